This design comes from an exercise in tuning for small area, a short achievable clock period and few clock cycles on the open sky130 flow, not from production work.
Where RTL was checked, it was by simulation tests only, not by an equivalence proof against the original.
Runs are listed by start time; runs that overlapped did not see each other's results, and the first one shown may already differ from the original design.
The series may have gaps, and a smaller design here may also do less where the tests do not look.
No functional check of the RTL was part of runs 5, 7 to 10 and 14.
Power figures rest on the tool's default switching activity, not on a simulated workload.

<file path="flow/design.v">
module pq_engine (
    input  wire        clk,
    input  wire        rst,
    input  wire        in_valid,
    output wire        in_ready,
    input  wire [63:0] in_data,
    input  wire [1:0]  in_layout,
    input  wire [31:0] in_erase,
    output wire        out_valid,
    input  wire        out_ready,
    output wire [63:0] out_data,
    output wire [4:0]  out_idx,
    output wire        out_last
);
    function [7:0] gf_mul2;
        input [7:0] a;
        begin
            gf_mul2 = {a[6:0], 1'b0} ^ (a[7] ? 8'h1D : 8'h00);
        end
    endfunction
    function [7:0] gf_mul;
        input [7:0] a;
        input [7:0] b;
        integer i;
        reg [7:0] acc;
        reg [7:0] t;
        begin
            acc = 8'h00;
            t   = a;
            for (i = 0; i < 8; i = i + 1) begin
                if (b[i])
                    acc = acc ^ t;
                t = gf_mul2(t);
            end
            gf_mul = acc;
        end
    endfunction
    function [63:0] gf_mul_word;    
        input [63:0] w;
        input [7:0]  s;
        integer k;
        begin
            for (k = 0; k < 8; k = k + 1)
                gf_mul_word[8*k +: 8] = gf_mul(w[8*k +: 8], s);
        end
    endfunction
    function [4:0] data_units;
        input [1:0] layout;
        begin
            case (layout)
                2'd0:    data_units = 5'd30;   
                2'd1:    data_units = 5'd14;   
                default: data_units = 5'd6;    
            endcase
        end
    endfunction
    localparam S_IN    = 3'd0;   
    localparam S_SOLVE = 3'd1;   
    localparam S_CALC  = 3'd2;   
    localparam S_OUT0  = 3'd3;   
    localparam S_OUT1  = 3'd4;   
    reg [2:0]  state;
    reg [4:0]  beat;         
    reg [4:0]  nd;           
    reg [31:0] erase;        
    reg [63:0] acc_a;        
    reg [63:0] acc_b;        
    reg [7:0]  coef;
    reg        have_e0, have_e1;
    reg [4:0]  e0, e1;
    reg [7:0]  g0, g1;       
    reg [2:0]  step;
    reg [7:0]  sq;
    reg [7:0]  inv;
    reg [63:0] res0, res1;
    reg [4:0]  idx0, idx1;
    reg        two;
    wire        take     = (state == S_IN) && in_valid;
    wire        first    = (beat == 5'd0);
    wire [4:0]  cur_nd   = first ? data_units(in_layout) : nd;
    wire [31:0] cur_er   = first ? in_erase : erase;
    wire        erased   = cur_er[beat];
    wire        is_data  = (beat < cur_nd);
    wire        is_p     = (beat == cur_nd);
    wire        is_q     = (beat == cur_nd + 5'd1);
    wire [63:0] a_base   = first ? 64'd0 : acc_a;
    wire [63:0] b_base   = first ? 64'd0 : acc_b;
    wire [7:0]  c_base   = first ? 8'h01 : coef;
    wire        he0_base = first ? 1'b0  : have_e0;
    wire [7:0]  inv_op   = (have_e1 && e1 < nd) ? (g0 ^ g1) : g0;
    wire [63:0] in_weighted = gf_mul_word(in_data, c_base);    
    wire [7:0]  op_sq       = gf_mul(inv_op, inv_op);
    wire [7:0]  sq_sq       = gf_mul(sq, sq);
    wire [7:0]  inv_step    = gf_mul(inv, sq_sq);
    wire [63:0] gx_a        = gf_mul_word(acc_a, g0);          
    wire [63:0] b_div       = gf_mul_word(acc_b, inv);         
    wire [63:0] dy          = gf_mul_word(acc_b ^ gx_a, inv);  
    always @(posedge clk) begin
        if (rst) begin
            state   <= S_IN;
            beat    <= 5'd0;
            have_e0 <= 1'b0;
            have_e1 <= 1'b0;
        end else begin
            case (state)
                S_IN: if (take) begin
                    if (first) begin
                        nd      <= cur_nd;
                        erase   <= in_erase;
                        have_e1 <= 1'b0;
                    end
                    acc_a   <= a_base;
                    acc_b   <= b_base;
                    have_e0 <= he0_base;
                    if (erased) begin
                        if (!he0_base) begin
                            have_e0 <= 1'b1;
                            e0      <= beat;
                            g0      <= c_base;
                        end else begin
                            have_e1 <= 1'b1;
                            e1      <= beat;
                            g1      <= c_base;
                        end
                    end else if (is_data) begin
                        acc_a <= a_base ^ in_data;
                        acc_b <= b_base ^ in_weighted;
                    end else if (is_p) begin
                        acc_a <= a_base ^ in_data;
                    end else if (is_q) begin
                        acc_b <= b_base ^ in_data;
                    end
                    coef <= gf_mul2(c_base);
                    if (is_q) begin
                        beat  <= 5'd0;
                        step  <= 3'd0;
                        state <= S_SOLVE;
                    end else begin
                        beat <= beat + 5'd1;
                    end
                end
                S_SOLVE: begin
                    if (step == 3'd0) begin
                        sq  <= op_sq;
                        inv <= op_sq;
                    end else begin
                        sq  <= sq_sq;
                        inv <= inv_step;
                    end
                    step <= step + 3'd1;
                    if (step == 3'd6)
                        state <= S_CALC;
                end
                S_CALC: begin
                    idx0 <= e0;
                    idx1 <= e1;
                    two  <= have_e1;
                    if (!have_e1) begin
                        res0 <= (e0 == nd + 5'd1) ? acc_b : acc_a;
                    end else if (e0 == nd) begin
                        res0 <= acc_a;
                        res1 <= acc_b;
                    end else if (e1 == nd) begin
                        res0 <= b_div;
                        res1 <= acc_a ^ b_div;
                    end else if (e1 == nd + 5'd1) begin
                        res0 <= acc_a;
                        res1 <= acc_b ^ gx_a;
                    end else begin
                        res1 <= dy;
                        res0 <= acc_a ^ dy;
                    end
                    state <= S_OUT0;
                end
                S_OUT0: if (out_ready)
                    state <= two ? S_OUT1 : S_IN;
                S_OUT1: if (out_ready)
                    state <= S_IN;
                default: state <= S_IN;
            endcase
        end
    end
    assign in_ready  = (state == S_IN);
    assign out_valid = (state == S_OUT0) || (state == S_OUT1);
    assign out_data  = (state == S_OUT1) ? res1 : res0;
    assign out_idx   = (state == S_OUT1) ? idx1 : idx0;
    assign out_last  = (state == S_OUT1) || !two;
endmodule
</file>
<file path="flow/constraint.sdc">
create_clock -name core_clock -period 10.0 [get_ports {clk}]
set_input_delay 2.0000 -clock core_clock [delete_from_list [all_inputs] [get_ports {clk}]]
set_output_delay 2.0000 -clock core_clock [all_outputs]
set_load 0.01 [all_outputs]
</file>
<file path="flow/config.mk">
export PLATFORM = sky130hd
export DESIGN_NAME = pq_engine
export DESIGN_NICKNAME = pq_engine
export VERILOG_FILES = /design/flow/design.v
export SDC_FILE = /design/flow/constraint.sdc
export NUM_CORES = 4
export LEC_CHECK = 0
export CAP_MARGIN = 20
export CORE_MARGIN = 2
export CORE_UTILIZATION = 40
export SLEW_MARGIN = 20
</file>
<file path="flow/run.sh">
#!/bin/bash
# synth_recipe.tcl (not shown) runs the flow's synth.tcl, then flattens the netlist and writes it again
# the make line also repeats each setting of config.mk as NAME=value (left out here)
make -C /OpenROAD-flow-scripts/flow DESIGN_CONFIG=/design/flow/config.mk WORK_HOME=/design/flow/orfs CLKGATE_MAP_FILE= SYNTH_SCRIPT=/design/flow/synth_recipe.tcl finish
</file>
==> results.tsv, run 1 <==
stage	metric	value	unit
clock_network	maximum clock insertion buffer count	3	
grt	first-pass GRT wire length	358	mm
synthesis	Post-synth ARST share	0	%
clock_network	H-tree depth	2	
worst_setup_path	worst-path fanout max	44	
run_status	status	no timing/DRC/antenna violations	
sta	worst slew pin tran	1.20	ns
detailed_routing	Pre-antenna DRT Iters	8	
clock_network	CTS resizes	0	
worst_setup_path	CP required	8.00	ns
detailed_routing	Wirelength per Cell	24.0	um
sta	crit share post-route	58.1	%
synthesis	Mapped Cells	8349	
floorplan	num ports	174	
cells_and_area	footprint of the multi-input gates	0.0484	mm2
synthesis	sequential share of the synthesized area	17.4	%
sta	unrepaired setup endpoints after global routing	false	
grt	initial antenna violation count	11	
cells_and_area	Register Area	0.0109	mm2
worst_setup_path	WS Path Type	reg2out	
place	GP Congestion	0.978	
sta	slew margin rel.	19.9	%
detailed_routing	DRC	0	
place	PortBufs	173	
hold_path	Hold Path Class	reg2reg	
floorplan	# rows	145	
sta	Setup TNS	0	ns
grt	largest net degree at the start of global routing	138	
cells_and_area	nets	8087	
worst_setup_path	Setup crit start kind	flip-flop	
floorplan	core area	0.156	mm2
floorplan	Starting Density	40.2	%
grt	Remaining Overflow, GRT	0	
detailed_routing	WL final	242	mm
synthesis	Syn Nets	8470	
synthesis	Synth cell types	85	
synthesis	Syn Area/Cell	7.51	um2
synthesis	Yosys reg bits	367	
worst_setup_path	Worst EP arrival	3.81	ns
worst_setup_path	Worst setup EP type	output port	
detailed_routing	Vias/cell	5.81	
detailed_routing	Final ANT Viol Nets	0	
floorplan	die height	400	um
worst_setup_path	CP Launch Point	state[2]	
detailed_routing	vias	58519	
grt	number of global-route vias before repair	54150	
grt	gr usage total	29.4	%
synthesis	Synth Flop Type	edfxtp_1	
clock_network	setup bufs post-CTS	0	
synthesis	warnings from Yosys	1	
cells_and_area	fraction of layout cells with a size suffix above 1	5.82	%
cells_and_area	area grow syn2layout	6.95	%
clock_network	clock latency on the worst-skew pair	0.67	ns
sta	Peak Freq	172	MHz
flow_run	maxcap violations	0	
worst_setup_path	Worst R2R Start	beat[0]	
floorplan	die width	400	um
sta	number of setup violations in the final report	0	
clock_network	CTS Sinks	367	
synthesis	Mapped Area	0.0627	mm2
clock_network	CTS root buf	clkbuf_16	
sta	crit path time final	5.81	ns
cells_and_area	filler instances	15614	
sta	Final Skew	0.0331	ns
clock_network	CTS tree	built	
place	DP Wirelength	166	mm
sta	final hold vios	0	
sta	fin. max-slew vios	0	
floorplan	Die Area	0.160	mm2
clock_network	hold-fix buffers at CTS	0	
clock_network	total CTS buffers	48	
hold_path	hold path start	e0[3]	
clock_network	clock transition at the registers of the reported paths	0.06	ns
synthesis	number of flops mapped to enable cells by yosys	357	
detailed_routing	initial DRC count	8388	
-- critical path: stages, from the launching register on --
cell	delay (ns)
dfxtp_1	0.52
inv_1	0.15
nor3_2	0.12
buf_4	0.47
buf_4	0.73
mux2_2	0.51
clkdlybuf4s50_1	0.57
-- per-stage QoR --
| step | cells | cell area (um2) | setup slack [ns] | hold slack [ns] | util (%) |
|---|---|---|---|---|---|
| floorplan | 8349 | 62700 | 1.61 | 0.406 | - |
| global placement | 9974 | 65400 | 4.19 | 0.466 | 41.9 |
| detailed placement | 9974 | 65400 | 4.20 | 0.455 | 41.9 |
| CTS | 10064 | 67000 | 4.16 | 0.465 | 43.0 |
| global route | 10066 | 67000 | 3.99 | 0.482 | 43.0 |
| finish | 10067 | 67000 | 4.19 | 0.468 | 43.0 |
-- Yosys cell counts, types with 19 or more instances --
cell type / instances / area share, %
a211oi_1: 59 / 0.71
a21oi_1: 300 / 2.4
a221oi_1: 26 / 0.36
a22o_1: 26 / 0.36
a22oi_1: 173 / 2.1
a31oi_1: 23 / 0.23
buf_1: 147 / 0.88
buf_2: 135 / 1.1
buf_4: 20 / 0.24
clkbuf_1: 477 / 2.9
edfxtp_1: 357 / 17
ha_1: 19 / 0.38
inv_1: 68 / 0.41
mux2_2: 84 / 1.5
mux2i_1: 134 / 2.1
nand2_1: 1997 / 12
nand2b_1: 34 / 0.34
nand3_1: 109 / 0.87
nor2_1: 592 / 3.5
nor2b_1: 24 / 0.24
nor3_1: 48 / 0.38
o211ai_1: 44 / 0.53
o21ai_0: 366 / 2.9
o221ai_1: 44 / 0.61
o22ai_1: 90 / 0.90
xnor2_1: 1878 / 26
xnor2_2: 27 / 0.70
xnor3_1: 105 / 3.8
xor2_1: 656 / 9.2
-- final timing paths --
check / slack, ns / cells after the start / to
worst min register to register: 0.47 / 0 / idx0[3]
worst max register to register: 4.25 / 16 / acc_b[29]
worst min-delay path: 0.47 / 0 / idx0[3]
worst max-delay path: 4.19 / 6 / out_data[29]
-- layer usage --
layer  track usage [%]  wire (um)
met5                 0         51
met4              10.6       9590
met3              6.50      29600
met2              41.7      97800
met1              43.1     105000
-- layout make-up --
type	instances	share of cell area, %
Sequential cell	367	16.3
Tap cell	2058	3.84
Antenna cell	3	0.0112
Clock inverter	32	0.549
Clock buffer	58	1.91
Inverter	83	0.465
Multi-Input combinational cell	7114	72.2
Timing Repair Buffer	352	4.74
-- registers in the layout, indices dropped and copies added (netlist names), 5 cells and up --
register	flops
acc_b	64
g1	8
erase	32
nd	5
e0	5
idx1	5
res0	64
coef	8
res1	64
acc_a	64
inv	8
g0	8
sq	8
e1	5
beat	5
idx0	5
-- cell families after synthesis --
family | count (synthesis) | share of synthesized area [%]
and+or+nand+nor | 2865 | 18.0
xor gates and xnor gates | 2712 | 41.6
AOI/OAI and AO/OA | 1290 | 13.0
buffers and inverters | 868 | 5.65
DFF | 367 | 17.4
muxes | 228 | 4.00
adders and majority gates | 19 | 0.379
-- cell usage in the layout (no fill, tap or decap), drive strengths merged, types with 85 or more instances in the layout --
| master | count |
|---|---|
| edfxtp | 357 |
| mux2i | 134 |
| clkdlybuf4s50 | 173 |
| xor2 | 671 |
| buf | 179 |
| xnor3 | 112 |
| a21oi | 301 |
| inv | 85 |
| o22ai | 90 |
| a22oi | 176 |
| mux2 | 85 |
| nand3 | 109 |
| xnor2 | 1911 |
| o21ai | 372 |
| nor2 | 593 |
| nand2 | 1997 |
Testbench counts, summed over its fixed seeds: cycles 60,888.
Power of run 1 is not shown: the default activity estimate is doubtful for this run.
==> run 2: changes to the inputs <==
==> flow/design.v (replaced) <==
module pq_engine (
    input  wire        clk,
    input  wire        rst,
    input  wire        in_valid,
    output wire        in_ready,
    input  wire [63:0] in_data,
    input  wire [1:0]  in_layout,
    input  wire [31:0] in_erase,
    output wire        out_valid,
    input  wire        out_ready,
    output wire [63:0] out_data,
    output wire [4:0]  out_idx,
    output wire        out_last
);
    function [7:0] mul2;             
        input [7:0] a;
        begin
            mul2 = {a[6:0], 1'b0} ^ (a[7] ? 8'h1D : 8'h00);
        end
    endfunction
    function [7:0] div2;             
        input [7:0] a;
        begin
            div2 = {1'b0, a[7:1]} ^ (a[0] ? 8'h8E : 8'h00);
        end
    endfunction
    function [63:0] mul2_word;
        input [63:0] w;
        integer k;
        begin
            for (k = 0; k < 8; k = k + 1)
                mul2_word[8*k +: 8] = mul2(w[8*k +: 8]);
        end
    endfunction
    function [63:0] div2_word;
        input [63:0] w;
        integer k;
        begin
            for (k = 0; k < 8; k = k + 1)
                div2_word[8*k +: 8] = div2(w[8*k +: 8]);
        end
    endfunction
    function [4:0] data_units;
        input [1:0] layout;
        begin
            case (layout)
                2'd0:    data_units = 5'd30;   
                2'd1:    data_units = 5'd14;   
                default: data_units = 5'd6;    
            endcase
        end
    endfunction
    function [7:0] alpha;
        input [4:0] d;
        begin
            case (d)
                5'd1:  alpha = 8'hF4;  5'd2:  alpha = 8'hA7;
                5'd3:  alpha = 8'h9D;  5'd4:  alpha = 8'h72;
                5'd5:  alpha = 8'hED;  5'd6:  alpha = 8'h5F;
                5'd7:  alpha = 8'h54;  5'd8:  alpha = 8'hA0;
                5'd9:  alpha = 8'hA9;  5'd10: alpha = 8'hFB;
                5'd11: alpha = 8'h74;  5'd12: alpha = 8'h85;
                5'd13: alpha = 8'hE4;  5'd14: alpha = 8'hC0;
                5'd15: alpha = 8'h8A;  5'd16: alpha = 8'h67;
                5'd17: alpha = 8'hDC;  5'd18: alpha = 8'h26;
                5'd19: alpha = 8'h63;  5'd20: alpha = 8'hF2;
                5'd21: alpha = 8'hE9;  5'd22: alpha = 8'hB4;
                5'd23: alpha = 8'hD2;  5'd24: alpha = 8'h02;
                5'd25: alpha = 8'h8E;  5'd26: alpha = 8'hBA;
                5'd27: alpha = 8'hAA;  5'd28: alpha = 8'hDE;
                5'd29: alpha = 8'h89;  5'd30: alpha = 8'h57;
                5'd31: alpha = 8'h59;
                default: alpha = 8'h00;
            endcase
        end
    endfunction
    reg [4:0]  bi;           
    reg [1:0]  lay;          
    reg [31:0] em;           
    reg        xseen;        
    reg [63:0] acc_a;        
    reg [63:0] acc_h;        
    reg [7:0]  kq;           
    reg [7:0]  kh;           
    wire [4:0] nd      = data_units(lay);
    wire       first   = (bi == 5'd0);
    wire       is_last = !first && (bi == nd + 5'd1);
    wire       is_p    = !first && (bi == nd);
    wire       is_data = first || (bi < nd);
    wire       erased  = first ? in_erase[0] : em[bi];
    wire [31:0] vmask = (lay == 2'd0) ? 32'hFFFF_FFFF :
                        (lay == 2'd1) ? 32'h0000_FFFF : 32'h0000_00FF;
    wire [31:0] mv    = em & vmask;
    wire [31:0] mv2   = mv & (mv - 32'd1);       
    reg  [4:0]  ex, ey;
    integer j;
    always @(*) begin
        ex = 5'd0;
        ey = 5'd0;
        for (j = 31; j >= 0; j = j - 1) begin
            if (mv[j])  ex = j;
            if (mv2[j]) ey = j;
        end
    end
    wire        pe       = em[nd];
    wire        qe       = em[nd + 5'd1];
    wire        two_data = (mv2 != 32'd0) && (ey < nd);
    wire [7:0]  a_comb   = two_data ? alpha(ey - ex) : 8'h01;
    reg        o_p0, o_p1;   
    reg [3:0]  mcnt;         
    reg [63:0] s_a, s_h, s_q;
    reg [7:0]  s_ka, s_kh, s_kq;
    reg [4:0]  idx0, idx1;
    reg        two, use_a0, use_r0;
    reg [63:0] r;
    wire busy = o_p0 || o_p1;
    assign in_ready = !(is_last && busy);
    wire take = in_valid && in_ready;
    wire snap = is_last && !busy;
    wire r_ok = (mcnt == 4'd0);
    assign out_valid = o_p0 ? (!use_r0 || r_ok) : (o_p1 && r_ok);
    assign out_data  = o_p0 ? ((use_a0 ? s_a : 64'd0) ^ (use_r0 ? r : 64'd0)) : r;
    assign out_idx   = o_p0 ? idx0 : idx1;
    assign out_last  = o_p0 ? !two : 1'b1;
    wire give = out_valid && out_ready;
    wire [7:0] kq_base = (bi == 5'd1) ? a_comb : kq;
    wire [7:0] kh_base = (bi == 5'd1) ? a_comb : kh;
    wire [63:0] din_a = (!erased && (is_data || is_p)) ? in_data : 64'd0;
    wire [63:0] din_h = !erased ? in_data : 64'd0;
    always @(posedge clk) begin
        if (take) begin
            if (first) begin
                lay   <= in_layout;
                em    <= in_erase;
                xseen <= in_erase[0];
            end else if (erased && is_data) begin
                xseen <= 1'b1;
            end
            acc_a <= (first ? 64'd0 : acc_a) ^ din_a;
            if (is_data)
                acc_h <= div2_word((first ? 64'd0 : acc_h) ^ din_h);
            if (!first) begin
                kq <= xseen ? kq_base : (qe ? mul2(kq_base) : div2(kq_base));
                kh <= ((xseen || qe) && !is_last) ? mul2(kh_base) : kh_base;
            end
        end
        if (snap) begin
            s_a    <= acc_a;
            s_h    <= acc_h;
            s_q    <= in_data;
            s_ka   <= qe ? (xseen ? kq : 8'h00) : a_comb;
            s_kh   <= kh;
            s_kq   <= qe ? 8'h00 : kq;
            idx0   <= ex;
            idx1   <= ey;
            two    <= xseen ? (two_data || pe || qe) : (pe && qe);
            use_a0 <= !(qe && !pe && !xseen);
            use_r0 <= two_data || (xseen && pe) || (qe && !pe && !xseen);
        end
        if (mcnt != 4'd0) begin
            r    <= mul2_word((mcnt == 4'd8) ? 64'd0 : r)
                    ^ (s_ka[7] ? s_a : 64'd0)
                    ^ (s_kh[7] ? s_h : 64'd0)
                    ^ (s_kq[7] ? s_q : 64'd0);
            s_ka <= {s_ka[6:0], 1'b0};
            s_kh <= {s_kh[6:0], 1'b0};
            s_kq <= {s_kq[6:0], 1'b0};
            mcnt <= mcnt - 4'd1;
        end
        if (give) begin
            if (o_p0)
                o_p0 <= 1'b0;
            else
                o_p1 <= 1'b0;
        end
        if (take) begin
            if (is_last) begin
                bi   <= 5'd0;
                o_p0 <= 1'b1;
                o_p1 <= xseen ? (two_data || pe || qe) : (pe && qe);
                mcnt <= (two_data || (xseen && pe) || qe) ? 4'd8 : 4'd0;
            end else begin
                bi <= bi + 5'd1;
            end
        end
        if (rst) begin
            bi   <= 5'd0;
            o_p0 <= 1'b0;
            o_p1 <= 1'b0;
            mcnt <= 4'd0;
        end
    end
endmodule
==> run 2 against run 1 <==
  * Still clean on timing, DRC and antenna
  * Hold slack got worse by 0.025 ns
  * Via count is 71% lower
  * Global-route usage shrank 9.8 points
  * Final cell count fell by 67%
  * Non-clock buffer count shrank 155
  * Largest cell class is now flip-flops and latches
==> results.tsv, run 2 <==
stage	metric	value	unit
sta	crit path time final	7.10	ns
power_and_ir_drop	Leak	10.1	nW
grt	largest net degree at the start of global routing	96	
worst_setup_path	reg-to-reg slack, setup	2.90	ns
detailed_routing	DRC	0	
hold_path	hold path start	acc_h[1]	
sta	number of setup violations in the final report	0	
run_status	status	no timing/DRC/antenna violations	
floorplan	Starting Density	40.6	%
power_and_ir_drop	Combinational Power Share	34.5	%
worst_setup_path	most frequent CP cell	a21oi_1	
clock_network	CTS resizes	0	
cells_and_area	Register Area	0.0144	mm2
sta	Final Skew	0.0290	ns
worst_setup_path	CP required	10.37	ns
synthesis	number of flops mapped to enable cells by yosys	469	
worst_setup_path	WS Path Type	reg2reg	
cells_and_area	most common cell after layout, fill and taps aside	nand2_1	
worst_setup_path	cell family with most CP delay	compound AO/OA/AOI/OAI gates	
synthesis	sequential share of the synthesized area	57.1	%
clock_network	CTS tree	built	
sta	final hold vios	0	
synthesis	Yosys reg bits	483	
synthesis	Mapped Area	0.0251	mm2
synthesis	Yosys top cell area share	56.0	%
clock_network	setup bufs post-CTS	0	
clock_network	H-tree depth	2	
clock_network	maximum clock insertion buffer count	3	
detailed_routing	vias	16895	
flow_run	maxcap violations	0	
cells_and_area	fraction of layout cells with a size suffix above 1	6.67	%
cells_and_area	design area	0.0295	mm2
place	DP Wirelength	40.7	mm
cells_and_area	nets	2545	
clock_network	CTS Sinks	483	
floorplan	num ports	174	
detailed_routing	initial DRC count	1088	
worst_setup_path	worst-case reg-to-reg path depth	25	
worst_setup_path	Worst path slowest cell	a211oi_1	
clock_network	clock latency on the worst-skew pair	0.62	ns
synthesis	Synth Flop Type	edfxtp_1	
sta	crit share post-route	71.0	%
sta	Setup TNS	0	ns
detailed_routing	Pre-antenna DRT Iters	5	
place	PortBufs	173	
synthesis	most frequent cell after synthesis	nand2_1	
power_and_ir_drop	Pint	5.07	mW
cells_and_area	filler instances	5690	
cells_and_area	area grow syn2layout	17.1	%
worst_setup_path	FF-to-FF End	kq[2]	
worst_setup_path	Worst R2R Start	em[3]	
cells_and_area	most frequent cells in the layout	727 x nand2_1, 469 x edfxtp_1, 263 x xor2_1	
cells_and_area	Final Util	47.5	%
clock_network	hold-fix buffers at CTS	0	
grt	number of global-route vias before repair	16965	
hold_path	Hold Path Class	reg2reg	
floorplan	core area	0.0619	mm2
floorplan	die height	255	um
detailed_routing	Vias/cell	5.10	
detailed_routing	Wirelength per Cell	19.1	um
power_and_ir_drop	switching power	2.54	mW
synthesis	synth top area cells	edfxtp_1 56%, nand2_1 11%, xor2_1 9.2%	
synthesis	Synth cell types	85	
detailed_routing	Final ANT Viol Nets	0	
synthesis	Post-synth ARST share	0	%
sta	slew margin rel.	30.8	%
clock_network	clock transition at the registers of the reported paths	0.06	ns
power_and_ir_drop	peak supply drop	138	uV
hold_path	hold endpoint	s_h[1]	
grt	initial antenna violation count	3	
cells_and_area	footprint of the multi-input gates	0.0102	mm2
clock_network	CTS root buf	clkbuf_16	
sta	worst slew pin tran	1.03	ns
power_and_ir_drop	Pwr Density	259	mW/mm2
worst_setup_path	CP bufs+invs	1	
synthesis	Mapped Cells	2296	
worst_setup_path	slowest stage delay, CP	0.66	ns
sta	unrepaired setup endpoints after global routing	false	
grt	gr usage total	19.6	%
hold_path	hold depth	0	
power_and_ir_drop	sequential share of power	39.4	%
synthesis	Syn Area/Cell	11.0	um2
worst_setup_path	Setup crit start kind	flip-flop	
floorplan	Die Area	0.0649	mm2
synthesis	area leader, netlist	edfxtp_1	
detailed_routing	WL final	63.2	mm
worst_setup_path	Worst setup EP type	flip-flop	
grt	first-pass GRT wire length	98.5	mm
synthesis	Syn Nets	2413	
place	GP Congestion	0.889	
synthesis	top cells by count, synth	729 x nand2_1, 469 x edfxtp_1, 263 x xor2_1, 185 x xnor2_1, 94 x clkbuf_1	
power_and_ir_drop	Power, Total	7.62	mW
power_and_ir_drop	switching share of power	33.4	%
worst_setup_path	worst-path fanout max	13	
grt	Remaining Overflow, GRT	0	
worst_setup_path	Worst EP arrival	7.47	ns
sta	fin. max-slew vios	0	
clock_network	total CTS buffers	54	
worst_setup_path	Worst path depth	25	
place	dpl cell area	0.0277	mm2
synthesis	warnings from Yosys	1	
floorplan	# rows	91	
floorplan	die width	255	um
sta	Peak Freq	141	MHz
power_and_ir_drop	Clk pwr share	26.1	%
## run 2: cell type report
cell class	instances	share of cell area, %
diodes	1	0.00850
clock buffers	69	4.89
clock inverters	32	1.12
inverters	31	0.429
multi-input cells	1661	34.7
flip-flops and latches	483	48.8
well taps	837	3.56
repair buffers	197	6.50
## run 2: power by group through the flow
stage,Sequential (mW),Clock [mW],Combinational [mW]
after floorplan,2.93,0,1.89
after global placement,3.03,0,2.62
after detailed placement,3.04,0,2.66
after CTS,3.00,2.03,2.68
after global routing,3.04,2.11,2.92
final,3.00,1.99,2.63
## run 2: how the worst max path moves through the flow
stage / slack (ns) / from / end
after floorplan: 2.35 / lay[1] / s_kq[1]
after global placement: 3.01 / lay[1] / kq[2]
after detailed placement: 2.92 / em[3] / kq[2]
after CTS: 2.92 / em[3] / kq[2]
after global routing: 2.38 / em[0] / kq[1]
final: 2.90 / em[3] / kq[2]
## run 2: kinds of logic (layout without fill, tap and decap cells)
kind of cell	Yosys count	in the layout	synth area share, %
other cells	0	1	0
xor+xnor	448	448	15.6
fa+ha+maj	15	15	0.776
buf+inv	152	329	2.33
flops	483	483	57.1
simple gates	897	897	14.6
compound gates	272	272	7.82
mux	29	29	1.71
## run 2: metrics by stage
stage          hold WS (ns)  instances  worst slack, ns
6_report              0.442       3311             2.90
3_5_place_dp          0.434       3209             2.92
4_1_cts               0.438       3310             2.92
3_3_place_gp          0.429       3209             3.01
2_1_floorplan         0.426       2296             2.35
5_1_grt               0.444       3311             2.38
## run 2: routing by layer
| metal | routed length, um | global-route usage, % | part of all wire (%) | vias up |
|---|---|---|---|---|
| met3 | 3250 | 3.20 | 5.1 | 106 |
| met2 | 30000 | 32.2 | 47 | 438 |
| met1 | 28100 | 26.5 | 44 | 8166 |
| met5 | 26 | 0 | 0.041 | - |
| met4 | 1910 | 6.57 | 3.0 | 4 |
| li1 | - | - | - | 8181 |
Testbench counts for the RTL of run 2, summed over its fixed seeds: cycles 43,030.
==> run 3: changes to the inputs <==
==> flow/design.v (replaced) <==
module pq_engine (
    input  wire        clk,
    input  wire        rst,
    input  wire        in_valid,
    output wire        in_ready,
    input  wire [63:0] in_data,
    input  wire [1:0]  in_layout,
    input  wire [31:0] in_erase,
    output wire        out_valid,
    input  wire        out_ready,
    output wire [63:0] out_data,
    output wire [4:0]  out_idx,
    output wire        out_last
);
    function [7:0] mul2;             
        input [7:0] a;
        begin
            mul2 = {a[6:0], 1'b0} ^ (a[7] ? 8'h1D : 8'h00);
        end
    endfunction
    function [7:0] div2;             
        input [7:0] a;
        begin
            div2 = {1'b0, a[7:1]} ^ (a[0] ? 8'h8E : 8'h00);
        end
    endfunction
    function [63:0] mul2_word;
        input [63:0] w;
        integer k;
        begin
            for (k = 0; k < 8; k = k + 1)
                mul2_word[8*k +: 8] = mul2(w[8*k +: 8]);
        end
    endfunction
    function [63:0] div2_word;
        input [63:0] w;
        integer k;
        begin
            for (k = 0; k < 8; k = k + 1)
                div2_word[8*k +: 8] = div2(w[8*k +: 8]);
        end
    endfunction
    function [4:0] data_units;
        input [1:0] layout;
        begin
            case (layout)
                2'd0:    data_units = 5'd30;   
                2'd1:    data_units = 5'd14;   
                default: data_units = 5'd6;    
            endcase
        end
    endfunction
    function [7:0] alpha;
        input [4:0] d;
        begin
            case (d)
                5'd1:  alpha = 8'hF4;  5'd2:  alpha = 8'hA7;
                5'd3:  alpha = 8'h9D;  5'd4:  alpha = 8'h72;
                5'd5:  alpha = 8'hED;  5'd6:  alpha = 8'h5F;
                5'd7:  alpha = 8'h54;  5'd8:  alpha = 8'hA0;
                5'd9:  alpha = 8'hA9;  5'd10: alpha = 8'hFB;
                5'd11: alpha = 8'h74;  5'd12: alpha = 8'h85;
                5'd13: alpha = 8'hE4;  5'd14: alpha = 8'hC0;
                5'd15: alpha = 8'h8A;  5'd16: alpha = 8'h67;
                5'd17: alpha = 8'hDC;  5'd18: alpha = 8'h26;
                5'd19: alpha = 8'h63;  5'd20: alpha = 8'hF2;
                5'd21: alpha = 8'hE9;  5'd22: alpha = 8'hB4;
                5'd23: alpha = 8'hD2;  5'd24: alpha = 8'h02;
                5'd25: alpha = 8'h8E;  5'd26: alpha = 8'hBA;
                5'd27: alpha = 8'hAA;  5'd28: alpha = 8'hDE;
                5'd29: alpha = 8'h89;
                default: alpha = 8'h01;
            endcase
        end
    endfunction
    function [4:0] low_index;
        input [31:0] m;
        integer i;
        reg [31:0] below;
        reg [31:0] one;
        begin
            below = 32'd0;
            for (i = 1; i < 32; i = i + 1)
                below[i] = below[i-1] | m[i-1];
            one = m & ~below;
            low_index = 5'd0;
            for (i = 0; i < 32; i = i + 1)
                if (one[i]) low_index = low_index | i[4:0];
        end
    endfunction
    function [4:0] high_index;
        input [31:0] m;
        integer i;
        reg [31:0] above;
        reg [31:0] one;
        begin
            above = 32'd0;
            for (i = 30; i >= 0; i = i - 1)
                above[i] = above[i+1] | m[i+1];
            one = m & ~above;
            high_index = 5'd0;
            for (i = 0; i < 32; i = i + 1)
                if (one[i]) high_index = high_index | i[4:0];
        end
    endfunction
    reg [4:0]  bi;           
    reg [1:0]  lay;          
    reg [31:0] em;           
    reg        f_first;      
    reg        f_data;       
    reg        f_p;          
    reg        f_last;       
    reg        f_era;        
    reg [63:0] acc_a;        
    reg [63:0] acc_h;        
    wire [4:0] nd      = data_units(lay);
    reg [2:0]  ph;
    reg [4:0]  ex, ey;       
    reg        two;          
    reg [4:0]  dxy;          
    reg        c_dd;         
    reg        c_dp;         
    reg        c_dq;         
    reg        c_q;          
    reg        c_pq;         
    reg        qe;           
    reg [7:0]  kq, kh;
    reg [4:0]  cq, ch;       
    wire [31:0] vmask = (lay == 2'd0) ? 32'hFFFF_FFFF :
                        (lay == 2'd1) ? 32'h0000_FFFF : 32'h0000_00FF;
    wire [31:0] mv    = em & vmask;
    wire [7:0]  a_tab = alpha(dxy);
    wire [7:0]  a_col = c_dd ? a_tab : 8'h01;
    reg        o_p0, o_p1;   
    reg [3:0]  mcnt;         
    reg        r_ok;         
    reg [63:0] s_a, s_h, s_q;
    reg [7:0]  s_ka, s_kh, s_kq;
    reg [4:0]  idx0, idx1;
    reg        s_two, use_a0, use_r0;
    reg [63:0] r;
    wire busy = o_p0 || o_p1;
    assign in_ready = !(f_last && busy);
    wire take = in_valid && in_ready;
    wire snap = f_last && !busy;
    wire era  = f_first ? in_erase[0] : f_era;
    wire ga   = !era && (f_first || f_data || f_p);
    wire gh   = !era;
    wire [63:0] din_a = ga ? in_data : 64'd0;
    wire [63:0] din_h = gh ? in_data : 64'd0;
    assign out_valid = o_p0 ? (!use_r0 || r_ok) : (o_p1 && r_ok);
    assign out_data  = ((o_p0 && use_a0) ? s_a : 64'd0) ^ ((!o_p0 || use_r0) ? r : 64'd0);
    assign out_idx   = o_p0 ? idx0 : idx1;
    assign out_last  = o_p0 ? !s_two : 1'b1;
    wire give = out_valid && out_ready;
    wire [4:0] bn = bi + 5'd1;
    always @(posedge clk) begin
        if (take) begin
            acc_a <= (f_first ? 64'd0 : acc_a) ^ din_a;
            if (f_first || f_data)
                acc_h <= div2_word((f_first ? 64'd0 : acc_h) ^ din_h);
            if (f_first) begin
                lay    <= in_layout;
                em     <= in_erase;
                f_era  <= in_erase[1];
                f_data <= 1'b1;
                f_p    <= 1'b0;
                f_last <= 1'b0;
            end else begin
                f_era  <= em[bn];
                f_data <= (bn < nd);
                f_p    <= (bn == nd);
                f_last <= (bn == nd + 5'd1);
            end
            f_first <= f_last;
            bi      <= f_last ? 5'd0 : bn;
        end
        if (take && f_first)
            ph <= 3'd1;
        else if (ph != 3'd4 && ph != 3'd0)
            ph <= ph + 3'd1;
        if (ph == 3'd1) begin
            ex  <= low_index(mv);
            ey  <= high_index(mv);
            qe  <= em[nd + 5'd1];
        end
        if (ph == 3'd2) begin
            two  <= (ex != ey);
            dxy  <= ey - ex;
            c_dd <= (ex != ey) && (ey < nd);
            c_dp <= (ex < nd) && (ey == nd);
            c_dq <= (ex < nd) && (ey == nd + 5'd1);
            c_q  <= (ex == nd + 5'd1);
            c_pq <= (ex == nd) && (ey == nd + 5'd1);
            cq   <= ex;
            ch   <= qe ? nd : nd - ex;
        end
        if (ph == 3'd3) begin
            kq <= a_col;
            kh <= a_col;
        end
        if (ph == 3'd4) begin
            if (cq >= 5'd2) begin
                kq <= qe ? mul2(mul2(kq)) : div2(div2(kq));
                cq <= cq - 5'd2;
            end else if (cq == 5'd1) begin
                kq <= qe ? mul2(kq) : div2(kq);
                cq <= 5'd0;
            end
            if (ch >= 5'd2) begin
                kh <= mul2(mul2(kh));
                ch <= ch - 5'd2;
            end else if (ch == 5'd1) begin
                kh <= mul2(kh);
                ch <= 5'd0;
            end
        end
        if (snap) begin
            s_a    <= acc_a;
            s_h    <= acc_h;
            s_q    <= in_data;
            s_ka   <= (c_dd || c_dp) ? a_col : (c_dq ? kq : 8'h00);
            s_kh   <= kh;
            s_kq   <= qe ? 8'h00 : kq;
            idx0   <= ex;
            idx1   <= ey;
            s_two  <= two;
            use_a0 <= !c_q;
            use_r0 <= c_dd || c_dp || c_q;
        end
        if (mcnt != 4'd0) begin
            r    <= mul2_word((mcnt == 4'd8) ? 64'd0 : r)
                    ^ (s_ka[7] ? s_a : 64'd0)
                    ^ (s_kh[7] ? s_h : 64'd0)
                    ^ (s_kq[7] ? s_q : 64'd0);
            s_ka <= {s_ka[6:0], 1'b0};
            s_kh <= {s_kh[6:0], 1'b0};
            s_kq <= {s_kq[6:0], 1'b0};
            mcnt <= mcnt - 4'd1;
            r_ok <= (mcnt == 4'd1);
        end
        if (give) begin
            if (o_p0)
                o_p0 <= 1'b0;
            else
                o_p1 <= 1'b0;
        end
        if (take && f_last) begin
            o_p0 <= 1'b1;
            o_p1 <= two;
            mcnt <= (two || c_q) ? 4'd8 : 4'd0;
            r_ok <= 1'b0;
        end
        if (rst) begin
            bi      <= 5'd0;
            f_first <= 1'b1;
            f_last  <= 1'b0;
            ph      <= 3'd0;
            o_p0    <= 1'b0;
            o_p1    <= 1'b0;
            mcnt    <= 4'd0;
        end
    end
endmodule
==> run 3 against run 2 <==
  * Cell area up 4.5%
  * Total power increased by 5.4%
  * Non-clock buffer count down 7
  * Critical path depth decreased by 20
  * Critical endpoint is now out_data[39]
  * Largest cell class unchanged
  * Largest power group unchanged
==> results.tsv, run 3 <==
stage	metric	value	unit
run_status	status	no timing/DRC/antenna violations	
sta	unrepaired setup endpoints after global routing	false	
sta	Setup TNS	0	ns
floorplan	num ports	174	
flow_run	maxcap violations	0	
worst_setup_path	worst-case reg-to-reg path depth	9	
detailed_routing	DRC	0	
sta	slew margin rel.	24.0	%
place	setup slack after placement	5.29	ns
synthesis	Synth Flop Type	edfxtp_1	
sta	number of setup violations in the final report	0	
power_and_ir_drop	peak supply drop	152	uV
cells_and_area	most frequent cells in the layout	518 x nand2_1, 478 x edfxtp_1, 300 x xnor2_1	
clock_network	maximum clock insertion buffer count	3	
sta	worst slew pin tran	1.14	ns
sta	Peak Freq	189	MHz
sta	crit path time final	5.29	ns
worst_setup_path	WS Path Type	reg2out	
detailed_routing	Wirelength per Cell	18.2	um
clock_network	CTS resizes	0	
synthesis	Synth cell types	71	
synthesis	most frequent cell after synthesis	nand2_1	
synthesis	Yosys top cell area share	54.3	%
cells_and_area	Final Non-Filler Cells	3373	
place	DP Wirelength	38.6	mm
power_and_ir_drop	Power, Total	8.03	mW
place	Placed Cells	3271	
worst_setup_path	worst-path fanout max	64	
clock_network	CTS root buf	clkbuf_16	
clock_network	CTS Sinks	530	
grt	number of global-route vias before repair	17237	
grt	first-pass GRT wire length	96.7	mm
place	GP Congestion	0.851	
sta	worst setup margin	4.71	ns
worst_setup_path	CP required	8.00	ns
synthesis	warnings from Yosys	1	
synthesis	synth top area cells	edfxtp_1 54%, xnor2_1 9.9%, nand2_1 7.4%	
floorplan	die width	261	um
sta	final hold vios	0	
floorplan	Starting Density	40.3	%
grt	initial antenna violation count	8	
worst_setup_path	Worst setup EP type	output port	
synthesis	Mapped Area	0.0264	mm2
floorplan	# rows	94	
clock_network	setup bufs post-CTS	0	
sta	fin. max-slew vios	0	
grt	largest net degree at the start of global routing	140	
synthesis	Syn Area/Cell	11.3	um2
clock_network	clock transition at the registers of the reported paths	0.06	ns
detailed_routing	Final ANT Viol Nets	0	
detailed_routing	Vias/cell	5.06	
detailed_routing	WL final	61.4	mm
detailed_routing	initial DRC count	1072	
cells_and_area	nets	2601	
cells_and_area	Final Util	46.9	%
synthesis	top cells by count, synth	519 x nand2_1, 478 x edfxtp_1, 300 x xnor2_1, 161 x xor2_1, 112 x nor2b_1	
synthesis	number of flops mapped to enable cells by yosys	478	
worst_setup_path	Setup crit start kind	flip-flop	
floorplan	Die Area	0.0681	mm2
sta	crit share post-route	52.9	%
hold_path	Hold Path Class	reg2reg	
synthesis	Yosys reg bits	530	
hold_path	hold depth	0	
place	dpl cell area	0.0289	mm2
cells_and_area	fraction of layout cells with a size suffix above 1	5.58	%
power_and_ir_drop	Leak	10.5	nW
grt	Remaining Overflow, GRT	0	
grt	gr usage total	18.1	%
place	PortBufs	173	
synthesis	Post-synth ARST share	0	%
cells_and_area	design area	0.0308	mm2
clock_network	hold-fix buffers at CTS	0	
synthesis	sequential share of the synthesized area	58.3	%
detailed_routing	Pre-antenna DRT Iters	5	
floorplan	core area	0.0656	mm2
clock_network	total CTS buffers	56	
cells_and_area	area grow syn2layout	16.5	%
detailed_routing	vias	17058	
synthesis	Mapped Cells	2341	
synthesis	area leader, netlist	edfxtp_1	
clock_network	CTS tree	built	
synthesis	Syn Nets	2476	
sta	worst hold slack	0.424	ns
cells_and_area	most common cell after layout, fill and taps aside	nand2_1	
power_and_ir_drop	Pwr Density	261	mW/mm2
worst_setup_path	Worst EP arrival	3.29	ns
clock_network	H-tree depth	2	
floorplan	die height	261	um
sta	Final Skew	0.0258	ns
clock_network	clock latency on the worst-skew pair	0.63	ns
==> run 3: cell count changes in the layout (fill, tap and decap cells not counted), moves of 18 or more <==
cell      before  now
nand3_1       12   84
xor2_1       263  161
dfxtp_1       14   51
ha_1          14   32
nand2b_1       7   36
nand2_1      727  518
xnor2_1      185  300
nor2b_1        2  112
==> run 3: metal layers <==
metal	share of wire (%)	track usage, %	up-vias
met5	0.15	0	-
met4	2.6	5.76	14
met3	5.1	3.32	110
met2	49	30.7	386
met1	43	23.4	8286
li1	-	-	8262
==> run 3: report_power, final <==
part           internal (mW)  switching, mW
Combinational           1.19           1.39
Clock                   1.22          0.874
Sequential              3.06          0.300
Total                   5.46           2.57
==> run 3: cells by family after synthesis <==
group	count (synthesis)	synth area share, %
AO/OA/AOI/OAI	223	5.53
XOR/XNOR	461	15.3
adder cells (fa/ha/maj)	33	1.59
buffers and inverters	169	2.48
flip-flops	530	58.3
multiplexers	31	1.65
AND/OR/NAND/NOR	894	15.2
==> run 3: worst paths after layout <==
| kind | start | to | slack, ns |
|---|---|---|---|
| worst min register to register | acc_a[33] | s_a[33] | 0.42 |
| worst max-delay path | o_p0 | out_data[39] | 4.71 |
| worst min-delay path | acc_a[33] | s_a[33] | 0.42 |
| worst max register to register | ph[0] | a_tab[0] | 6.79 |
==> run 3: critical path: stages (launching register included) <==
cell and delay [ns]:
dfxtp_1 0.62, and2_2 0.23, buf_4 0.63, nand2_1 0.17, xor2_1 0.35, clkdlybuf4s50_1 0.61
==> run 3: area by class of cell <==
type / instances / area [um2]
fill: 5987 / 34800
sequential: 530 / 15400
multi-input combinational: 1642 / 10400
timing repair buffer: 190 / 1880
clock buffer: 69 / 1460
tap: 864 / 1080
clock inverter: 31 / 364
inverter: 46 / 181
antenna: 1 / 2.50
Testbench counts for the RTL of run 3, summed over its fixed seeds: cycles 43,030.
==> run 4: changes to the inputs <==
--- a/flow/config.mk
+++ b/flow/config.mk
@@ -8,4 +8,5 @@
 export CAP_MARGIN = 20
 export CORE_MARGIN = 2
-export CORE_UTILIZATION = 40
+export CORE_UTILIZATION = 60
+export SETUP_SLACK_MARGIN = 5
 export SLEW_MARGIN = 20
==> run 4 against run 3 <==
  * Clock power fell by 9.6%
  * First-iteration DRC count rose by 17%
  * Sequential cell count did not move
  * Largest cell class unchanged
  * Critical path type unchanged
  * Still clean on timing, DRC and antenna
  * Combinational power barely moved
  * Synthesized cell count did not move
  * Sequential power barely moved
  * Synthesized area did not move
  * Setup slack improved by 0.52 ns
  * Hold slack improved by 0.012 ns
  * Register-to-register slack got worse by 0.46 ns
==> results.tsv, run 4 <==
stage	metric	value	unit
power_and_ir_drop	peak supply drop	133	uV
sta	worst slew pin tran	1.02	ns
synthesis	mux share of post-synthesis cell area	1.65	%
detailed_routing	WL final	58.6	mm
detailed_routing	Final ANT Viol Nets	0	
flow_run	maxcap violations	0	
synthesis	Yosys reg bits	530	
hold_path	Hold Path Class	reg2reg	
worst_setup_path	worst-path fanout max	64	
place	DP Wirelength	36.7	mm
worst_setup_path	worst-case reg-to-reg path depth	5	
floorplan	Starting Density	61.1	%
floorplan	die width	214	um
sta	crit path time final	4.77	ns
sta	number of setup violations in the final report	0	
worst_setup_path	CP required	8.00	ns
cells_and_area	Register Area	0.0154	mm2
worst_setup_path	reg-to-reg slack, setup	6.33	ns
sta	Peak Freq	210	MHz
cells_and_area	most common cell after layout, fill and taps aside	nand2_1	
cells_and_area	design area	0.0303	mm2
clock_network	maximum clock insertion buffer count	3	
worst_setup_path	critical path, cell by cell	and2_2, buf_12, nand2_1, xor2_1, clkdlybuf4s50_1	
grt	first-pass GRT wire length	92.0	mm
run_status	status	no timing/DRC/antenna violations	
grt	number of global-route vias before repair	17376	
floorplan	Die Area	0.0457	mm2
power_and_ir_drop	Power, Total	7.86	mW
synthesis	area leader, netlist	edfxtp_1	
synthesis	top cells by count, synth	519 x nand2_1, 478 x edfxtp_1, 300 x xnor2_1, 161 x xor2_1, 112 x nor2b_1	
detailed_routing	vias	17261	
synthesis	most frequent cell after synthesis	nand2_1	
power_and_ir_drop	Combinational Power Share	33.0	%
floorplan	core area	0.0433	mm2
power_and_ir_drop	Clk pwr share	24.1	%
detailed_routing	Vias/cell	5.58	
clock_network	CTS tree	built	
clock_network	clock latency on the worst-skew pair	0.61	ns
power_and_ir_drop	switching share of power	32.4	%
sta	fin. max-slew vios	0	
synthesis	Yosys top cell area share	54.3	%
sta	slew margin rel.	31.9	%
worst_setup_path	Setup crit start kind	flip-flop	
synthesis	Adder-Cell Fraction of Synth Area	1.59	%
synthesis	Syn Area/Cell	11.3	um2
power_and_ir_drop	Pint	5.31	mW
clock_network	CTS root buf	clkbuf_16	
cells_and_area	footprint of the multi-input gates	0.0104	mm2
synthesis	largest family of logic cells by synthesized area	XOR/XNOR gates	
detailed_routing	Pre-antenna DRT Iters	6	
hold_path	hold endpoint	s_a[11]	
hold_path	hold path start	acc_a[11]	
floorplan	# rows	76	
sta	unrepaired setup endpoints after global routing	false	
worst_setup_path	WS Path Type	reg2out	
clock_network	H-tree depth	2	
cells_and_area	fraction of layout cells with a size suffix above 1	5.31	%
synthesis	Mapped Cells	2341	
detailed_routing	DRC	0	
cells_and_area	area grow syn2layout	14.7	%
synthesis	post-synthesis compound-gate area fraction	5.53	%
synthesis	Synth cell types	71	
clock_network	hold-fix buffers at CTS	0	
power_and_ir_drop	sequential share of power	42.9	%
synthesis	xor/xnor share of the synthesized area	15.3	%
place	GP Congestion	0.855	
power_and_ir_drop	Pwr Density	259	mW/mm2
cells_and_area	nets	2602	
sta	Final Skew	0.0189	ns
worst_setup_path	CP Launch Point	o_p0	
synthesis	Mapped Area	0.0264	mm2
worst_setup_path	Worst setup EP type	output port	
clock_network	CTS Sinks	530	
cells_and_area	Final Util	70.0	%
worst_setup_path	CP bufs+invs	2	
clock_network	clock transition at the registers of the reported paths	0.06	ns
grt	Remaining Overflow, GRT	0	
detailed_routing	initial DRC count	1256	
worst_setup_path	slowest stage delay, CP	0.62	ns
floorplan	num ports	174	
worst_setup_path	Worst path slowest cell	clkdlybuf4s50_1	
hold_path	hold depth	0	
floorplan	die height	214	um
worst_setup_path	cell family with most CP delay	buffers and inverters	
synthesis	Syn Nets	2476	
grt	largest net degree at the start of global routing	83	
synthesis	Synth Flop Type	edfxtp_1	
sta	Setup TNS	0	ns
synthesis	synth top area cells	edfxtp_1 54%, xnor2_1 9.9%, nand2_1 7.4%	
synthesis	post-synthesis simple-gate area fraction	15.2	%
power_and_ir_drop	Leak	10.4	nW
place	PortBufs	173	
synthesis	warnings from Yosys	1	
clock_network	total CTS buffers	55	
synthesis	sequential share of the synthesized area	58.3	%
cells_and_area	filler instances	3160	
worst_setup_path	Worst EP arrival	2.77	ns
synthesis	Post-synth ARST share	0	%
grt	initial antenna violation count	8	
synthesis	number of flops mapped to enable cells by yosys	478	
sta	final hold vios	0	
worst_setup_path	Worst R2R Start	f_first	
cells_and_area	most frequent cells in the layout	518 x nand2_1, 478 x edfxtp_1, 300 x xnor2_1	
place	dpl cell area	0.0286	mm2
grt	gr usage total	25.8	%
sta	crit share post-route	47.7	%
power_and_ir_drop	switching power	2.55	mW
worst_setup_path	FF-to-FF End	acc_h[59]	
detailed_routing	Wirelength per Cell	18.9	um
run 4: cell counts after synthesis:
No cell type changed its count.
run 4: power groups by stage:
stage	Combinational [mW]	Sequential, mW	Clock, mW
CTS	2.61	3.37	1.93
floorplan	1.94	3.26	0
global placement	2.53	3.40	0
detailed placement	2.60	3.41	0
finish	2.59	3.38	1.89
global route	2.85	3.42	2.01
run 4: worst register-to-register path, cell delays in order (launching register included):
cell,delay [ns]
dfxtp_4,0.91
mux2i_4,0.81
buf_4,0.80
nand2_1,0.26
xnor2_1,0.47
xnor2_1,0.14
run 4: metal layers:
layer / up-vias / global-route usage (%) / share of wire [%]
li1: 8263 / - / -
met3: 105 / 4.00 / 5.8
met4: 6 / 8.64 / 2.6
met1: 8380 / 33.3 / 41
met2: 507 / 44.9 / 50
met5: - / 0 / 0.056
run 4: stage by stage:
stage	worst slack, ns	hold slack (ns)	instances
4_1_cts	5.05	0.434	3089
3_3_place_gp	5.07	0.423	2992
5_1_grt	5.14	0.447	3095
6_report	5.23	0.436	3096
2_1_floorplan	5.49	0.418	2341
3_5_place_dp	5.01	0.424	2993
run 4: cell type report:
| class | count | area share, % |
|---|---|---|
| clock inverters | 20 | 0.384 |
| multi-input cells | 1642 | 34.4 |
| repair buffers | 192 | 6.35 |
| well taps | 585 | 2.42 |
| flip-flops and latches | 530 | 50.8 |
| diodes | 5 | 0.0413 |
| clock buffers | 76 | 5.04 |
| inverters | 46 | 0.582 |
run 4: worst max path at each step:
stage,to,slack [ns],cells after the start
final,out_data[38],5.23,5
after global routing,out_data[41],5.14,5
after CTS,out_data[41],5.05,5
after detailed placement,acc_h[58],5.01,6
after global placement,acc_h[1],5.07,6
after floorplan,s_ka[1],5.49,5
run 4: timing repair:
action / in CTS / in global routing
setup endpoints to repair: 64 / 7
setup buffers: 0 / 0
gates resized for setup: 4 / 1
run 4: logic make-up (layout without fill, tap and decap cells):
kind of cell    Yosys count  in the layout
other cells               0              5
xor+xnor                461            461
simple gates            894            894
fa+ha+maj                33             33
compound gates          223            223
flops                   530            530
buf+inv                 169            334
mux                      31             31
==> run 5: changes to the inputs <==
--- a/flow/design.v
+++ b/flow/design.v
@@ -133,10 +133,12 @@
     wire [7:0]  a_col = c_dd ? a_tab : 8'h01;
     reg        o_p0, o_p1;   
+    reg        ov;           
     reg [3:0]  mcnt;         
-    reg        r_ok;         
+    reg        mac_later;    
+    reg        fix;          
     reg [63:0] s_a, s_h, s_q;
     reg [7:0]  s_ka, s_kh, s_kq;
-    reg [4:0]  idx0, idx1;
-    reg        s_two, use_a0, use_r0;
+    reg [4:0]  oidx, idx1;
+    reg        olast;
     reg [63:0] r;
     wire busy = o_p0 || o_p1;
@@ -145,17 +147,21 @@
     wire snap = f_last && !busy;
     wire era  = f_first ? in_erase[0] : f_era;
-    wire ga   = !era && (f_first || f_data || f_p);
+    wire ga   = take && !era && (f_first || f_data || f_p);
     wire gh   = !era;
-    wire [63:0] din_a = ga ? in_data : 64'd0;
+    wire clr  = take && f_first;
     wire [63:0] din_h = gh ? in_data : 64'd0;
-    assign out_valid = o_p0 ? (!use_r0 || r_ok) : (o_p1 && r_ok);
-    assign out_data  = ((o_p0 && use_a0) ? s_a : 64'd0) ^ ((!o_p0 || use_r0) ? r : 64'd0);
-    assign out_idx   = o_p0 ? idx0 : idx1;
-    assign out_last  = o_p0 ? !s_two : 1'b1;
-    wire give = out_valid && out_ready;
+    assign out_valid = ov;
+    assign out_data  = r;
+    assign out_idx   = oidx;
+    assign out_last  = olast;
+    wire give = ov && out_ready;
     wire [4:0] bn = bi + 5'd1;
+    wire       r0a = !(c_dd || c_dp || c_q);      
+    wire [7:0] ka_col = c_dd ? (a_tab ^ 8'h1C) :
+                        c_dp ? 8'h1D :
+                        c_dq ? (kq ^ 8'h1D) : 8'h1D;
     always @(posedge clk) begin
+        acc_a <= (clr ? 64'd0 : acc_a) ^ (ga ? in_data : 64'd0);
         if (take) begin
-            acc_a <= (f_first ? 64'd0 : acc_a) ^ din_a;
             if (f_first || f_data)
                 acc_h <= div2_word((f_first ? 64'd0 : acc_h) ^ din_h);
@@ -217,18 +223,17 @@
         end
         if (snap) begin
-            s_a    <= acc_a;
-            s_h    <= acc_h;
-            s_q    <= in_data;
-            s_ka   <= (c_dd || c_dp) ? a_col : (c_dq ? kq : 8'h00);
-            s_kh   <= kh;
-            s_kq   <= qe ? 8'h00 : kq;
-            idx0   <= ex;
-            idx1   <= ey;
-            s_two  <= two;
-            use_a0 <= !c_q;
-            use_r0 <= c_dd || c_dp || c_q;
-        end
-        if (mcnt != 4'd0) begin
-            r    <= mul2_word((mcnt == 4'd8) ? 64'd0 : r)
+            r     <= acc_a;
+            s_a   <= acc_a;
+            s_h   <= acc_h;
+            s_q   <= in_data;
+            s_ka  <= ka_col;
+            s_kh  <= kh;
+            s_kq  <= qe ? 8'h00 : kq;
+            oidx  <= ex;
+            idx1  <= ey;
+            olast <= !two;
+            fix   <= c_dd || c_dp;
+        end else if (mcnt != 4'd0) begin
+            r    <= mul2_word(r)
                     ^ (s_ka[7] ? s_a : 64'd0)
                     ^ (s_kh[7] ? s_h : 64'd0)
@@ -237,27 +242,44 @@
             s_kh <= {s_kh[6:0], 1'b0};
             s_kq <= {s_kq[6:0], 1'b0};
+        end else if (give && o_p0 && fix) begin
+            r <= r ^ s_a;
+        end
+        if (mcnt != 4'd0) begin
             mcnt <= mcnt - 4'd1;
-            r_ok <= (mcnt == 4'd1);
+            if (mcnt == 4'd1)
+                ov <= 1'b1;
         end
         if (give) begin
-            if (o_p0)
-                o_p0 <= 1'b0;
-            else
+            if (o_p0) begin
+                o_p0  <= 1'b0;
+                oidx  <= idx1;
+                olast <= 1'b1;
+                ov    <= o_p1 && fix;
+                if (mac_later) begin
+                    mac_later <= 1'b0;
+                    mcnt      <= 4'd8;
+                end
+            end else begin
                 o_p1 <= 1'b0;
+                ov   <= 1'b0;
+            end
         end
         if (take && f_last) begin
-            o_p0 <= 1'b1;
-            o_p1 <= two;
-            mcnt <= (two || c_q) ? 4'd8 : 4'd0;
-            r_ok <= 1'b0;
+            o_p0      <= 1'b1;
+            o_p1      <= two;
+            ov        <= r0a;
+            mcnt      <= r0a ? 4'd0 : 4'd8;
+            mac_later <= r0a && two;
         end
         if (rst) begin
-            bi      <= 5'd0;
-            f_first <= 1'b1;
-            f_last  <= 1'b0;
-            ph      <= 3'd0;
-            o_p0    <= 1'b0;
-            o_p1    <= 1'b0;
-            mcnt    <= 4'd0;
+            bi        <= 5'd0;
+            f_first   <= 1'b1;
+            f_last    <= 1'b0;
+            ph        <= 3'd0;
+            o_p0      <= 1'b0;
+            o_p1      <= 1'b0;
+            ov        <= 1'b0;
+            mcnt      <= 4'd0;
+            mac_later <= 1'b0;
         end
     end
==> run 5 against run 4 <==
  * Still clean
  * Synthesized cell count rose by 5.4%
  * Total power rose by 13%
  * Clock power rose by 13%
  * Critical path depth rose by 2
  * Final cell count rose by 3.6%
  * Synthesized area fell by 0.17%
  * First-iteration DRC count rose by 14%
  * Hold slack improved by 0.0034 ns
  * Maximum frequency rose by 9.0%
  * Critical endpoint is now acc_a[50]
==> results.tsv, run 5 <==
stage	metric	value	unit
cells_and_area	most common cell after layout, fill and taps aside	nand2_1	
hold_path	Hold Path Class	reg2reg	
clock_network	CTS root buf	clkbuf_16	
grt	gr usage total	27.5	%
floorplan	Die Area	0.0457	mm2
synthesis	Mapped Area	0.0264	mm2
grt	Remaining Overflow, GRT	0	
grt	initial antenna violation count	4	
power_and_ir_drop	Power, Total	8.87	mW
worst_setup_path	WS Path Type	in2reg	
synthesis	Yosys top cell area share	46.7	%
worst_setup_path	Setup crit start kind	input port	
sta	slew margin rel.	26.9	%
power_and_ir_drop	Pint	5.82	mW
cells_and_area	area grow syn2layout	15.2	%
sta	Setup TNS	0	ns
cells_and_area	nets	2711	
place	GP Congestion	0.888	
flow_run	maxcap violations	0	
worst_setup_path	Worst setup EP type	flip-flop	
power_and_ir_drop	peak supply drop	287	uV
synthesis	Synth cell types	75	
clock_network	clock transition at the registers of the reported paths	0.06	ns
synthesis	Synth Flop Type	edfxtp_1	
place	setup slack after placement	5.03	ns
detailed_routing	vias	18559	
place	Placed Cells	3106	
detailed_routing	WL final	62.8	mm
power_and_ir_drop	sequential share of power	39.1	%
synthesis	Syn Area/Cell	10.7	um2
sta	crit path time final	4.38	ns
place	dpl cell area	0.0285	mm2
place	DP Wirelength	38.3	mm
floorplan	Starting Density	61.0	%
worst_setup_path	Worst EP arrival	4.85	ns
synthesis	top cells by count, synth	472 x nand2_1, 410 x edfxtp_1, 296 x xnor2_1, 143 x nor2_1, 120 x dfxtp_1	
place	PortBufs	173	
synthesis	Syn Nets	2601	
power_and_ir_drop	switching share of power	34.4	%
floorplan	die height	214	um
sta	final hold vios	0	
synthesis	Yosys reg bits	530	
sta	worst slew pin tran	1.10	ns
cells_and_area	footprint of the multi-input gates	0.0109	mm2
cells_and_area	fraction of layout cells with a size suffix above 1	5.60	%
synthesis	most frequent cell after synthesis	nand2_1	
synthesis	warnings from Yosys	1	
run_status	status	no timing/DRC/antenna violations	
worst_setup_path	CP required	10.48	ns
clock_network	H-tree depth	2	
detailed_routing	Pre-antenna DRT Iters	5	
grt	number of global-route vias before repair	18470	
detailed_routing	Final ANT Viol Nets	0	
clock_network	setup bufs post-CTS	0	
floorplan	die width	214	um
detailed_routing	initial DRC count	1435	
synthesis	Post-synth ARST share	0	%
detailed_routing	Vias/cell	5.79	
worst_setup_path	worst-path fanout max	74	
sta	worst setup margin	5.62	ns
sta	unrepaired setup endpoints after global routing	false	
synthesis	number of flops mapped to enable cells by yosys	410	
sta	Final Skew	0.0180	ns
sta	Peak Freq	229	MHz
synthesis	Mapped Cells	2468	
floorplan	core area	0.0433	mm2
clock_network	CTS Sinks	530	
floorplan	num ports	174	
detailed_routing	Wirelength per Cell	19.6	um
clock_network	maximum clock insertion buffer count	3	
sta	fin. max-slew vios	0	
power_and_ir_drop	switching power	3.05	mW
clock_network	clock latency on the worst-skew pair	0.60	ns
cells_and_area	Final Non-Filler Cells	3208	
sta	number of setup violations in the final report	0	
floorplan	# rows	76	
power_and_ir_drop	Pwr Density	292	mW/mm2
clock_network	hold-fix buffers at CTS	0	
detailed_routing	DRC	0	
sta	crit share post-route	43.8	%
power_and_ir_drop	Combinational Power Share	36.8	%
grt	largest net degree at the start of global routing	89	
cells_and_area	design area	0.0304	mm2
clock_network	CTS tree	built	
power_and_ir_drop	Clk pwr share	24.1	%
synthesis	synth top area cells	edfxtp_1 47%, xnor2_1 9.8%, dfxtp_1 9.1%	
synthesis	sequential share of the synthesized area	55.8	%
cells_and_area	most frequent cells in the layout	467 x nand2_1, 410 x edfxtp_1, 296 x xnor2_1	
cells_and_area	antenna fix cells	0	
cells_and_area	filler instances	3199	
clock_network	CTS resizes	0	
power_and_ir_drop	Leak	11.0	nW
clock_network	total CTS buffers	54	
cells_and_area	Register Area	0.0147	mm2
synthesis	area leader, netlist	edfxtp_1	
grt	first-pass GRT wire length	97.4	mm
==> run 5: routing by layer <==
layer  vias up  global-route usage (%)  wire, um
met5         -                       0        55
li1       8844                       -         -
met3       118                    5.02      3940
met1      9007                    35.0     26400
met2       582                    47.9     31000
met4         8                    8.24      1450
==> run 5: final timing paths <==
kind | endpoint | depth (start not counted) | slack (ns) | start
hold reg to reg | s_h[33] | 0 | 0.44 | acc_h[33]
setup reg to reg | acc_a[50] | 7 | 6.72 | f_last
hold / removal | s_h[33] | 0 | 0.44 | acc_h[33]
setup / recovery | acc_a[50] | 7 | 5.62 | in_valid
==> run 5: cells by family after synthesis <==
| family | synth area share (%) |
|---|---|
| adders and majority gates | 1.50 |
| DFF | 55.8 |
| and+or+nand+nor | 14.7 |
| AOI/OAI and AO/OA | 9.79 |
| muxes | 1.52 |
| xor gates and xnor gates | 13.7 |
| buffers and inverters | 3.00 |
==> run 5: layout make-up <==
cell class              count  area share [%]
multi-input cells        1736            36.0
clock inverters            18           0.881
flip-flops and latches    530            48.4
clock buffers              83            5.33
inverters                  63           0.803
repair buffers            193            6.21
well taps                 585            2.41
==> run 5: critical path, stage by stage <==
cell             delay, ns
clkdlybuf4s50_1       0.53
nand2_4               0.81
inv_2                 0.19
nand2_2               0.14
buf_4                 0.74
nand2_1               0.18
xnor2_1               0.17
==> run 5: power groups by stage <==
stage | Clock, mW | Combinational (mW) | Sequential [mW]
floorplan | 0 | 2.36 | 3.38
global placement | 0 | 3.14 | 3.50
detailed placement | 0 | 3.24 | 3.51
CTS | 2.16 | 3.27 | 3.48
global route | 2.25 | 3.59 | 3.52
finish | 2.14 | 3.27 | 3.47
==> run 5: per-stage QoR <==
stage               utilization, %  hold WS [ns]
finish                        70.3         0.440
global route                  70.3         0.444
CTS                           70.2         0.437
detailed placement            65.8         0.425
global placement              65.8         0.422
floorplan                        -         0.418
==> run 6: changes to the inputs <==
--- a/flow/design.v
+++ b/flow/design.v
@@ -107,4 +107,5 @@
     reg [1:0]  lay;          
     reg [31:0] em;           
+    reg        e2;           
     reg        f_first;      
     reg        f_data;       
@@ -162,4 +163,5 @@
                         c_dq ? (kq ^ 8'h1D) : 8'h1D;
     always @(posedge clk) begin
+        em <= in_erase;
         acc_a <= (clr ? 64'd0 : acc_a) ^ (ga ? in_data : 64'd0);
         if (take) begin
@@ -168,5 +170,5 @@
             if (f_first) begin
                 lay    <= in_layout;
-                em     <= in_erase;
+                e2     <= in_erase[2];
                 f_era  <= in_erase[1];
                 f_data <= 1'b1;
@@ -174,5 +176,5 @@
                 f_last <= 1'b0;
             end else begin
-                f_era  <= em[bn];
+                f_era  <= (bi == 5'd1) ? e2 : ((bn == ex) || (bn == ey));
                 f_data <= (bn < nd);
                 f_p    <= (bn == nd);
==> flow/flow/run.sh (new file) <==
#!/bin/bash
# The standard layout, with a stronger setup repair target.
# Synthesis is the standard flow's own (standard.sh synth), unchanged. The rest of the
# ORFS flow runs with the same settings except SETUP_SLACK_MARGIN, so that
# repair_timing keeps improving paths beyond the 10 ns constraint.
set -euo pipefail
MARGIN=$(cat flow/margin.txt)
bash standard.sh synth > synth.log 2>&1
if grep -q 'SETUP_SLACK_MARGIN=' standard.sh; then
  sed -e "s/SETUP_SLACK_MARGIN=[-0-9.]*/SETUP_SLACK_MARGIN=${MARGIN}/" standard.sh > layout.sh
else
  sed -e "s/\"\${@:-finish}\"/SETUP_SLACK_MARGIN=${MARGIN} \"\${@:-finish}\"/" standard.sh > layout.sh
fi
bash layout.sh > layout.log 2>&1
==> flow/flow/margin.txt (new file) <==
7
==> flow/standard.sh (new file) <==
#!/bin/bash
# synth_recipe.tcl (not shown) runs the flow's synth.tcl, then flattens the netlist and writes it again
# the make line also repeats each setting of config.mk as NAME=value (left out here)
make -C /OpenROAD-flow-scripts/flow DESIGN_CONFIG=/design/flow/config.mk WORK_HOME=/design/flow/orfs CLKGATE_MAP_FILE= SYNTH_SCRIPT=/design/flow/synth_recipe.tcl "${@:-finish}"
removed: flow/run.sh
==> run 6 against run 5 <==
  * Utilization rose by 4.2 points
  * Cell area rose by 5.1%
  * Via count increased by 3.0%
  * Highest routed layer unchanged
  * Wire length grew 8.4%
  * Clock skew rose by 0.0041 ns
  * Clock power fell by 3%
  * Sequential power fell by 4%
  * Combinational power is 15% higher
  * Critical path type is now reg2out
  * Sequential share of layout area down 3.2 points
  * Synthesized cell count down 0.53%
  * Still clean
  * Global-route usage increased by 2.3 points
  * Sequential cell count increased by 1
==> results.tsv, run 6 <==
stage	metric	value	unit
grt	number of global-route vias before repair	18793	
sta	worst hold slack	0.434	ns
grt	largest net degree at the start of global routing	147	
place	DP Wirelength	37.1	mm
cells_and_area	nets	2831	
synthesis	Mapped Cells	2455	
grt	gr usage total	29.7	%
worst_setup_path	critical path, cell by cell	o21ai_4, buf_2	
floorplan	die width	212	um
sta	slew margin rel.	20.5	%
power_and_ir_drop	peak supply drop	149	uV
worst_setup_path	WS Path Type	reg2out	
power_and_ir_drop	Leak	12.2	nW
floorplan	die height	212	um
cells_and_area	most common cell after layout, fill and taps aside	nand2_1	
worst_setup_path	reg-to-reg slack, setup	7.18	ns
worst_setup_path	Worst path slowest cell	dfxtp_2	
clock_network	clock transition at the registers of the reported paths	0.06	ns
clock_network	maximum clock insertion buffer count	3	
cells_and_area	fraction of layout cells with a size suffix above 1	17.5	%
cells_and_area	filler instances	2927	
worst_setup_path	Worst EP arrival	1.30	ns
sta	number of setup violations in the final report	0	
power_and_ir_drop	Pwr Density	287	mW/mm2
worst_setup_path	CP required	8.00	ns
synthesis	number of flops mapped to enable cells by yosys	379	
synthesis	Post-synth ARST share	0	%
synthesis	Mapped Area	0.0260	mm2
sta	worst setup margin	6.70	ns
worst_setup_path	Worst setup EP type	output port	
worst_setup_path	CP bufs+invs	1	
grt	Remaining Overflow, GRT	0	
detailed_routing	vias	19112	
synthesis	most frequent cell after synthesis	nand2_1	
hold_path	Hold Path Class	reg2reg	
sta	Setup TNS	0	ns
run_status	status	no timing/DRC/antenna violations	
synthesis	area leader, netlist	edfxtp_1	
clock_network	H-tree depth	2	
clock_network	CTS tree	built	
synthesis	sequential share of the synthesized area	55.5	%
floorplan	core area	0.0429	mm2
detailed_routing	initial DRC count	1368	
synthesis	Synth Flop Type	edfxtp_1	
sta	final hold vios	0	
detailed_routing	DRC	0	
synthesis	top cells by count, synth	469 x nand2_1, 379 x edfxtp_1, 302 x xnor2_1, 152 x dfxtp_1, 145 x nor2_1	
sta	crit share post-route	33.0	%
detailed_routing	Wirelength per Cell	20.4	um
worst_setup_path	cell family with most CP delay	flip-flops	
cells_and_area	footprint of the multi-input gates	0.0118	mm2
detailed_routing	WL final	68.0	mm
grt	initial antenna violation count	4	
sta	Peak Freq	303	MHz
floorplan	num ports	174	
clock_network	clock latency on the worst-skew pair	0.61	ns
clock_network	total CTS buffers	54	
detailed_routing	Final ANT Viol Nets	0	
cells_and_area	Register Area	0.0144	mm2
synthesis	Syn Area/Cell	10.6	um2
sta	worst slew pin tran	1.19	ns
synthesis	Yosys top cell area share	43.8	%
worst_setup_path	slowest stage delay, CP	0.34	ns
place	GP Congestion	0.860	
synthesis	warnings from Yosys	1	
cells_and_area	area grow syn2layout	23.1	%
sta	crit path time final	3.30	ns
place	PortBufs	173	
detailed_routing	Vias/cell	5.74	
floorplan	Starting Density	60.5	%
sta	fin. max-slew vios	0	
sta	Final Skew	0.0221	ns
detailed_routing	Pre-antenna DRT Iters	7	
clock_network	CTS Sinks	531	
clock_network	CTS root buf	clkbuf_16	
sta	unrepaired setup endpoints after global routing	true	
place	setup slack after placement	5.10	ns
flow_run	maxcap violations	0	
floorplan	Die Area	0.0450	mm2
worst_setup_path	worst-path fanout max	4	
clock_network	hold-fix buffers at CTS	0	
cells_and_area	most frequent cells in the layout	406 x nand2_1, 379 x edfxtp_1, 276 x xnor2_1	
worst_setup_path	Setup crit start kind	flip-flop	
synthesis	Synth cell types	83	
synthesis	synth top area cells	edfxtp_1 44%, dfxtp_1 12%, xnor2_1 10%	
floorplan	# rows	76	
synthesis	Yosys reg bits	531	
power_and_ir_drop	Power, Total	9.18	mW
grt	first-pass GRT wire length	103	mm
synthesis	Syn Nets	2589	
[run 6: logic make-up (layout without fill, tap and decap cells)]
group	Yosys count	in the layout	synth area share, %
and+or+nand+nor	882	885	15.2
DFF	531	531	55.5
AOI/OAI and AO/OA	405	409	9.76
xor gates and xnor gates	392	392	14.1
buffers and inverters	197	478	3.06
adders and majority gates	32	32	1.57
muxes	16	16	0.752
other	0	3	0
[run 6: report_power, final]
part | switching (mW) | internal, mW | total [mW] | leakage (nW)
registers | 0.332 | 3.00 | 3.33 | 4.92
logic | 2.04 | 1.73 | 3.77 | 6.38
clock network | 0.850 | 1.23 | 2.08 | 0.913
total | 3.23 | 5.96 | 9.18 | 12.2
[run 6: path summary, 6_finish.rpt]
kind             from  endpoint  cells past startpoint
max              o_p1  in_ready                      2
min          acc_h[0]    s_h[0]                      0
max reg2reg   mcnt[0]     r[17]                     10
min reg2reg  acc_h[0]    s_h[0]                      0
[run 6: repair_timing]
| item | in CTS | in global routing |
|---|---|---|
| gates resized for setup | 342 | 30 |
| cloned | 10 | 5 |
| setup endpoints to repair | 371 | 254 |
| pin swaps | 3 | 8 |
| setup buffers | 75 | 41 |
[run 6: worst register-to-register path: cells and delay by family (launching register included)]
family | cells | cell delay, ns
adder cells (fa/ha/maj) | 1 | 0.28
AND/OR/NAND/NOR | 3 | 0.81
flip-flops | 1 | 0.36
AO/OA/AOI/OAI | 3 | 0.41
buffers and inverters | 3 | 0.78
[run 6: through the flow]
stage          cells  cell area (um2)  utilization, %
2_1_floorplan   2455            26900               -
3_3_place_gp    3095            28900            67.3
3_5_place_dp    3095            28900            67.3
4_1_cts         3282            31300            73.1
5_1_grt         3329            32000            74.5
6_report        3331            32000            74.5
[run 6: layout make-up]
type,instances,area share [%]
clock buffer,78,4.99
timing repair buffer,314,8.95
tap,585,2.29
multi-input combinational,1734,37.0
antenna,3,0.0235
clock inverter,24,0.771
inverter,62,0.787
sequential,531,45.2
[run 6: per-layer routing]
layer	GRT usage [%]	share of wire, %	wire [um]
met5	0	0.051	35
met4	10.2	2.9	2000
met3	5.52	7.5	5120
met2	51.2	50	33800
met1	37.8	40	27100
Testbench counts for the RTL of run 6, summed over its fixed seeds: cycles 43,307.
==> run 7: changes to the inputs <==
--- a/flow/design.v
+++ b/flow/design.v
@@ -149,7 +149,6 @@
     wire era  = f_first ? in_erase[0] : f_era;
     wire ga   = take && !era && (f_first || f_data || f_p);
-    wire gh   = !era;
     wire clr  = take && f_first;
-    wire [63:0] din_h = gh ? in_data : 64'd0;
+    wire [63:0] din   = ga ? in_data : 64'd0;   
     assign out_valid = ov;
     assign out_data  = r;
@@ -164,8 +163,8 @@
     always @(posedge clk) begin
         em <= in_erase;
-        acc_a <= (clr ? 64'd0 : acc_a) ^ (ga ? in_data : 64'd0);
+        acc_a <= (clr ? 64'd0 : acc_a) ^ din;
         if (take) begin
             if (f_first || f_data)
-                acc_h <= div2_word((f_first ? 64'd0 : acc_h) ^ din_h);
+                acc_h <= div2_word((f_first ? 64'd0 : acc_h) ^ din);
             if (f_first) begin
                 lay    <= in_layout;
--- a/flow/flow/run.sh
+++ b/flow/flow/run.sh
@@ -12,3 +12,4 @@
   sed -e "s/\"\${@:-finish}\"/SETUP_SLACK_MARGIN=${MARGIN} \"\${@:-finish}\"/" standard.sh > layout.sh
 fi
+export BUFFER_PORTS_ARGS="$(cat flow/buffer_ports_args.txt)"
 bash layout.sh > layout.log 2>&1
==> flow/flow/buffer_ports_args.txt (new file) <==
-buffer_cell sky130_fd_sc_hd__buf_1
--- a/flow/config.mk
+++ b/flow/config.mk
@@ -9,4 +9,5 @@
 export CORE_MARGIN = 2
 export CORE_UTILIZATION = 60
+export CTS_BUF_LIST = sky130_fd_sc_hd__clkbuf_4 sky130_fd_sc_hd__clkbuf_8
 export SETUP_SLACK_MARGIN = 5
 export SLEW_MARGIN = 20
==> run 7 against run 6 <==
  * Synthesized cell count is 1.2% lower
  * Sequential share of layout area is 3.1 points higher
  * Largest power group unchanged
  * Critical path type unchanged
  * Clock-buffer cell count is 62 higher
  * Register-to-register slack worse by 0.05 ns
  * Non-clock buffer count is 24 lower
  * Die area is 0.75% lower
  * Sequential power hardly changed
  * Highest routed layer unchanged
  * Clock power is 3% lower
  * Cell area is 6.4% lower
==> results.tsv, run 7 <==
stage	metric	value	unit
run_status	status	no timing/DRC/antenna violations	
cells_and_area	Register Area	0.0144	mm2
worst_setup_path	Worst R2R Start	mcnt[0]	
synthesis	sequential share of the synthesized area	56.0	%
worst_setup_path	worst-case reg-to-reg path depth	8	
power_and_ir_drop	peak supply drop	208	uV
worst_setup_path	CP required	8.00	ns
sta	number of setup violations in the final report	0	
floorplan	num ports	174	
cells_and_area	footprint of the multi-input gates	0.0108	mm2
worst_setup_path	Worst path slowest cell	dfxtp_4	
sta	crit path time final	3.40	ns
worst_setup_path	WS Path Type	reg2out	
grt	first-pass GRT wire length	99.5	mm
grt	largest net degree at the start of global routing	90	
sta	worst slew pin tran	1.12	ns
floorplan	Starting Density	61.2	%
floorplan	# rows	75	
detailed_routing	WL final	64.3	mm
worst_setup_path	worst-path fanout max	4	
sta	Final Skew	0.0363	ns
clock_network	maximum clock insertion buffer count	3	
clock_network	clock transition at the registers of the reported paths	0.06	ns
detailed_routing	Vias/cell	5.65	
detailed_routing	Pre-antenna DRT Iters	5	
cells_and_area	Final Non-Filler Cells	3302	
clock_network	H-tree depth	3	
floorplan	die height	211	um
place	Placed Cells	3027	
place	DP Wirelength	36.7	mm
synthesis	most frequent cell after synthesis	nand2_1	
worst_setup_path	Setup crit start kind	flip-flop	
synthesis	Yosys top cell area share	44.2	%
detailed_routing	Wirelength per Cell	19.5	um
worst_setup_path	critical path, cell by cell	o21ai_4, buf_6	
cells_and_area	nets	2821	
place	GP Congestion	0.858	
synthesis	warnings from Yosys	1	
clock_network	CTS Sinks	531	
worst_setup_path	Worst setup EP type	output port	
clock_network	clock latency on the worst-skew pair	0.67	ns
cells_and_area	fraction of layout cells with a size suffix above 1	14.2	%
synthesis	Syn Nets	2560	
cells_and_area	most common cell after layout, fill and taps aside	nand2_1	
sta	Setup TNS	0	ns
sta	unrepaired setup endpoints after global routing	true	
synthesis	synth top area cells	edfxtp_1 44%, dfxtp_1 12%, xnor2_1 8.1%	
grt	number of global-route vias before repair	18612	
floorplan	Die Area	0.0446	mm2
synthesis	Mapped Cells	2426	
synthesis	Mapped Area	0.0258	mm2
detailed_routing	initial DRC count	1302	
cells_and_area	filler instances	3149	
power_and_ir_drop	Leak	11.2	nW
power_and_ir_drop	Power, Total	8.81	mW
clock_network	CTS root buf	clkbuf_8	
synthesis	top cells by count, synth	489 x nand2_1, 379 x edfxtp_1, 239 x xnor2_1, 175 x nor2_1, 163 x xor2_1	
cells_and_area	most frequent cells in the layout	485 x nand2_1, 379 x edfxtp_1, 239 x xnor2_1	
grt	Remaining Overflow, GRT	0	
power_and_ir_drop	Pwr Density	295	mW/mm2
clock_network	total CTS buffers	89	
flow_run	maxcap violations	0	
detailed_routing	DRC	0	
floorplan	die width	211	um
hold_path	hold path start	acc_h[14]	
grt	initial antenna violation count	3	
detailed_routing	vias	18656	
sta	crit share post-route	34.0	%
clock_network	CTS tree	built	
sta	slew margin rel.	25.3	%
synthesis	Post-synth ARST share	0	%
synthesis	Syn Area/Cell	10.6	um2
synthesis	number of flops mapped to enable cells by yosys	379	
synthesis	area leader, netlist	edfxtp_1	
synthesis	Yosys reg bits	531	
synthesis	Synth cell types	75	
place	PortBufs	173	
place	setup slack after placement	5.35	ns
sta	final hold vios	0	
sta	fin. max-slew vios	0	
worst_setup_path	Worst EP arrival	1.40	ns
synthesis	Synth Flop Type	edfxtp_1	
worst_setup_path	slowest stage delay, CP	0.36	ns
hold_path	hold endpoint	s_h[14]	
grt	gr usage total	28.9	%
hold_path	hold depth	0	
sta	worst setup margin	6.60	ns
clock_network	hold-fix buffers at CTS	0	
detailed_routing	Final ANT Viol Nets	0	
cells_and_area	area grow syn2layout	16.0	%
sta	Peak Freq	294	MHz
worst_setup_path	FF-to-FF End	r[54]	
floorplan	core area	0.0421	mm2
hold_path	Hold Path Class	reg2reg	
worst_setup_path	reg-to-reg slack, setup	7.13	ns
==> run 7: cell families after synthesis <==
group | share of synthesized area [%]
multiplexers | 0.728
adder cells (fa/ha/maj) | 1.58
flip-flops | 56.0
AO/OA/AOI/OAI | 9.69
XOR/XNOR | 15.1
AND/OR/NAND/NOR | 14.1
buffers and inverters | 2.82
==> run 7: critical path, delay by kind of cell (launching register included) <==
| kind | cells | cell delay (ns) |
|---|---|---|
| AO/OA/AOI/OAI | 1 | 0.23 |
| flip-flops | 1 | 0.36 |
| buffers and inverters | 1 | 0.14 |
==> run 7: metrics by stage <==
| step | instance area, um2 | util [%] | hold WS (ns) |
|---|---|---|---|
| after floorplan | 25800 | - | 0.418 |
| after global placement | 26800 | 63.6 | 0.423 |
| after detailed placement | 26800 | 63.6 | 0.427 |
| after CTS | 29500 | 70.1 | 0.440 |
| after global routing | 29900 | 71.0 | 0.447 |
| final | 29900 | 71.0 | 0.435 |
==> run 7: final cells by class <==
cell class | count | share of cell area, %
multi-input combinational | 1713 | 36.1
inverter | 61 | 0.904
clock buffer | 140 | 5.84
tap | 539 | 2.26
clock inverter | 26 | 0.485
antenna | 1 | 0.00837
sequential | 531 | 48.3
timing repair buffer | 290 | 6.05
timing repair inverter | 1 | 0.0293
==> run 7: power by group <==
part           switching, mW  internal [mW]  leakage, nW
logic                   1.93           1.55         5.30
clock network          0.879           1.13        0.999
registers              0.335           2.98         4.93
==> run 7: metal layers <==
metal / vias to the layer above / routed length (um) / global-route usage [%]
met5: - / 37 / 0
met1: 9065 / 26600 / 37.3
met3: 117 / 3940 / 4.91
met4: 6 / 1830 / 11.0
met2: 573 / 31900 / 49.0
li1: 8895 / - / -
==> run 7: repair_timing <==
action                     CTS  global route
gates cloned                 5             1
setup buffers               77            25
pin swaps                    3             1
gates resized for setup     83            66
setup endpoints to repair  452           300
==> run 7: worst max path at each step <==
stage / start / end
2_1_floorplan: in_valid / acc_h[0]
3_3_place_gp: in_valid / acc_h[45]
3_5_place_dp: in_valid / acc_h[32]
4_1_cts: o_p1 / in_ready
5_1_grt: o_p0 / in_ready
6_report: o_p0 / in_ready
==> run 8: changes to the inputs <==
==> flow/flow/margin.txt (replaced) <==
6.5
--- a/flow/config.mk
+++ b/flow/config.mk
@@ -9,5 +9,4 @@
 export CORE_MARGIN = 2
 export CORE_UTILIZATION = 60
-export CTS_BUF_LIST = sky130_fd_sc_hd__clkbuf_4 sky130_fd_sc_hd__clkbuf_8
 export SETUP_SLACK_MARGIN = 5
 export SLEW_MARGIN = 20
==> run 8 against run 7 <==
  * Highest routed layer unchanged
  * Sequential cell count unchanged
  * Largest power group is now sequential cells
  * Combinational power decreased by 15%
  * Critical path type unchanged
  * Non-clock buffer count decreased by 98
  * Via count decreased by 4.5%
  * Clock power about the same
  * Still clean
  * Critical endpoint is now out_data[31]
  * Setup slack got worse by 0.027 ns
  * Register-to-register slack got worse by 0.33 ns
  * Global-route usage decreased by 2.3 points
  * Utilization decreased by 3.2 points
==> results.tsv, run 8 <==
stage	metric	value	unit
worst_setup_path	critical path, cell by cell	buf_1	
synthesis	Yosys top cell area share	44.2	%
hold_path	Hold Path Class	reg2reg	
synthesis	sequential share of the synthesized area	56.0	%
clock_network	CTS root buf	clkbuf_16	
sta	fin. max-slew vios	0	
floorplan	Starting Density	61.2	%
cells_and_area	Register Area	0.0144	mm2
sta	final hold vios	0	
sta	slew margin rel.	25.1	%
cells_and_area	nets	2682	
sta	number of setup violations in the final report	0	
clock_network	maximum clock insertion buffer count	3	
place	dpl cell area	0.0268	mm2
grt	Remaining Overflow, GRT	0	
cells_and_area	design area	0.0286	mm2
worst_setup_path	Worst R2R Start	ph[0]	
floorplan	Die Area	0.0446	mm2
grt	largest net degree at the start of global routing	158	
grt	initial antenna violation count	4	
floorplan	die width	211	um
synthesis	number of flops mapped to enable cells by yosys	379	
place	DP Wirelength	36.4	mm
grt	gr usage total	26.6	%
worst_setup_path	slowest stage delay, CP	0.60	ns
synthesis	top cells by count, synth	489 x nand2_1, 379 x edfxtp_1, 239 x xnor2_1, 175 x nor2_1, 163 x xor2_1	
sta	crit path time final	3.42	ns
cells_and_area	filler instances	3328	
worst_setup_path	cell family with most CP delay	flip-flops	
sta	worst slew pin tran	1.12	ns
clock_network	CTS Sinks	531	
detailed_routing	Final ANT Viol Nets	0	
synthesis	Syn Nets	2560	
power_and_ir_drop	Power, Total	8.35	mW
synthesis	warnings from Yosys	1	
hold_path	hold path start	acc_h[21]	
sta	crit share post-route	34.2	%
floorplan	die height	211	um
worst_setup_path	Setup crit start kind	flip-flop	
power_and_ir_drop	Pwr Density	292	mW/mm2
synthesis	area leader, netlist	edfxtp_1	
synthesis	Mapped Area	0.0258	mm2
grt	number of global-route vias before repair	17461	
sta	Setup TNS	0	ns
place	PortBufs	173	
synthesis	Syn Area/Cell	10.6	um2
clock_network	CTS tree	built	
synthesis	Yosys reg bits	531	
worst_setup_path	Worst EP arrival	1.42	ns
worst_setup_path	CP Launch Point	r[31]	
detailed_routing	Wirelength per Cell	18.9	um
cells_and_area	fraction of layout cells with a size suffix above 1	4.90	%
worst_setup_path	WS Path Type	reg2out	
sta	unrepaired setup endpoints after global routing	false	
flow_run	maxcap violations	0	
clock_network	H-tree depth	2	
floorplan	# rows	75	
worst_setup_path	reg-to-reg slack, setup	6.80	ns
clock_network	clock transition at the registers of the reported paths	0.06	ns
synthesis	synth top area cells	edfxtp_1 44%, dfxtp_1 12%, xnor2_1 8.1%	
worst_setup_path	worst-path fanout max	7	
worst_setup_path	CP required	8.00	ns
grt	first-pass GRT wire length	93.3	mm
run_status	status	no timing/DRC/antenna violations	
worst_setup_path	Worst path slowest cell	edfxtp_1	
cells_and_area	footprint of the multi-input gates	0.0107	mm2
sta	Peak Freq	292	MHz
detailed_routing	WL final	59.2	mm
synthesis	Post-synth ARST share	0	%
detailed_routing	DRC	0	
cells_and_area	area grow syn2layout	10.9	%
detailed_routing	vias	17813	
cells_and_area	most common cell after layout, fill and taps aside	nand2_1	
floorplan	core area	0.0421	mm2
power_and_ir_drop	peak supply drop	196	uV
cells_and_area	most frequent cells in the layout	485 x nand2_1, 379 x edfxtp_1, 239 x xnor2_1	
power_and_ir_drop	Leak	10.3	nW
floorplan	num ports	174	
sta	Final Skew	0.0137	ns
synthesis	Synth cell types	75	
detailed_routing	initial DRC count	1322	
clock_network	total CTS buffers	54	
worst_setup_path	Worst setup EP type	output port	
synthesis	Synth Flop Type	edfxtp_1	
detailed_routing	Vias/cell	5.68	
detailed_routing	Pre-antenna DRT Iters	7	
place	GP Congestion	0.852	
worst_setup_path	CP bufs+invs	1	
clock_network	clock latency on the worst-skew pair	0.59	ns
synthesis	Mapped Cells	2426	
synthesis	most frequent cell after synthesis	nand2_1	
[run 8: path summary, 6_finish.rpt]
| path | end | depth (start not counted) |
|---|---|---|
| max | out_data[31] | 1 |
| min | s_h[21] | 0 |
| max reg2reg | a_tab[2] | 9 |
| min reg2reg | s_h[21] | 0 |
[run 8: metal layers]
| layer | routed length, um | part of all wire, % | GRT usage (%) | up-vias |
|---|---|---|---|---|
| met4 | 884 | 1.5 | 5.71 | 6 |
| met3 | 3740 | 6.3 | 4.88 | 72 |
| met2 | 28700 | 49 | 44.7 | 508 |
| li1 | - | - | - | 8600 |
| met5 | 41 | 0.069 | 0 | - |
| met1 | 25800 | 44 | 36.2 | 8627 |
[run 8: repair_timing]
action | 4_1_cts | 5_1_grt
resized for setup | 5 | 4
hold buffers | 0 | 0
endpoints found under the setup margin | 103 | 44
setup buffers | 2 | 0
[run 8: cells by family (layout without fill, tap and decap cells)]
family | count (synthesis) | after routing | share of synthesized area (%)
buf+inv | 187 | 354 | 2.82
compound gates | 401 | 401 | 9.69
flops | 531 | 531 | 56.0
simple gates | 839 | 839 | 14.1
fa+ha+maj | 32 | 32 | 1.58
xor+xnor | 419 | 419 | 15.1
mux | 17 | 17 | 0.728
other cells | 0 | 2 | 0
[run 8: where the power goes]
| part | switching, mW | internal, mW |
|---|---|---|
| logic | 1.71 | 1.24 |
| registers | 0.428 | 2.98 |
| clock network | 0.830 | 1.16 |
| total | 2.96 | 5.38 |
[run 8: cell type report]
cell class	instances	share of cell area (%)
clock buffer	70	5.27
inverter	61	0.828
tap	539	2.36
clock inverter	31	0.815
sequential	531	50.5
timing repair buffer	192	2.80
antenna	2	0.0175
multi-input combinational	1708	37.4
[run 8: stage by stage]
| stage | util, % | setup WS [ns] | hold WS [ns] | instances |
|---|---|---|---|---|
| 5_1_grt | 67.8 | 6.49 | 0.453 | 3133 |
| 6_report | 67.8 | 6.58 | 0.443 | 3134 |
| 4_1_cts | 67.8 | 6.52 | 0.441 | 3132 |
| 2_1_floorplan | - | 6.44 | 0.418 | 2426 |
| 3_5_place_dp | 63.6 | 5.62 | 0.426 | 3029 |
| 3_3_place_gp | 63.6 | 5.74 | 0.429 | 3029 |
==> run 9: changes to the inputs <==
--- a/flow/design.v
+++ b/flow/design.v
@@ -143,7 +143,8 @@
     reg        olast;
     reg [63:0] r;
+    reg        rdy;          
     wire busy = o_p0 || o_p1;
-    assign in_ready = !(f_last && busy);
-    wire take = in_valid && in_ready;
+    assign in_ready = rdy;
+    wire take = in_valid && rdy;
     wire snap = f_last && !busy;
     wire era  = f_first ? in_erase[0] : f_era;
@@ -155,7 +156,11 @@
     assign out_idx   = oidx;
     assign out_last  = olast;
-    wire give = ov && out_ready;
     wire [4:0] bn = bi + 5'd1;
     wire       r0a = !(c_dd || c_dp || c_q);      
+    wire       give = ov && out_ready;
+    wire       mstep = (mcnt != 4'd0) || (give && o_p0 && mac_later);
+    wire f_last_n = take ? (!f_first && (bn == nd + 5'd1)) : f_last;
+    wire o_p0_n   = (take && f_last) || (o_p0 && !give);
+    wire o_p1_n   = (take && f_last) ? two : (o_p1 && !(give && !o_p0));
     wire [7:0] ka_col = c_dd ? (a_tab ^ 8'h1C) :
                         c_dp ? 8'h1D :
@@ -235,5 +240,5 @@
             olast <= !two;
             fix   <= c_dd || c_dp;
-        end else if (mcnt != 4'd0) begin
+        end else if (mstep) begin
             r    <= mul2_word(r)
                     ^ (s_ka[7] ? s_a : 64'd0)
@@ -259,5 +264,5 @@
                 if (mac_later) begin
                     mac_later <= 1'b0;
-                    mcnt      <= 4'd8;
+                    mcnt      <= 4'd7;    
                 end
             end else begin
@@ -273,5 +278,7 @@
             mac_later <= r0a && two;
         end
+        rdy <= !(f_last_n && (o_p0_n || o_p1_n));
         if (rst) begin
+            rdy       <= 1'b1;
             bi        <= 5'd0;
             f_first   <= 1'b1;
==> flow/flow/margin.txt (replaced) <==
7
--- a/flow/config.mk
+++ b/flow/config.mk
@@ -9,4 +9,7 @@
 export CORE_MARGIN = 2
 export CORE_UTILIZATION = 60
+export CTS_BUF_LIST = sky130_fd_sc_hd__clkbuf_16
+export CTS_CLUSTER_DIAMETER = 80
+export CTS_CLUSTER_SIZE = 30
 export SETUP_SLACK_MARGIN = 5
 export SLEW_MARGIN = 20
==> run 9 against run 8 <==
  * Still clean
  * Synthesized area is 0.99% lower
  * Hold slack got worse by 0.012 ns
  * Synthesized cell count shrank 2.4%
  * Total power decreased by 1.7%
  * Clock skew rose by 0.027 ns
  * Final cell count rose by 0.35%
  * Clock-buffer cell count down 43
  * Critical path depth did not move
  * Wire length rose by 7.1%
  * Largest cell class unchanged
==> results.tsv, run 9 <==
stage	metric	value	unit
sta	Final Skew	0.0403	ns
grt	number of global-route vias before repair	17454	
hold_path	hold depth	0	
cells_and_area	footprint of the multi-input gates	0.0113	mm2
cells_and_area	most common cell after layout, fill and taps aside	nand2_1	
clock_network	CTS root buf	clkbuf_16	
clock_network	H-tree depth	1	
cells_and_area	nets	2717	
worst_setup_path	Worst EP arrival	1.24	ns
hold_path	hold endpoint	s_h[9]	
detailed_routing	Pre-antenna DRT Iters	5	
cells_and_area	area grow syn2layout	16.0	%
synthesis	Yosys reg bits	532	
floorplan	die width	210	um
synthesis	Mapped Cells	2367	
detailed_routing	vias	17679	
worst_setup_path	slowest stage delay, CP	0.48	ns
power_and_ir_drop	Leak	11.1	nW
clock_network	CTS tree	built	
sta	crit path time final	3.24	ns
cells_and_area	Final Non-Filler Cells	3145	
grt	Remaining Overflow, GRT	0	
flow_run	maxcap violations	0	
detailed_routing	DRC	0	
grt	gr usage total	28.5	%
synthesis	Post-synth ARST share	0	%
floorplan	Starting Density	60.8	%
detailed_routing	WL final	63.4	mm
clock_network	CTS Sinks	532	
sta	unrepaired setup endpoints after global routing	true	
worst_setup_path	Worst R2R Start	f_last	
sta	final hold vios	0	
synthesis	Mapped Area	0.0255	mm2
sta	slew margin rel.	25.5	%
clock_network	total CTS buffers	27	
place	GP Congestion	0.849	
detailed_routing	Vias/cell	5.62	
worst_setup_path	WS Path Type	reg2out	
synthesis	Synth Flop Type	edfxtp_1	
floorplan	# rows	75	
worst_setup_path	critical path, cell by cell	buf_6	
grt	first-pass GRT wire length	96.9	mm
power_and_ir_drop	Pwr Density	277	mW/mm2
sta	crit share post-route	32.4	%
cells_and_area	fraction of layout cells with a size suffix above 1	14.8	%
clock_network	maximum clock insertion buffer count	3	
synthesis	area leader, netlist	edfxtp_1	
hold_path	Hold Path Class	reg2reg	
detailed_routing	initial DRC count	1181	
floorplan	die height	210	um
worst_setup_path	CP required	8.00	ns
synthesis	top cells by count, synth	470 x nand2_1, 379 x edfxtp_1, 276 x xnor2_1, 182 x xor2_1, 153 x dfxtp_1	
place	PortBufs	173	
worst_setup_path	cell family with most CP delay	flip-flops	
worst_setup_path	Worst setup EP type	output port	
cells_and_area	Final Util	70.6	%
grt	initial antenna violation count	8	
power_and_ir_drop	Power, Total	8.20	mW
clock_network	clock transition at the registers of the reported paths	0.12	ns
synthesis	synth top area cells	edfxtp_1 45%, dfxtp_1 12%, xnor2_1 9.5%	
worst_setup_path	reg-to-reg slack, setup	7.19	ns
floorplan	Die Area	0.0442	mm2
sta	number of setup violations in the final report	0	
cells_and_area	most frequent cells in the layout	386 x nand2_1, 379 x edfxtp_1, 270 x xnor2_1	
cells_and_area	Register Area	0.0145	mm2
sta	worst hold slack	0.432	ns
grt	largest net degree at the start of global routing	146	
power_and_ir_drop	peak supply drop	168	uV
hold_path	hold path start	acc_h[9]	
sta	fin. max-slew vios	0	
synthesis	Syn Nets	2501	
sta	Peak Freq	309	MHz
place	Placed Cells	2974	
synthesis	most frequent cell after synthesis	nand2_1	
place	DP Wirelength	35.4	mm
synthesis	Syn Area/Cell	10.8	um2
worst_setup_path	Worst path slowest cell	edfxtp_1	
synthesis	warnings from Yosys	1	
worst_setup_path	worst-path fanout max	3	
synthesis	Yosys top cell area share	44.6	%
run_status	status	no timing/DRC/antenna violations	
detailed_routing	Final ANT Viol Nets	0	
floorplan	num ports	174	
synthesis	number of flops mapped to enable cells by yosys	379	
worst_setup_path	Setup crit start kind	flip-flop	
synthesis	sequential share of the synthesized area	56.6	%
floorplan	core area	0.0419	mm2
sta	worst slew pin tran	1.12	ns
synthesis	Synth cell types	78	
clock_network	clock latency on the worst-skew pair	0.60	ns
worst_setup_path	FF-to-FF End	r[3]	
sta	Setup TNS	0	ns
detailed_routing	Wirelength per Cell	20.2	um
cells_and_area	filler instances	3181	
worst_setup_path	worst-case reg-to-reg path depth	4	
worst_setup_path	CP bufs+invs	1	
[run 9: cell types whose count changed after synthesis, sizes merged, moves of 14 or more]
cell    before  now
xnor2      240  284
a31oi       39    5
nand2b       4   32
nor2       176  148
nand2      489  470
xor2       163  182
nand3b      24    6
xnor3       16    1
a211o       18    4
and2        24   10
[run 9: per-layer routing]
layer / GRT usage (%) / routed length (um)
met1: 36.6 / 26100
met2: 49.8 / 31600
met3: 4.47 / 3810
met4: 8.66 / 1850
met5: 0 / 73
[run 9: per-stage QoR]
step / worst slack [ns] / instance area (um2)
4_1_cts: 6.71 / 29200
6_report: 6.76 / 29600
2_1_floorplan: 6.32 / 26400
3_5_place_dp: 5.31 / 27200
5_1_grt: 6.72 / 29600
3_3_place_gp: 5.35 / 27200
[run 9: power breakdown]
part           internal [mW]  leakage, nW  switching (mW)
registers               2.95         4.85           0.317
logic                   1.64         5.76            1.95
clock network          0.562        0.459           0.780
total                   5.15         11.1            3.05
[run 9: cell families (layout without fill, tap and decap cells)]
family	after synthesis	in the layout	synth area share (%)
simple gates	799	803	13.6
flops	532	532	56.6
xor+xnor	467	467	16.3
compound gates	352	359	8.41
buf+inv	167	392	2.65
fa+ha+maj	33	33	1.64
mux	17	17	0.731
other cells	0	3	0
[run 9: worst max-delay path by stage]
stage	depth (start not counted)	endpoint	startpoint	slack, ns
final	1	out_data[0]	r[0]	6.76
after global routing	1	out_data[39]	r[39]	6.72
after global placement	6	r[48]	out_ready	5.35
after CTS	1	out_data[0]	r[0]	6.71
after detailed placement	6	r[25]	out_ready	5.31
after floorplan	6	r[0]	out_ready	6.32
[run 9: cell type report]
type                    instances  area share [%]
flip-flops and latches        532            48.9
clock buffers                  27            2.28
multi-input cells            1679            38.3
clock inverters                22           0.930
diodes                          3          0.0254
well taps                     539            2.28
inverters                      50           0.710
repair buffers                293            6.65
[run 9: timing repair]
item	CTS	global route
endpoints found under the setup margin	530	207
setup buffers	70	32
pin swaps	4	2
resized for setup	83	62
gates cloned	15	2
hold buffers	0	0
==> run 10: changes to the inputs <==
==> flow/flow/margin.txt (replaced) <==
6.5
==> run 10 against run 9 <==
  * Maximum frequency down 5.7%
  * Sequential share of layout area up 3.5 points
  * First-iteration DRC count down 5.2%
  * Via count down 4.4%
  * Non-clock buffer count down 105
  * Final cell count down 3.6%
  * Wire length down 11%
  * Cell area down 6.8%
  * Highest routed layer unchanged
  * Critical path type unchanged
  * Combinational power down 22%
  * Hold slack better by 0.019 ns
  * Clock power up 4%
  * Register-to-register slack worse by 0.38 ns
==> results.tsv, run 10 <==
stage	metric	value	unit
clock_network	H-tree depth	1	
grt	Remaining Overflow, GRT	0	
sta	Final Skew	0.0217	ns
synthesis	synth top area cells	edfxtp_1 45%, dfxtp_1 12%, xnor2_1 9.5%	
clock_network	clock latency on the worst-skew pair	0.61	ns
clock_network	maximum clock insertion buffer count	3	
power_and_ir_drop	Leak	9.70	nW
power_and_ir_drop	Pwr Density	274	mW/mm2
synthesis	Post-synth ARST share	0	%
grt	gr usage total	25.7	%
detailed_routing	Vias/cell	5.58	
hold_path	Hold Path Class	reg2reg	
worst_setup_path	WS Path Type	reg2out	
floorplan	Die Area	0.0442	mm2
grt	number of global-route vias before repair	16736	
worst_setup_path	CP bufs+invs	1	
synthesis	number of flops mapped to enable cells by yosys	379	
worst_setup_path	Setup crit start kind	flip-flop	
worst_setup_path	CP required	8.00	ns
cells_and_area	Final Util	65.8	%
sta	worst slew pin tran	1.03	ns
floorplan	Starting Density	60.8	%
worst_setup_path	Worst path slowest cell	edfxtp_1	
worst_setup_path	Worst setup EP type	output port	
synthesis	Syn Area/Cell	10.8	um2
power_and_ir_drop	Power, Total	7.56	mW
grt	largest net degree at the start of global routing	118	
place	PortBufs	173	
sta	number of setup violations in the final report	0	
clock_network	CTS tree	built	
detailed_routing	Pre-antenna DRT Iters	5	
synthesis	Yosys top cell area share	44.6	%
sta	slew margin rel.	31.1	%
synthesis	Mapped Area	0.0255	mm2
sta	Peak Freq	291	MHz
detailed_routing	Wirelength per Cell	18.7	um
clock_network	clock transition at the registers of the reported paths	0.11	ns
floorplan	# rows	75	
detailed_routing	DRC	0	
place	DP Wirelength	35.3	mm
detailed_routing	vias	16902	
cells_and_area	most common cell after layout, fill and taps aside	nand2_1	
detailed_routing	WL final	56.7	mm
sta	Setup TNS	0	ns
worst_setup_path	worst-path fanout max	6	
sta	worst hold slack	0.450	ns
cells_and_area	area grow syn2layout	8.14	%
sta	crit share post-route	34.3	%
place	GP Congestion	0.869	
clock_network	total CTS buffers	28	
synthesis	sequential share of the synthesized area	56.6	%
worst_setup_path	Worst EP arrival	1.43	ns
floorplan	die width	210	um
synthesis	Synth cell types	78	
power_and_ir_drop	peak supply drop	226	uV
floorplan	die height	210	um
synthesis	Synth Flop Type	edfxtp_1	
synthesis	Yosys reg bits	532	
synthesis	most frequent cell after synthesis	nand2_1	
floorplan	num ports	174	
synthesis	Mapped Cells	2367	
sta	crit path time final	3.43	ns
synthesis	warnings from Yosys	1	
worst_setup_path	critical path, cell by cell	buf_1	
cells_and_area	nets	2603	
sta	unrepaired setup endpoints after global routing	true	
flow_run	maxcap violations	0	
clock_network	CTS Sinks	532	
cells_and_area	fraction of layout cells with a size suffix above 1	4.34	%
detailed_routing	initial DRC count	1119	
sta	final hold vios	0	
cells_and_area	filler instances	3353	
grt	first-pass GRT wire length	89.8	mm
grt	initial antenna violation count	3	
sta	fin. max-slew vios	0	
synthesis	Syn Nets	2501	
run_status	status	no timing/DRC/antenna violations	
cells_and_area	most frequent cells in the layout	467 x nand2_1, 379 x edfxtp_1, 276 x xnor2_1	
worst_setup_path	slowest stage delay, CP	0.60	ns
floorplan	core area	0.0419	mm2
worst_setup_path	cell family with most CP delay	flip-flops	
detailed_routing	Final ANT Viol Nets	0	
clock_network	hold-fix buffers at CTS	0	
synthesis	top cells by count, synth	470 x nand2_1, 379 x edfxtp_1, 276 x xnor2_1, 182 x xor2_1, 153 x dfxtp_1	
clock_network	CTS root buf	clkbuf_16	
synthesis	area leader, netlist	edfxtp_1	
[run 10: cell counts after synthesis]
Identical to the previous run, type by type.
[run 10: worst paths after layout]
| path | start | endpoint | slack (ns) | cells after the start |
|---|---|---|---|---|
| setup reg to reg | ph[0] | a_tab[2] | 6.81 | 11 |
| hold / removal | acc_h[59] | s_h[59] | 0.45 | 0 |
| setup / recovery | r[47] | out_data[47] | 6.57 | 1 |
| hold reg to reg | acc_h[59] | s_h[59] | 0.45 | 0 |
[run 10: logic make-up after synthesis]
logic type | share of synthesized area, %
compound gates | 8.41
xor+xnor | 16.3
fa+ha+maj | 1.64
buf+inv | 2.65
flops | 56.6
mux | 0.731
simple gates | 13.6
[run 10: timing repair]
action                                  in CTS  in global routing
gates resized for setup                      5                  3
setup buffers                                2                  0
endpoints found under the setup margin     164                 66
gates cloned                                 1                  0
[run 10: per-layer routing]
layer / routed length, um / part of all wire [%] / global-route usage (%) / up-vias
li1: - / - / - / 8240
met1: 24900 / 44 / 34.3 / 8239
met2: 28100 / 50 / 45.6 / 350
met3: 2470 / 4.4 / 2.55 / 69
met4: 1140 / 2.0 / 5.77 / 4
met5: 30 / 0.053 / 0 / -
[run 10: layout make-up]
| type | instances | area [um2] | area share, % |
|---|---|---|---|
| Inverter | 50 | 195 | 0.708 |
| Clock buffer | 29 | 726 | 2.63 |
| Sequential cell | 532 | 14400 | 52.4 |
| Timing Repair Buffer | 188 | 787 | 2.85 |
| Antenna cell | 1 | 2.50 | 0.00907 |
| Clock inverter | 23 | 277 | 1.00 |
| Tap cell | 539 | 674 | 2.44 |
| Multi-Input combinational cell | 1669 | 10500 | 38.0 |
[run 10: per-stage QoR]
step                      cells  worst slack (ns)  instance area, um2
final                      3031              6.57               27600
after global routing       3031              6.45               27600
after CTS                  3030              6.50               27600
after detailed placement   2975              5.32               26500
after global placement     2975              5.36               26500
after floorplan            2367              6.32               25600
[run 10: where the power goes]
| group | switching (mW) | total (mW) | internal, mW |
|---|---|---|---|
| clock | 0.809 | 1.39 | 0.585 |
| combinational | 1.59 | 2.79 | 1.20 |
| sequential | 0.411 | 3.37 | 2.96 |
| total | 2.81 | 7.56 | 4.74 |
==> run 11: changes to the inputs <==
--- a/flow/design.v
+++ b/flow/design.v
@@ -119,5 +119,5 @@
     reg [4:0]  ex, ey;       
     reg        two;          
-    reg [4:0]  dxy;          
+    reg [7:0]  a_tab;        
     reg        c_dd;         
     reg        c_dp;         
@@ -131,5 +131,4 @@
                         (lay == 2'd1) ? 32'h0000_FFFF : 32'h0000_00FF;
     wire [31:0] mv    = em & vmask;
-    wire [7:0]  a_tab = alpha(dxy);
     wire [7:0]  a_col = c_dd ? a_tab : 8'h01;
     reg        o_p0, o_p1;   
@@ -199,5 +198,5 @@
         if (ph == 3'd2) begin
             two  <= (ex != ey);
-            dxy  <= ey - ex;
+            a_tab <= alpha(ey - ex);
             c_dd <= (ex != ey) && (ey < nd);
             c_dp <= (ex < nd) && (ey == nd);
==> flow/flow/margin.txt (replaced) <==
7
--- a/flow/config.mk
+++ b/flow/config.mk
@@ -11,5 +11,5 @@
 export CTS_BUF_LIST = sky130_fd_sc_hd__clkbuf_16
 export CTS_CLUSTER_DIAMETER = 80
-export CTS_CLUSTER_SIZE = 30
+export CTS_CLUSTER_SIZE = 25
 export SETUP_SLACK_MARGIN = 5
 export SLEW_MARGIN = 20
==> run 11 against run 10 <==
  * Wire length increased by 9.4%
  * Maximum frequency grew 5.9%
  * Hold slack worse by 0.012 ns
  * Sequential power down 4%
  * Synthesized cell count fell by 0.72%
  * Via count grew 4.4%
  * Critical path type unchanged
  * Cell area rose by 7.2%
  * Still clean
  * Sequential share of layout area decreased by 3.7 points
==> results.tsv, run 11 <==
stage	metric	value	unit
grt	Remaining Overflow, GRT	0	
cells_and_area	design area	0.0296	mm2
synthesis	Synth Flop Type	edfxtp_1	
floorplan	Die Area	0.0436	mm2
grt	largest net degree at the start of global routing	72	
power_and_ir_drop	Pwr Density	290	mW/mm2
worst_setup_path	CP bufs+invs	1	
worst_setup_path	Worst setup EP type	output port	
synthesis	synth top area cells	edfxtp_1 46%, dfxtp_1 12%, xnor2_1 9.7%	
detailed_routing	Pre-antenna DRT Iters	5	
synthesis	Yosys top cell area share	45.5	%
floorplan	num ports	174	
power_and_ir_drop	Leak	11.1	nW
power_and_ir_drop	Power, Total	8.57	mW
cells_and_area	nets	2724	
clock_network	H-tree depth	1	
worst_setup_path	Worst EP arrival	1.24	ns
synthesis	Mapped Area	0.0252	mm2
clock_network	CTS Sinks	527	
synthesis	area leader, netlist	edfxtp_1	
cells_and_area	most common cell after layout, fill and taps aside	nand2_1	
synthesis	Yosys reg bits	527	
synthesis	most frequent cell after synthesis	nand2_1	
hold_path	Hold Path Class	reg2reg	
place	Placed Cells	2957	
worst_setup_path	CP required	8.00	ns
sta	crit share post-route	32.4	%
synthesis	post-synthesis simple-gate area fraction	13.4	%
clock_network	clock transition at the registers of the reported paths	0.10	ns
sta	crit path time final	3.24	ns
synthesis	top cells by count, synth	468 x nand2_1, 382 x edfxtp_1, 278 x xnor2_1, 186 x xor2_1, 157 x nor2_1	
synthesis	Syn Nets	2478	
clock_network	CTS root buf	clkbuf_16	
sta	Setup TNS	0	ns
sta	worst setup margin	6.76	ns
synthesis	Syn Area/Cell	10.7	um2
sta	fin. max-slew vios	0	
cells_and_area	fraction of layout cells with a size suffix above 1	16.1	%
synthesis	Post-synth ARST share	0	%
cells_and_area	Final Non-Filler Cells	3157	
clock_network	total CTS buffers	30	
place	DP Wirelength	35.4	mm
worst_setup_path	worst-path fanout max	2	
sta	number of setup violations in the final report	0	
floorplan	Starting Density	60.5	%
synthesis	Mapped Cells	2350	
place	GP Congestion	0.852	
synthesis	sequential share of the synthesized area	57.1	%
sta	worst slew pin tran	1.08	ns
place	PortBufs	173	
worst_setup_path	slowest stage delay, CP	0.47	ns
synthesis	xor/xnor share of the synthesized area	16.7	%
synthesis	mux share of post-synthesis cell area	0.214	%
synthesis	number of flops mapped to enable cells by yosys	382	
detailed_routing	WL final	62.0	mm
synthesis	largest family of logic cells by synthesized area	XOR/XNOR gates	
grt	gr usage total	27.7	%
synthesis	Adder-Cell Fraction of Synth Area	1.36	%
detailed_routing	initial DRC count	1442	
worst_setup_path	critical path, cell by cell	clkbuf_2	
power_and_ir_drop	peak supply drop	168	uV
detailed_routing	DRC	0	
sta	unrepaired setup endpoints after global routing	true	
sta	final hold vios	0	
floorplan	die height	209	um
place	setup slack after placement	5.12	ns
detailed_routing	vias	17644	
cells_and_area	most frequent cells in the layout	404 x nand2_1, 382 x edfxtp_1, 267 x xnor2_1	
detailed_routing	Wirelength per Cell	19.6	um
clock_network	clock latency on the worst-skew pair	0.61	ns
floorplan	core area	0.0417	mm2
worst_setup_path	Setup crit start kind	flip-flop	
floorplan	die width	209	um
detailed_routing	Final ANT Viol Nets	0	
clock_network	hold-fix buffers at CTS	0	
clock_network	maximum clock insertion buffer count	3	
grt	initial antenna violation count	2	
grt	number of global-route vias before repair	17001	
detailed_routing	Vias/cell	5.59	
floorplan	# rows	75	
cells_and_area	area grow syn2layout	17.4	%
cells_and_area	filler instances	3058	
synthesis	warnings from Yosys	1	
sta	Final Skew	0.0257	ns
grt	first-pass GRT wire length	94.8	mm
worst_setup_path	cell family with most CP delay	flip-flops	
synthesis	Synth cell types	75	
flow_run	maxcap violations	0	
worst_setup_path	Worst path slowest cell	edfxtp_1	
synthesis	post-synthesis compound-gate area fraction	8.80	%
worst_setup_path	WS Path Type	reg2out	
clock_network	CTS tree	built	
place	dpl cell area	0.0268	mm2
sta	Peak Freq	308	MHz
run_status	status	no timing/DRC/antenna violations	
sta	slew margin rel.	28.0	%
-- run 11: cell count changes after synthesis, moves of 7 or more --
cell	delta
a21oi_1	+15
buf_2	-9
clkbuf_1	+15
dfxtp_1	-8
mux2i_1	-11
nor2_1	+9
nor2b_1	-7
o21ai_0	+7
-- run 11: report_power, final --
group | switching (mW) | total, mW | internal [mW]
sequential | 0.297 | 3.23 | 2.93
combinational | 2.15 | 3.95 | 1.80
clock | 0.772 | 1.39 | 0.620
total | 3.21 | 8.57 | 5.35
-- run 11: what timing repair did --
item                                    in CTS  in global routing
resized for setup                           83                 71
endpoints found under the hold margin        0                  0
setup buffers                               81                 53
pin swaps                                    8                 11
endpoints found under the setup margin     503                193
gates cloned                                 9                  3
-- run 11: layout make-up --
cell class	instances	area, um2	area share [%]
multi-input cells	1668	11000	37.3
clock inverters	22	224	0.757
clock buffers	31	776	2.62
repair buffers	325	2260	7.66
diodes	1	2.50	0.00846
well taps	539	674	2.28
flip-flops and latches	527	14400	48.7
inverters	43	190	0.643
repair inverters	1	8.76	0.0296
-- run 11: path summary, 6_finish.rpt --
path,end,cells after the start,from,slack [ns]
worst max-delay path,out_data[39],1,r[39],6.76
worst min-delay path,s_h[29],0,acc_h[29],0.44
worst max register to register,a_tab[1],11,ey[0],7.09
worst min register to register,s_h[29],0,acc_h[29],0.44
-- run 11: logic make-up (layout without fill, tap and decap cells) --
kind of cell	Yosys count	count (layout)
mux	4	4
other cells	0	1
xor+xnor	473	473
flops	527	527
fa+ha+maj	27	27
buf+inv	161	422
simple gates	788	791
compound gates	370	373
-- run 11: metal layers --
layer  track usage [%]  wire, um  vias to the layer above
met3              3.32      3400                       64
met2              47.2     30500                      462
met5                 0        12                        -
met1              38.5     27200                     8620
met4              5.89       925                        2
li1                  -         -                     8496
-- run 11: through the flow --
step	hold WS, ns	utilization, %
floorplan	0.418	-
finish	0.439	71.0
global route	0.450	71.0
CTS	0.440	69.4
detailed placement	0.425	64.4
global placement	0.420	64.4
Testbench counts for the RTL of run 11, summed over its fixed seeds: cycles 43,030.
==> run 12: changes to the inputs <==
==> flow/flow/margin.txt (replaced) <==
6.75
==> run 12 against run 11 <==
  * Wire length down 5.7%
  * Synthesized cell count stayed put
  * Synthesized area unchanged
  * Largest power group unchanged
  * Setup slack lost 0.015 ns
  * Clock power down 6%
  * Still clean on timing, DRC and antenna
  * Global-route usage decreased by 1.6 points
==> results.tsv, run 12 <==
stage	metric	value	unit
worst_setup_path	Worst setup EP type	output port	
synthesis	most frequent cell after synthesis	nand2_1	
detailed_routing	DRC	0	
synthesis	top cells by count, synth	468 x nand2_1, 382 x edfxtp_1, 278 x xnor2_1, 186 x xor2_1, 157 x nor2_1	
floorplan	Starting Density	60.5	%
power_and_ir_drop	switching power	2.96	mW
detailed_routing	Vias/cell	5.61	
floorplan	die width	209	um
worst_setup_path	slowest stage delay, CP	0.49	ns
worst_setup_path	FF-to-FF End	a_tab[6]	
grt	first-pass GRT wire length	90.4	mm
power_and_ir_drop	Power, Total	7.94	mW
sta	final hold vios	0	
cells_and_area	fraction of layout cells with a size suffix above 1	7.46	%
power_and_ir_drop	peak supply drop	145	uV
cells_and_area	Register Area	0.0144	mm2
power_and_ir_drop	Leak	10.0	nW
power_and_ir_drop	Pint	4.98	mW
worst_setup_path	Worst Setup EP	out_data[62]	
synthesis	warnings from Yosys	1	
place	DP Wirelength	34.6	mm
worst_setup_path	Setup crit start kind	flip-flop	
worst_setup_path	reg-to-reg slack, setup	6.97	ns
synthesis	Syn Nets	2478	
flow_run	maxcap violations	0	
sta	fin. max-slew vios	0	
place	GP Congestion	0.852	
power_and_ir_drop	sequential share of power	40.6	%
floorplan	num ports	174	
clock_network	CTS tree	built	
sta	number of setup violations in the final report	0	
cells_and_area	nets	2653	
sta	Setup TNS	0	ns
sta	crit path time final	3.26	ns
grt	initial antenna violation count	4	
worst_setup_path	CP Launch Point	r[62]	
run_status	status	no timing/DRC/antenna violations	
clock_network	total CTS buffers	28	
synthesis	sequential share of the synthesized area	57.1	%
cells_and_area	Final Non-Filler Cells	3089	
power_and_ir_drop	Clk pwr share	16.5	%
power_and_ir_drop	switching share of power	37.3	%
detailed_routing	initial DRC count	1334	
grt	gr usage total	26.1	%
hold_path	Hold Path Class	reg2reg	
floorplan	# rows	75	
worst_setup_path	worst-path fanout max	3	
grt	Remaining Overflow, GRT	0	
worst_setup_path	Worst R2R Start	ey[0]	
cells_and_area	most frequent cells in the layout	463 x nand2_1, 382 x edfxtp_1, 275 x xnor2_1	
worst_setup_path	CP bufs+invs	1	
worst_setup_path	CP required	8.00	ns
sta	unrepaired setup endpoints after global routing	true	
synthesis	Mapped Area	0.0252	mm2
clock_network	H-tree depth	1	
worst_setup_path	Worst path depth	1	
detailed_routing	Final ANT Viol Nets	0	
worst_setup_path	Worst EP arrival	1.26	ns
grt	number of global-route vias before repair	16786	
synthesis	Mapped Cells	2350	
clock_network	CTS Sinks	527	
synthesis	Post-synth ARST share	0	%
sta	Final Skew	0.0154	ns
sta	slew margin rel.	32.2	%
cells_and_area	most common cell after layout, fill and taps aside	nand2_1	
worst_setup_path	Worst path slowest cell	edfxtp_1	
grt	largest net degree at the start of global routing	129	
power_and_ir_drop	Combinational Power Share	42.8	%
synthesis	Synth cell types	75	
power_and_ir_drop	Pwr Density	284	mW/mm2
sta	crit share post-route	32.6	%
place	Placed Cells	2957	
synthesis	number of flops mapped to enable cells by yosys	382	
sta	worst setup margin	6.74	ns
place	PortBufs	173	
worst_setup_path	WS Path Type	reg2out	
cells_and_area	filler instances	3287	
synthesis	Yosys reg bits	527	
clock_network	clock transition at the registers of the reported paths	0.10	ns
synthesis	area leader, netlist	edfxtp_1	
clock_network	clock latency on the worst-skew pair	0.60	ns
worst_setup_path	cell family with most CP delay	flip-flops	
synthesis	synth top area cells	edfxtp_1 46%, dfxtp_1 12%, xnor2_1 9.7%	
synthesis	Synth Flop Type	edfxtp_1	
place	setup slack after placement	5.20	ns
detailed_routing	Pre-antenna DRT Iters	5	
synthesis	Yosys top cell area share	45.5	%
floorplan	Die Area	0.0436	mm2
worst_setup_path	critical path, cell by cell	buf_1	
sta	Peak Freq	307	MHz
detailed_routing	WL final	58.5	mm
detailed_routing	vias	17321	
floorplan	core area	0.0417	mm2
synthesis	Syn Area/Cell	10.7	um2
detailed_routing	Wirelength per Cell	18.9	um
cells_and_area	area grow syn2layout	10.9	%
floorplan	die height	209	um
clock_network	hold-fix buffers at CTS	0	
clock_network	CTS root buf	clkbuf_16	
clock_network	maximum clock insertion buffer count	3	
sta	worst hold slack	0.436	ns
sta	worst slew pin tran	1.02	ns
cells_and_area	footprint of the multi-input gates	0.0104	mm2
worst_setup_path	worst-case reg-to-reg path depth	11	
## run 12: changes by cell type in the layout (fill, tap and decap cells not counted), sizes merged, moves of 2 or more
| cell | change |
|---|---|
| buf | -21 |
| clkbuf | -45 |
| clkinvlp | -3 |
| diode | +2 |
| inv | +2 |
| nand2 | -2 |
## run 12: layout make-up
cell class | instances | share of cell area [%]
sequential | 527 | 51.4
multi-input combinational | 1666 | 37.2
timing repair buffer | 259 | 4.99
clock buffer | 31 | 2.78
tap | 539 | 2.41
inverter | 43 | 0.622
clock inverter | 21 | 0.569
antenna | 3 | 0.0269
## run 12: cell families after synthesis
logic type	Yosys count	share of synthesized area, %
adders and majority gates	27	1.36
muxes	4	0.214
AOI/OAI and AO/OA	370	8.80
buffers and inverters	161	2.48
DFF	527	57.1
and+or+nand+nor	788	13.4
xor gates and xnor gates	473	16.7
## run 12: repair_timing
| action | 4_1_cts | 5_1_grt |
|---|---|---|
| resized for setup | 35 | 12 |
| setup buffers | 45 | 27 |
| gates cloned | 4 | 1 |
| endpoints found under the setup margin | 235 | 143 |
| pin swaps | 2 | 2 |
| endpoints found under the hold margin | 0 | 0 |
## run 12: power groups by stage
stage | Sequential [mW] | Clock, mW | Combinational, mW
after floorplan | 3.27 | 0 | 2.28
final | 3.23 | 1.31 | 3.40
after detailed placement | 3.39 | 0 | 2.91
after CTS | 3.24 | 1.34 | 3.25
after global placement | 3.38 | 0 | 2.81
after global routing | 3.27 | 1.41 | 3.74
## run 12: per-stage QoR
step                cell area, um2  utilization (%)
floorplan                    25300                -
global route                 27900             67.1
detailed placement           26200             62.9
global placement             26200             62.9
CTS                          27700             66.4
finish                       27900             67.1
## run 12: worst min path at each step
stage	to	start	slack, ns	cells past startpoint
3_3_place_gp	s_h[24]	acc_h[24]	0.42	0
5_1_grt	s_h[33]	acc_h[33]	0.43	0
6_report	s_h[33]	acc_h[33]	0.44	0
2_1_floorplan	s_h[0]	acc_h[0]	0.42	0
3_5_place_dp	s_h[8]	acc_h[8]	0.43	0
4_1_cts	s_h[33]	acc_h[33]	0.44	0
## run 12: worst register-to-register path: stages, from the launching register on
cell and delay [ns]:
edfxtp_1 0.48, inv_1 0.12, ha_1 0.14, inv_1 0.07, fa_1 0.43, a21o_1 0.23, a21oi_4 0.26, xnor2_2 0.26
nand2_1 0.18, a32oi_1 0.23, nor2_1 0.06, a311o_1 0.33
## run 12: per-layer routing
metal | part of all wire (%) | global-route usage, % | up-vias
li1 | - | - | 8344
met2 | 50 | 45.3 | 467
met4 | 1.9 | 6.60 | 2
met1 | 43 | 35.3 | 8438
met3 | 5.3 | 3.02 | 70
met5 | 0.019 | 0 | -
==> run 13: changes to the inputs <==
--- a/flow/config.mk
+++ b/flow/config.mk
@@ -8,5 +8,5 @@
 export CAP_MARGIN = 20
 export CORE_MARGIN = 2
-export CORE_UTILIZATION = 60
+export CORE_UTILIZATION = 68
 export CTS_BUF_LIST = sky130_fd_sc_hd__clkbuf_16
 export CTS_CLUSTER_DIAMETER = 80
==> run 13 against run 12 <==
  * Non-clock buffer count down 37
  * First-iteration DRC count down 4.0%
  * Largest cell class unchanged
  * Highest routed layer unchanged
  * Still clean on timing, DRC and antenna
  * Wire length down 2.4%
==> results.tsv, run 13 <==
stage	metric	value	unit
clock_network	maximum clock insertion buffer count	3	
floorplan	Starting Density	69.0	%
clock_network	H-tree depth	1	
place	DP Wirelength	33.6	mm
clock_network	CTS Sinks	527	
sta	Final Skew	0.0150	ns
detailed_routing	WL final	57.0	mm
cells_and_area	nets	2614	
sta	number of setup violations in the final report	0	
synthesis	sequential share of the synthesized area	57.1	%
sta	Setup TNS	0	ns
worst_setup_path	Worst setup EP type	flip-flop	
floorplan	core area	0.0365	mm2
sta	slew margin rel.	32.9	%
floorplan	num ports	174	
clock_network	total CTS buffers	25	
worst_setup_path	CP bufs+invs	1	
worst_setup_path	Worst path slowest cell	and3_1	
worst_setup_path	slowest stage delay, CP	0.74	ns
grt	Remaining Overflow, GRT	0	
floorplan	die height	196	um
synthesis	most frequent cell after synthesis	nand2_1	
detailed_routing	Top Metal Used	met5	
hold_path	hold path start	acc_h[61]	
grt	first-pass GRT wire length	87.1	mm
synthesis	Mapped Area	0.0252	mm2
place	GP Congestion	0.884	
worst_setup_path	cell family with most CP delay	simple AND/OR/NAND/NOR gates	
cells_and_area	most frequent cells in the layout	463 x nand2_1, 382 x edfxtp_1, 275 x xnor2_1	
power_and_ir_drop	Pwr Density	279	mW/mm2
clock_network	clock transition at the registers of the reported paths	0.10	ns
worst_setup_path	WS Path Type	in2reg	
cells_and_area	Final Non-Filler Cells	2973	
hold_path	Hold Path Class	reg2reg	
worst_setup_path	Worst R2R Start	ey[0]	
sta	crit path time final	3.29	ns
cells_and_area	fraction of layout cells with a size suffix above 1	5.55	%
detailed_routing	Pre-antenna DRT Iters	5	
power_and_ir_drop	peak supply drop	190	uV
synthesis	Mapped Cells	2350	
cells_and_area	most common cell after layout, fill and taps aside	nand2_1	
synthesis	warnings from Yosys	1	
power_and_ir_drop	Leak	9.72	nW
sta	worst slew pin tran	1.01	ns
worst_setup_path	Setup crit start kind	input port	
worst_setup_path	worst-path fanout max	16	
sta	fin. max-slew vios	0	
detailed_routing	Final ANT Viol Nets	0	
floorplan	Die Area	0.0386	mm2
detailed_routing	initial DRC count	1281	
grt	number of global-route vias before repair	16545	
clock_network	clock latency on the worst-skew pair	0.57	ns
place	PortBufs	173	
run_status	status	no timing/DRC/antenna violations	
clock_network	CTS tree	built	
synthesis	synth top area cells	edfxtp_1 46%, dfxtp_1 12%, xnor2_1 9.7%	
detailed_routing	vias	17209	
grt	initial antenna violation count	4	
worst_setup_path	CP Launch Point	out_ready	
synthesis	top cells by count, synth	468 x nand2_1, 382 x edfxtp_1, 278 x xnor2_1, 186 x xor2_1, 157 x nor2_1	
sta	Peak Freq	304	MHz
synthesis	Post-synth ARST share	0	%
clock_network	hold-fix buffers at CTS	0	
place	setup slack after placement	5.26	ns
sta	crit share post-route	32.9	%
sta	worst setup margin	6.71	ns
clock_network	CTS root buf	clkbuf_16	
synthesis	area leader, netlist	edfxtp_1	
detailed_routing	metal3 WL	3.34	mm
synthesis	Yosys top cell area share	45.5	%
worst_setup_path	CP required	10.21	ns
grt	gr usage total	28.5	%
synthesis	Syn Area/Cell	10.7	um2
detailed_routing	routed wl met2	28.2	mm
floorplan	die width	196	um
detailed_routing	Vias/cell	5.79	
flow_run	maxcap violations	0	
cells_and_area	area grow syn2layout	8.64	%
sta	unrepaired setup endpoints after global routing	true	
synthesis	Yosys reg bits	527	
worst_setup_path	critical path, cell by cell	buf_1, and3_1, a21o_2	
grt	largest net degree at the start of global routing	117	
worst_setup_path	Worst EP arrival	3.50	ns
place	Placed Cells	2885	
synthesis	Synth Flop Type	edfxtp_1	
detailed_routing	DRC	0	
detailed_routing	Wirelength per Cell	19.2	um
synthesis	Synth cell types	75	
synthesis	number of flops mapped to enable cells by yosys	382	
detailed_routing	Metal-1 WL	24.0	mm
synthesis	Syn Nets	2478	
floorplan	# rows	70	
sta	final hold vios	0	
## run 13: cell counts after synthesis
No cell type changed its count.
## run 13: final cells by class
class,count,area [um2]
repair buffers,222,1090
clock buffers,25,626
well taps,468,586
clock inverters,20,88.8
multi-input cells,1667,10400
flip-flops and latches,527,14400
diodes,1,2.50
fillers,2533,9160
inverters,43,169
## run 13: where the power goes
part | internal [mW] | leakage (nW) | switching, mW
registers | 2.94 | 4.81 | 0.340
logic | 1.36 | 4.51 | 1.86
clock network | 0.462 | 0.409 | 0.662
## run 13: final timing paths
check | to | slack, ns | cells past startpoint
setup / recovery | r[59] | 6.71 | 3
hold / removal | s_h[61] | 0.45 | 0
setup reg to reg | a_tab[6] | 6.89 | 12
hold reg to reg | s_h[61] | 0.45 | 0
## run 13: layer usage
metal | global-route usage [%] | vias up
li1 | - | 8266
met1 | 38.2 | 8379
met2 | 49.9 | 471
met3 | 3.18 | 87
met4 | 7.80 | 6
met5 | 0 | -
## run 13: cells by family after synthesis
kind of cell	after synthesis	share of synthesized area, %
compound gates	370	8.80
buf+inv	161	2.48
mux	4	0.214
fa+ha+maj	27	1.36
flops	527	57.1
xor+xnor	473	16.7
simple gates	788	13.4
## run 13: metrics by stage
| step | instance area, um2 | power [mW] | hold WS [ns] | util (%) |
|---|---|---|---|---|
| after floorplan | 25300 | 5.55 | 0.418 | - |
| after global placement | 26100 | 6.14 | 0.421 | 71.5 |
| after detailed placement | 26100 | 6.27 | 0.424 | 71.5 |
| after CTS | 27100 | 7.48 | 0.447 | 74.2 |
| after global routing | 27400 | 8.08 | 0.457 | 74.9 |
| final | 27400 | 7.63 | 0.449 | 74.9 |
## run 13: worst reg2reg max path: cells and delay by family, from the launching register on
| kind | cells | cell delay (ns) |
|---|---|---|
| XOR/XNOR | 1 | 0.19 |
| AO/OA/AOI/OAI | 4 | 1.08 |
| AND/OR/NAND/NOR | 2 | 0.12 |
| adder cells (fa/ha/maj) | 2 | 0.60 |
| buffers and inverters | 3 | 0.37 |
| flip-flops | 1 | 0.51 |
## run 13: timing repair
| action | 4_1_cts | 5_1_grt |
|---|---|---|
| gates resized for setup | 26 | 14 |
| gates cloned | 3 | 3 |
| pin swaps | 4 | 0 |
| setup buffers | 15 | 21 |
| setup endpoints to repair | 216 | 107 |
==> run 14: changes to the inputs <==
--- a/flow/design.v
+++ b/flow/design.v
@@ -106,9 +106,6 @@
     reg [4:0]  bi;           
     reg [1:0]  lay;          
-    reg [31:0] em;           
-    reg        e2;           
     reg        f_first;      
     reg        f_data;       
-    reg        f_p;          
     reg        f_last;       
     reg        f_era;        
@@ -116,20 +113,22 @@
     reg [63:0] acc_h;        
     wire [4:0] nd      = data_units(lay);
-    reg [2:0]  ph;
+    reg [1:0]  ph;
     reg [4:0]  ex, ey;       
     reg        two;          
-    reg [7:0]  a_tab;        
     reg        c_dd;         
     reg        c_dp;         
     reg        c_dq;         
     reg        c_q;          
-    reg        c_pq;         
     reg        qe;           
     reg [7:0]  kq, kh;
     reg [4:0]  cq, ch;       
-    wire [31:0] vmask = (lay == 2'd0) ? 32'hFFFF_FFFF :
-                        (lay == 2'd1) ? 32'h0000_FFFF : 32'h0000_00FF;
-    wire [31:0] mv    = em & vmask;
-    wire [7:0]  a_col = c_dd ? a_tab : 8'h01;
+    wire [31:0] vmask = (in_layout == 2'd0) ? 32'hFFFF_FFFF :
+                        (in_layout == 2'd1) ? 32'h0000_FFFF : 32'h0000_00FF;
+    wire [31:0] mv    = in_erase & vmask;
+    wire        qe_in = (in_layout == 2'd0) ? in_erase[31] :
+                        (in_layout == 2'd1) ? in_erase[15] : in_erase[7];
+    wire        dd_now = (ex != ey) && (ey < nd);     
+    wire [7:0]  a_tab  = alpha(ey - ex);
+    wire [7:0]  a_col  = dd_now ? a_tab : 8'h01;
     reg        o_p0, o_p1;   
     reg        ov;           
@@ -148,5 +147,5 @@
     wire snap = f_last && !busy;
     wire era  = f_first ? in_erase[0] : f_era;
-    wire ga   = take && !era && (f_first || f_data || f_p);
+    wire ga   = take && !era && !f_last;
     wire clr  = take && f_first;
     wire [63:0] din   = ga ? in_data : 64'd0;   
@@ -166,5 +165,4 @@
                         c_dq ? (kq ^ 8'h1D) : 8'h1D;
     always @(posedge clk) begin
-        em <= in_erase;
         acc_a <= (clr ? 64'd0 : acc_a) ^ din;
         if (take) begin
@@ -173,13 +171,13 @@
             if (f_first) begin
                 lay    <= in_layout;
-                e2     <= in_erase[2];
+                ex     <= low_index(mv);
+                ey     <= high_index(mv);
+                qe     <= qe_in;
                 f_era  <= in_erase[1];
                 f_data <= 1'b1;
-                f_p    <= 1'b0;
                 f_last <= 1'b0;
             end else begin
-                f_era  <= (bi == 5'd1) ? e2 : ((bn == ex) || (bn == ey));
+                f_era  <= (bn == ex) || (bn == ey);
                 f_data <= (bn < nd);
-                f_p    <= (bn == nd);
                 f_last <= (bn == nd + 5'd1);
             end
@@ -188,41 +186,26 @@
         end
         if (take && f_first)
-            ph <= 3'd1;
-        else if (ph != 3'd4 && ph != 3'd0)
-            ph <= ph + 3'd1;
-        if (ph == 3'd1) begin
-            ex  <= low_index(mv);
-            ey  <= high_index(mv);
-            qe  <= em[nd + 5'd1];
-        end
-        if (ph == 3'd2) begin
+            ph <= 2'd1;
+        else if (ph == 2'd1)
+            ph <= 2'd2;
+        if (ph == 2'd1) begin
             two  <= (ex != ey);
-            a_tab <= alpha(ey - ex);
-            c_dd <= (ex != ey) && (ey < nd);
+            c_dd <= dd_now;
             c_dp <= (ex < nd) && (ey == nd);
             c_dq <= (ex < nd) && (ey == nd + 5'd1);
             c_q  <= (ex == nd + 5'd1);
-            c_pq <= (ex == nd) && (ey == nd + 5'd1);
+            kq   <= a_col;
+            kh   <= mul2(a_col);
             cq   <= ex;
-            ch   <= qe ? nd : nd - ex;
-        end
-        if (ph == 3'd3) begin
-            kq <= a_col;
-            kh <= a_col;
-        end
-        if (ph == 3'd4) begin
-            if (cq >= 5'd2) begin
-                kq <= qe ? mul2(mul2(kq)) : div2(div2(kq));
-                cq <= cq - 5'd2;
-            end else if (cq == 5'd1) begin
+            ch   <= (qe ? nd : nd - ex) - 5'd1;
+        end
+        if (ph == 2'd2) begin
+            if (cq != 5'd0) begin
                 kq <= qe ? mul2(kq) : div2(kq);
-                cq <= 5'd0;
-            end
-            if (ch >= 5'd2) begin
-                kh <= mul2(mul2(kh));
-                ch <= ch - 5'd2;
-            end else if (ch == 5'd1) begin
+                cq <= cq - 5'd1;
+            end
+            if (ch != 5'd0) begin
                 kh <= mul2(kh);
-                ch <= 5'd0;
+                ch <= ch - 5'd1;
             end
         end
@@ -283,5 +266,5 @@
             f_first   <= 1'b1;
             f_last    <= 1'b0;
-            ph        <= 3'd0;
+            ph        <= 2'd0;
             o_p0      <= 1'b0;
             o_p1      <= 1'b0;
--- a/flow/config.mk
+++ b/flow/config.mk
@@ -8,5 +8,5 @@
 export CAP_MARGIN = 20
 export CORE_MARGIN = 2
-export CORE_UTILIZATION = 68
+export CORE_UTILIZATION = 60
 export CTS_BUF_LIST = sky130_fd_sc_hd__clkbuf_16
 export CTS_CLUSTER_DIAMETER = 80
==> run 14 against run 13 <==
  * Critical path depth shrank 2
  * Clock power increased by 15%
  * Die area up 7.3%
  * Synthesized cell count decreased by 3.4%
  * Global-route usage is 0.68 points lower
  * Sequential power fell by 9.1%
  * Synthesized area down 5.2%
  * Via count fell by 0.87%
  * Final cell count rose by 2.3%
  * Clock skew grew 0.0035 ns
  * Combinational power is 5% higher
  * Cell area up 1.3%
  * Critical path type is now reg2out
  * Largest power group is now combinational logic
==> results.tsv, run 14 <==
stage	metric	value	unit
run_status	status	no timing/DRC/antenna violations	
sta	fin. max-slew vios	0	
worst_setup_path	CP Launch Point	r[4]	
place	PortBufs	173	
worst_setup_path	worst-case reg-to-reg path depth	13	
synthesis	Yosys reg bits	484	
grt	Remaining Overflow, GRT	0	
place	dpl cell area	0.0255	mm2
detailed_routing	Wirelength per Cell	19.4	um
cells_and_area	area grow syn2layout	16.1	%
synthesis	Post-synth ARST share	0	%
power_and_ir_drop	peak supply drop	180	uV
cells_and_area	most common cell after layout, fill and taps aside	nand2_1	
power_and_ir_drop	Leak	10.3	nW
detailed_routing	WL final	59.1	mm
detailed_routing	vias	17059	
power_and_ir_drop	Combinational Power Share	44.1	%
hold_path	hold depth	2	
clock_network	H-tree depth	1	
place	GP Congestion	0.915	
sta	unrepaired setup endpoints after global routing	true	
floorplan	core area	0.0395	mm2
worst_setup_path	slowest stage delay, CP	0.50	ns
power_and_ir_drop	Pwr Density	276	mW/mm2
worst_setup_path	Setup crit start kind	flip-flop	
worst_setup_path	FF-to-FF End	kh[4]	
floorplan	die height	204	um
grt	initial antenna violation count	2	
grt	gr usage total	27.9	%
synthesis	synth top area cells	edfxtp_1 47%, xnor2_1 10%, dfxtp_1 9.6%	
synthesis	sequential share of the synthesized area	56.1	%
synthesis	top cells by count, synth	503 x nand2_1, 370 x edfxtp_1, 284 x xnor2_1, 180 x xor2_1, 133 x nor2_1	
worst_setup_path	Worst R2R Start	ey[0]	
detailed_routing	Pre-antenna DRT Iters	6	
sta	worst slew pin tran	1.02	ns
clock_network	clock latency on the worst-skew pair	0.59	ns
worst_setup_path	Worst setup EP type	output port	
power_and_ir_drop	sequential share of power	39.0	%
clock_network	CTS tree	built	
synthesis	Syn Area/Cell	10.5	um2
synthesis	Synth Flop Type	edfxtp_1	
detailed_routing	initial DRC count	1321	
worst_setup_path	worst-path fanout max	3	
worst_setup_path	CP required	8.00	ns
synthesis	warnings from Yosys	1	
power_and_ir_drop	Clk pwr share	16.9	%
sta	Final Skew	0.0185	ns
worst_setup_path	Worst EP arrival	1.28	ns
cells_and_area	Final Util	70.1	%
clock_network	maximum clock insertion buffer count	3	
grt	first-pass GRT wire length	90.0	mm
worst_setup_path	Worst path slowest cell	edfxtp_1	
synthesis	Syn Nets	2393	
synthesis	most frequent cell after synthesis	nand2_1	
sta	number of setup violations in the final report	0	
power_and_ir_drop	Pint	4.78	mW
detailed_routing	Vias/cell	5.61	
hold_path	hold path start	oidx[4]	
clock_network	clock transition at the registers of the reported paths	0.10	ns
place	setup slack after placement	5.22	ns
synthesis	Synth cell types	73	
sta	worst setup margin	6.72	ns
detailed_routing	DRC	0	
synthesis	Mapped Cells	2271	
sta	final hold vios	0	
power_and_ir_drop	switching power	2.87	mW
worst_setup_path	CP bufs+invs	1	
synthesis	Mapped Area	0.0239	mm2
grt	largest net degree at the start of global routing	108	
sta	crit path time final	3.28	ns
power_and_ir_drop	switching share of power	37.5	%
hold_path	Hold Path Class	reg2reg	
cells_and_area	filler instances	3011	
flow_run	maxcap violations	0	
worst_setup_path	critical path, cell by cell	clkbuf_2	
cells_and_area	most frequent cells in the layout	443 x nand2_1, 370 x edfxtp_1, 267 x xnor2_1	
worst_setup_path	reg-to-reg slack, setup	6.82	ns
floorplan	die width	204	um
floorplan	Starting Density	60.4	%
cells_and_area	nets	2613	
sta	slew margin rel.	31.9	%
cells_and_area	fraction of layout cells with a size suffix above 1	12.7	%
worst_setup_path	cell family with most CP delay	flip-flops	
place	DP Wirelength	33.4	mm
grt	number of global-route vias before repair	16422	
clock_network	CTS root buf	clkbuf_16	
worst_setup_path	WS Path Type	reg2out	
sta	Peak Freq	305	MHz
clock_network	CTS Sinks	484	
clock_network	total CTS buffers	28	
detailed_routing	Final ANT Viol Nets	0	
floorplan	Die Area	0.0414	mm2
synthesis	number of flops mapped to enable cells by yosys	370	
floorplan	num ports	174	
synthesis	area leader, netlist	edfxtp_1	
floorplan	# rows	73	
sta	crit share post-route	32.8	%
hold_path	hold endpoint	oidx[4]	
clock_network	hold-fix buffers at CTS	0	
cells_and_area	design area	0.0277	mm2
synthesis	Yosys top cell area share	46.5	%
sta	Setup TNS	0	ns
==> run 14: cell types whose count changed in the layout (fill, tap and decap cells not counted), sizes merged, moves of 7 or more <==
cell and change:
buf +74, nand2 +33, a21oi -32, dfxtp -31, nor2 -27, o21ai +16, edfxtp -12, o221ai -9
xor2 -8, clkbuf +7
==> run 14: area by class of cell <==
type / instances / area, um2 / area share, %
Sequential cell: 484 / 13400 / 48.3
Tap cell: 525 / 657 / 2.37
Antenna cell: 2 / 5.00 / 0.0180
Multi-Input combinational cell: 1634 / 10800 / 38.8
Clock buffer: 29 / 726 / 2.62
Clock inverter: 23 / 215 / 0.776
Timing Repair Buffer: 301 / 1820 / 6.55
Inverter: 42 / 170 / 0.614
==> run 14: power groups by stage <==
stage                     Sequential, mW  Combinational, mW  Clock [mW]
after global routing                3.02               3.69        1.38
after global placement              3.13               2.66           0
final                               2.98               3.38        1.29
after floorplan                     3.05               2.17           0
after detailed placement            3.14               2.76           0
after CTS                           3.00               3.21        1.32
==> run 14: how the worst max path moves through the flow <==
stage | endpoint | slack [ns] | cells after the start
global route | out_data[4] | 6.68 | 1
detailed placement | r[62] | 5.22 | 10
CTS | out_data[4] | 6.70 | 1
finish | out_data[4] | 6.72 | 1
floorplan | r[0] | 5.87 | 5
global placement | r[62] | 5.29 | 10
==> run 14: logic make-up after synthesis <==
family	Yosys count	synth area share, %
and+or+nand+nor	792	14.0
DFF	484	56.1
xor gates and xnor gates	467	17.2
AOI/OAI and AO/OA	342	8.66
buffers and inverters	157	2.59
adders and majority gates	20	1.08
muxes	9	0.403
==> run 14: routing by layer <==
metal | routed length [um] | global-route usage, % | vias up
li1 | - | - | 8158
met5 | 0 | 0 | -
met3 | 3360 | 3.66 | 90
met2 | 28400 | 47.1 | 501
met4 | 1310 | 6.60 | 0
met1 | 26000 | 38.5 | 8310
==> run 14: repair_timing <==
action / 4_1_cts / 5_1_grt
resized for setup: 34 / 28
pin swaps: 8 / 8
setup buffers: 63 / 44
cloned: 9 / 1
endpoints found under the setup margin: 235 / 130
==> run 14: through the flow <==
step           std cells  hold slack, ns  total power [mW]
6_report            3040           0.443              7.65
5_1_grt             3038           0.464              8.09
2_1_floorplan       2271           0.418              5.21
4_1_cts             2993           0.442              7.52
3_5_place_dp        2869           0.428              5.90
3_3_place_gp        2869           0.422              5.79
==> run 15: changes to the inputs <==
--- a/flow/design.v
+++ b/flow/design.v
@@ -113,14 +113,8 @@
     reg [63:0] acc_h;        
     wire [4:0] nd      = data_units(lay);
-    reg [1:0]  ph;
+    reg        ph1;          
     reg [4:0]  ex, ey;       
-    reg        two;          
-    reg        c_dd;         
-    reg        c_dp;         
-    reg        c_dq;         
-    reg        c_q;          
     reg        qe;           
     reg [7:0]  kq, kh;
-    reg [4:0]  cq, ch;       
     wire [31:0] vmask = (in_layout == 2'd0) ? 32'hFFFF_FFFF :
                         (in_layout == 2'd1) ? 32'h0000_FFFF : 32'h0000_00FF;
@@ -128,5 +122,12 @@
     wire        qe_in = (in_layout == 2'd0) ? in_erase[31] :
                         (in_layout == 2'd1) ? in_erase[15] : in_erase[7];
-    wire        dd_now = (ex != ey) && (ey < nd);     
+    wire        two  = (ex != ey);                     
+    wire        c_dd = two && (ey < nd);               
+    wire        c_dp = (ex < nd) && (ey == nd);        
+    wire        c_dq = (ex < nd) && (ey == nd + 5'd1); 
+    wire        c_q  = (ex == nd + 5'd1);              
+    wire        dd_now = c_dd;
+    wire        past_x = ({1'b0, bi} > {1'b0, ex} + 6'd1);
+    wire        k_beat = take && (bi[4:1] != 4'd0);
     wire [7:0]  a_tab  = alpha(ey - ex);
     wire [7:0]  a_col  = dd_now ? a_tab : 8'h01;
@@ -185,28 +186,13 @@
             bi      <= f_last ? 5'd0 : bn;
         end
-        if (take && f_first)
-            ph <= 2'd1;
-        else if (ph == 2'd1)
-            ph <= 2'd2;
-        if (ph == 2'd1) begin
-            two  <= (ex != ey);
-            c_dd <= dd_now;
-            c_dp <= (ex < nd) && (ey == nd);
-            c_dq <= (ex < nd) && (ey == nd + 5'd1);
-            c_q  <= (ex == nd + 5'd1);
-            kq   <= a_col;
-            kh   <= mul2(a_col);
-            cq   <= ex;
-            ch   <= (qe ? nd : nd - ex) - 5'd1;
-        end
-        if (ph == 2'd2) begin
-            if (cq != 5'd0) begin
+        ph1 <= take && f_first;
+        if (ph1) begin
+            kq <= a_col;
+            kh <= mul2(a_col);
+        end else if (k_beat) begin
+            if (!past_x)
                 kq <= qe ? mul2(kq) : div2(kq);
-                cq <= cq - 5'd1;
-            end
-            if (ch != 5'd0) begin
+            if (!f_last && (qe || past_x))
                 kh <= mul2(kh);
-                ch <= ch - 5'd1;
-            end
         end
         if (snap) begin
@@ -266,5 +252,5 @@
             f_first   <= 1'b1;
             f_last    <= 1'b0;
-            ph        <= 2'd0;
+            ph1       <= 1'b0;
             o_p0      <= 1'b0;
             o_p1      <= 1'b0;
==> run 15 against run 14 <==
  * Maximum frequency rose by 0.50%
  * Still clean on timing, DRC and antenna
  * Critical path type unchanged
  * Register-to-register slack about the same
  * Critical path depth is the same
  * Largest cell class unchanged
  * Clock-buffer cell count is 1 lower
  * Wire length decreased by 2.2%
==> results.tsv, run 15 <==
stage	metric	value	unit
run_status	status	no timing/DRC/antenna violations	
detailed_routing	Metal-1 WL	25.0	mm
detailed_routing	Wirelength per Cell	19.7	um
worst_setup_path	CP required	8.00	ns
floorplan	die height	201	um
sta	unrepaired setup endpoints after global routing	true	
sta	worst slew pin tran	1.03	ns
synthesis	Yosys top cell area share	49.0	%
sta	worst hold slack	0.440	ns
detailed_routing	DRC	0	
detailed_routing	metal3 WL	3.57	mm
worst_setup_path	Worst path slowest cell	edfxtp_1	
clock_network	CTS root buf	clkbuf_16	
worst_setup_path	Setup crit start kind	flip-flop	
place	DP Wirelength	33.7	mm
worst_setup_path	Worst EP arrival	1.26	ns
synthesis	top cells by count, synth	494 x nand2_1, 381 x edfxtp_1, 279 x xnor2_1, 178 x xor2_1, 129 x o21ai_0	
worst_setup_path	WS Path Type	reg2out	
synthesis	sequential share of the synthesized area	56.5	%
detailed_routing	Top Metal Used	met5	
floorplan	num ports	174	
worst_setup_path	worst-path fanout max	2	
floorplan	die width	201	um
grt	gr usage total	28.4	%
clock_network	clock transition at the registers of the reported paths	0.10	ns
cells_and_area	fraction of layout cells with a size suffix above 1	14.2	%
detailed_routing	routed wl met2	27.9	mm
synthesis	warnings from Yosys	1	
place	setup slack after placement	4.90	ns
synthesis	synth top area cells	edfxtp_1 49%, xnor2_1 10%, nand2_1 7.9%	
synthesis	Syn Area/Cell	10.8	um2
sta	crit share post-route	32.6	%
clock_network	H-tree depth	1	
clock_network	maximum clock insertion buffer count	3	
worst_setup_path	slowest stage delay, CP	0.50	ns
clock_network	hold-fix buffers at CTS	0	
synthesis	Mapped Area	0.0233	mm2
place	dpl cell area	0.0250	mm2
power_and_ir_drop	Pwr Density	269	mW/mm2
place	PortBufs	173	
cells_and_area	nets	2516	
power_and_ir_drop	Power, Total	7.34	mW
worst_setup_path	cell family with most CP delay	flip-flops	
floorplan	Starting Density	60.5	%
grt	first-pass GRT wire length	89.8	mm
worst_setup_path	reg-to-reg slack, setup	6.82	ns
sta	Setup TNS	0	ns
detailed_routing	vias	16316	
sta	slew margin rel.	31.4	%
detailed_routing	Final ANT Viol Nets	0	
clock_network	CTS tree	built	
detailed_routing	Pre-antenna DRT Iters	7	
synthesis	Mapped Cells	2169	
clock_network	total CTS buffers	26	
clock_network	CTS Sinks	468	
grt	largest net degree at the start of global routing	140	
power_and_ir_drop	peak supply drop	176	uV
sta	Peak Freq	306	MHz
floorplan	Die Area	0.0405	mm2
synthesis	Post-synth ARST share	0	%
floorplan	# rows	72	
synthesis	most frequent cell after synthesis	nand2_1	
floorplan	core area	0.0386	mm2
cells_and_area	design area	0.0273	mm2
grt	number of global-route vias before repair	16088	
clock_network	clock latency on the worst-skew pair	0.60	ns
sta	number of setup violations in the final report	0	
worst_setup_path	CP bufs+invs	1	
cells_and_area	area grow syn2layout	16.9	%
worst_setup_path	critical path, cell by cell	buf_6	
detailed_routing	Vias/cell	5.56	
synthesis	area leader, netlist	edfxtp_1	
detailed_routing	initial DRC count	1151	
hold_path	Hold Path Class	reg2reg	
synthesis	number of flops mapped to enable cells by yosys	381	
synthesis	Synth Flop Type	edfxtp_1	
worst_setup_path	Worst setup EP type	output port	
sta	worst setup margin	6.74	ns
power_and_ir_drop	Leak	10.0	nW
grt	Remaining Overflow, GRT	0	
detailed_routing	WL final	57.7	mm
sta	fin. max-slew vios	0	
place	GP Congestion	0.861	
cells_and_area	most common cell after layout, fill and taps aside	nand2_1	
cells_and_area	most frequent cells in the layout	431 x nand2_1, 381 x edfxtp_1, 261 x xnor2_1	
synthesis	Syn Nets	2292	
sta	Final Skew	0.0381	ns
sta	final hold vios	0	
synthesis	Synth cell types	70	
sta	crit path time final	3.26	ns
flow_run	maxcap violations	0	
grt	initial antenna violation count	4	
synthesis	Yosys reg bits	468	
-- run 15: cell types whose count changed after synthesis, moves of 9 or more --
cell / previous run / this run
a21oi_1: 104 / 91
dfxtp_1: 114 / 87
edfxtp_1: 370 / 381
inv_1: 41 / 27
nand2_1: 503 / 494
nor2_1: 133 / 108
-- run 15: metrics by stage --
stage | utilization [%] | cells
2_1_floorplan | - | 2169
3_3_place_gp | 64.7 | 2762
3_5_place_dp | 64.7 | 2762
4_1_cts | 69.2 | 2882
5_1_grt | 70.8 | 2931
6_report | 70.8 | 2933
-- run 15: worst paths after layout --
path	cells after the start	startpoint	end
min	0	acc_h[57]	s_h[57]
max reg2reg	11	ex[0]	kh[3]
min reg2reg	0	acc_h[57]	s_h[57]
max	1	r[7]	out_data[7]
-- run 15: per-layer routing --
layer,track usage [%],vias up
li1,-,7801
met4,6.96,2
met1,40.0,7942
met3,4.37,79
met2,46.7,492
met5,0,-
-- run 15: area by class of cell --
class                           count  area (um2)
Clock buffer                       28         701
Sequential cell                   468       13200
Antenna cell                        3        7.51
Clock inverter                     19         158
Tap cell                          518         648
Multi-Input combinational cell   1567       10600
Fill cell                        2933       11300
Inverter                           27         135
Timing Repair Buffer              303        1870
-- run 15: cell families after synthesis --
family / Yosys count / share of synthesized area [%]
fa+ha+maj: 22 / 1.20
buf+inv: 139 / 2.40
compound gates: 313 / 7.99
xor+xnor: 465 / 17.9
mux: 5 / 0.225
flops: 468 / 56.5
simple gates: 757 / 13.8
-- run 15: power by group --
group	internal, mW	switching [mW]	leakage (nW)	total, mW
clock	0.533	0.674	0.446	1.21
combinational	1.42	1.83	5.24	3.25
sequential	2.64	0.236	4.31	2.88
total	4.60	2.74	10.0	7.34
-- run 15: timing repair --
action	CTS	global route
resized for setup	59	42
endpoints found under the setup margin	444	217
setup buffers	65	46
pin swaps	14	9
gates cloned	8	2
Testbench counts for the RTL of run 15, summed over its fixed seeds: cycles 43,030.
==> run 16: changes to the inputs <==
==> flow/flow/margin.txt (replaced) <==
7
==> run 16 against run 15 <==
  * Critical path depth rose by 11
  * Wire length rose by 2.6%
  * Combinational power rose by 13%
  * Sequential share of layout area fell by 2.4 points
  * Die area did not move
  * Setup slack improved by 0.024 ns
  * Final cell count rose by 2.6%
  * Cell area rose by 5.2%
  * Total power rose by 4.9%
  * Clock skew fell by 0.016 ns
  * Utilization rose by 3.7 points
  * Hold slack improved by 0.0079 ns
==> results.tsv, run 16 <==
stage	metric	value	unit
cells_and_area	design area	0.0287	mm2
worst_setup_path	critical path, cell by cell	inv_2, ha_4, inv_2, fa_2, a21o_1, a21oi_4, xor2_4, or3_4, a21oi_4, nor3_4, or3b_1, o221ai_2	
power_and_ir_drop	switching share of power	37.1	%
detailed_routing	vias	16640	
sta	worst slew pin tran	1.04	ns
power_and_ir_drop	switching power	2.85	mW
cells_and_area	footprint of the multi-input gates	0.0109	mm2
clock_network	clock latency on the worst-skew pair	0.58	ns
worst_setup_path	CP bufs+invs	2	
sta	Final Skew	0.0221	ns
clock_network	total CTS buffers	26	
cells_and_area	Final Util	74.5	%
hold_path	Hold Path Class	reg2reg	
worst_setup_path	worst-case reg-to-reg path depth	12	
synthesis	Mapped Cells	2169	
power_and_ir_drop	Clk pwr share	15.5	%
synthesis	warnings from Yosys	1	
synthesis	Yosys top cell area share	49.0	%
worst_setup_path	FF-to-FF End	kh[3]	
synthesis	number of flops mapped to enable cells by yosys	381	
floorplan	Die Area	0.0405	mm2
synthesis	Syn Nets	2292	
worst_setup_path	Worst R2R Start	ey[0]	
sta	Peak Freq	309	MHz
place	GP Congestion	0.857	
sta	slew margin rel.	30.7	%
grt	largest net degree at the start of global routing	137	
clock_network	H-tree depth	1	
worst_setup_path	Worst Setup EP	kh[3]	
clock_network	CTS Sinks	468	
sta	number of setup violations in the final report	0	
cells_and_area	area grow syn2layout	23.1	%
grt	number of global-route vias before repair	16524	
worst_setup_path	CP required	10.40	ns
worst_setup_path	Worst path depth	12	
place	PortBufs	173	
synthesis	Synth cell types	70	
worst_setup_path	worst-path fanout max	8	
synthesis	synth top area cells	edfxtp_1 49%, xnor2_1 10%, nand2_1 7.9%	
worst_setup_path	reg-to-reg slack, setup	6.76	ns
cells_and_area	fraction of layout cells with a size suffix above 1	20.4	%
detailed_routing	initial DRC count	1270	
place	DP Wirelength	32.1	mm
detailed_routing	Pre-antenna DRT Iters	5	
floorplan	die height	201	um
worst_setup_path	Worst setup EP type	flip-flop	
grt	Remaining Overflow, GRT	0	
cells_and_area	filler instances	2705	
synthesis	most frequent cell after synthesis	nand2_1	
sta	final hold vios	0	
power_and_ir_drop	Leak	10.8	nW
synthesis	top cells by count, synth	494 x nand2_1, 381 x edfxtp_1, 279 x xnor2_1, 178 x xor2_1, 129 x o21ai_0	
flow_run	maxcap violations	0	
power_and_ir_drop	Power, Total	7.69	mW
worst_setup_path	CP Launch Point	ey[0]	
worst_setup_path	cell family with most CP delay	simple AND/OR/NAND/NOR gates	
detailed_routing	Vias/cell	5.53	
floorplan	core area	0.0386	mm2
cells_and_area	nets	2592	
power_and_ir_drop	Pwr Density	268	mW/mm2
synthesis	Post-synth ARST share	0	%
sta	fin. max-slew vios	0	
synthesis	sequential share of the synthesized area	56.5	%
clock_network	CTS root buf	clkbuf_16	
clock_network	maximum clock insertion buffer count	3	
detailed_routing	DRC	0	
power_and_ir_drop	Combinational Power Share	47.6	%
grt	gr usage total	28.6	%
worst_setup_path	Setup crit start kind	flip-flop	
grt	first-pass GRT wire length	90.4	mm
synthesis	Synth Flop Type	edfxtp_1	
floorplan	# rows	72	
floorplan	num ports	174	
cells_and_area	most frequent cells in the layout	427 x nand2_1, 381 x edfxtp_1, 250 x xnor2_1	
synthesis	Mapped Area	0.0233	mm2
power_and_ir_drop	sequential share of power	36.9	%
clock_network	CTS tree	built	
cells_and_area	most common cell after layout, fill and taps aside	nand2_1	
worst_setup_path	Worst path slowest cell	edfxtp_1	
synthesis	area leader, netlist	edfxtp_1	
sta	crit path time final	3.24	ns
worst_setup_path	Worst EP arrival	3.64	ns
sta	Setup TNS	0	ns
synthesis	Syn Area/Cell	10.8	um2
power_and_ir_drop	peak supply drop	160	uV
worst_setup_path	slowest stage delay, CP	0.48	ns
sta	crit share post-route	32.4	%
detailed_routing	WL final	59.2	mm
sta	unrepaired setup endpoints after global routing	true	
worst_setup_path	WS Path Type	reg2reg	
grt	initial antenna violation count	4	
floorplan	Starting Density	60.5	%
place	dpl cell area	0.0250	mm2
detailed_routing	Final ANT Viol Nets	0	
clock_network	clock transition at the registers of the reported paths	0.10	ns
synthesis	Yosys reg bits	468	
power_and_ir_drop	Pint	4.84	mW
floorplan	die width	201	um
cells_and_area	Register Area	0.0132	mm2
run_status	status	no timing/DRC/antenna violations	
detailed_routing	Wirelength per Cell	19.7	um
==> run 16: changes by cell type in the layout (fill, tap and decap cells not counted), sizes merged <==
cell	previous run	this run
clkinv	5	7
buf	297	334
bufbuf	1	0
clkbuf	33	72
nand2b	44	45
clkinvlp	2	1
==> run 16: cells by family after synthesis <==
| group | count (synthesis) | synth area share (%) |
|---|---|---|
| simple gates | 757 | 13.8 |
| flops | 468 | 56.5 |
| xor+xnor | 465 | 17.9 |
| compound gates | 313 | 7.99 |
| buf+inv | 139 | 2.40 |
| fa+ha+maj | 22 | 1.20 |
| mux | 5 | 0.225 |
==> run 16: power by group through the flow <==
stage          combinational, mW  clock, mW  sequential (mW)
5_1_grt                     3.99       1.28             2.87
6_report                    3.66       1.20             2.84
4_1_cts                     3.44       1.21             2.83
3_5_place_dp                2.72          0             3.01
2_1_floorplan               2.10          0             2.94
3_3_place_gp                2.64          0             2.99
==> run 16: layout make-up <==
type / instances / area share (%)
Multi-Input combinational cell: 1568 / 38.1
Inverter: 27 / 0.457
Clock inverter: 20 / 0.558
Clock buffer: 28 / 2.44
Antenna cell: 3 / 0.0261
Sequential cell: 468 / 46.0
Tap cell: 518 / 2.26
Timing Repair Buffer: 378 / 10.3
==> run 16: layer usage <==
metal	vias to the layer above	share of wire [%]	track usage (%)
met4	2	2.6	8.17
met5	-	0.022	0
met1	8125	42	37.5
li1	7947	-	-
met3	106	5.1	3.03
met2	460	50	50.8
==> run 16: worst register-to-register path, delay by kind of cell (launching register included) <==
kind / cells / cell delay (ns)
and+or+nand+nor: 3 / 0.95
AOI/OAI and AO/OA: 4 / 0.59
adders and majority gates: 2 / 0.55
DFF: 1 / 0.48
xor gates and xnor gates: 1 / 0.32
buffers and inverters: 2 / 0.16
==> run 16: worst min path at each step <==
stage / startpoint / to / depth (start not counted)
floorplan: acc_h[0] / s_h[0] / 0
global placement: acc_h[56] / s_h[56] / 0
detailed placement: acc_h[5] / s_h[5] / 0
CTS: acc_h[49] / s_h[49] / 0
global route: acc_h[7] / s_h[7] / 0
finish: acc_h[49] / s_h[49] / 0
==> run 16: repair_timing <==
| action | in CTS | in global routing |
|---|---|---|
| resized for setup | 157 | 124 |
| hold buffers | 0 | 0 |
| setup endpoints to repair | 564 | 268 |
| cloned | 12 | 3 |
| pin swaps | 45 | 42 |
| setup buffers | 129 | 54 |
==> run 16: through the flow <==
| step | setup slack [ns] | hold WS [ns] | cells |
|---|---|---|---|
| 4_1_cts | 6.74 | 0.438 | 2950 |
| 3_5_place_dp | 4.66 | 0.424 | 2761 |
| 6_report | 6.76 | 0.448 | 3010 |
| 5_1_grt | 6.70 | 0.444 | 3010 |
| 2_1_floorplan | 6.17 | 0.418 | 2169 |
| 3_3_place_gp | 4.73 | 0.421 | 2761 |
==> run 17: changes to the inputs <==
==> flow/flow/margin.txt (replaced) <==
6.75
--- a/flow/config.mk
+++ b/flow/config.mk
@@ -9,7 +9,7 @@
 export CORE_MARGIN = 2
 export CORE_UTILIZATION = 60
-export CTS_BUF_LIST = sky130_fd_sc_hd__clkbuf_16
-export CTS_CLUSTER_DIAMETER = 80
-export CTS_CLUSTER_SIZE = 25
+export CTS_BUF_LIST = sky130_fd_sc_hd__clkbuf_16 sky130_fd_sc_hd__clkbuf_8
+export CTS_CLUSTER_DIAMETER = 60
+export CTS_CLUSTER_SIZE = 20
 export SETUP_SLACK_MARGIN = 5
 export SLEW_MARGIN = 20
==> run 17 against run 16 <==
  * Critical endpoint is now ex[0]
  * Clock skew rose by 0.0013 ns
  * Non-clock buffer count fell by 93
  * Still clean
  * Global-route usage barely moved
  * Via count fell by 1.5%
  * Sequential share of layout area rose by 1.8 points
==> results.tsv, run 17 <==
stage	metric	value	unit
run_status	status	no timing/DRC/antenna violations	
synthesis	Yosys top cell area share	49.0	%
floorplan	Starting Density	60.5	%
synthesis	Syn Area/Cell	10.8	um2
cells_and_area	fraction of layout cells with a size suffix above 1	14.2	%
grt	first-pass GRT wire length	89.9	mm
flow_run	maxcap violations	0	
power_and_ir_drop	Leak	10.1	nW
grt	largest net degree at the start of global routing	140	
sta	Final Skew	0.0234	ns
synthesis	synth top area cells	edfxtp_1 49%, xnor2_1 10%, nand2_1 7.9%	
grt	gr usage total	28.6	%
grt	Remaining Overflow, GRT	0	
clock_network	total CTS buffers	37	
cells_and_area	most frequent cells in the layout	434 x nand2_1, 381 x edfxtp_1, 260 x xnor2_1	
worst_setup_path	Worst EP arrival	3.76	ns
detailed_routing	vias	16387	
detailed_routing	Wirelength per Cell	19.9	um
synthesis	Syn Nets	2292	
place	dpl cell area	0.0250	mm2
grt	initial antenna violation count	4	
sta	final hold vios	0	
worst_setup_path	reg-to-reg slack, setup	6.87	ns
floorplan	die height	201	um
cells_and_area	design area	0.0276	mm2
clock_network	H-tree depth	2	
detailed_routing	Vias/cell	5.58	
synthesis	warnings from Yosys	1	
sta	slew margin rel.	34.2	%
sta	unrepaired setup endpoints after global routing	true	
floorplan	core area	0.0386	mm2
worst_setup_path	Worst setup EP type	flip-flop	
cells_and_area	most common cell after layout, fill and taps aside	nand2_1	
clock_network	clock transition at the registers of the reported paths	0.08	ns
worst_setup_path	Setup crit start kind	input port	
cells_and_area	area grow syn2layout	18.3	%
worst_setup_path	Worst path slowest cell	or3_4	
synthesis	Post-synth ARST share	0	%
synthesis	Synth Flop Type	edfxtp_1	
clock_network	CTS tree	built	
cells_and_area	filler instances	2874	
place	PortBufs	173	
hold_path	Hold Path Class	reg2reg	
sta	crit share post-route	33.3	%
clock_network	clock latency on the worst-skew pair	0.57	ns
worst_setup_path	CP bufs+invs	1	
sta	Setup TNS	0	ns
detailed_routing	DRC	0	
grt	number of global-route vias before repair	16098	
sta	fin. max-slew vios	0	
worst_setup_path	critical path, cell by cell	buf_1, nor2_1, a21oi_2, or3_4, nand2b_4, nor2_4, nand4_1, nor3b_2, or4_1	
power_and_ir_drop	Power, Total	7.67	mW
detailed_routing	WL final	58.4	mm
detailed_routing	initial DRC count	1296	
worst_setup_path	cell family with most CP delay	simple AND/OR/NAND/NOR gates	
synthesis	sequential share of the synthesized area	56.5	%
power_and_ir_drop	Pwr Density	278	mW/mm2
synthesis	Synth cell types	70	
worst_setup_path	worst-path fanout max	6	
worst_setup_path	WS Path Type	in2reg	
clock_network	CTS root buf	clkbuf_16	
detailed_routing	Final ANT Viol Nets	0	
synthesis	number of flops mapped to enable cells by yosys	381	
sta	Peak Freq	300	MHz
clock_network	maximum clock insertion buffer count	3	
detailed_routing	Pre-antenna DRT Iters	5	
worst_setup_path	slowest stage delay, CP	0.40	ns
synthesis	area leader, netlist	edfxtp_1	
sta	worst hold slack	0.435	ns
clock_network	CTS Sinks	468	
power_and_ir_drop	peak supply drop	156	uV
sta	number of setup violations in the final report	0	
synthesis	top cells by count, synth	494 x nand2_1, 381 x edfxtp_1, 279 x xnor2_1, 178 x xor2_1, 129 x o21ai_0	
cells_and_area	nets	2509	
place	DP Wirelength	33.7	mm
synthesis	Mapped Area	0.0233	mm2
worst_setup_path	CP required	10.43	ns
synthesis	most frequent cell after synthesis	nand2_1	
place	GP Congestion	0.861	
synthesis	Mapped Cells	2169	
floorplan	num ports	174	
sta	crit path time final	3.33	ns
floorplan	die width	201	um
sta	worst slew pin tran	0.986	ns
floorplan	# rows	72	
floorplan	Die Area	0.0405	mm2
synthesis	Yosys reg bits	468	
-- run 17: worst register-to-register path, cell delays in order (launching register included) --
cell and delay, ns:
edfxtp_1 0.50, ha_1 0.55, o2bb2ai_4 0.48, xor2_4 0.27, buf_4 0.17, xnor2_1 0.13, nor3_2 0.07, nor3_4 0.28
buf_4 0.18, xnor2_1 0.05, a31o_1 0.21
-- run 17: cell type report --
cell class	instances	area, um2	share of cell area [%]
flip-flops and latches	468	13200	47.8
well taps	518	648	2.35
clock buffers	40	990	3.59
clock inverters	28	315	1.14
repair buffers	285	1750	6.33
diodes	3	7.51	0.0272
multi-input cells	1567	10600	38.3
inverters	27	135	0.490
-- run 17: where the power goes --
group / internal (mW) / switching, mW
registers: 2.64 / 0.261
clock network: 0.827 / 0.754
logic: 1.38 / 1.81
-- run 17: repair_timing --
item / CTS / global route
setup endpoints to repair: 468 / 293
pin swaps: 14 / 12
cloned: 6 / 4
setup buffers: 45 / 48
gates resized for setup: 64 / 43
endpoints found under the hold margin: 0 / 0
hold buffers: 0 / 0
-- run 17: routing by layer --
metal	track usage, %	up-vias	wire length, um	part of all wire (%)
li1	-	7787	-	-
met1	39.5	7978	25200	43
met2	46.5	533	28100	48
met3	5.00	87	3730	6.4
met4	9.03	2	1390	2.4
met5	0	-	13	0.022
-- run 17: logic make-up (layout without fill, tap and decap cells) --
family,Yosys count,in the layout,synth area share (%)
AO/OA/AOI/OAI,313,313,7.99
other,0,3,0
multiplexers,5,5,0.225
buffers and inverters,139,380,2.40
adder cells (fa/ha/maj),22,22,1.20
XOR/XNOR,465,467,17.9
flip-flops,468,468,56.5
AND/OR/NAND/NOR,757,760,13.8
-- run 17: path summary, 6_finish.rpt --
| path | start | end | depth (start not counted) |
|---|---|---|---|
| worst max-delay path | in_erase[8] | ex[0] | 9 |
| worst min register to register | acc_h[22] | s_h[22] | 0 |
| worst max register to register | ey[2] | kh[2] | 10 |
| worst min-delay path | acc_h[22] | s_h[22] | 0 |
-- run 17: stage by stage --
| stage | cells | utilization [%] | worst slack, ns |
|---|---|---|---|
| 2_1_floorplan | 2169 | - | 6.17 |
| 3_5_place_dp | 2762 | 64.7 | 4.90 |
| 3_3_place_gp | 2762 | 64.7 | 4.92 |
| 6_report | 2936 | 71.6 | 6.67 |
| 5_1_grt | 2934 | 71.6 | 6.64 |
| 4_1_cts | 2881 | 70.0 | 6.71 |
==> run 18: changes to the inputs <==
==> flow/flow/margin.txt (replaced) <==
6.6
==> flow/config.mk (replaced) <==
export PLATFORM = sky130hd
export DESIGN_NAME = pq_engine
export DESIGN_NICKNAME = pq_engine
export VERILOG_FILES = /design/flow/design.v
export SDC_FILE = /design/flow/constraint.sdc
export NUM_CORES = 4
export LEC_CHECK = 0
export CAP_MARGIN = 20
export CORE_MARGIN = 2
export CORE_UTILIZATION = 64
export CTS_BUF_LIST = sky130_fd_sc_hd__clkbuf_16
export CTS_CLUSTER_DIAMETER = 80
export CTS_CLUSTER_SIZE = 25
export SETUP_SLACK_MARGIN = 5
export SLEW_MARGIN = 20
==> run 18 against run 17 <==
  * Clock skew fell by 0.0041 ns
  * Highest routed layer unchanged
  * Setup slack lost 0.0064 ns
  * Die area fell by 6.1%
  * Combinational power shrank 8.8%
  * Hold slack improved by 0.011 ns
  * Largest power group is now sequential cells
  * Wire length down 8.1%
==> results.tsv, run 18 <==
stage	metric	value	unit
detailed_routing	Pre-antenna DRT Iters	5	
floorplan	die width	195	um
flow_run	maxcap violations	0	
sta	crit share post-route	33.4	%
clock_network	total CTS buffers	23	
synthesis	Yosys reg bits	468	
synthesis	synth top area cells	edfxtp_1 49%, xnor2_1 10%, nand2_1 7.9%	
clock_network	hold-fix buffers at CTS	0	
worst_setup_path	Worst path slowest cell	or4_1	
cells_and_area	filler instances	2623	
worst_setup_path	worst-path fanout max	5	
cells_and_area	most common cell after layout, fill and taps aside	nand2_1	
detailed_routing	routed wl met2	26.6	mm
synthesis	Post-synth ARST share	0	%
clock_network	CTS Sinks	468	
power_and_ir_drop	Leak	9.10	nW
sta	fin. max-slew vios	0	
sta	Setup TNS	0	ns
worst_setup_path	Worst setup EP type	flip-flop	
synthesis	Syn Nets	2292	
floorplan	Die Area	0.0380	mm2
clock_network	maximum clock insertion buffer count	3	
run_status	status	no timing/DRC/antenna violations	
synthesis	xor/xnor share of the synthesized area	17.9	%
clock_network	CTS tree	built	
sta	worst hold slack	0.447	ns
clock_network	clock transition at the registers of the reported paths	0.10	ns
detailed_routing	Top Metal Used	met5	
worst_setup_path	CP bufs+invs	1	
grt	largest net degree at the start of global routing	105	
clock_network	clock latency on the worst-skew pair	0.55	ns
sta	Final Skew	0.0193	ns
synthesis	area leader, netlist	edfxtp_1	
cells_and_area	area grow syn2layout	10.4	%
detailed_routing	metal3 WL	2.87	mm
floorplan	# rows	69	
synthesis	most frequent cell after synthesis	nand2_1	
synthesis	Syn Area/Cell	10.8	um2
place	GP Congestion	0.904	
cells_and_area	fraction of layout cells with a size suffix above 1	7.02	%
sta	final hold vios	0	
grt	initial antenna violation count	4	
place	PortBufs	173	
detailed_routing	Wirelength per Cell	19.3	um
floorplan	num ports	174	
place	DP Wirelength	32.4	mm
synthesis	Synth cell types	70	
synthesis	largest family of logic cells by synthesized area	XOR/XNOR gates	
detailed_routing	WL final	53.7	mm
grt	gr usage total	28.0	%
floorplan	core area	0.0357	mm2
grt	number of global-route vias before repair	15644	
worst_setup_path	slowest stage delay, CP	0.43	ns
detailed_routing	Vias/cell	5.70	
detailed_routing	Final ANT Viol Nets	0	
power_and_ir_drop	Power, Total	6.88	mW
synthesis	sequential share of the synthesized area	56.5	%
synthesis	post-synthesis compound-gate area fraction	7.99	%
sta	crit path time final	3.34	ns
synthesis	mux share of post-synthesis cell area	0.225	%
sta	unrepaired setup endpoints after global routing	true	
synthesis	Mapped Cells	2169	
sta	Peak Freq	300	MHz
cells_and_area	most frequent cells in the layout	481 x nand2_1, 381 x edfxtp_1, 266 x xnor2_1	
cells_and_area	nets	2431	
worst_setup_path	Worst EP arrival	3.70	ns
worst_setup_path	cell family with most CP delay	simple AND/OR/NAND/NOR gates	
power_and_ir_drop	peak supply drop	230	uV
synthesis	post-synthesis simple-gate area fraction	13.8	%
synthesis	number of flops mapped to enable cells by yosys	381	
detailed_routing	vias	15859	
detailed_routing	DRC	0	
synthesis	warnings from Yosys	1	
synthesis	Synth Flop Type	edfxtp_1	
grt	Remaining Overflow, GRT	0	
hold_path	Hold Path Class	reg2reg	
synthesis	Yosys top cell area share	49.0	%
worst_setup_path	WS Path Type	in2reg	
sta	worst slew pin tran	1.04	ns
detailed_routing	Metal-1 WL	23.2	mm
floorplan	die height	195	um
grt	first-pass GRT wire length	84.1	mm
clock_network	H-tree depth	1	
sta	slew margin rel.	30.5	%
power_and_ir_drop	Pwr Density	267	mW/mm2
floorplan	Starting Density	65.3	%
worst_setup_path	Setup crit start kind	input port	
clock_network	CTS root buf	clkbuf_16	
synthesis	top cells by count, synth	494 x nand2_1, 381 x edfxtp_1, 279 x xnor2_1, 178 x xor2_1, 129 x o21ai_0	
worst_setup_path	critical path, cell by cell	clkbuf_2, nor4_4, nor2_2, or3_4, or4_1, o21bai_1, o2111ai_1	
synthesis	Mapped Area	0.0233	mm2
worst_setup_path	CP required	10.36	ns
detailed_routing	initial DRC count	1197	
cells_and_area	Final Util	72.1	%
sta	number of setup violations in the final report	0	
synthesis	Adder-Cell Fraction of Synth Area	1.20	%
[run 18: cell count changes in the layout (fill, tap and decap cells not counted), sizes merged, moves of 3 or more]
| cell | previous run | this run |
|---|---|---|
| buf | 276 | 217 |
| bufinv | 3 | 0 |
| clkbuf | 49 | 29 |
| clkinv | 10 | 3 |
| clkinvlp | 5 | 0 |
[run 18: worst paths after layout]
kind                                    from      end  slack, ns  depth (start not counted)
worst max register to register         ey[0]    kh[4]       6.75                         12
worst min-delay path               acc_h[17]  s_h[17]       0.45                          0
worst min register to register     acc_h[17]  s_h[17]       0.45                          0
worst max-delay path            in_erase[12]    ex[1]       6.66                          7
[run 18: cell families after synthesis]
| family | Yosys count |
|---|---|
| fa+ha+maj | 22 |
| xor+xnor | 465 |
| buf+inv | 139 |
| compound gates | 313 |
| simple gates | 757 |
| mux | 5 |
| flops | 468 |
[run 18: through the flow]
stage	cells	instance area [um2]	setup WS, ns
after floorplan	2169	23600	6.16
after global placement	2705	24500	5.12
after detailed placement	2705	24500	5.05
after CTS	2762	25500	6.60
after global routing	2784	25800	6.58
final	2784	25800	6.66
[run 18: layer usage]
| layer | vias to the layer above | global-route usage [%] |
|---|---|---|
| met3 | 78 | 3.24 |
| met4 | 6 | 6.28 |
| li1 | 7612 | - |
| met2 | 446 | 48.8 |
| met1 | 7717 | 38.0 |
| met5 | - | 0 |
[run 18: where the power goes]
part | internal, mW | switching (mW)
clock network | 0.443 | 0.600
registers | 2.64 | 0.289
logic | 1.24 | 1.67
[run 18: area by class of cell]
class	instances	area (um2)	area share, %
Sequential cell	468	13200	51.2
Multi-Input combinational cell	1564	10000	38.9
Timing Repair Buffer	224	1210	4.70
Clock buffer	24	601	2.33
Tap cell	461	577	2.24
Inverter	27	109	0.422
Clock inverter	15	72.6	0.282
Antenna cell	1	2.50	0.00971
[run 18: repair_timing]
item,4_1_cts,5_1_grt
resized for setup,27,24
cloned,4,1
endpoints found under the setup margin,247,113
pin swaps,8,14
setup buffers,14,19
==> run 19: changes to the inputs <==
==> flow/flow/margin.txt (replaced) <==
6.5
--- a/flow/config.mk
+++ b/flow/config.mk
@@ -8,5 +8,5 @@
 export CAP_MARGIN = 20
 export CORE_MARGIN = 2
-export CORE_UTILIZATION = 64
+export CORE_UTILIZATION = 66
 export CTS_BUF_LIST = sky130_fd_sc_hd__clkbuf_16
 export CTS_CLUSTER_DIAMETER = 80
==> run 19 against run 18 <==
  * Wire length down 0.56%
  * Setup slack worse by 0.14 ns
  * Maximum frequency down 4.1%
  * Critical path depth up 1
  * Non-clock buffer count down 28
  * Hold slack about the same
  * Die area down 3.0%
  * Sequential power up 1%
  * Cell area down 1.3%
  * Register-to-register slack worse by 0.08 ns
  * Clock power up 8%
  * Largest power group unchanged
  * Via count up 0.18%
  * Highest routed layer is now met4
  * Critical path type unchanged
==> results.tsv, run 19 <==
stage	metric	value	unit
run_status	status	no timing/DRC/antenna violations	
cells_and_area	nets	2406	
synthesis	sequential share of the synthesized area	56.5	%
floorplan	core area	0.0347	mm2
grt	largest net degree at the start of global routing	142	
clock_network	H-tree depth	1	
floorplan	num ports	174	
clock_network	CTS root buf	clkbuf_16	
worst_setup_path	Setup crit start kind	input port	
clock_network	CTS tree	built	
synthesis	Yosys reg bits	468	
sta	worst slew pin tran	1.07	ns
sta	fin. max-slew vios	0	
worst_setup_path	worst-path fanout max	101	
sta	crit share post-route	34.8	%
grt	routing usage on met3	3.64	%
place	setup slack after placement	5.29	ns
synthesis	Syn Nets	2292	
cells_and_area	most common cell after layout, fill and taps aside	nand2_1	
worst_setup_path	Worst EP arrival	3.80	ns
power_and_ir_drop	Pwr Density	269	mW/mm2
synthesis	warnings from Yosys	1	
synthesis	area leader, netlist	edfxtp_1	
grt	gr usage total	28.9	%
grt	first-pass GRT wire length	82.5	mm
detailed_routing	DRC	0	
sta	number of setup violations in the final report	0	
detailed_routing	Final ANT Viol Nets	0	
power_and_ir_drop	Leak	8.86	nW
synthesis	Mapped Area	0.0233	mm2
synthesis	Synth cell types	70	
synthesis	number of flops mapped to enable cells by yosys	381	
power_and_ir_drop	switching share of power	37.1	%
sta	slew margin rel.	28.9	%
cells_and_area	most frequent cells in the layout	491 x nand2_1, 381 x edfxtp_1, 273 x xnor2_1	
grt	number of global-route vias before repair	15399	
synthesis	synth top area cells	edfxtp_1 49%, xnor2_1 10%, nand2_1 7.9%	
detailed_routing	Wirelength per Cell	19.4	um
sta	worst setup margin	6.52	ns
sta	unrepaired setup endpoints after global routing	true	
clock_network	clock latency on the worst-skew pair	0.57	ns
sta	crit path time final	3.48	ns
synthesis	Syn Area/Cell	10.8	um2
synthesis	Mapped Cells	2169	
clock_network	maximum clock insertion buffer count	3	
cells_and_area	design area	0.0254	mm2
sta	Peak Freq	287	MHz
detailed_routing	vias	15887	
floorplan	# rows	68	
worst_setup_path	Worst setup EP type	flip-flop	
clock_network	total CTS buffers	24	
detailed_routing	initial DRC count	1118	
hold_path	Hold Path Class	reg2reg	
grt	initial antenna violation count	3	
worst_setup_path	WS Path Type	in2reg	
worst_setup_path	CP required	10.32	ns
clock_network	hold-fix buffers at CTS	0	
synthesis	top cells by count, synth	494 x nand2_1, 381 x edfxtp_1, 279 x xnor2_1, 178 x xor2_1, 129 x o21ai_0	
place	DP Wirelength	32.9	mm
grt	GRT busiest layer	met2	
detailed_routing	Vias/cell	5.76	
synthesis	Yosys top cell area share	49.0	%
power_and_ir_drop	Clk pwr share	16.4	%
grt	met2 GRT Util	48.8	%
flow_run	maxcap violations	0	
synthesis	Synth Flop Type	edfxtp_1	
cells_and_area	area grow syn2layout	8.96	%
detailed_routing	WL final	53.4	mm
sta	final hold vios	0	
place	PortBufs	173	
power_and_ir_drop	Pint	4.30	mW
detailed_routing	Pre-antenna DRT Iters	5	
power_and_ir_drop	switching power	2.54	mW
sta	Setup TNS	0	ns
sta	Final Skew	0.0335	ns
cells_and_area	fraction of layout cells with a size suffix above 1	5.00	%
grt	met1 Use GR	39.8	%
place	dpl cell area	0.0243	mm2
floorplan	Starting Density	67.2	%
clock_network	clock transition at the registers of the reported paths	0.10	ns
floorplan	die width	192	um
power_and_ir_drop	sequential share of power	43.4	%
clock_network	CTS Sinks	468	
floorplan	die height	192	um
synthesis	most frequent cell after synthesis	nand2_1	
synthesis	Post-synth ARST share	0	%
place	GP Congestion	0.920	
power_and_ir_drop	Combinational Power Share	40.2	%
power_and_ir_drop	peak supply drop	191	uV
floorplan	Die Area	0.0369	mm2
grt	Remaining Overflow, GRT	0	
run 19: cell counts after synthesis:
Identical to the previous run, type by type.
run 19: worst paths after layout:
path	start	to	slack, ns	depth (start not counted)
max	out_ready	r[62]	6.52	8
min	acc_h[32]	s_h[32]	0.45	0
max reg2reg	ey[0]	kh[3]	6.67	12
min reg2reg	acc_h[32]	s_h[32]	0.45	0
run 19: layout make-up:
type,instances,area (um2)
fill,2509,9290
sequential,468,13200
multi-input combinational,1566,9900
antenna,2,5.00
tap,455,569
clock inverter,17,140
clock buffer,25,626
inverter,27,113
timing repair buffer,196,888
run 19: timing repair:
item	CTS	global route
endpoints found under the setup margin	226	151
pin swaps	2	4
gates cloned	4	2
resized for setup	20	19
setup buffers	1	6
endpoints found under the hold margin	0	0
run 19: logic make-up (layout without fill, tap and decap cells):
family | Yosys count | in the layout | synth area share, %
xor gates and xnor gates | 465 | 465 | 17.9
other | 0 | 2 | 0
AOI/OAI and AO/OA | 313 | 316 | 7.99
DFF | 468 | 468 | 56.5
muxes | 5 | 5 | 0.225
buffers and inverters | 139 | 265 | 2.40
and+or+nand+nor | 757 | 758 | 13.8
adders and majority gates | 22 | 22 | 1.20
run 19: power by group through the flow:
stage	Combinational, mW	Clock, mW	Sequential, mW
finish	2.75	1.12	2.97
global route	3.07	1.20	3.01
floorplan	2.05	0	2.94
CTS	2.70	1.13	2.98
detailed placement	2.63	0	3.03
global placement	2.54	0	3.02
run 19: metal layers:
layer  wire length, um  up-vias
met3              3900       79
li1                  -     7562
met4              1340        0
met5                 0        -
met2             25700      579
met1             22500     7667
run 19: critical path, cell delays in order:
cell	delay [ns]
buf_1	0.11
nand4_1	0.28
nand2b_4	0.42
buf_12	0.43
nand2_1	0.10
o22ai_1	0.15
a211oi_1	0.10
a21o_1	0.21
run 19: per-stage QoR:
| stage | power [mW] | hold slack [ns] | util, % | cells |
|---|---|---|---|---|
| after floorplan | 4.99 | 0.418 | - | 2169 |
| after global placement | 5.56 | 0.424 | 70.0 | 2698 |
| after detailed placement | 5.66 | 0.424 | 70.0 | 2698 |
| after CTS | 6.81 | 0.446 | 72.6 | 2745 |
| after global routing | 7.28 | 0.453 | 73.2 | 2754 |
| final | 6.84 | 0.446 | 73.3 | 2756 |
==> run 20: changes to the inputs <==
==> flow/flow/margin.txt (replaced) <==
6.7
--- a/flow/config.mk
+++ b/flow/config.mk
@@ -8,5 +8,5 @@
 export CAP_MARGIN = 20
 export CORE_MARGIN = 2
-export CORE_UTILIZATION = 66
+export CORE_UTILIZATION = 64
 export CTS_BUF_LIST = sky130_fd_sc_hd__clkbuf_16
 export CTS_CLUSTER_DIAMETER = 80
==> run 20 against run 19 <==
  * Highest routed layer unchanged
  * Sequential power decreased by 2%
  * Final cell count up 2.1%
  * First-iteration DRC count is 15% higher
  * Wire length increased by 4.5%
  * Largest power group is now combinational logic
  * Combinational power grew 8.0%
  * Utilization rose by 0.55 points
  * Still clean
  * Total power grew 1.5%
==> results.tsv, run 20 <==
stage	metric	value	unit
detailed_routing	vias	16137	
synthesis	sequential share of the synthesized area	56.5	%
floorplan	die width	195	um
detailed_routing	WL final	55.8	mm
sta	worst slew pin tran	1.03	ns
synthesis	Mapped Area	0.0233	mm2
sta	crit path time final	3.27	ns
place	PortBufs	173	
worst_setup_path	CP bufs+invs	1	
cells_and_area	fraction of layout cells with a size suffix above 1	10.6	%
floorplan	core area	0.0357	mm2
cells_and_area	most common cell after layout, fill and taps aside	nand2_1	
power_and_ir_drop	peak supply drop	186	uV
clock_network	H-tree depth	1	
power_and_ir_drop	Leak	9.59	nW
run_status	status	no timing/DRC/antenna violations	
cells_and_area	most frequent cells in the layout	434 x nand2_1, 381 x edfxtp_1, 260 x xnor2_1	
hold_path	hold endpoint	s_h[5]	
clock_network	total CTS buffers	23	
grt	Remaining Overflow, GRT	0	
floorplan	die height	195	um
clock_network	CTS Sinks	468	
hold_path	hold depth	0	
floorplan	Starting Density	65.3	%
floorplan	# rows	69	
sta	Setup TNS	0	ns
worst_setup_path	WS Path Type	reg2out	
cells_and_area	design area	0.0264	mm2
worst_setup_path	worst-case reg-to-reg path depth	10	
clock_network	CTS root buf	clkbuf_16	
worst_setup_path	slowest stage delay, CP	0.51	ns
hold_path	hold path start	acc_h[5]	
detailed_routing	Pre-antenna DRT Iters	6	
synthesis	Synth cell types	70	
place	Placed Cells	2703	
floorplan	num ports	174	
detailed_routing	initial DRC count	1288	
sta	number of setup violations in the final report	0	
synthesis	Mapped Cells	2169	
cells_and_area	Final Util	73.8	%
worst_setup_path	critical path, cell by cell	buf_1	
cells_and_area	Final Non-Filler Cells	2814	
synthesis	Syn Area/Cell	10.8	um2
clock_network	hold-fix buffers at CTS	0	
detailed_routing	Final ANT Viol Nets	0	
place	setup slack after placement	5.21	ns
worst_setup_path	Worst EP arrival	1.27	ns
synthesis	area leader, netlist	edfxtp_1	
clock_network	maximum clock insertion buffer count	3	
detailed_routing	Wirelength per Cell	19.8	um
synthesis	synth top area cells	edfxtp_1 49%, xnor2_1 10%, nand2_1 7.9%	
power_and_ir_drop	Pwr Density	263	mW/mm2
worst_setup_path	CP required	8.00	ns
hold_path	Hold Path Class	reg2reg	
synthesis	most frequent cell after synthesis	nand2_1	
place	DP Wirelength	32.7	mm
cells_and_area	filler instances	2535	
sta	final hold vios	0	
sta	crit share post-route	32.7	%
worst_setup_path	Worst R2R Start	ex[1]	
grt	first-pass GRT wire length	85.5	mm
sta	slew margin rel.	31.3	%
worst_setup_path	Worst path slowest cell	edfxtp_1	
clock_network	CTS tree	built	
place	GP Congestion	0.889	
sta	worst hold slack	0.438	ns
grt	largest net degree at the start of global routing	80	
worst_setup_path	worst-path fanout max	3	
sta	fin. max-slew vios	0	
grt	initial antenna violation count	3	
worst_setup_path	Setup crit start kind	flip-flop	
place	dpl cell area	0.0249	mm2
flow_run	maxcap violations	0	
synthesis	warnings from Yosys	1	
synthesis	Syn Nets	2292	
worst_setup_path	Worst setup EP type	output port	
worst_setup_path	reg-to-reg slack, setup	6.79	ns
detailed_routing	Vias/cell	5.73	
clock_network	clock transition at the registers of the reported paths	0.10	ns
worst_setup_path	cell family with most CP delay	flip-flops	
sta	Peak Freq	306	MHz
clock_network	clock latency on the worst-skew pair	0.57	ns
grt	gr usage total	28.8	%
worst_setup_path	FF-to-FF End	s_ka[4]	
detailed_routing	DRC	0	
synthesis	top cells by count, synth	494 x nand2_1, 381 x edfxtp_1, 279 x xnor2_1, 178 x xor2_1, 129 x o21ai_0	
sta	unrepaired setup endpoints after global routing	true	
synthesis	number of flops mapped to enable cells by yosys	381	
grt	number of global-route vias before repair	15406	
synthesis	Post-synth ARST share	0	%
sta	Final Skew	0.0184	ns
synthesis	Synth Flop Type	edfxtp_1	
cells_and_area	area grow syn2layout	13.0	%
sta	worst setup margin	6.73	ns
cells_and_area	nets	2455	
power_and_ir_drop	Power, Total	6.94	mW
floorplan	Die Area	0.0380	mm2
synthesis	Yosys top cell area share	49.0	%
synthesis	Yosys reg bits	468	
## run 20: routing by layer
| layer | up-vias | GRT usage [%] | routed length, um |
|---|---|---|---|
| li1 | 7668 | - | - |
| met3 | 63 | 4.08 | 3710 |
| met2 | 535 | 48.0 | 27200 |
| met5 | - | 0 | 0 |
| met1 | 7871 | 40.2 | 23800 |
| met4 | 0 | 6.76 | 1060 |
## run 20: layout make-up
cell class,instances,area (um2),area share (%)
sequential,468,13200,50.0
antenna,4,10.0,0.0379
multi-input combinational,1568,10500,39.8
clock buffer,23,576,2.18
inverter,27,118,0.446
timing repair buffer,243,1320,4.99
timing repair inverter,1,8.76,0.0332
clock inverter,19,104,0.394
tap,461,577,2.19
## run 20: cells by family after synthesis
family                   Yosys count  synth area share, %
AO/OA/AOI/OAI                    313                 7.99
multiplexers                       5                0.225
XOR/XNOR                         465                 17.9
adder cells (fa/ha/maj)           22                 1.20
buffers and inverters            139                 2.40
AND/OR/NAND/NOR                  757                 13.8
flip-flops                       468                 56.5
## run 20: what timing repair did
action                     CTS  global route
setup endpoints to repair  281            67
cloned                       8             2
setup buffers               20            35
resized for setup           31            38
pin swaps                    8            16
## run 20: how the worst max path moves through the flow
stage / slack, ns / depth (start not counted) / end / startpoint
2_1_floorplan: 6.17 / 6 / r[0] / out_ready
3_3_place_gp: 5.22 / 5 / r[30] / out_ready
3_5_place_dp: 5.21 / 5 / r[30] / out_ready
4_1_cts: 6.71 / 1 / out_data[4] / r[4]
5_1_grt: 6.64 / 12 / kh[3] / ey[0]
6_report: 6.73 / 1 / out_data[4] / r[4]
## run 20: power breakdown
group	total (mW)	internal, mW	switching [mW]
clock network	1.05	0.433	0.616
registers	2.92	2.64	0.278
logic	2.97	1.25	1.72
==> run 21: changes to the inputs <==
==> flow/flow/margin.txt (replaced) <==
6.6
--- a/flow/config.mk
+++ b/flow/config.mk
@@ -8,5 +8,5 @@
 export CAP_MARGIN = 20
 export CORE_MARGIN = 2
-export CORE_UTILIZATION = 64
+export CORE_UTILIZATION = 62
 export CTS_BUF_LIST = sky130_fd_sc_hd__clkbuf_16
 export CTS_CLUSTER_DIAMETER = 80
==> run 21 against run 20 <==
  * Still clean
  * Final cell count is 0.92% higher
  * Cell area is 1.5% lower
  * Combinational power is 4% lower
  * Clock-buffer cell count is 2 higher
==> results.tsv, run 21 <==
stage	metric	value	unit
synthesis	top cells by count, synth	494 x nand2_1, 381 x edfxtp_1, 279 x xnor2_1, 178 x xor2_1, 129 x o21ai_0	
floorplan	Starting Density	62.4	%
power_and_ir_drop	Clk pwr share	17.2	%
synthesis	number of flops mapped to enable cells by yosys	381	
synthesis	largest family of logic cells by synthesized area	XOR/XNOR gates	
worst_setup_path	critical path, cell by cell	buf_2, nor4_4, nor2_2, or3_4, or4_1, o21bai_1, o2111ai_1	
cells_and_area	most common cell after layout, fill and taps aside	nand2_1	
worst_setup_path	Worst EP arrival	3.75	ns
sta	Final Skew	0.0362	ns
place	PortBufs	173	
worst_setup_path	CP required	10.38	ns
synthesis	most frequent cell after synthesis	nand2_1	
detailed_routing	Pre-antenna DRT Iters	5	
power_and_ir_drop	switching share of power	37.0	%
place	DP Wirelength	32.0	mm
synthesis	Post-synth ARST share	0	%
grt	Remaining Overflow, GRT	0	
floorplan	num ports	174	
detailed_routing	DRC	0	
grt	first-pass GRT wire length	82.4	mm
worst_setup_path	slowest stage delay, CP	0.44	ns
flow_run	maxcap violations	0	
sta	unrepaired setup endpoints after global routing	false	
synthesis	warnings from Yosys	1	
sta	Peak Freq	297	MHz
power_and_ir_drop	Leak	9.15	nW
synthesis	Syn Nets	2292	
synthesis	xor/xnor share of the synthesized area	17.9	%
worst_setup_path	CP Launch Point	in_erase[12]	
sta	Setup TNS	0	ns
floorplan	core area	0.0374	mm2
synthesis	post-synthesis simple-gate area fraction	13.8	%
clock_network	H-tree depth	1	
floorplan	die height	198	um
sta	slew margin rel.	32.7	%
clock_network	total CTS buffers	25	
power_and_ir_drop	switching power	2.58	mW
synthesis	area leader, netlist	edfxtp_1	
synthesis	Yosys top cell area share	49.0	%
floorplan	# rows	71	
sta	fin. max-slew vios	0	
clock_network	CTS root buf	clkbuf_16	
detailed_routing	vias	15708	
clock_network	clock latency on the worst-skew pair	0.59	ns
power_and_ir_drop	Pwr Density	269	mW/mm2
clock_network	clock transition at the registers of the reported paths	0.10	ns
grt	gr usage total	27.1	%
hold_path	Hold Path Class	reg2reg	
synthesis	Synth cell types	70	
cells_and_area	design area	0.0260	mm2
worst_setup_path	Worst setup EP type	flip-flop	
floorplan	Die Area	0.0392	mm2
synthesis	Synth Flop Type	edfxtp_1	
worst_setup_path	WS Path Type	in2reg	
sta	final hold vios	0	
sta	number of setup violations in the final report	0	
detailed_routing	WL final	53.6	mm
synthesis	Adder-Cell Fraction of Synth Area	1.20	%
synthesis	synth top area cells	edfxtp_1 49%, xnor2_1 10%, nand2_1 7.9%	
floorplan	die width	198	um
grt	initial antenna violation count	5	
sta	crit share post-route	33.7	%
cells_and_area	most frequent cells in the layout	482 x nand2_1, 381 x edfxtp_1, 266 x xnor2_1	
run_status	status	no timing/DRC/antenna violations	
sta	crit path time final	3.37	ns
detailed_routing	initial DRC count	1070	
power_and_ir_drop	peak supply drop	185	uV
detailed_routing	Final ANT Viol Nets	0	
hold_path	hold path start	acc_h[5]	
worst_setup_path	Worst path slowest cell	or4_1	
synthesis	Mapped Area	0.0233	mm2
clock_network	CTS Sinks	468	
power_and_ir_drop	Pint	4.40	mW
cells_and_area	area grow syn2layout	11.4	%
place	dpl cell area	0.0245	mm2
synthesis	Syn Area/Cell	10.8	um2
cells_and_area	fraction of layout cells with a size suffix above 1	7.18	%
clock_network	maximum clock insertion buffer count	3	
worst_setup_path	Worst R2R Start	ey[0]	
grt	number of global-route vias before repair	15158	
worst_setup_path	worst-path fanout max	5	
place	GP Congestion	0.902	
worst_setup_path	Setup crit start kind	input port	
power_and_ir_drop	sequential share of power	42.1	%
synthesis	sequential share of the synthesized area	56.5	%
synthesis	Yosys reg bits	468	
synthesis	mux share of post-synthesis cell area	0.225	%
synthesis	Mapped Cells	2169	
grt	largest net degree at the start of global routing	108	
sta	worst slew pin tran	1.01	ns
synthesis	post-synthesis compound-gate area fraction	7.99	%
detailed_routing	Vias/cell	5.53	
clock_network	CTS tree	built	
detailed_routing	Wirelength per Cell	18.9	um
power_and_ir_drop	Combinational Power Share	40.7	%
cells_and_area	nets	2430	
==> run 21: cell type report <==
| class | instances | area, um2 |
|---|---|---|
| Antenna cell | 3 | 7.51 |
| Clock buffer | 25 | 626 |
| Clock inverter | 21 | 211 |
| Fill cell | 2831 | 11400 |
| Inverter | 27 | 109 |
| Multi-Input combinational cell | 1567 | 10000 |
| Sequential cell | 468 | 13200 |
| Tap cell | 511 | 639 |
| Timing Repair Buffer | 218 | 1180 |
==> run 21: repair_timing <==
| item | CTS | global route |
|---|---|---|
| gates resized for setup | 26 | 23 |
| gates cloned | 5 | 2 |
| setup buffers | 16 | 13 |
| pin swaps | 7 | 14 |
| endpoints found under the setup margin | 195 | 113 |
| hold buffers | 0 | 0 |
==> run 21: metrics by stage <==
| step | utilization, % | std cells | worst slack (ns) | hold slack (ns) | power [mW] |
|---|---|---|---|---|---|
| 6_report | 69.5 | 2840 | 6.63 | 0.446 | 6.98 |
| 5_1_grt | 69.5 | 2839 | 6.59 | 0.457 | 7.43 |
| 4_1_cts | 68.8 | 2822 | 6.60 | 0.442 | 6.99 |
| 3_5_place_dp | 65.5 | 2755 | 5.07 | 0.428 | 5.68 |
| 3_3_place_gp | 65.5 | 2755 | 5.13 | 0.423 | 5.59 |
| 2_1_floorplan | - | 2169 | 6.16 | 0.418 | 5.00 |
==> run 21: worst paths after layout <==
| kind | to | depth (start not counted) | slack (ns) |
|---|---|---|---|
| max | ex[1] | 7 | 6.63 |
| min | s_h[5] | 0 | 0.45 |
| max reg2reg | kh[3] | 12 | 6.75 |
| min reg2reg | s_h[5] | 0 | 0.45 |
==> run 21: critical path, delay by kind of cell <==
kind	cells	cell delay (ns)
AND/OR/NAND/NOR	4	1.27
buffers and inverters	1	0.15
AO/OA/AOI/OAI	2	0.34
==> run 21: kinds of logic (layout without fill, tap and decap cells) <==
kind of cell / count (synthesis) / after routing
buf+inv: 139 / 291
compound gates: 313 / 313
flops: 468 / 468
other cells: 0 / 3
mux: 5 / 5
simple gates: 757 / 760
xor+xnor: 465 / 467
fa+ha+maj: 22 / 22
==> run 21: power by group through the flow <==
stage          combinational, mW  sequential [mW]  clock, mW
3_5_place_dp                2.66             3.02          0
5_1_grt                     3.17             2.98       1.28
3_3_place_gp                2.58             3.01          0
2_1_floorplan               2.06             2.94          0
4_1_cts                     2.82             2.94       1.22
6_report                    2.84             2.94       1.20
==> run 21: per-layer routing <==
metal  vias to the layer above  track usage (%)  share of wire (%)
li1                       7619                -                  -
met1                      7586             36.4                 43
met2                       437             46.9                 49
met3                        60             4.26                6.2
met4                         6             5.65                1.9
met5                         -                0              0.067
==> run 22: changes to the inputs <==
--- a/flow/design.v
+++ b/flow/design.v
@@ -143,8 +143,11 @@
     reg [63:0] r;
     reg        rdy;          
-    wire busy = o_p0 || o_p1;
+    reg        pend;         
+    wire busy  = o_p0 || o_p1;
     assign in_ready = rdy;
-    wire take = in_valid && rdy;
-    wire snap = f_last && !busy;
+    wire take  = in_valid && rdy;
+    wire start = !busy && ((take && f_last) || pend);
+    wire snap  = !busy && (f_last || pend);      
+    wire qfree = (mcnt <= 4'd1) && !mac_later;   
     wire era  = f_first ? in_erase[0] : f_era;
     wire ga   = take && !era && !f_last;
@@ -159,7 +162,15 @@
     wire       give = ov && out_ready;
     wire       mstep = (mcnt != 4'd0) || (give && o_p0 && mac_later);
-    wire f_last_n = take ? (!f_first && (bn == nd + 5'd1)) : f_last;
-    wire o_p0_n   = (take && f_last) || (o_p0 && !give);
-    wire o_p1_n   = (take && f_last) ? two : (o_p1 && !(give && !o_p0));
+    wire f_first_n = take ? f_last : f_first;
+    wire f_last_n  = take ? (!f_first && (bn == nd + 5'd1)) : f_last;
+    wire o_p0_n    = start || (o_p0 && !give);
+    wire o_p1_n    = start ? two : (o_p1 && !(give && !o_p0));
+    wire mac_go    = give && o_p0 && mac_later;
+    wire [3:0] mcnt_n = start ? (r0a ? 4'd0 : 4'd8) :
+                        mac_go ? 4'd7 :
+                        (mcnt != 4'd0) ? mcnt - 4'd1 : 4'd0;
+    wire mac_later_n = start ? (r0a && two) : (mac_later && !(give && o_p0));
+    wire busy_n    = o_p0_n || o_p1_n;
+    wire pend_n    = busy && ((take && f_last) || pend);
     wire [7:0] ka_col = c_dd ? (a_tab ^ 8'h1C) :
                         c_dp ? 8'h1D :
@@ -200,5 +211,4 @@
             s_a   <= acc_a;
             s_h   <= acc_h;
-            s_q   <= in_data;
             s_ka  <= ka_col;
             s_kh  <= kh;
@@ -239,5 +249,7 @@
             end
         end
-        if (take && f_last) begin
+        if (f_last && qfree)
+            s_q <= in_data;
+        if (start) begin
             o_p0      <= 1'b1;
             o_p1      <= two;
@@ -246,7 +258,10 @@
             mac_later <= r0a && two;
         end
-        rdy <= !(f_last_n && (o_p0_n || o_p1_n));
+        pend <= pend_n;
+        rdy  <= f_first_n ? !(pend_n && busy_n) :
+                f_last_n  ? ((mcnt_n <= 4'd1) && !mac_later_n) : 1'b1;
         if (rst) begin
             rdy       <= 1'b1;
+            pend      <= 1'b0;
             bi        <= 5'd0;
             f_first   <= 1'b1;
--- a/flow/config.mk
+++ b/flow/config.mk
@@ -8,5 +8,5 @@
 export CAP_MARGIN = 20
 export CORE_MARGIN = 2
-export CORE_UTILIZATION = 62
+export CORE_UTILIZATION = 64
 export CTS_BUF_LIST = sky130_fd_sc_hd__clkbuf_16
 export CTS_CLUSTER_DIAMETER = 80
==> run 22 against run 21 <==
  * Critical path depth up 1
  * Largest power group unchanged
  * Maximum frequency shrank 0.94%
  * Sequential cell count up 1
  * Sequential power barely moved
  * Global-route usage increased by 0.47 points
  * Hold slack improved by 0.0050 ns
  * Final cell count down 2.1%
  * Synthesized area about the same
  * Highest routed layer is now met4
  * Synthesized cell count increased by 0.32%
  * Die area is 3.1% lower
==> results.tsv, run 22 <==
stage	metric	value	unit
sta	number of setup violations in the final report	0	
synthesis	warnings from Yosys	1	
worst_setup_path	CP required	10.27	ns
detailed_routing	vias	15994	
grt	first-pass GRT wire length	83.1	mm
detailed_routing	Final ANT Viol Nets	0	
grt	gr usage total	27.6	%
floorplan	Die Area	0.0380	mm2
cells_and_area	fraction of layout cells with a size suffix above 1	6.13	%
clock_network	total CTS buffers	23	
synthesis	Syn Area/Cell	10.7	um2
detailed_routing	DRC	0	
clock_network	maximum clock insertion buffer count	3	
sta	crit path time final	3.40	ns
clock_network	CTS root buf	clkbuf_16	
sta	Setup TNS	0	ns
floorplan	die height	195	um
power_and_ir_drop	Leak	9.00	nW
sta	Peak Freq	294	MHz
place	DP Wirelength	32.7	mm
floorplan	core area	0.0357	mm2
cells_and_area	footprint of the multi-input gates	0.0100	mm2
detailed_routing	Pre-antenna DRT Iters	5	
sta	worst hold slack	0.451	ns
grt	Remaining Overflow, GRT	0	
synthesis	Synth Flop Type	edfxtp_1	
detailed_routing	WL final	54.1	mm
clock_network	clock latency on the worst-skew pair	0.57	ns
power_and_ir_drop	switching share of power	37.4	%
clock_network	CTS tree	built	
power_and_ir_drop	peak supply drop	191	uV
sta	Final Skew	0.0369	ns
power_and_ir_drop	Pint	4.25	mW
synthesis	Syn Nets	2301	
cells_and_area	most common cell after layout, fill and taps aside	nand2_1	
worst_setup_path	most frequent CP cell	o22ai_1	
clock_network	H-tree depth	1	
power_and_ir_drop	sequential share of power	43.4	%
cells_and_area	nets	2425	
detailed_routing	initial DRC count	1335	
worst_setup_path	Worst EP arrival	3.67	ns
sta	fin. max-slew vios	0	
worst_setup_path	worst-path fanout max	12	
floorplan	die width	195	um
synthesis	most frequent cell after synthesis	nand2_1	
floorplan	num ports	174	
synthesis	Yosys reg bits	469	
sta	slew margin rel.	28.3	%
synthesis	top cells by count, synth	485 x nand2_1, 381 x edfxtp_1, 277 x xnor2_1, 184 x xor2_1, 136 x o21ai_0	
clock_network	CTS Sinks	469	
clock_network	clock transition at the registers of the reported paths	0.10	ns
synthesis	Post-synth ARST share	0	%
flow_run	maxcap violations	0	
worst_setup_path	CP bufs+invs	1	
detailed_routing	Vias/cell	5.76	
power_and_ir_drop	Pwr Density	265	mW/mm2
synthesis	Mapped Cells	2176	
synthesis	Mapped Area	0.0233	mm2
power_and_ir_drop	Clk pwr share	15.3	%
worst_setup_path	Setup crit start kind	input port	
sta	crit share post-route	34.0	%
worst_setup_path	WS Path Type	in2reg	
sta	unrepaired setup endpoints after global routing	true	
cells_and_area	Register Area	0.0132	mm2
synthesis	synth top area cells	edfxtp_1 49%, xnor2_1 10%, nand2_1 7.8%	
cells_and_area	area grow syn2layout	9.88	%
synthesis	area leader, netlist	edfxtp_1	
synthesis	number of flops mapped to enable cells by yosys	381	
worst_setup_path	cell family with most CP delay	compound AO/OA/AOI/OAI gates	
worst_setup_path	slowest stage delay, CP	0.38	ns
power_and_ir_drop	switching power	2.55	mW
floorplan	Starting Density	65.3	%
worst_setup_path	critical path, cell by cell	buf_2, or2_4, a21oi_4, o22ai_1, nor2_1, o21ai_0, a311oi_2, o22ai_1	
cells_and_area	most frequent cells in the layout	472 x nand2_1, 381 x edfxtp_1, 263 x xnor2_1	
detailed_routing	Wirelength per Cell	19.5	um
grt	number of global-route vias before repair	15584	
place	GP Congestion	0.951	
synthesis	Yosys top cell area share	49.0	%
hold_path	Hold Path Class	reg2reg	
grt	initial antenna violation count	0	
floorplan	# rows	69	
grt	largest net degree at the start of global routing	130	
sta	worst slew pin tran	1.08	ns
synthesis	sequential share of the synthesized area	56.6	%
run_status	status	no timing/DRC/antenna violations	
worst_setup_path	Worst path slowest cell	a311oi_2	
synthesis	Synth cell types	68	
power_and_ir_drop	Combinational Power Share	41.3	%
worst_setup_path	Worst setup EP type	flip-flop	
sta	final hold vios	0	
place	PortBufs	173	
cells_and_area	filler instances	2628	
==> run 22: path summary, 6_finish.rpt <==
check                             startpoint      end  slack [ns]  cells after the start
worst min-delay path               acc_h[40]  s_h[40]        0.45                      0
worst max register to register         ex[0]  mcnt[3]        6.78                      9
worst min register to register     acc_h[40]  s_h[40]        0.45                      0
worst max-delay path            in_layout[1]    ey[0]        6.60                      8
==> run 22: power groups by stage <==
| stage | sequential (mW) | clock (mW) | combinational, mW |
|---|---|---|---|
| 2_1_floorplan | 2.94 | 0 | 2.02 |
| 3_3_place_gp | 3.00 | 0 | 2.55 |
| 3_5_place_dp | 3.02 | 0 | 2.63 |
| 4_1_cts | 2.96 | 1.05 | 2.70 |
| 5_1_grt | 2.99 | 1.12 | 3.12 |
| 6_report | 2.95 | 1.04 | 2.81 |
==> run 22: stage by stage <==
stage / std cells / power (mW) / instance area [um2] / util, % / worst slack, ns
2_1_floorplan: 2176 / 4.96 / 23600 / - / 5.99
3_3_place_gp: 2717 / 5.56 / 24500 / 68.6 / 5.40
3_5_place_dp: 2717 / 5.64 / 24500 / 68.6 / 5.34
4_1_cts: 2769 / 6.71 / 25400 / 71.2 / 6.58
5_1_grt: 2778 / 7.22 / 25600 / 71.7 / 6.54
6_report: 2779 / 6.80 / 25600 / 71.7 / 6.60
==> run 22: kinds of logic after synthesis <==
group | Yosys count | share of synthesized area [%]
buffers and inverters | 140 | 2.38
DFF | 469 | 56.6
adders and majority gates | 23 | 1.27
and+or+nand+nor | 751 | 13.6
AOI/OAI and AO/OA | 319 | 8.11
xor gates and xnor gates | 467 | 17.7
muxes | 7 | 0.311
==> run 22: repair_timing <==
action	4_1_cts	5_1_grt
setup buffers	8	6
setup endpoints to repair	230	132
cloned	2	3
gates resized for setup	24	23
pin swaps	3	2
hold buffers	0	0
==> run 22: layout make-up <==
cell class	count	area share [%]
flip-flops and latches	469	51.5
multi-input cells	1570	39.2
repair buffers	207	3.95
well taps	461	2.25
clock buffers	23	2.24
inverters	29	0.468
clock inverters	19	0.400
diodes	1	0.00976
==> run 22: metal layers <==
| metal | global-route usage, % | vias to the layer above | routed length, um |
|---|---|---|---|
| met2 | 46.7 | 561 | 26400 |
| met1 | 38.2 | 7719 | 23000 |
| met3 | 2.62 | 84 | 3370 |
| met5 | 0 | - | 0 |
| li1 | - | 7630 | - |
| met4 | 7.89 | 0 | 1410 |
==> run 22: worst register-to-register path, stage by stage (launching register included) <==
cell and delay [ns]:
edfxtp_1 0.50, ha_2 0.64, nand2_1 0.19, nor3_2 0.52
a211o_4 0.26, o21ai_0 0.22, a41oi_1 0.46, nor2_1 0.12
a21oi_1 0.15, nor2_1 0.05
Testbench counts for the RTL of run 22, summed over its fixed seeds: cycles 42,708.
==> run 23: changes to the inputs <==
==> flow/flow/margin.txt (replaced) <==
6.7
==> run 23 against run 22 <==
  * Clock-buffer cell count up 1
  * Largest power group unchanged
  * Sequential power is essentially flat
  * Die area stayed put
  * Hold slack worse by 0.0087 ns
  * Register-to-register slack improved by 0.11 ns
  * Still clean
  * Setup slack better by 0.13 ns
  * Highest routed layer unchanged
  * Combinational power up 3%
==> results.tsv, run 23 <==
stage	metric	value	unit
power_and_ir_drop	Pwr Density	262	mW/mm2
worst_setup_path	Worst EP arrival	1.27	ns
worst_setup_path	CP bufs+invs	1	
power_and_ir_drop	Leak	9.52	nW
detailed_routing	Vias/cell	5.75	
worst_setup_path	Worst R2R Start	ey[0]	
synthesis	area leader, netlist	edfxtp_1	
detailed_routing	Wirelength per Cell	19.6	um
sta	Final Skew	0.0418	ns
clock_network	hold-fix buffers at CTS	0	
cells_and_area	fraction of layout cells with a size suffix above 1	9.79	%
detailed_routing	WL final	54.9	mm
power_and_ir_drop	switching share of power	37.6	%
flow_run	maxcap violations	0	
cells_and_area	area grow syn2layout	13.4	%
worst_setup_path	FF-to-FF End	kq[5]	
power_and_ir_drop	Combinational Power Share	41.8	%
cells_and_area	Register Area	0.0132	mm2
worst_setup_path	cell family with most CP delay	flip-flops	
worst_setup_path	Worst setup EP type	output port	
cells_and_area	filler instances	2484	
synthesis	number of flops mapped to enable cells by yosys	381	
sta	crit share post-route	32.7	%
synthesis	most frequent cell after synthesis	nand2_1	
hold_path	hold endpoint	s_h[33]	
floorplan	Die Area	0.0380	mm2
synthesis	Mapped Cells	2176	
place	GP Congestion	0.868	
sta	unrepaired setup endpoints after global routing	true	
synthesis	Yosys top cell area share	49.0	%
place	PortBufs	173	
synthesis	Syn Nets	2301	
grt	first-pass GRT wire length	84.3	mm
power_and_ir_drop	sequential share of power	42.6	%
cells_and_area	footprint of the multi-input gates	0.0106	mm2
worst_setup_path	Worst path slowest cell	edfxtp_1	
worst_setup_path	reg-to-reg slack, setup	6.89	ns
floorplan	Starting Density	65.3	%
detailed_routing	initial DRC count	1118	
worst_setup_path	slowest stage delay, CP	0.52	ns
sta	fin. max-slew vios	0	
floorplan	# rows	69	
grt	Remaining Overflow, GRT	0	
cells_and_area	most common cell after layout, fill and taps aside	nand2_1	
detailed_routing	Final ANT Viol Nets	0	
cells_and_area	most frequent cells in the layout	421 x nand2_1, 381 x edfxtp_1, 260 x xnor2_1	
floorplan	die width	195	um
power_and_ir_drop	peak supply drop	194	uV
clock_network	CTS root buf	clkbuf_16	
worst_setup_path	critical path, cell by cell	buf_1	
detailed_routing	vias	16092	
synthesis	warnings from Yosys	1	
hold_path	hold depth	0	
floorplan	num ports	174	
sta	worst hold slack	0.443	ns
synthesis	Yosys reg bits	469	
hold_path	hold path start	acc_h[33]	
sta	worst slew pin tran	1.09	ns
sta	final hold vios	0	
clock_network	clock transition at the registers of the reported paths	0.10	ns
hold_path	Hold Path Class	reg2reg	
clock_network	clock latency on the worst-skew pair	0.58	ns
synthesis	Mapped Area	0.0233	mm2
worst_setup_path	worst-case reg-to-reg path depth	12	
power_and_ir_drop	Pint	4.33	mW
run_status	status	no timing/DRC/antenna violations	
power_and_ir_drop	switching power	2.61	mW
grt	gr usage total	27.9	%
clock_network	CTS tree	built	
detailed_routing	DRC	0	
synthesis	Syn Area/Cell	10.7	um2
worst_setup_path	WS Path Type	reg2out	
sta	crit path time final	3.27	ns
sta	slew margin rel.	27.3	%
sta	Peak Freq	306	MHz
cells_and_area	Final Util	74.1	%
floorplan	core area	0.0357	mm2
cells_and_area	nets	2445	
place	DP Wirelength	31.6	mm
worst_setup_path	Setup crit start kind	flip-flop	
grt	number of global-route vias before repair	15682	
power_and_ir_drop	Power, Total	6.94	mW
detailed_routing	Pre-antenna DRT Iters	5	
synthesis	Synth cell types	68	
synthesis	top cells by count, synth	485 x nand2_1, 381 x edfxtp_1, 277 x xnor2_1, 184 x xor2_1, 136 x o21ai_0	
cells_and_area	antenna fix cells	0	
clock_network	total CTS buffers	24	
clock_network	maximum clock insertion buffer count	3	
clock_network	CTS Sinks	469	
synthesis	sequential share of the synthesized area	56.6	%
power_and_ir_drop	Clk pwr share	15.6	%
synthesis	Synth Flop Type	edfxtp_1	
grt	initial antenna violation count	0	
worst_setup_path	CP required	8.00	ns
clock_network	H-tree depth	1	
floorplan	die height	195	um
grt	largest net degree at the start of global routing	120	
synthesis	Post-synth ARST share	0	%
worst_setup_path	worst-path fanout max	3	
synthesis	synth top area cells	edfxtp_1 49%, xnor2_1 10%, nand2_1 7.8%	
sta	Setup TNS	0	ns
sta	number of setup violations in the final report	0	
run 23: power groups by stage:
stage          combinational (mW)  sequential (mW)  clock, mW
6_report                     2.90             2.96       1.09
5_1_grt                      3.20             2.99       1.16
4_1_cts                      2.76             2.97       1.10
3_5_place_dp                 2.61             3.06          0
3_3_place_gp                 2.51             3.04          0
2_1_floorplan                2.06             2.94          0
run 23: worst max path at each step:
stage               startpoint            to  slack, ns  cells past startpoint
floorplan            out_ready          r[0]       5.99                      4
global placement      in_valid     acc_h[34]       5.74                      7
detailed placement   out_ready          r[9]       5.63                      8
CTS                  out_ready          r[7]       6.67                      5
global route          in_valid     acc_h[41]       6.68                      9
finish                   r[62]  out_data[62]       6.73                      1
run 23: metrics by stage:
stage,worst slack [ns],area [um2],instances
6_report,6.73,26500,2799
5_1_grt,6.68,26500,2799
4_1_cts,6.67,26000,2773
3_5_place_dp,5.63,25000,2713
3_3_place_gp,5.74,25000,2713
2_1_floorplan,5.99,24100,2176
run 23: repair_timing:
action | in CTS | in global routing
setup endpoints to repair | 235 | 124
setup buffers | 13 | 20
pin swaps | 5 | 7
gates resized for setup | 35 | 31
cloned | 3 | 4
run 23: kinds of logic after synthesis:
family / share of synthesized area [%]
mux: 0.311
buf+inv: 2.38
flops: 56.6
simple gates: 13.6
fa+ha+maj: 1.27
xor+xnor: 17.7
compound gates: 8.11
run 23: layout make-up:
class	count	area share, %
Tap cell	461	2.18
Sequential cell	469	49.9
Timing Repair Buffer	226	4.60
Multi-Input combinational cell	1570	40.1
Clock buffer	24	2.27
Inverter	29	0.458
Clock inverter	20	0.477
run 23: per-layer routing:
layer | wire length [um] | global-route usage, % | up-vias
li1 | - | - | 7669
met1 | 23300 | 38.3 | 7876
met2 | 27300 | 48.3 | 485
met3 | 3480 | 3.75 | 62
met4 | 824 | 5.17 | 0
met5 | 0 | 0 | -
==> run 24: changes to the inputs <==
==> flow/flow/margin.txt (replaced) <==
6.6
--- a/flow/config.mk
+++ b/flow/config.mk
@@ -9,7 +9,7 @@
 export CORE_MARGIN = 2
 export CORE_UTILIZATION = 64
-export CTS_BUF_LIST = sky130_fd_sc_hd__clkbuf_16
-export CTS_CLUSTER_DIAMETER = 80
-export CTS_CLUSTER_SIZE = 25
+export CTS_BUF_LIST = sky130_fd_sc_hd__clkbuf_8
+export CTS_CLUSTER_DIAMETER = 60
+export CTS_CLUSTER_SIZE = 18
 export SETUP_SLACK_MARGIN = 5
 export SLEW_MARGIN = 20
==> run 24 against run 23 <==
  * Still clean on timing, DRC and antenna
  * Final cell count decreased by 0.21%
  * Total power decreased by 3.7%
  * Cell area decreased by 3.6%
  * Hold slack improved by 0.0050 ns
  * Via count decreased by 1.3%
  * Register-to-register slack got worse by 0.08 ns
  * Maximum frequency decreased by 5.0%
  * Clock skew decreased by 0.0062 ns
  * Synthesized cell count unchanged
  * Die area unchanged
  * Synthesized area unchanged
  * Combinational power decreased by 5%
  * Critical path type is now in2reg
  * Largest power group unchanged
==> results.tsv, run 24 <==
stage	metric	value	unit
sta	number of setup violations in the final report	0	
synthesis	sequential share of the synthesized area	56.6	%
cells_and_area	nets	2436	
synthesis	top cells by count, synth	485 x nand2_1, 381 x edfxtp_1, 277 x xnor2_1, 184 x xor2_1, 136 x o21ai_0	
worst_setup_path	Worst path slowest cell	a311oi_1	
worst_setup_path	Setup crit start kind	input port	
synthesis	Syn Nets	2301	
sta	crit share post-route	34.4	%
sta	fin. max-slew vios	0	
synthesis	synth top area cells	edfxtp_1 49%, xnor2_1 10%, nand2_1 7.8%	
clock_network	maximum clock insertion buffer count	3	
place	dpl cell area	0.0245	mm2
sta	slew margin rel.	28.3	%
hold_path	Hold Path Class	reg2reg	
synthesis	most frequent cell after synthesis	nand2_1	
worst_setup_path	Worst setup EP type	flip-flop	
grt	largest net degree at the start of global routing	130	
worst_setup_path	slowest stage delay, CP	0.46	ns
worst_setup_path	Worst EP arrival	3.74	ns
grt	gr usage total	27.9	%
sta	crit path time final	3.44	ns
cells_and_area	area grow syn2layout	9.36	%
clock_network	CTS tree	built	
synthesis	Mapped Area	0.0233	mm2
place	DP Wirelength	32.7	mm
floorplan	num ports	174	
sta	Setup TNS	0	ns
cells_and_area	fraction of layout cells with a size suffix above 1	6.69	%
synthesis	Syn Area/Cell	10.7	um2
floorplan	Starting Density	65.3	%
clock_network	clock latency on the worst-skew pair	0.59	ns
sta	Final Skew	0.0356	ns
floorplan	die width	195	um
floorplan	die height	195	um
sta	worst hold slack	0.448	ns
detailed_routing	Wirelength per Cell	19.1	um
power_and_ir_drop	Pwr Density	262	mW/mm2
place	GP Congestion	0.951	
power_and_ir_drop	Leak	8.93	nW
cells_and_area	Final Util	71.4	%
place	PortBufs	173	
detailed_routing	Pre-antenna DRT Iters	5	
sta	Peak Freq	290	MHz
detailed_routing	DRC	0	
place	setup slack after placement	5.34	ns
synthesis	number of flops mapped to enable cells by yosys	381	
clock_network	hold-fix buffers at CTS	0	
cells_and_area	most common cell after layout, fill and taps aside	nand2_1	
synthesis	Post-synth ARST share	0	%
detailed_routing	Final ANT Viol Nets	0	
sta	worst setup margin	6.56	ns
clock_network	CTS Sinks	469	
grt	initial antenna violation count	0	
synthesis	warnings from Yosys	1	
cells_and_area	Final Non-Filler Cells	2793	
cells_and_area	most frequent cells in the layout	472 x nand2_1, 381 x edfxtp_1, 264 x xnor2_1	
power_and_ir_drop	peak supply drop	197	uV
clock_network	H-tree depth	2	
clock_network	total CTS buffers	35	
detailed_routing	Vias/cell	5.69	
power_and_ir_drop	Power, Total	6.68	mW
detailed_routing	vias	15886	
flow_run	maxcap violations	0	
synthesis	Synth Flop Type	edfxtp_1	
cells_and_area	design area	0.0255	mm2
synthesis	Yosys reg bits	469	
sta	unrepaired setup endpoints after global routing	true	
sta	final hold vios	0	
synthesis	Synth cell types	68	
floorplan	# rows	69	
grt	number of global-route vias before repair	15683	
cells_and_area	antenna fix cells	0	
clock_network	clock transition at the registers of the reported paths	0.10	ns
worst_setup_path	WS Path Type	in2reg	
synthesis	area leader, netlist	edfxtp_1	
sta	worst slew pin tran	1.08	ns
synthesis	Mapped Cells	2176	
floorplan	Die Area	0.0380	mm2
place	Placed Cells	2717	
detailed_routing	WL final	53.4	mm
worst_setup_path	critical path, cell by cell	buf_2, or2_4, a21oi_4, o22ai_1, nor2_1, o21ai_0, a311oi_1, o22ai_1	
floorplan	core area	0.0357	mm2
worst_setup_path	CP required	10.30	ns
clock_network	CTS root buf	clkbuf_8	
grt	Remaining Overflow, GRT	0	
synthesis	Yosys top cell area share	49.0	%
grt	first-pass GRT wire length	83.5	mm
detailed_routing	initial DRC count	1237	
worst_setup_path	most frequent CP cell	o22ai_1	
run_status	status	no timing/DRC/antenna violations	
worst_setup_path	worst-path fanout max	12	
## run 24: cell counts after synthesis
No cell type changed its count.
## run 24: final timing paths
path | startpoint | to | slack [ns] | depth (start not counted)
max | in_layout[1] | ey[0] | 6.56 | 8
min | acc_h[0] | s_h[0] | 0.45 | 0
max reg2reg | ex[2] | kq[4] | 6.81 | 9
min reg2reg | acc_h[0] | s_h[0] | 0.45 | 0
## run 24: cell type report
type,count,area (um2)
timing repair buffer,207,975
clock buffer,37,509
tap,461,577
sequential,469,13200
multi-input combinational,1569,10000
fill,2656,10200
clock inverter,21,128
inverter,29,120
## run 24: cell families (layout without fill, tap and decap cells)
logic type / after synthesis / count (layout) / synth area share, %
AOI/OAI and AO/OA: 319 / 319 / 8.11
xor gates and xnor gates: 467 / 467 / 17.7
adders and majority gates: 23 / 23 / 1.27
buffers and inverters: 140 / 294 / 2.38
DFF: 469 / 469 / 56.6
muxes: 7 / 7 / 0.311
and+or+nand+nor: 751 / 753 / 13.6
## run 24: what timing repair did
action | 4_1_cts | 5_1_grt
resized for setup | 22 | 18
setup buffers | 9 | 6
endpoints found under the setup margin | 232 | 132
cloned | 2 | 1
pin swaps | 2 | 1
## run 24: routing by layer
| layer | share of wire [%] | GRT usage [%] |
|---|---|---|
| met1 | 43 | 38.0 |
| met2 | 49 | 47.1 |
| met3 | 5.4 | 3.09 |
| met5 | 0 | 0 |
| met4 | 2.5 | 9.19 |
## run 24: worst max-delay path, delay by kind of cell
family / cells / cell delay [ns]
compound gates: 5 / 1.08
buf+inv: 1 / 0.19
simple gates: 2 / 0.47
## run 24: power by group
| part | internal [mW] | switching [mW] |
|---|---|---|
| registers | 2.65 | 0.283 |
| clock network | 0.357 | 0.631 |
| logic | 1.16 | 1.61 |
| total | 4.16 | 2.52 |
==> run 25: changes to the inputs <==
==> flow/flow/margin.txt (replaced) <==
6.65
--- a/flow/config.mk
+++ b/flow/config.mk
@@ -8,8 +8,8 @@
 export CAP_MARGIN = 20
 export CORE_MARGIN = 2
-export CORE_UTILIZATION = 64
-export CTS_BUF_LIST = sky130_fd_sc_hd__clkbuf_8
-export CTS_CLUSTER_DIAMETER = 60
-export CTS_CLUSTER_SIZE = 18
+export CORE_UTILIZATION = 65
+export CTS_BUF_LIST = sky130_fd_sc_hd__clkbuf_16
+export CTS_CLUSTER_DIAMETER = 80
+export CTS_CLUSTER_SIZE = 25
 export SETUP_SLACK_MARGIN = 5
 export SLEW_MARGIN = 20
==> run 25 against run 24 <==
  * Cell area up 2.5%
  * Clock skew down 0.0053 ns
  * Global-route usage up 0.85 points
  * Setup slack better by 0.099 ns
  * Combinational power up 4%
==> results.tsv, run 25 <==
stage	metric	value	unit
power_and_ir_drop	switching power	2.62	mW
cells_and_area	nets	2430	
synthesis	number of flops mapped to enable cells by yosys	381	
floorplan	Starting Density	65.8	%
power_and_ir_drop	Pint	4.31	mW
hold_path	Hold Path Class	reg2reg	
clock_network	maximum clock insertion buffer count	3	
worst_setup_path	Worst EP arrival	3.55	ns
power_and_ir_drop	sequential share of power	42.4	%
sta	Setup TNS	0	ns
synthesis	area leader, netlist	edfxtp_1	
worst_setup_path	WS Path Type	in2reg	
power_and_ir_drop	Pwr Density	265	mW/mm2
cells_and_area	most common cell after layout, fill and taps aside	nand2_1	
sta	Peak Freq	299	MHz
sta	final hold vios	0	
place	Placed Cells	2717	
floorplan	core area	0.0355	mm2
floorplan	# rows	69	
synthesis	Syn Nets	2301	
power_and_ir_drop	Leak	9.34	nW
hold_path	hold depth	0	
synthesis	synth top area cells	edfxtp_1 49%, xnor2_1 10%, nand2_1 7.8%	
hold_path	hold path start	acc_h[16]	
synthesis	Mapped Area	0.0233	mm2
detailed_routing	Pre-antenna DRT Iters	5	
floorplan	die height	193	um
worst_setup_path	Worst path slowest cell	buf_6	
grt	initial antenna violation count	1	
detailed_routing	Vias/cell	5.77	
detailed_routing	Final ANT Viol Nets	0	
worst_setup_path	Setup crit start kind	input port	
synthesis	Syn Area/Cell	10.7	um2
power_and_ir_drop	Combinational Power Share	41.4	%
grt	first-pass GRT wire length	86.0	mm
worst_setup_path	Worst R2R Start	ex[0]	
synthesis	most frequent cell after synthesis	nand2_1	
detailed_routing	WL final	55.2	mm
clock_network	CTS tree	built	
grt	number of global-route vias before repair	15969	
synthesis	Yosys reg bits	469	
cells_and_area	area grow syn2layout	12.1	%
floorplan	die width	193	um
synthesis	warnings from Yosys	1	
detailed_routing	initial DRC count	1198	
sta	crit share post-route	33.5	%
flow_run	maxcap violations	0	
synthesis	Mapped Cells	2176	
clock_network	clock transition at the registers of the reported paths	0.10	ns
clock_network	hold-fix buffers at CTS	0	
sta	worst slew pin tran	1.08	ns
worst_setup_path	cell family with most CP delay	buffers and inverters	
sta	unrepaired setup endpoints after global routing	true	
worst_setup_path	CP bufs+invs	2	
worst_setup_path	slowest stage delay, CP	0.55	ns
clock_network	H-tree depth	1	
clock_network	CTS Sinks	469	
worst_setup_path	CP required	10.21	ns
detailed_routing	DRC	0	
worst_setup_path	CP Launch Point	out_ready	
clock_network	CTS root buf	clkbuf_16	
grt	Remaining Overflow, GRT	0	
worst_setup_path	Worst path depth	6	
floorplan	num ports	174	
power_and_ir_drop	switching share of power	37.8	%
clock_network	clock latency on the worst-skew pair	0.58	ns
synthesis	Synth cell types	68	
sta	fin. max-slew vios	0	
synthesis	Post-synth ARST share	0	%
sta	crit path time final	3.35	ns
grt	largest net degree at the start of global routing	89	
sta	number of setup violations in the final report	0	
cells_and_area	antenna fix cells	0	
detailed_routing	Wirelength per Cell	19.8	um
cells_and_area	fraction of layout cells with a size suffix above 1	8.66	%
power_and_ir_drop	Clk pwr share	16.2	%
place	PortBufs	173	
synthesis	sequential share of the synthesized area	56.6	%
synthesis	top cells by count, synth	485 x nand2_1, 381 x edfxtp_1, 277 x xnor2_1, 184 x xor2_1, 136 x o21ai_0	
synthesis	Synth Flop Type	edfxtp_1	
worst_setup_path	critical path, cell by cell	buf_1, and3_4, nand2_4, nand4_1, a21o_4, buf_6	
worst_setup_path	worst-case reg-to-reg path depth	9	
cells_and_area	Final Non-Filler Cells	2783	
cells_and_area	most frequent cells in the layout	426 x nand2_1, 381 x edfxtp_1, 260 x xnor2_1	
detailed_routing	vias	16065	
power_and_ir_drop	peak supply drop	219	uV
grt	gr usage total	28.7	%
sta	slew margin rel.	28.3	%
worst_setup_path	worst-path fanout max	52	
run_status	status	no timing/DRC/antenna violations	
worst_setup_path	reg-to-reg slack, setup	6.81	ns
sta	Final Skew	0.0303	ns
worst_setup_path	Worst setup EP type	flip-flop	
clock_network	total CTS buffers	25	
cells_and_area	filler instances	2520	
place	GP Congestion	0.868	
floorplan	Die Area	0.0374	mm2
place	DP Wirelength	32.6	mm
synthesis	Yosys top cell area share	49.0	%
-- run 25: cell count changes in the layout (fill, tap and decap cells not counted), moves of 3 or more --
cell / change
inv_6: +7
nor2_1: -3
xnor2_4: +4
clkbuf_8: -38
xnor2_1: -4
clkinvlp_4: -5
clkinv_2: -4
nand2_1: -46
clkbuf_16: +28
nand2_4: +39
nand2_2: +7
-- run 25: final timing paths --
check            end
min reg2reg  s_h[16]
max reg2reg  mcnt[3]
max            r[21]
min          s_h[16]
-- run 25: per-stage QoR --
stage                     hold slack, ns  utilization (%)  area [um2]  setup WS (ns)  power (mW)
after CTS                          0.446             73.0       25900           6.50        6.86
final                              0.442             73.7       26200           6.65        6.93
after global routing               0.456             73.7       26200           6.61        7.36
after floorplan                    0.418                -       24000           5.99        4.98
after global placement             0.420             70.1       24900           5.72        5.57
after detailed placement           0.425             70.1       24900           5.57        5.68
-- run 25: power by group through the flow --
stage               Clock, mW  Combinational [mW]  Sequential, mW
floorplan                   0                2.04            2.94
global placement            0                2.56            3.01
detailed placement          0                2.66            3.02
CTS                      1.14                2.78            2.94
global route             1.21                3.17            2.98
finish                   1.12                2.87            2.94
-- run 25: what timing repair did --
action / CTS / global route
gates cloned: 2 / 4
pin swaps: 2 / 6
endpoints found under the hold margin: 0 / 0
gates resized for setup: 22 / 31
setup buffers: 13 / 3
endpoints found under the setup margin: 213 / 238
-- run 25: cell type report --
class,count,area [um2],share of cell area (%)
flip-flops and latches,469,13200,50.5
multi-input cells,1569,10400,39.9
repair buffers,211,1060,4.07
clock buffers,25,626,2.39
well taps,461,577,2.20
clock inverters,19,135,0.517
inverters,29,114,0.435
-- run 25: logic make-up after synthesis --
group                    count (synthesis)  synth area share (%)
AO/OA/AOI/OAI                          319                  8.11
XOR/XNOR                               467                  17.7
multiplexers                             7                 0.311
adder cells (fa/ha/maj)                 23                  1.27
flip-flops                             469                  56.6
buffers and inverters                  140                  2.38
AND/OR/NAND/NOR                        751                  13.6
-- run 25: routing by layer --
| layer | vias to the layer above | routed length [um] | global-route usage (%) |
|---|---|---|---|
| met5 | - | 13 | 0 |
| met4 | 2 | 855 | 5.63 |
| met3 | 70 | 3860 | 3.57 |
| met2 | 504 | 27000 | 49.0 |
| met1 | 7847 | 23500 | 40.1 |
| li1 | 7642 | - | - |
==> run 26: changes to the inputs <==
--- a/flow/design.v
+++ b/flow/design.v
@@ -143,11 +143,8 @@
     reg [63:0] r;
     reg        rdy;          
-    reg        pend;         
-    wire busy  = o_p0 || o_p1;
+    wire busy = o_p0 || o_p1;
     assign in_ready = rdy;
-    wire take  = in_valid && rdy;
-    wire start = !busy && ((take && f_last) || pend);
-    wire snap  = !busy && (f_last || pend);      
-    wire qfree = (mcnt <= 4'd1) && !mac_later;   
+    wire take = in_valid && rdy;
+    wire snap = f_last && !busy;
     wire era  = f_first ? in_erase[0] : f_era;
     wire ga   = take && !era && !f_last;
@@ -162,15 +159,7 @@
     wire       give = ov && out_ready;
     wire       mstep = (mcnt != 4'd0) || (give && o_p0 && mac_later);
-    wire f_first_n = take ? f_last : f_first;
-    wire f_last_n  = take ? (!f_first && (bn == nd + 5'd1)) : f_last;
-    wire o_p0_n    = start || (o_p0 && !give);
-    wire o_p1_n    = start ? two : (o_p1 && !(give && !o_p0));
-    wire mac_go    = give && o_p0 && mac_later;
-    wire [3:0] mcnt_n = start ? (r0a ? 4'd0 : 4'd8) :
-                        mac_go ? 4'd7 :
-                        (mcnt != 4'd0) ? mcnt - 4'd1 : 4'd0;
-    wire mac_later_n = start ? (r0a && two) : (mac_later && !(give && o_p0));
-    wire busy_n    = o_p0_n || o_p1_n;
-    wire pend_n    = busy && ((take && f_last) || pend);
+    wire f_last_n = take ? (!f_first && (bn == nd + 5'd1)) : f_last;
+    wire o_p0_n   = (take && f_last) || (o_p0 && !give);
+    wire o_p1_n   = (take && f_last) ? two : (o_p1 && !(give && !o_p0));
     wire [7:0] ka_col = c_dd ? (a_tab ^ 8'h1C) :
                         c_dp ? 8'h1D :
@@ -211,4 +200,5 @@
             s_a   <= acc_a;
             s_h   <= acc_h;
+            s_q   <= in_data;
             s_ka  <= ka_col;
             s_kh  <= kh;
@@ -249,7 +239,5 @@
             end
         end
-        if (f_last && qfree)
-            s_q <= in_data;
-        if (start) begin
+        if (take && f_last) begin
             o_p0      <= 1'b1;
             o_p1      <= two;
@@ -258,10 +246,7 @@
             mac_later <= r0a && two;
         end
-        pend <= pend_n;
-        rdy  <= f_first_n ? !(pend_n && busy_n) :
-                f_last_n  ? ((mcnt_n <= 4'd1) && !mac_later_n) : 1'b1;
+        rdy <= !(f_last_n && (o_p0_n || o_p1_n));
         if (rst) begin
             rdy       <= 1'b1;
-            pend      <= 1'b0;
             bi        <= 5'd0;
             f_first   <= 1'b1;
==> flow/flow/margin.txt (replaced) <==
6.6
--- a/flow/config.mk
+++ b/flow/config.mk
@@ -8,8 +8,9 @@
 export CAP_MARGIN = 20
 export CORE_MARGIN = 2
-export CORE_UTILIZATION = 65
+export CORE_UTILIZATION = 64
 export CTS_BUF_LIST = sky130_fd_sc_hd__clkbuf_16
 export CTS_CLUSTER_DIAMETER = 80
 export CTS_CLUSTER_SIZE = 25
+export PLACE_DENSITY = 0.72
 export SETUP_SLACK_MARGIN = 5
 export SLEW_MARGIN = 20
==> run 26 against run 25 <==
  * Sequential cell count down 1
  * Sequential power barely moved
  * Still clean
  * Die area grew 1.5%
  * Largest cell class unchanged
  * Combinational power barely moved
  * Setup slack worse by 0.024 ns
  * Largest power group unchanged
  * Total power decreased by 0.31%
  * Critical path type unchanged
  * Synthesized area is essentially flat
  * Non-clock buffer count grew 6
  * Sequential share of layout area grew 0.57 points
  * Clock power about the same
  * Critical path depth increased by 3
==> results.tsv, run 26 <==
stage	metric	value	unit
power_and_ir_drop	peak supply drop	177	uV
worst_setup_path	WS Path Type	in2reg	
detailed_routing	vias	15852	
power_and_ir_drop	Leak	9.09	nW
cells_and_area	antenna fix cells	0	
detailed_routing	Wirelength per Cell	19.5	um
synthesis	Mapped Area	0.0233	mm2
detailed_routing	Vias/cell	5.70	
detailed_routing	DRC	0	
worst_setup_path	Worst path slowest cell	or3_4	
grt	first-pass GRT wire length	85.3	mm
sta	crit share post-route	33.7	%
detailed_routing	WL final	54.4	mm
cells_and_area	filler instances	2593	
synthesis	Syn Area/Cell	10.8	um2
floorplan	Die Area	0.0380	mm2
floorplan	core area	0.0357	mm2
floorplan	# rows	69	
worst_setup_path	CP bufs+invs	1	
clock_network	CTS Sinks	468	
run_status	status	no timing/DRC/antenna violations	
cells_and_area	Register Area	0.0132	mm2
worst_setup_path	critical path, cell by cell	clkbuf_2, nor4_4, nor2_2, or3_4, nand2b_4, nor2_4, nand4_1, nor3b_2, or4_4	
sta	number of setup violations in the final report	0	
worst_setup_path	Worst setup EP type	flip-flop	
worst_setup_path	cell family with most CP delay	simple AND/OR/NAND/NOR gates	
detailed_routing	routed wl met2	27.2	mm
sta	Final Skew	0.0183	ns
cells_and_area	area grow syn2layout	10.7	%
synthesis	Syn Nets	2292	
detailed_routing	initial DRC count	1113	
detailed_routing	Metal-1 WL	23.0	mm
synthesis	Post-synth ARST share	0	%
worst_setup_path	CP required	10.43	ns
worst_setup_path	Worst path depth	9	
power_and_ir_drop	Pwr Density	268	mW/mm2
place	GP Congestion	0.895	
synthesis	sequential share of the synthesized area	56.5	%
clock_network	total CTS buffers	24	
clock_network	CTS root buf	clkbuf_16	
synthesis	most frequent cell after synthesis	nand2_1	
sta	slew margin rel.	26.8	%
detailed_routing	Final ANT Viol Nets	0	
grt	largest net degree at the start of global routing	126	
clock_network	clock transition at the registers of the reported paths	0.10	ns
synthesis	warnings from Yosys	1	
hold_path	Hold Path Class	reg2reg	
synthesis	Synth cell types	70	
detailed_routing	Top Metal Used	met5	
sta	worst hold slack	0.438	ns
worst_setup_path	Setup crit start kind	input port	
synthesis	area leader, netlist	edfxtp_1	
synthesis	number of flops mapped to enable cells by yosys	381	
cells_and_area	nets	2427	
grt	initial antenna violation count	3	
synthesis	Yosys reg bits	468	
worst_setup_path	reg-to-reg slack, setup	6.72	ns
worst_setup_path	Worst EP arrival	3.80	ns
floorplan	num ports	174	
worst_setup_path	slowest stage delay, CP	0.41	ns
floorplan	die width	195	um
cells_and_area	most frequent cells in the layout	480 x nand2_1, 381 x edfxtp_1, 266 x xnor2_1	
sta	worst slew pin tran	1.10	ns
synthesis	Yosys top cell area share	49.0	%
hold_path	hold depth	0	
synthesis	Mapped Cells	2169	
worst_setup_path	worst-path fanout max	5	
synthesis	top cells by count, synth	494 x nand2_1, 381 x edfxtp_1, 279 x xnor2_1, 178 x xor2_1, 129 x o21ai_0	
sta	Setup TNS	0	ns
sta	unrepaired setup endpoints after global routing	true	
clock_network	clock latency on the worst-skew pair	0.56	ns
flow_run	maxcap violations	0	
synthesis	Synth Flop Type	edfxtp_1	
cells_and_area	fraction of layout cells with a size suffix above 1	6.98	%
detailed_routing	Pre-antenna DRT Iters	5	
grt	gr usage total	28.3	%
grt	Remaining Overflow, GRT	0	
clock_network	maximum clock insertion buffer count	3	
clock_network	CTS tree	built	
worst_setup_path	worst-case reg-to-reg path depth	12	
cells_and_area	most common cell after layout, fill and taps aside	nand2_1	
sta	fin. max-slew vios	0	
floorplan	die height	195	um
place	PortBufs	173	
detailed_routing	metal3 WL	3.48	mm
cells_and_area	footprint of the multi-input gates	0.0101	mm2
floorplan	Starting Density	65.3	%
sta	Peak Freq	297	MHz
place	DP Wirelength	32.2	mm
grt	number of global-route vias before repair	15824	
clock_network	H-tree depth	1	
sta	crit path time final	3.37	ns
synthesis	synth top area cells	edfxtp_1 49%, xnor2_1 10%, nand2_1 7.9%	
sta	final hold vios	0	
## run 26: path summary, 6_finish.rpt
check,start,to
worst max-delay path,in_erase[12],ex[0]
worst min-delay path,acc_h[24],s_h[24]
worst max register to register,ey[0],kh[4]
worst min register to register,acc_h[24],s_h[24]
## run 26: cells by family after synthesis
logic type / after synthesis / share of synthesized area [%]
AND/OR/NAND/NOR: 757 / 13.8
flip-flops: 468 / 56.5
XOR/XNOR: 465 / 17.9
AO/OA/AOI/OAI: 313 / 7.99
buffers and inverters: 139 / 2.40
adder cells (fa/ha/maj): 22 / 1.20
multiplexers: 5 / 0.225
## run 26: what timing repair did
action                                  4_1_cts  5_1_grt
setup buffers                                 6       21
endpoints found under the hold margin         0        0
pin swaps                                     5       15
cloned                                        4        3
resized for setup                            22       27
hold buffers                                  0        0
endpoints found under the setup margin      214      106
## run 26: through the flow
stage               setup slack, ns  util (%)  instance area [um2]  total power [mW]  std cells
floorplan                      6.16         -                23600              5.00       2169
global placement               5.03      68.4                24500              5.57       2705
detailed placement             4.98      68.4                24500              5.69       2705
CTS                            6.60      71.1                25400              6.86       2759
global route                   6.50      72.3                25800              7.34       2783
finish                         6.63      72.3                25800              6.91       2783
## run 26: power by group
group	total [mW]	internal [mW]	switching, mW
clock	1.11	0.493	0.618
sequential	2.95	2.64	0.303
combinational	2.86	1.20	1.65
total	6.91	4.34	2.57
## run 26: layout make-up
cell class	instances	area share (%)
sequential	468	51.0
multi-input combinational	1566	39.0
timing repair buffer	217	4.35
clock buffer	25	2.42
tap	461	2.23
clock inverter	19	0.523
inverter	27	0.455
## run 26: worst register-to-register path: cells and delay by family, from the launching register on
family | cells | cell delay, ns
simple gates | 2 | 0.57
xor+xnor | 3 | 0.81
flops | 1 | 0.47
compound gates | 3 | 0.51
fa+ha+maj | 2 | 0.60
buf+inv | 2 | 0.17
## run 26: per-layer routing
layer	vias up	track usage, %
met1	7696	39.2
li1	7598	-
met4	6	4.33
met5	-	0
met3	58	3.42
met2	494	49.2
Testbench counts for the RTL of run 26, summed over its fixed seeds: cycles 43,030.
==> run 27: changes to the inputs <==
--- a/flow/design.v
+++ b/flow/design.v
@@ -143,8 +143,11 @@
     reg [63:0] r;
     reg        rdy;          
-    wire busy = o_p0 || o_p1;
+    reg        pend;         
+    wire busy  = o_p0 || o_p1;
     assign in_ready = rdy;
-    wire take = in_valid && rdy;
-    wire snap = f_last && !busy;
+    wire take  = in_valid && rdy;
+    wire start = !busy && ((take && f_last) || pend);
+    wire snap  = !busy && (f_last || pend);      
+    wire qfree = (mcnt <= 4'd1) && !mac_later;   
     wire era  = f_first ? in_erase[0] : f_era;
     wire ga   = take && !era && !f_last;
@@ -159,7 +162,15 @@
     wire       give = ov && out_ready;
     wire       mstep = (mcnt != 4'd0) || (give && o_p0 && mac_later);
-    wire f_last_n = take ? (!f_first && (bn == nd + 5'd1)) : f_last;
-    wire o_p0_n   = (take && f_last) || (o_p0 && !give);
-    wire o_p1_n   = (take && f_last) ? two : (o_p1 && !(give && !o_p0));
+    wire f_first_n = take ? f_last : f_first;
+    wire f_last_n  = take ? (!f_first && (bn == nd + 5'd1)) : f_last;
+    wire o_p0_n    = start || (o_p0 && !give);
+    wire o_p1_n    = start ? two : (o_p1 && !(give && !o_p0));
+    wire mac_go    = give && o_p0 && mac_later;
+    wire [3:0] mcnt_n = start ? (r0a ? 4'd0 : 4'd8) :
+                        mac_go ? 4'd7 :
+                        (mcnt != 4'd0) ? mcnt - 4'd1 : 4'd0;
+    wire mac_later_n = start ? (r0a && two) : (mac_later && !(give && o_p0));
+    wire busy_n    = o_p0_n || o_p1_n;
+    wire pend_n    = busy && ((take && f_last) || pend);
     wire [7:0] ka_col = c_dd ? (a_tab ^ 8'h1C) :
                         c_dp ? 8'h1D :
@@ -200,5 +211,4 @@
             s_a   <= acc_a;
             s_h   <= acc_h;
-            s_q   <= in_data;
             s_ka  <= ka_col;
             s_kh  <= kh;
@@ -239,5 +249,7 @@
             end
         end
-        if (take && f_last) begin
+        if (f_last && qfree)
+            s_q <= in_data;
+        if (start) begin
             o_p0      <= 1'b1;
             o_p1      <= two;
@@ -246,7 +258,10 @@
             mac_later <= r0a && two;
         end
-        rdy <= !(f_last_n && (o_p0_n || o_p1_n));
+        pend <= pend_n;
+        rdy  <= f_first_n ? !(pend_n && busy_n) :
+                f_last_n  ? ((mcnt_n <= 4'd1) && !mac_later_n) : 1'b1;
         if (rst) begin
             rdy       <= 1'b1;
+            pend      <= 1'b0;
             bi        <= 5'd0;
             f_first   <= 1'b1;
==> flow/flow/margin.txt (replaced) <==
6.7
--- a/flow/config.mk
+++ b/flow/config.mk
@@ -8,9 +8,8 @@
 export CAP_MARGIN = 20
 export CORE_MARGIN = 2
-export CORE_UTILIZATION = 64
+export CORE_UTILIZATION = 62
 export CTS_BUF_LIST = sky130_fd_sc_hd__clkbuf_16
 export CTS_CLUSTER_DIAMETER = 80
 export CTS_CLUSTER_SIZE = 25
-export PLACE_DENSITY = 0.72
 export SETUP_SLACK_MARGIN = 5
 export SLEW_MARGIN = 20
==> run 27 against run 26 <==
  * Still clean
  * Utilization decreased by 1.3 points
  * Clock-buffer cell count up 1
  * Wire length grew 1.9%
  * Critical path type is now reg2out
  * Largest cell class unchanged
==> results.tsv, run 27 <==
stage	metric	value	unit
run_status	status	no timing/DRC/antenna violations	
sta	worst hold slack	0.447	ns
synthesis	mux share of post-synthesis cell area	0.311	%
detailed_routing	Wirelength per Cell	19.5	um
place	PortBufs	173	
worst_setup_path	Worst R2R Start	ex[1]	
hold_path	Hold Path Class	reg2reg	
synthesis	number of flops mapped to enable cells by yosys	381	
sta	unrepaired setup endpoints after global routing	true	
cells_and_area	most common cell after layout, fill and taps aside	nand2_1	
sta	Setup TNS	0	ns
detailed_routing	Pre-antenna DRT Iters	5	
cells_and_area	Final Util	71.0	%
synthesis	sequential share of the synthesized area	56.6	%
worst_setup_path	worst-case reg-to-reg path depth	10	
grt	first-pass GRT wire length	85.6	mm
sta	final hold vios	0	
clock_network	total CTS buffers	25	
worst_setup_path	FF-to-FF End	kh[3]	
detailed_routing	vias	16106	
detailed_routing	DRC	0	
power_and_ir_drop	Power, Total	7.06	mW
grt	met2 GRT Util	47.6	%
sta	worst slew pin tran	1.10	ns
synthesis	Adder-Cell Fraction of Synth Area	1.27	%
worst_setup_path	Worst EP arrival	1.27	ns
synthesis	Yosys reg bits	469	
sta	number of setup violations in the final report	0	
synthesis	post-synthesis simple-gate area fraction	13.6	%
synthesis	Synth cell types	68	
hold_path	hold endpoint	s_h[13]	
cells_and_area	area grow syn2layout	13.8	%
worst_setup_path	CP bufs+invs	1	
synthesis	area leader, netlist	edfxtp_1	
detailed_routing	Vias/cell	5.66	
sta	crit path time final	3.27	ns
floorplan	die height	198	um
grt	routing usage on met3	3.30	%
synthesis	synth top area cells	edfxtp_1 49%, xnor2_1 10%, nand2_1 7.8%	
grt	initial antenna violation count	4	
synthesis	post-synthesis compound-gate area fraction	8.11	%
worst_setup_path	cell family with most CP delay	flip-flops	
sta	fin. max-slew vios	0	
detailed_routing	Final ANT Viol Nets	0	
place	setup slack after placement	5.58	ns
sta	worst setup margin	6.73	ns
worst_setup_path	worst-path fanout max	3	
worst_setup_path	reg-to-reg slack, setup	6.85	ns
synthesis	top cells by count, synth	485 x nand2_1, 381 x edfxtp_1, 277 x xnor2_1, 184 x xor2_1, 136 x o21ai_0	
worst_setup_path	Setup crit start kind	flip-flop	
worst_setup_path	Worst setup EP type	output port	
floorplan	num ports	174	
grt	largest net degree at the start of global routing	95	
floorplan	Starting Density	62.4	%
floorplan	Die Area	0.0392	mm2
synthesis	Synth Flop Type	edfxtp_1	
worst_setup_path	critical path, cell by cell	buf_1	
synthesis	Mapped Area	0.0233	mm2
grt	GRT busiest layer	met2	
cells_and_area	nets	2441	
sta	Final Skew	0.0291	ns
grt	Remaining Overflow, GRT	0	
hold_path	hold depth	0	
cells_and_area	fraction of layout cells with a size suffix above 1	9.76	%
clock_network	clock latency on the worst-skew pair	0.58	ns
synthesis	xor/xnor share of the synthesized area	17.7	%
synthesis	Syn Area/Cell	10.7	um2
grt	gr usage total	28.0	%
floorplan	# rows	71	
synthesis	Syn Nets	2301	
grt	number of global-route vias before repair	15605	
sta	slew margin rel.	26.4	%
cells_and_area	Final Non-Filler Cells	2847	
clock_network	CTS tree	built	
floorplan	core area	0.0374	mm2
synthesis	most frequent cell after synthesis	nand2_1	
floorplan	die width	198	um
synthesis	Post-synth ARST share	0	%
cells_and_area	most frequent cells in the layout	426 x nand2_1, 381 x edfxtp_1, 260 x xnor2_1	
sta	crit share post-route	32.7	%
power_and_ir_drop	Pwr Density	266	mW/mm2
cells_and_area	filler instances	2795	
synthesis	warnings from Yosys	1	
place	GP Congestion	0.868	
detailed_routing	initial DRC count	1191	
detailed_routing	WL final	55.4	mm
power_and_ir_drop	Leak	9.53	nW
clock_network	H-tree depth	1	
power_and_ir_drop	peak supply drop	146	uV
worst_setup_path	Worst path slowest cell	edfxtp_1	
clock_network	maximum clock insertion buffer count	3	
synthesis	Mapped Cells	2176	
cells_and_area	design area	0.0266	mm2
place	DP Wirelength	32.3	mm
place	dpl cell area	0.0250	mm2
clock_network	CTS Sinks	469	
place	Placed Cells	2764	
hold_path	hold path start	acc_h[13]	
sta	Peak Freq	306	MHz
grt	met1 Use GR	39.5	%
flow_run	maxcap violations	0	
worst_setup_path	CP required	8.00	ns
clock_network	clock transition at the registers of the reported paths	0.10	ns
synthesis	largest family of logic cells by synthesized area	XOR/XNOR gates	
worst_setup_path	slowest stage delay, CP	0.52	ns
worst_setup_path	WS Path Type	reg2out	
synthesis	Yosys top cell area share	49.0	%
clock_network	CTS root buf	clkbuf_16	
run 27: cell types whose count changed in the layout (fill, tap and decap cells not counted), sizes merged, moves of 5 or more:
cell    before  now
nor2b       44   50
buf        209  216
a21o        10    5
a211oi       6   12
o21ai      130  138
a22oi       10    3
nand2b      44   37
nand2      494  485
run 27: repair_timing:
action                                  4_1_cts  5_1_grt
resized for setup                            31       29
endpoints found under the hold margin         0        0
hold buffers                                  0        0
pin swaps                                     4        4
gates cloned                                  6        3
endpoints found under the setup margin      206      134
setup buffers                                17       10
run 27: logic make-up (layout without fill, tap and decap cells):
logic type / after synthesis / count (layout)
and+or+nand+nor: 751 / 754
DFF: 469 / 469
xor gates and xnor gates: 467 / 468
AOI/OAI and AO/OA: 319 / 319
buffers and inverters: 140 / 295
adders and majority gates: 23 / 23
muxes: 7 / 7
other: 0 / 1
run 27: how the worst max path moves through the flow:
stage / from / endpoint / slack (ns) / cells after the start
floorplan: out_ready / r[0] / 5.99 / 4
global placement: out_ready / r[0] / 5.71 / 8
detailed placement: out_ready / r[33] / 5.58 / 8
CTS: ex[1] / kh[3] / 6.65 / 10
global route: ex[2] / kh[3] / 6.67 / 9
finish: r[59] / out_data[59] / 6.73 / 1
run 27: where the power goes:
part           leakage [nW]  internal (mW)  switching [mW]  total, mW
Combinational          4.77           1.23            1.70       2.93
Clock                 0.441          0.543           0.653       1.20
Sequential             4.32           2.65           0.287       2.93
run 27: cell type report:
type                            instances  area, um2  area share [%]
Sequential cell                       469      13200            49.7
Multi-Input combinational cell       1571      10600            39.8
Timing Repair Buffer                  220       1160            4.37
Clock buffer                           26        651            2.45
Tap cell                              511        639            2.41
Clock inverter                         20        198           0.745
Inverter                               29        114           0.429
Antenna cell                            1       2.50         0.00943
run 27: per-layer routing:
| metal | vias to the layer above | wire [um] |
|---|---|---|
| met5 | - | 42 |
| met4 | 6 | 771 |
| met3 | 66 | 3570 |
| met2 | 509 | 26900 |
| met1 | 7857 | 24200 |
| li1 | 7668 | - |
Testbench counts for the RTL of run 27, summed over its fixed seeds: cycles 42,708.
==> run 28: changes to the inputs <==
==> flow/flow/margin.txt (replaced) <==
6.75
==> run 28 against run 27 <==
  * Utilization up 1.6 points
  * Total power up 2.6%
  * First-iteration DRC count down 12%
  * Sequential power about the same
  * Cell area up 2.2%
  * Combinational power up 5%
  * Sequential cell count unchanged
  * Clock-buffer cell count up 1
  * Clock power up 6%
  * Critical path depth unchanged
  * Die area unchanged
  * Critical path type unchanged
  * Critical endpoint unchanged
  * Largest cell class unchanged
  * Largest power group is now combinational logic
==> results.tsv, run 28 <==
stage	metric	value	unit
cells_and_area	nets	2497	
worst_setup_path	WS Path Type	reg2out	
worst_setup_path	cell family with most CP delay	flip-flops	
grt	first-pass GRT wire length	86.4	mm
cells_and_area	most frequent cells in the layout	424 x nand2_1, 381 x edfxtp_1, 257 x xnor2_1	
synthesis	Syn Area/Cell	10.7	um2
synthesis	area leader, netlist	edfxtp_1	
sta	unrepaired setup endpoints after global routing	true	
place	dpl cell area	0.0250	mm2
power_and_ir_drop	Pwr Density	267	mW/mm2
clock_network	total CTS buffers	27	
power_and_ir_drop	Clk pwr share	17.6	%
worst_setup_path	Worst EP arrival	1.26	ns
cells_and_area	fraction of layout cells with a size suffix above 1	12.8	%
worst_setup_path	critical path, cell by cell	clkbuf_2	
detailed_routing	Final ANT Viol Nets	0	
worst_setup_path	CP required	8.00	ns
clock_network	hold-fix buffers at CTS	0	
floorplan	die width	198	um
power_and_ir_drop	Power, Total	7.24	mW
clock_network	CTS tree	built	
grt	gr usage total	28.4	%
sta	slew margin rel.	30.3	%
synthesis	Synth Flop Type	edfxtp_1	
run_status	status	no timing/DRC/antenna violations	
power_and_ir_drop	Combinational Power Share	42.3	%
sta	worst slew pin tran	1.05	ns
worst_setup_path	CP bufs+invs	1	
worst_setup_path	Worst setup EP type	output port	
sta	number of setup violations in the final report	0	
sta	crit path time final	3.26	ns
hold_path	Hold Path Class	reg2reg	
floorplan	num ports	174	
power_and_ir_drop	switching power	2.68	mW
clock_network	maximum clock insertion buffer count	3	
synthesis	sequential share of the synthesized area	56.6	%
sta	fin. max-slew vios	0	
power_and_ir_drop	switching share of power	37.1	%
cells_and_area	design area	0.0271	mm2
sta	Peak Freq	307	MHz
synthesis	synth top area cells	edfxtp_1 49%, xnor2_1 10%, nand2_1 7.8%	
synthesis	top cells by count, synth	485 x nand2_1, 381 x edfxtp_1, 277 x xnor2_1, 184 x xor2_1, 136 x o21ai_0	
sta	Final Skew	0.0246	ns
synthesis	Synth cell types	68	
grt	initial antenna violation count	4	
floorplan	core area	0.0374	mm2
floorplan	die height	198	um
clock_network	clock latency on the worst-skew pair	0.58	ns
cells_and_area	area grow syn2layout	16.3	%
power_and_ir_drop	Leak	9.88	nW
worst_setup_path	Worst path slowest cell	edfxtp_1	
grt	number of global-route vias before repair	15888	
grt	Remaining Overflow, GRT	0	
place	DP Wirelength	32.2	mm
synthesis	most frequent cell after synthesis	nand2_1	
detailed_routing	vias	16348	
worst_setup_path	Setup crit start kind	flip-flop	
sta	Setup TNS	0	ns
clock_network	CTS root buf	clkbuf_16	
sta	final hold vios	0	
sta	crit share post-route	32.6	%
clock_network	clock transition at the registers of the reported paths	0.10	ns
floorplan	# rows	71	
grt	largest net degree at the start of global routing	90	
cells_and_area	most common cell after layout, fill and taps aside	nand2_1	
synthesis	number of flops mapped to enable cells by yosys	381	
detailed_routing	WL final	56.0	mm
cells_and_area	filler instances	2703	
synthesis	Yosys reg bits	469	
clock_network	H-tree depth	1	
clock_network	CTS Sinks	469	
synthesis	Mapped Area	0.0233	mm2
synthesis	Mapped Cells	2176	
synthesis	Yosys top cell area share	49.0	%
place	PortBufs	173	
worst_setup_path	worst-path fanout max	2	
synthesis	Syn Nets	2301	
detailed_routing	Pre-antenna DRT Iters	6	
floorplan	Starting Density	62.4	%
worst_setup_path	slowest stage delay, CP	0.50	ns
flow_run	maxcap violations	0	
synthesis	Post-synth ARST share	0	%
detailed_routing	Vias/cell	5.63	
power_and_ir_drop	sequential share of power	40.1	%
detailed_routing	initial DRC count	1050	
detailed_routing	DRC	0	
detailed_routing	Wirelength per Cell	19.3	um
synthesis	warnings from Yosys	1	
place	GP Congestion	0.865	
power_and_ir_drop	peak supply drop	168	uV
floorplan	Die Area	0.0392	mm2
power_and_ir_drop	Pint	4.56	mW
==> run 28: power by group through the flow <==
stage,Clock [mW],Combinational [mW],Sequential [mW]
after floorplan,0,2.07,2.94
after global placement,0,2.56,3.02
after detailed placement,0,2.64,3.03
after CTS,1.29,2.96,2.92
after global routing,1.35,3.38,2.94
final,1.27,3.07,2.90
==> run 28: area by class of cell <==
cell class	count	area [um2]	area share, %
Antenna cell	4	10.0	0.0369
Clock buffer	27	676	2.49
Clock inverter	21	248	0.913
Inverter	29	114	0.420
Multi-Input combinational cell	1570	10600	39.2
Sequential cell	469	13200	48.7
Tap cell	511	639	2.36
Timing Repair Buffer	275	1600	5.91
==> run 28: cells by family (layout without fill, tap and decap cells) <==
group                    count (synthesis)  after routing  synth area share, %
flip-flops                             469            469                 56.6
AND/OR/NAND/NOR                        751            754                 13.6
multiplexers                             7              7                0.311
XOR/XNOR                               467            467                 17.7
adder cells (fa/ha/maj)                 23             23                 1.27
other                                    0              4                    0
buffers and inverters                  140            352                 2.38
AO/OA/AOI/OAI                          319            319                 8.11
==> run 28: final timing paths <==
path	end	slack, ns	startpoint	depth (start not counted)
max	out_data[59]	6.74	r[59]	1
min	s_h[18]	0.44	acc_h[18]	0
max reg2reg	kh[2]	6.92	ey[0]	12
min reg2reg	s_h[18]	0.44	acc_h[18]	0
==> run 28: timing repair <==
action / CTS / global route
gates cloned: 5 / 1
endpoints found under the setup margin: 332 / 154
setup buffers: 36 / 45
endpoints found under the hold margin: 0 / 0
resized for setup: 49 / 36
pin swaps: 7 / 10
==> run 28: routing by layer <==
metal | vias to the layer above | GRT usage, % | share of wire [%]
li1 | 7793 | - | -
met1 | 7930 | 39.4 | 43
met2 | 545 | 48.3 | 48
met3 | 78 | 2.64 | 6.0
met4 | 2 | 7.46 | 2.1
met5 | - | 0 | 0.023
==> run 28: per-stage QoR <==
step	hold WS, ns	cells	setup WS, ns	utilization, %
6_report	0.441	2906	6.74	72.6
5_1_grt	0.454	2905	6.71	72.6
4_1_cts	0.445	2856	6.74	71.2
3_5_place_dp	0.424	2767	5.38	67.0
3_3_place_gp	0.421	2767	5.46	67.0
2_1_floorplan	0.418	2176	5.99	-
==> run 29: changes to the inputs <==
==> flow/flow/margin.txt (replaced) <==
6.7
--- a/flow/config.mk
+++ b/flow/config.mk
@@ -8,5 +8,5 @@
 export CAP_MARGIN = 20
 export CORE_MARGIN = 2
-export CORE_UTILIZATION = 62
+export CORE_UTILIZATION = 63
 export CTS_BUF_LIST = sky130_fd_sc_hd__clkbuf_16
 export CTS_CLUSTER_DIAMETER = 80
==> run 29 against run 28 <==
  * Highest routed layer unchanged
  * Critical endpoint is now out_data[43]
  * Combinational power is 5% lower
  * Die area shrank 1.6%
  * Still clean on timing, DRC and antenna
  * Via count fell by 1.4%
  * Setup slack worse by 0.011 ns
  * Largest power group is now sequential cells
  * Global-route usage shrank 0.76 points
  * Sequential cell count stayed put
  * Sequential share of layout area is 1.3 points higher
==> results.tsv, run 29 <==
stage	metric	value	unit
clock_network	total CTS buffers	25	
cells_and_area	antenna fix cells	0	
synthesis	area leader, netlist	edfxtp_1	
sta	Final Skew	0.0218	ns
sta	number of setup violations in the final report	0	
detailed_routing	DRC	0	
clock_network	CTS Sinks	469	
flow_run	maxcap violations	0	
clock_network	clock transition at the registers of the reported paths	0.10	ns
hold_path	hold path start	acc_h[14]	
clock_network	hold-fix buffers at CTS	0	
detailed_routing	Wirelength per Cell	20.0	um
cells_and_area	nets	2440	
synthesis	Yosys reg bits	469	
worst_setup_path	Worst R2R Start	ex[2]	
sta	final hold vios	0	
sta	slew margin rel.	30.4	%
sta	unrepaired setup endpoints after global routing	true	
detailed_routing	Vias/cell	5.76	
synthesis	Post-synth ARST share	0	%
sta	Setup TNS	0	ns
synthesis	Syn Nets	2301	
cells_and_area	Final Util	72.3	%
floorplan	die height	196	um
clock_network	CTS root buf	clkbuf_16	
detailed_routing	WL final	56.0	mm
worst_setup_path	Worst setup EP type	output port	
power_and_ir_drop	Pwr Density	266	mW/mm2
detailed_routing	Final ANT Viol Nets	0	
detailed_routing	vias	16123	
worst_setup_path	slowest stage delay, CP	0.53	ns
synthesis	top cells by count, synth	485 x nand2_1, 381 x edfxtp_1, 277 x xnor2_1, 184 x xor2_1, 136 x o21ai_0	
cells_and_area	fraction of layout cells with a size suffix above 1	9.78	%
floorplan	die width	196	um
sta	worst hold slack	0.449	ns
floorplan	Starting Density	63.9	%
cells_and_area	most frequent cells in the layout	420 x nand2_1, 381 x edfxtp_1, 260 x xnor2_1	
worst_setup_path	reg-to-reg slack, setup	6.89	ns
worst_setup_path	critical path, cell by cell	buf_1	
worst_setup_path	CP bufs+invs	1	
synthesis	Synth cell types	68	
grt	gr usage total	27.6	%
clock_network	H-tree depth	1	
grt	largest net degree at the start of global routing	127	
synthesis	Synth Flop Type	edfxtp_1	
synthesis	Mapped Area	0.0233	mm2
synthesis	warnings from Yosys	1	
sta	fin. max-slew vios	0	
place	PortBufs	173	
place	DP Wirelength	31.8	mm
detailed_routing	initial DRC count	1156	
floorplan	num ports	174	
sta	Peak Freq	306	MHz
power_and_ir_drop	peak supply drop	173	uV
sta	worst slew pin tran	1.04	ns
worst_setup_path	FF-to-FF End	kh[3]	
synthesis	Yosys top cell area share	49.0	%
hold_path	hold endpoint	s_h[14]	
grt	number of global-route vias before repair	15387	
cells_and_area	filler instances	2699	
detailed_routing	Pre-antenna DRT Iters	7	
worst_setup_path	cell family with most CP delay	flip-flops	
grt	initial antenna violation count	3	
floorplan	Die Area	0.0386	mm2
synthesis	Syn Area/Cell	10.7	um2
sta	crit path time final	3.27	ns
hold_path	Hold Path Class	reg2reg	
worst_setup_path	Worst EP arrival	1.27	ns
clock_network	CTS tree	built	
cells_and_area	most common cell after layout, fill and taps aside	nand2_1	
worst_setup_path	worst-case reg-to-reg path depth	9	
worst_setup_path	Worst path slowest cell	edfxtp_1	
clock_network	maximum clock insertion buffer count	3	
synthesis	most frequent cell after synthesis	nand2_1	
cells_and_area	area grow syn2layout	13.2	%
worst_setup_path	worst-path fanout max	3	
synthesis	number of flops mapped to enable cells by yosys	381	
worst_setup_path	WS Path Type	reg2out	
worst_setup_path	CP required	8.00	ns
grt	first-pass GRT wire length	83.8	mm
clock_network	clock latency on the worst-skew pair	0.57	ns
synthesis	synth top area cells	edfxtp_1 49%, xnor2_1 10%, nand2_1 7.8%	
synthesis	sequential share of the synthesized area	56.6	%
place	GP Congestion	0.868	
worst_setup_path	Setup crit start kind	flip-flop	
power_and_ir_drop	Leak	9.48	nW
synthesis	Mapped Cells	2176	
grt	Remaining Overflow, GRT	0	
run_status	status	no timing/DRC/antenna violations	
floorplan	# rows	70	
sta	crit share post-route	32.7	%
floorplan	core area	0.0365	mm2
hold_path	hold depth	0	
run 29: cell counts after synthesis:
No cell type changed its count.
run 29: how the worst max path moves through the flow:
stage,depth (start not counted),startpoint,end,slack (ns)
after floorplan,4,out_ready,r[0],5.99
after global placement,7,in_valid,acc_h[34],5.75
after detailed placement,8,out_ready,r[7],5.62
after CTS,1,ov,out_valid,6.71
after global routing,9,ex[2],kh[3],6.64
final,1,r[43],out_data[43],6.73
run 29: cell families after synthesis:
logic type	synth area share (%)
flip-flops	56.6
adder cells (fa/ha/maj)	1.27
AO/OA/AOI/OAI	8.11
multiplexers	0.311
XOR/XNOR	17.7
buffers and inverters	2.38
AND/OR/NAND/NOR	13.6
run 29: cell type report:
class | instances | area [um2] | share of cell area [%]
sequential | 469 | 13200 | 50.0
inverter | 29 | 121 | 0.459
multi-input combinational | 1570 | 10600 | 40.0
clock buffer | 25 | 626 | 2.37
tap | 468 | 586 | 2.22
clock inverter | 19 | 159 | 0.602
timing repair buffer | 220 | 1150 | 4.35
run 29: power breakdown:
group          leakage (nW)  internal, mW  switching (mW)  total [mW]
clock                 0.408         0.502           0.650        1.15
combinational          4.76          1.21            1.71        2.92
sequential             4.32          2.65           0.300        2.95
run 29: what timing repair did:
| item | CTS | global route |
|---|---|---|
| endpoints found under the setup margin | 176 | 223 |
| cloned | 2 | 6 |
| pin swaps | 4 | 10 |
| resized for setup | 26 | 36 |
| setup buffers | 13 | 14 |
run 29: metal layers:
metal	vias up	global-route usage (%)	routed length, um
met5	-	0	36
met2	535	47.4	27100
met1	7848	38.5	23800
li1	7652	-	-
met3	82	3.30	4010
met4	6	5.25	1030
run 29: through the flow:
stage	cell area (um2)	power [mW]	cells	setup slack, ns
after floorplan	24100	5.00	2176	5.99
after global placement	25000	5.59	2721	5.75
after detailed placement	25000	5.69	2721	5.62
after CTS	26000	6.89	2780	6.71
after global routing	26400	7.41	2800	6.64
final	26400	7.02	2800	6.73
==> run 30: changes to the inputs <==
==> flow/flow/margin.txt (replaced) <==
6.6
--- a/flow/config.mk
+++ b/flow/config.mk
@@ -8,5 +8,5 @@
 export CAP_MARGIN = 20
 export CORE_MARGIN = 2
-export CORE_UTILIZATION = 63
+export CORE_UTILIZATION = 62
 export CTS_BUF_LIST = sky130_fd_sc_hd__clkbuf_16
 export CTS_CLUSTER_DIAMETER = 80
==> run 30 against run 29 <==
  * Clock power barely moved
  * Sequential cell count unchanged
  * Setup slack worse by 0.077 ns
  * Combinational power decreased by 2%
  * Cell area is 1.7% lower
  * Total power decreased by 1.3%
  * Critical endpoint is now out_data[7]
==> results.tsv, run 30 <==
stage	metric	value	unit
run_status	status	no timing/DRC/antenna violations	
clock_network	clock latency on the worst-skew pair	0.58	ns
synthesis	Syn Area/Cell	10.7	um2
synthesis	most frequent cell after synthesis	nand2_1	
floorplan	num ports	174	
cells_and_area	Final Util	69.4	%
synthesis	Mapped Area	0.0233	mm2
floorplan	core area	0.0374	mm2
floorplan	# rows	71	
power_and_ir_drop	Pwr Density	267	mW/mm2
sta	worst hold slack	0.450	ns
detailed_routing	DRC	0	
worst_setup_path	Worst path depth	1	
worst_setup_path	WS Path Type	reg2out	
worst_setup_path	worst-case reg-to-reg path depth	10	
hold_path	hold endpoint	s_h[29]	
sta	unrepaired setup endpoints after global routing	false	
cells_and_area	most frequent cells in the layout	472 x nand2_1, 381 x edfxtp_1, 263 x xnor2_1	
synthesis	top cells by count, synth	485 x nand2_1, 381 x edfxtp_1, 277 x xnor2_1, 184 x xor2_1, 136 x o21ai_0	
hold_path	hold path start	acc_h[29]	
cells_and_area	nets	2439	
place	GP Congestion	0.871	
synthesis	Syn Nets	2301	
grt	gr usage total	27.2	%
worst_setup_path	critical path, cell by cell	buf_1	
clock_network	H-tree depth	1	
worst_setup_path	Setup crit start kind	flip-flop	
cells_and_area	Register Area	0.0132	mm2
detailed_routing	Vias/cell	5.59	
sta	number of setup violations in the final report	0	
floorplan	Die Area	0.0392	mm2
hold_path	hold depth	0	
floorplan	Starting Density	62.4	%
sta	Setup TNS	0	ns
cells_and_area	area grow syn2layout	11.2	%
hold_path	Hold Path Class	reg2reg	
worst_setup_path	Worst EP arrival	1.35	ns
synthesis	Post-synth ARST share	0	%
detailed_routing	Final ANT Viol Nets	0	
synthesis	number of flops mapped to enable cells by yosys	381	
place	DP Wirelength	32.3	mm
synthesis	Mapped Cells	2176	
grt	first-pass GRT wire length	82.7	mm
detailed_routing	initial DRC count	1182	
grt	Remaining Overflow, GRT	0	
power_and_ir_drop	Leak	9.12	nW
worst_setup_path	worst-path fanout max	6	
floorplan	die height	198	um
grt	initial antenna violation count	5	
detailed_routing	WL final	55.2	mm
clock_network	CTS root buf	clkbuf_16	
worst_setup_path	CP required	8.00	ns
detailed_routing	Wirelength per Cell	19.4	um
floorplan	die width	198	um
sta	final hold vios	0	
synthesis	Synth Flop Type	edfxtp_1	
clock_network	maximum clock insertion buffer count	3	
sta	Peak Freq	299	MHz
worst_setup_path	reg-to-reg slack, setup	6.67	ns
place	dpl cell area	0.0246	mm2
worst_setup_path	Worst setup EP type	output port	
cells_and_area	filler instances	2829	
synthesis	area leader, netlist	edfxtp_1	
clock_network	CTS Sinks	469	
grt	largest net degree at the start of global routing	96	
power_and_ir_drop	peak supply drop	169	uV
cells_and_area	footprint of the multi-input gates	0.0100	mm2
sta	fin. max-slew vios	0	
cells_and_area	fraction of layout cells with a size suffix above 1	6.78	%
detailed_routing	Pre-antenna DRT Iters	6	
sta	slew margin rel.	31.8	%
worst_setup_path	Worst R2R Start	ex[1]	
place	PortBufs	173	
synthesis	Synth cell types	68	
flow_run	maxcap violations	0	
cells_and_area	design area	0.0260	mm2
synthesis	warnings from Yosys	1	
clock_network	CTS tree	built	
synthesis	sequential share of the synthesized area	56.6	%
synthesis	synth top area cells	edfxtp_1 49%, xnor2_1 10%, nand2_1 7.8%	
synthesis	Yosys reg bits	469	
sta	crit path time final	3.35	ns
clock_network	clock transition at the registers of the reported paths	0.10	ns
cells_and_area	most common cell after layout, fill and taps aside	nand2_1	
clock_network	total CTS buffers	24	
worst_setup_path	Worst path slowest cell	edfxtp_1	
worst_setup_path	FF-to-FF End	kh[3]	
worst_setup_path	slowest stage delay, CP	0.60	ns
sta	Final Skew	0.0341	ns
worst_setup_path	cell family with most CP delay	flip-flops	
grt	number of global-route vias before repair	15358	
sta	crit share post-route	33.5	%
synthesis	Yosys top cell area share	49.0	%
clock_network	hold-fix buffers at CTS	0	
sta	worst slew pin tran	1.02	ns
worst_setup_path	CP bufs+invs	1	
detailed_routing	vias	15911	
## run 30: cell types whose count changed in the layout (fill, tap and decap cells not counted), sizes merged
| cell | change |
|---|---|
| buf | -1 |
| clkinvlp | +1 |
| bufinv | +1 |
| bufbuf | +1 |
| clkinv | +2 |
| diode | +4 |
| or2 | -1 |
| inv | -6 |
## run 30: worst max path at each step
| stage | to | slack (ns) | start |
|---|---|---|---|
| floorplan | r[0] | 5.99 | out_ready |
| global placement | acc_h[59] | 5.37 | in_valid |
| detailed placement | acc_h[57] | 5.24 | in_valid |
| CTS | acc_h[34] | 6.60 | in_valid |
| global route | acc_h[41] | 6.56 | in_valid |
| finish | out_data[7] | 6.65 | r[7] |
## run 30: what timing repair did
action                                 in CTS  in global routing
endpoints found under the hold margin       0                  0
resized for setup                          32                 24
setup endpoints to repair                 230                232
pin swaps                                   1                  8
gates cloned                                2                  5
setup buffers                               7                 18
## run 30: cell type report
| type | count | area share (%) |
|---|---|---|
| clock inverters | 17 | 0.612 |
| inverters | 29 | 0.463 |
| flip-flops and latches | 469 | 50.9 |
| multi-input cells | 1569 | 38.7 |
| diodes | 4 | 0.0386 |
| clock buffers | 24 | 2.31 |
| repair buffers | 221 | 4.55 |
| well taps | 511 | 2.46 |
## run 30: cell families (layout without fill, tap and decap cells)
kind of cell	count (synthesis)	count (layout)	share of synthesized area, %
flops	469	469	56.6
other cells	0	4	0
mux	7	7	0.311
simple gates	751	752	13.6
compound gates	319	320	8.11
xor+xnor	467	467	17.7
buf+inv	140	291	2.38
fa+ha+maj	23	23	1.27
## run 30: where the power goes
| group | switching [mW] | internal (mW) | total, mW | leakage [nW] |
|---|---|---|---|---|
| logic | 1.67 | 1.20 | 2.87 | 4.40 |
| registers | 0.282 | 2.64 | 2.93 | 4.32 |
| clock network | 0.626 | 0.502 | 1.13 | 0.394 |
## run 30: routing by layer
| layer | vias up | track usage (%) | part of all wire, % |
|---|---|---|---|
| li1 | 7651 | - | - |
| met1 | 7678 | 37.1 | 42 |
| met2 | 503 | 46.8 | 49 |
| met3 | 75 | 2.90 | 6.6 |
| met4 | 4 | 6.93 | 2.2 |
| met5 | - | 0 | 0.045 |
## run 30: metrics by stage
step	power (mW)	setup WS [ns]	instances
after floorplan	4.96	5.99	2176
after global placement	5.56	5.37	2767
after detailed placement	5.65	5.24	2767
after CTS	6.84	6.60	2817
after global routing	7.35	6.56	2842
final	6.93	6.65	2844
==> run 31: changes to the inputs <==
==> flow/flow/margin.txt (replaced) <==
6.7
--- a/flow/config.mk
+++ b/flow/config.mk
@@ -8,5 +8,5 @@
 export CAP_MARGIN = 20
 export CORE_MARGIN = 2
-export CORE_UTILIZATION = 62
+export CORE_UTILIZATION = 61
 export CTS_BUF_LIST = sky130_fd_sc_hd__clkbuf_16
 export CTS_CLUSTER_DIAMETER = 80
==> run 31 against run 30 <==
  * Cell area rose by 1.4%
  * Clock-buffer cell count rose by 2
  * Global-route usage rose by 0.14 points
  * Total power barely moved
  * Maximum frequency rose by 2.7%
  * Hold slack got worse by 0.0085 ns
  * Synthesized area did not move
  * Sequential power barely moved
  * Wire length fell by 0.99%
  * Sequential cell count did not move
  * Final cell count fell by 0.35%
  * Non-clock buffer count fell by 13
==> results.tsv, run 31 <==
stage	metric	value	unit
synthesis	Adder-Cell Fraction of Synth Area	1.27	%
floorplan	Starting Density	62.0	%
worst_setup_path	Worst EP arrival	1.26	ns
synthesis	warnings from Yosys	1	
detailed_routing	WL final	54.7	mm
cells_and_area	Register Area	0.0132	mm2
run_status	status	no timing/DRC/antenna violations	
sta	crit share post-route	32.6	%
sta	worst setup margin	6.74	ns
place	setup slack after placement	5.64	ns
cells_and_area	area grow syn2layout	12.8	%
floorplan	Die Area	0.0398	mm2
synthesis	area leader, netlist	edfxtp_1	
sta	worst slew pin tran	1.01	ns
synthesis	Synth Flop Type	edfxtp_1	
synthesis	Synth cell types	68	
synthesis	top cells by count, synth	485 x nand2_1, 381 x edfxtp_1, 277 x xnor2_1, 184 x xor2_1, 136 x o21ai_0	
cells_and_area	footprint of the multi-input gates	0.0105	mm2
worst_setup_path	Worst setup EP type	output port	
detailed_routing	Pre-antenna DRT Iters	5	
sta	fin. max-slew vios	0	
synthesis	largest family of logic cells by synthesized area	XOR/XNOR gates	
synthesis	synth top area cells	edfxtp_1 49%, xnor2_1 10%, nand2_1 7.8%	
sta	number of setup violations in the final report	0	
cells_and_area	Final Util	69.9	%
cells_and_area	most common cell after layout, fill and taps aside	nand2_1	
clock_network	total CTS buffers	24	
place	DP Wirelength	32.2	mm
synthesis	Yosys reg bits	469	
worst_setup_path	Setup crit start kind	flip-flop	
detailed_routing	Final ANT Viol Nets	0	
floorplan	num ports	174	
place	Placed Cells	2762	
detailed_routing	Wirelength per Cell	19.3	um
sta	Peak Freq	307	MHz
detailed_routing	vias	16027	
synthesis	Yosys top cell area share	49.0	%
clock_network	maximum clock insertion buffer count	3	
clock_network	clock transition at the registers of the reported paths	0.10	ns
synthesis	post-synthesis simple-gate area fraction	13.6	%
worst_setup_path	CP bufs+invs	1	
worst_setup_path	WS Path Type	reg2out	
sta	final hold vios	0	
synthesis	mux share of post-synthesis cell area	0.311	%
detailed_routing	initial DRC count	1115	
worst_setup_path	worst-path fanout max	2	
detailed_routing	Vias/cell	5.66	
synthesis	Syn Nets	2301	
clock_network	H-tree depth	1	
hold_path	hold path start	acc_h[21]	
grt	initial antenna violation count	3	
cells_and_area	Final Non-Filler Cells	2834	
worst_setup_path	cell family with most CP delay	flip-flops	
worst_setup_path	Worst path slowest cell	edfxtp_1	
power_and_ir_drop	Leak	9.42	nW
floorplan	# rows	71	
worst_setup_path	CP Launch Point	r[63]	
synthesis	Post-synth ARST share	0	%
cells_and_area	design area	0.0263	mm2
sta	crit path time final	3.26	ns
clock_network	CTS tree	built	
power_and_ir_drop	Pwr Density	263	mW/mm2
sta	Final Skew	0.0213	ns
hold_path	Hold Path Class	reg2reg	
grt	Remaining Overflow, GRT	0	
flow_run	maxcap violations	0	
synthesis	most frequent cell after synthesis	nand2_1	
floorplan	die width	200	um
clock_network	clock latency on the worst-skew pair	0.56	ns
cells_and_area	most frequent cells in the layout	426 x nand2_1, 381 x edfxtp_1, 260 x xnor2_1	
cells_and_area	nets	2427	
synthesis	number of flops mapped to enable cells by yosys	381	
clock_network	hold-fix buffers at CTS	0	
place	dpl cell area	0.0250	mm2
synthesis	sequential share of the synthesized area	56.6	%
floorplan	die height	200	um
sta	Setup TNS	0	ns
synthesis	Mapped Area	0.0233	mm2
worst_setup_path	CP required	8.00	ns
synthesis	Syn Area/Cell	10.7	um2
worst_setup_path	slowest stage delay, CP	0.37	ns
power_and_ir_drop	Power, Total	6.92	mW
worst_setup_path	Worst R2R Start	ey[0]	
grt	first-pass GRT wire length	84.6	mm
power_and_ir_drop	peak supply drop	161	uV
sta	slew margin rel.	32.4	%
place	PortBufs	173	
grt	number of global-route vias before repair	15606	
synthesis	xor/xnor share of the synthesized area	17.7	%
clock_network	CTS root buf	clkbuf_16	
grt	largest net degree at the start of global routing	145	
clock_network	CTS Sinks	469	
grt	gr usage total	27.3	%
floorplan	core area	0.0377	mm2
synthesis	post-synthesis compound-gate area fraction	8.11	%
detailed_routing	DRC	0	
place	GP Congestion	0.876	
sta	unrepaired setup endpoints after global routing	true	
worst_setup_path	critical path, cell by cell	buf_1	
cells_and_area	fraction of layout cells with a size suffix above 1	9.09	%
sta	worst hold slack	0.441	ns
synthesis	Mapped Cells	2176	
cells_and_area	filler instances	2870	
## run 31: cell counts after synthesis
No cell type changed its count.
## run 31: cell families (layout without fill, tap and decap cells)
logic type / after synthesis / in the layout
adder cells (fa/ha/maj): 23 / 23
buffers and inverters: 140 / 281
AND/OR/NAND/NOR: 751 / 753
flip-flops: 469 / 469
multiplexers: 7 / 7
AO/OA/AOI/OAI: 319 / 320
other: 0 / 3
XOR/XNOR: 467 / 467
## run 31: final cells by class
type	count	share of cell area, %
Multi-Input combinational cell	1570	40.1
Sequential cell	469	50.2
Antenna cell	3	0.0285
Tap cell	511	2.43
Inverter	29	0.442
Timing Repair Buffer	208	3.87
Clock buffer	26	2.47
Clock inverter	18	0.494
## run 31: worst paths after layout
path / to / slack (ns) / depth (start not counted)
max reg2reg: kh[2] / 6.80 / 12
min reg2reg: s_h[21] / 0.44 / 0
max: out_data[63] / 6.74 / 1
min: s_h[21] / 0.44 / 0
## run 31: where the power goes
group	internal (mW)	switching [mW]	total, mW
clock network	0.508	0.632	1.14
registers	2.65	0.278	2.93
logic	1.18	1.68	2.86
total	4.34	2.59	6.92
## run 31: layer usage
metal	GRT usage (%)	share of wire, %
met4	6.28	1.9
met5	0	0
met3	2.94	6.1
met1	38.0	44
met2	46.3	48
## run 31: repair_timing
action	in CTS	in global routing
setup buffers	16	3
endpoints found under the setup margin	119	225
gates cloned	4	2
hold endpoints to repair	0	0
resized for setup	24	28
pin swaps	1	3

[what the ideal ports hide]
No port has a modelled driver above. Below, the same layouts with a new extraction and two added sets of constraints. Step 1 sets driving cells, clkbuf_16 on the clock port and buf_2 on the other inputs (assumed; they add their load-dependent delay and slew). Step 2 adds t to the input delays and takes it off the output delays; t is the mean of the earliest and latest rising clock arrival at the registers after step 1. Input paths then give back, and output paths get back, about the clock's delay inside the block. Three values: ideal ports, drivers, drivers and shift; two values: the first two.
run	shift t [ns]	slack for setup (ns)	worst setup path at the end	clock arrival spread, ns	worst data-port slew with drivers (ns)
run 1	0.726	4.189 / 4.119 / 4.163	input to register	0.036 / 0.037	0.15
run 2	0.661	2.895 / 2.895 / 2.895	register to register	0.029 / 0.029	0.11
run 3	0.671	4.710 / 4.650 / 5.284	input to register	0.029 / 0.029	0.14
run 4	0.657	5.231 / 5.172 / 4.921	input to register	0.020 / 0.021	0.11
run 5	0.651	5.625 / 5.638 / 4.987	input to register	0.019 / 0.019	0.09
run 6	0.655	6.697 / 6.641 / 6.344	input to register	0.023 / 0.023	0.11
run 7	0.709	6.602 / 6.549 / 6.348	input to register	0.037 / 0.036	0.10
run 8	0.644	6.575 / 6.517 / 5.962	input to register	0.016 / 0.016	0.11
run 9	0.640	6.761 / 6.702 / 6.384	input to register	0.048 / 0.048	0.11
run 10	0.657	6.567 / 6.511 / 5.924	input to register	0.024 / 0.024	0.09
run 11	0.658	6.757 / 6.698 / 6.282	input to register	0.028 / 0.028	0.10
run 12	0.644	6.742 / 6.685 / 6.161	input to register	0.022 / 0.022	0.10
run 13	0.615	6.710 / 6.699 / 6.085	input to register	0.016 / 0.017	0.09
run 14	0.645	6.719 / 6.661 / 6.182	input to register	0.022 / 0.023	0.09
run 15	0.640	6.736 / 6.679 / 6.120	input to register	0.038 / 0.038	0.07
run 16	0.625	6.759 / 6.728 / 6.199	input to register	0.024 / 0.025	0.10
run 17	0.621	6.670 / 6.692 / 6.080	input to register	0.026 / 0.025	0.08
run 18	0.600	6.664 / 6.681 / 6.081	input to register	0.022 / 0.022	0.09
run 19	0.611	6.520 / 6.541 / 5.941	input to register	0.034 / 0.034	0.10
run 20	0.622	6.734 / 6.677 / 6.167	input to register	0.020 / 0.020	0.11
run 21	0.620	6.635 / 6.637 / 6.047	input to register	0.038 / 0.038	0.09
run 22	0.606	6.603 / 6.598 / 6.011	input to register	0.042 / 0.042	0.08
run 23	0.617	6.728 / 6.671 / 6.144	input to register	0.043 / 0.043	0.06
run 24	0.628	6.556 / 6.589 / 5.961	input to register	0.038 / 0.038	0.09
run 25	0.623	6.655 / 6.662 / 6.068	input to register	0.033 / 0.034	0.09
run 26	0.607	6.630 / 6.615 / 6.058	input to register	0.019 / 0.019	0.09
run 27	0.621	6.729 / 6.672 / 6.203	input to register	0.030 / 0.029	0.09
run 28	0.622	6.739 / 6.685 / 6.182	input to register	0.027 / 0.028	0.12
run 29	0.619	6.728 / 6.674 / 6.161	input to register	0.025 / 0.026	0.08
run 30	0.617	6.651 / 6.594 / 6.068	input to register	0.036 / 0.036	0.11
run 31	0.609	6.739 / 6.683 / 6.162	input to register	0.023 / 0.024	0.10
After both steps setup and hold are still met in every run listed. For run 10, which loses most, drivers alone change the setup slack by -0.056 ns; drivers and shift together by -0.643 ns.
